Source: an optimization exercise on an open RTL-to-GDS flow (aim: small area and a short achievable clock period). Production flows keep margins and buffers that such runs may drop.
The RTL was checked by simulation tests, not by an equivalence proof against the original design.
Order is by start time. A run may have started before the one above it ended, and the first run may already hold edits.
Some runs may be left out. An edit can pass the tests and still lose a function that they never use.
No driver is modelled on the clock port, so clocking that relies on it looks cheaper here than on a real chip.
No activity file was given, so power comes from the tool's default toggle rates.

## flow/run.sh

```bash
#!/bin/bash
# synth_recipe.tcl (not shown) runs the flow's synth.tcl, then flattens the netlist and writes it again
# the make line also repeats each setting of config.mk as NAME=value (left out here)
make -C /OpenROAD-flow-scripts/flow DESIGN_CONFIG=/design/flow/config.mk WORK_HOME=/design/flow/orfs CLKGATE_MAP_FILE= SYNTH_SCRIPT=/design/flow/synth_recipe.tcl finish
```

## flow/config.mk

```make
export PLATFORM = sky130hd
export DESIGN_NAME = mce_core
export DESIGN_NICKNAME = mce_core
export VERILOG_FILES = /design/flow/design.v
export SDC_FILE = /design/flow/constraint.sdc
export NUM_CORES = 8
export LEC_CHECK = 0
export CAP_MARGIN = 20
export CORE_MARGIN = 2
export CORE_UTILIZATION = 25
export SLEW_MARGIN = 20
```

## flow/constraint.sdc

```tcl
create_clock -name core_clock -period 15.0 [get_ports {clk}]
set_input_delay 3.0000 -clock core_clock [delete_from_list [all_inputs] [get_ports {clk}]]
set_output_delay 3.0000 -clock core_clock [all_outputs]
set_load 0.01 [all_outputs]
```

## flow/design.v

```verilog
module mce_core (
    input  wire         clk,
    input  wire         rst,             
    input  wire         arm,             
    input  wire         stop,            
    input  wire         issue_en,        
    input  wire [13:0]  start_addr,
    input  wire [39:0]  start_va,
    input  wire [14:0]  cslen,
    input  wire [79:0]  cdm,             
    input  wire [255:0] lreg,            
    input  wire [15:1]  cmap_latch,      
    input  wire         hflag,
    input  wire         lclr,
    input  wire [15:1]  cond_in,
    input  wire         fail_any_in,
    input  wire         fail_all_in,
    output wire [13:0]  cs_addr,
    input  wire [159:0] cs_word,
    output wire [11:0]  vtt_idx,
    input  wire [39:0]  vtt_data,
    output wire         issue_valid,
    output wire [39:0]  issue_va,
    output wire [5:0]   issue_tset,
    output wire [3:0]   issue_lset,
    output wire [2:0]   issue_thr,
    output wire         issue_gate,
    output wire         issue_trig,
    output wire         issue_mark,
    output wire [7:0]   issue_evt,
    output wire [3:0]   issue_pmu,
    output wire [3:0]   issue_dacq,
    output wire         busy,
    output wire         waiting,
    output wire [13:0]  upc,
    output wire [39:0]  va,
    output wire [3:0]   lsp,
    output wire [4:0]   rsp,
    output wire [3:0]   flags,
    output wire [17:0]  latches,         
    output wire [3:0]   stopcause,
    output wire [13:0]  faddr,
    output wire         evt_stopflt,
    output wire         evt_cs_parity,
    output wire         evt_wait_to,
    output wire [31:0]  csparerr,
    output wire [31:0]  waitto,
    input  wire [2:0]   cnt_sel,
    output wire [31:0]  cnt_q
);
    reg         busy_q;
    reg  [13:0] upc_q;
    reg  [39:0] va_q;
    reg  [15:0] wcnt_q;                  
    reg  [31:0] cnt_q_r [0:7];
    reg  [3:0]  flags_q;
    reg         gate_q;
    reg  [17:0] latch_q;                 
    reg  [3:0]  stopcause_q;
    reg  [13:0] faddr_q;
    reg         evt_stopflt_q, evt_cs_parity_q, evt_wait_to_q;
    reg  [31:0] csparerr_q, waitto_q;
    reg  [3:0]  lsp_q;
    reg  [13:0] ls_start [0:7];
    reg  [2:0]  ls_ctr   [0:7];
    reg  [39:0] ls_va    [0:7];
    reg         ls_rst   [0:7];
    reg  [4:0]  rsp_q;
    reg  [13:0] rs_addr [0:15];
    reg  [39:0] rs_va   [0:15];
    wire [159:0] w = cs_word;
    wire [13:0] f_nxt   = w[13:0];
    wire [2:0]  f_bmode = w[16:14];
    wire [3:0]  f_bc0   = w[20:17];
    wire [3:0]  f_bc1   = w[24:21];
    wire [3:0]  f_bc2   = w[28:25];
    wire [3:0]  f_bc3   = w[32:29];
    wire [4:0]  f_wsel  = w[37:33];
    wire        f_wpol  = w[38];
    wire [15:0] f_wto   = w[54:39];
    wire [3:0]  f_lop   = w[58:55];
    wire [2:0]  f_lsel  = w[61:59];
    wire [4:0]  f_vop   = w[66:62];
    wire [5:0]  f_tset  = w[72:67];
    wire [3:0]  f_lset  = w[76:73];
    wire [3:0]  f_pmu   = w[80:77];
    wire [3:0]  f_cap   = w[84:81];
    wire [7:0]  f_evt   = w[92:85];
    wire [3:0]  f_dacq  = w[96:93];
    wire [3:0]  f_flg   = w[100:97];
    wire [2:0]  f_thr   = w[103:101];
    wire [17:0] f_imm   = w[121:104];
    localparam BM_RET = 3'd5, BM_CALL = 3'd6, BM_LOOP = 3'd7;
    localparam VOP_INC = 5'd0, VOP_HOLD = 5'd1, VOP_JMP = 5'd2, VOP_JMPH = 5'd3,
               VOP_RETVA = 5'd4, VOP_REL = 5'd5, VOP_IDX = 5'd6;
    localparam LOP_BEGIN = 4'd1, LOP_BEGIN_W = 4'd2, LOP_BEGIN_R = 4'd3,
               LOP_BEGIN_RW = 4'd4, LOP_LOAD = 4'd5, LOP_LOADR = 4'd6, LOP_DEC = 4'd7,
               LOP_INC = 4'd8, LOP_BREAK = 4'd9;
    localparam SC_NONE = 4'd0, SC_END = 4'd1, SC_STOP = 4'd2, SC_PARITY = 4'd4,
               SC_LSTACK = 4'd5, SC_RSTACK = 4'd6, SC_RANGE = 4'd7;
    wire [14:0] cslen_eff = (cslen == 15'd0) ? 15'd1 :
                            (cslen > 15'd16384) ? 15'd16384 : cslen;
    wire        range_bad = ({1'b0, upc_q} >= cslen_eff);
    reg  [7:0]  slice_par;
    integer k;
    always @(*) begin
        for (k = 0; k < 8; k = k + 1)
            slice_par[k] = ^{w[19*k +: 19], w[152 + k]};
    end
    wire        par_bad = |slice_par;
    wire        attempt  = busy_q & issue_en;
    wire        issuing  = attempt & ~range_bad & ~par_bad;
    wire        first    = (wcnt_q == 16'd0);
    wire [31:0] cond;
    wire [17:0] latch_set = {fail_all_in, fail_any_in, cond_in & cmap_latch, 1'b0};
    wire [17:0] latch_view = latch_q | latch_set;
    genvar g;
    assign cond[0] = 1'b0;
    generate
        for (g = 1; g < 16; g = g + 1) begin : g_cmap
            assign cond[g] = cmap_latch[g] ? latch_view[g] : cond_in[g];
        end
        for (g = 0; g < 8; g = g + 1) begin : g_cnz
            assign cond[20 + g] = (cnt_q_r[g] != 32'd0);
        end
    endgenerate
    assign cond[16] = 1'b1;
    assign cond[17] = latch_view[16];
    assign cond[18] = latch_view[17];
    assign cond[19] = hflag;
    assign cond[31:28] = flags_q;
    function [17:0] latch_of;
        input [4:0] code;
        begin
            latch_of = 18'd0;
            if (code >= 5'd1 && code <= 5'd15) begin
                if (cmap_latch[code[3:0]]) latch_of[code] = 1'b1;
            end else if (code == 5'd17) latch_of[16] = 1'b1;
            else if (code == 5'd18) latch_of[17] = 1'b1;
        end
    endfunction
    wire        has_wait  = (f_wsel != 5'd0);
    wire        wait_seen = cond[f_wsel] ^ f_wpol;
    wire        timed_out = has_wait & ~wait_seen & (f_wto != 16'd0) & (wcnt_q == f_wto);
    wire        final_iss = ~has_wait | wait_seen | timed_out;
    assign vtt_idx = f_imm[11:0];
    wire [39:0] imm_sx  = {{22{f_imm[17]}}, f_imm};
    wire [31:0] c_lsel  = cnt_q_r[f_lsel];
    reg  [39:0] word_va;
    reg  [39:0] va_after;
    always @(*) begin
        case (f_vop)
            VOP_INC:  begin word_va = va_q;             va_after = va_q + 40'd1; end
            VOP_HOLD: begin word_va = va_q;             va_after = va_q; end
            VOP_JMP:  begin word_va = vtt_data;         va_after = vtt_data + 40'd1; end
            VOP_JMPH: begin word_va = vtt_data;         va_after = vtt_data; end
            VOP_RETVA:begin word_va = va_q;             va_after = va_q; end
            VOP_REL:  begin word_va = va_q + imm_sx;    va_after = va_q + imm_sx + 40'd1; end
            VOP_IDX:  begin word_va = vtt_data + {8'd0, c_lsel};
                            va_after = vtt_data + {8'd0, c_lsel} + 40'd1; end
            default:  begin word_va = va_q;             va_after = va_q; end
        endcase
    end
    wire gate_now = (f_cap == 4'd1) ? 1'b1 :
                    (f_cap == 4'd2) ? 1'b0 :
                    (f_cap == 4'd3) ? 1'b1 : gate_q;
    reg  [31:0] cnt_lop [0:7];           
    reg  [31:0] cnt_nx  [0:7];           
    reg         ls_push, ls_pop, rs_push, rs_pop;
    reg         lfault, rfault;
    reg  [13:0] next_pc;
    reg  [39:0] va_final;
    reg  [17:0] consume;
    reg  [3:0]  lop_bits;
    reg  [2:0]  top;
    reg  [31:0] tc;
    integer i, j;
    always @(*) begin
        for (i = 0; i < 8; i = i + 1) cnt_lop[i] = cnt_q_r[i];
        ls_push = 1'b0; ls_pop = 1'b0; rs_push = 1'b0; rs_pop = 1'b0;
        lfault = 1'b0; rfault = 1'b0;
        consume = 18'd0;
        va_final = va_after;
        top = lsp_q[2:0] - 3'd1;
        tc = 32'd0;
        case (f_lop)
            LOP_BEGIN, LOP_BEGIN_W: begin
                cnt_lop[f_lsel] = {14'd0, f_imm};
                if (lsp_q == 4'd8) lfault = 1'b1; else ls_push = 1'b1;
            end
            LOP_BEGIN_R, LOP_BEGIN_RW: begin
                cnt_lop[f_lsel] = lreg[32*f_lsel +: 32];
                if (lsp_q == 4'd8) lfault = 1'b1; else ls_push = 1'b1;
            end
            LOP_LOAD:  cnt_lop[f_lsel] = {14'd0, f_imm};
            LOP_LOADR: cnt_lop[f_lsel] = lreg[32*f_lsel +: 32];
            LOP_DEC:   if (cnt_q_r[f_lsel] != 32'd0) cnt_lop[f_lsel] = cnt_q_r[f_lsel] - 32'd1;
            LOP_INC:   if (cnt_q_r[f_lsel] != 32'hFFFF_FFFF) cnt_lop[f_lsel] = cnt_q_r[f_lsel] + 32'd1;
            LOP_BREAK: if (lsp_q == 4'd0) lfault = 1'b1; else ls_pop = 1'b1;
            default: ;
        endcase
        for (i = 0; i < 8; i = i + 1) cnt_nx[i] = cnt_lop[i];
        next_pc = f_nxt;
        lop_bits = 4'd0;
        case (f_bmode)
            3'd1, 3'd2, 3'd3, 3'd4: begin
                lop_bits[0] = cond[cdm[5*f_bc0 +: 5]];
                lop_bits[1] = cond[cdm[5*f_bc1 +: 5]];
                lop_bits[2] = cond[cdm[5*f_bc2 +: 5]];
                lop_bits[3] = cond[cdm[5*f_bc3 +: 5]];
                for (j = 0; j < 4; j = j + 1) begin
                    if (j < f_bmode) begin
                        next_pc[j] = f_nxt[j] | lop_bits[j];
                        if (lop_bits[j]) begin
                            case (j)
                                0: consume = consume | latch_of(cdm[5*f_bc0 +: 5]);
                                1: consume = consume | latch_of(cdm[5*f_bc1 +: 5]);
                                2: consume = consume | latch_of(cdm[5*f_bc2 +: 5]);
                                default: consume = consume | latch_of(cdm[5*f_bc3 +: 5]);
                            endcase
                        end
                    end
                end
            end
            BM_RET: begin
                if (rsp_q == 5'd0) rfault = 1'b1;
                else begin
                    rs_pop = 1'b1;
                    next_pc = rs_addr[rsp_q[3:0] - 4'd1];
                    if (f_vop == VOP_RETVA) va_final = rs_va[rsp_q[3:0] - 4'd1];
                end
            end
            BM_CALL: begin
                if (rsp_q == 5'd16) rfault = 1'b1; else rs_push = 1'b1;
            end
            BM_LOOP: begin
                if (lsp_q == 4'd0) lfault = 1'b1;
                else begin
                    tc = cnt_lop[ls_ctr[top]];
                    if (tc == 32'd1) begin
                        ls_pop = 1'b1;
                        next_pc = f_nxt;
                    end else begin
                        if (tc != 32'd0) cnt_nx[ls_ctr[top]] = tc - 32'd1;
                        next_pc = ls_start[top];
                        if (ls_rst[top]) va_final = ls_va[top];
                    end
                end
            end
            default: ;
        endcase
        if (has_wait && wait_seen) consume = consume | latch_of(f_wsel);
    end
    wire stack_fault = lfault | rfault;
    wire normal_end  = issuing & final_iss & ~timed_out & ~stop;
    wire to_end      = issuing & timed_out & ~stop;
    wire end_flag    = (f_flg == 4'd13);
    wire [3:0] flg_m1 = f_flg - 4'd1;
    wire [1:0] flg_idx = flg_m1[1:0];        
    integer n;
    always @(posedge clk) begin
        if (rst) begin
            busy_q <= 1'b0;
            upc_q <= 14'd0;
            va_q <= 40'd0;
            wcnt_q <= 16'd0;
            for (n = 0; n < 8; n = n + 1) cnt_q_r[n] <= 32'd0;
            flags_q <= 4'd0;
            gate_q <= 1'b0;
            latch_q <= 18'd0;
            stopcause_q <= SC_NONE;
            faddr_q <= 14'd0;
            evt_stopflt_q <= 1'b0;
            evt_cs_parity_q <= 1'b0;
            evt_wait_to_q <= 1'b0;
            csparerr_q <= 32'd0;
            waitto_q <= 32'd0;
            lsp_q <= 4'd0;
            rsp_q <= 5'd0;
        end else begin
            begin : latch_upd
                reg [17:0] clr;
                clr = 18'd0;
                if (lclr || (arm && !busy_q)) clr = 18'h3FFFE;
                if (normal_end && !stack_fault) clr = clr | consume;
                latch_q <= ((latch_q & ~clr) | latch_set) & 18'h3FFFE;
            end
            if (!busy_q) begin
                if (arm) begin
                    busy_q <= 1'b1;
                    upc_q <= start_addr;
                    va_q <= start_va;
                    wcnt_q <= 16'd0;
                    for (n = 0; n < 8; n = n + 1) cnt_q_r[n] <= 32'd0;
                    flags_q <= 4'd0;
                    gate_q <= 1'b0;
                    stopcause_q <= SC_NONE;
                    faddr_q <= 14'd0;
                    evt_stopflt_q <= 1'b0;
                    evt_cs_parity_q <= 1'b0;
                    evt_wait_to_q <= 1'b0;
                    lsp_q <= 4'd0;
                    rsp_q <= 5'd0;
                end
            end else begin
                if (attempt && !range_bad && par_bad)
                    csparerr_q <= csparerr_q + 32'd1;
                if (issuing) begin
                    va_q <= va_after;
                    if (f_cap == 4'd1) gate_q <= 1'b1;
                    if (f_cap == 4'd2) gate_q <= 1'b0;
                    if (wcnt_q != 16'hFFFF) wcnt_q <= wcnt_q + 16'd1;
                    if (first) begin
                        if (f_flg >= 4'd1 && f_flg <= 4'd4)   flags_q[flg_idx] <= 1'b1;
                        if (f_flg >= 4'd5 && f_flg <= 4'd8)   flags_q[flg_idx] <= 1'b0;
                        if (f_flg >= 4'd9 && f_flg <= 4'd12)  flags_q[flg_idx] <= ~flags_q[flg_idx];
                    end
                end
                if (stop) begin
                    busy_q <= 1'b0;
                    stopcause_q <= SC_STOP;
                    faddr_q <= upc_q;
                end else if (attempt && range_bad) begin
                    busy_q <= 1'b0;
                    stopcause_q <= SC_RANGE;
                    faddr_q <= upc_q;
                    evt_stopflt_q <= 1'b1;
                end else if (attempt && par_bad) begin
                    busy_q <= 1'b0;
                    stopcause_q <= SC_PARITY;
                    faddr_q <= upc_q;
                    evt_stopflt_q <= 1'b1;
                    evt_cs_parity_q <= 1'b1;
                end else if (to_end) begin
                    wcnt_q <= 16'd0;
                    upc_q <= {f_nxt[13:1], 1'b1};
                    waitto_q <= waitto_q + 32'd1;
                    evt_wait_to_q <= 1'b1;
                    if (end_flag) begin
                        busy_q <= 1'b0;
                        stopcause_q <= SC_END;
                        faddr_q <= upc_q;
                    end
                end else if (normal_end) begin
                    wcnt_q <= 16'd0;
                    if (stack_fault) begin
                        busy_q <= 1'b0;
                        stopcause_q <= lfault ? SC_LSTACK : SC_RSTACK;
                        faddr_q <= upc_q;
                        evt_stopflt_q <= 1'b1;
                    end else begin
                        upc_q <= next_pc;
                        va_q <= va_final;
                        for (n = 0; n < 8; n = n + 1) cnt_q_r[n] <= cnt_nx[n];
                        if (ls_push) begin
                            ls_start[lsp_q[2:0]] <= f_nxt;
                            ls_ctr[lsp_q[2:0]]   <= f_lsel;
                            ls_va[lsp_q[2:0]]    <= va_after;
                            ls_rst[lsp_q[2:0]]   <= (f_lop == LOP_BEGIN) || (f_lop == LOP_BEGIN_R);
                        end
                        if (ls_push) lsp_q <= lsp_q + 4'd1;
                        if (ls_pop)  lsp_q <= lsp_q - 4'd1;
                        if (rs_push) begin
                            rs_addr[rsp_q[3:0]] <= upc_q + 14'd1;
                            rs_va[rsp_q[3:0]]   <= va_after;
                            rsp_q <= rsp_q + 5'd1;
                        end
                        if (rs_pop) rsp_q <= rsp_q - 5'd1;
                        if (end_flag) begin
                            busy_q <= 1'b0;
                            stopcause_q <= SC_END;
                            faddr_q <= upc_q;
                        end
                    end
                end
            end
        end
    end
    assign cs_addr     = upc_q;
    assign issue_valid = issuing;
    assign issue_va    = word_va;
    assign issue_tset  = f_tset;
    assign issue_lset  = f_lset;
    assign issue_thr   = f_thr;
    assign issue_gate  = gate_now;
    assign issue_trig  = first & (f_cap == 4'd4);
    assign issue_mark  = first & (f_cap == 4'd5);
    assign issue_evt   = first ? f_evt  : 8'd0;
    assign issue_pmu   = first ? f_pmu  : 4'd0;
    assign issue_dacq  = first ? f_dacq : 4'd0;
    assign busy          = busy_q;
    assign waiting       = busy_q & (wcnt_q != 16'd0);
    assign upc           = upc_q;
    assign va            = va_q;
    assign lsp           = lsp_q;
    assign rsp           = rsp_q;
    assign flags         = flags_q;
    assign latches       = latch_q;
    assign stopcause     = stopcause_q;
    assign faddr         = faddr_q;
    assign evt_stopflt   = evt_stopflt_q;
    assign evt_cs_parity = evt_cs_parity_q;
    assign evt_wait_to   = evt_wait_to_q;
    assign csparerr      = csparerr_q;
    assign waitto        = waitto_q;
    assign cnt_q         = cnt_q_r[cnt_sel];
endmodule
```

==> run_summary.xml, run 1 <==
<?xml version="1.0" encoding="UTF-8"?>
<metrics>
  <group name="run_status">
    <metric name="outcome" unit="">no timing/DRC/antenna violations</metric>
  </group>
  <group name="global_route">
    <metric name="global_route.overflow_total" unit="">0</metric>
    <metric name="grt_max_degree" unit="">133</metric>
    <metric name="grt_first_pass_wirelength" unit="mm">1070</metric>
    <metric name="antenna_found_initial" unit="">210</metric>
    <metric name="grt_pass1_vias" unit="">107000</metric>
    <metric name="track_usage" unit="%">34.5</metric>
  </group>
  <group name="final_layout">
    <metric name="area_growth" unit="%">25.6</metric>
    <metric name="area.sequential" unit="mm^2">0.0488</metric>
    <metric name="multi_input_comb_area" unit="mm^2">0.0614</metric>
    <metric name="final_cell_mix" unit="">edfxtp_1, nand2_1, clkdlybuf4s50_1</metric>
    <metric name="final_nets" unit="">12800</metric>
    <metric name="fill_cells" unit="">45700</metric>
    <metric name="final_common_cell" unit="">edfxtp_1</metric>
    <metric name="drive_above_1_share" unit="%">17.3</metric>
  </group>
  <group name="timing">
    <metric name="slew_headroom" unit="%">5.86</metric>
    <metric name="fmax" unit="MHz">70.9</metric>
    <metric name="finalClockSkew" unit="ps">133</metric>
    <metric name="final_min_period_over_clock_period" unit="%">94.1</metric>
    <metric name="rsz0062_at_grt" unit="">no</metric>
    <metric name="final.min_clock_period" unit="ps">14110</metric>
    <metric name="timing.final.max_slew_violations" unit="">0</metric>
    <metric name="worst_pin_slew" unit="ps">1400</metric>
    <metric name="final_count_of_negative_setup_slack_endpoints" unit="">0</metric>
    <metric name="totalNegativeSetupSlack" unit="ps">0</metric>
    <metric name="final.hold.worst_slack" unit="ps">455</metric>
    <metric name="final-hold-violation-count" unit="">0</metric>
  </group>
  <group name="setup_path">
    <metric name="critPathKind" unit="">in2out</metric>
    <metric name="worst_ep_arrival_time" unit="ps">11110</metric>
    <metric name="path_max_fanout" unit="">38</metric>
    <metric name="timing.critical_path.required" unit="ps">12000</metric>
    <metric name="cp-start-kind" unit="">primary input</metric>
    <metric name="worstSetupEndpointType" unit="">output port</metric>
  </group>
  <group name="yosys">
    <metric name="synthesis.area_per_instance" unit="um^2">10.4</metric>
    <metric name="post_synthesis_instance_total" unit="">10900</metric>
    <metric name="mappedNetlistArea" unit="mm^2">0.113</metric>
    <metric name="dominant_synthesized_flop_cell" unit="">edfxtp_1</metric>
    <metric name="synth_sequential_area_ratio" unit="%">43.1</metric>
    <metric name="yosysUniqueCellTypes" unit="">118</metric>
    <metric name="synth.yosys.warnings" unit="">5</metric>
    <metric name="postSynth.asyncResetShare" unit="%">0</metric>
    <metric name="ys_ff_latch" unit="">1771</metric>
    <metric name="edff_count_synth" unit="">1328</metric>
  </group>
  <group name="clock_network">
    <metric name="worstSkewPairLatency" unit="ps">1030</metric>
    <metric name="cts_hold_repair.buffers" unit="">0</metric>
    <metric name="post_cts_buffers" unit="">0</metric>
    <metric name="number_of_levels_the_h_tree_was_split_into" unit="">4</metric>
    <metric name="number_of_buffers_on_the_longest_clock_path" unit="">4</metric>
    <metric name="cts_tree" unit="">built</metric>
    <metric name="clock_transition_at_the_register_clock_pins_on_the_worst_setup_and_hold_paths_after_cts" unit="ps">60</metric>
    <metric name="ctsResizeCount" unit="">0</metric>
    <metric name="cts-root-buf" unit="">clkbuf_16</metric>
    <metric name="clkSinkCount" unit="">1771</metric>
    <metric name="cts_buffers" unit="">208</metric>
  </group>
  <group name="routing">
    <metric name="route.detailed.drc" unit="">0</metric>
    <metric name="viasPerCell" unit="">6.55</metric>
    <metric name="antenna_violating_nets_post_route" unit="">0</metric>
    <metric name="drtIter0Drc" unit="">20600</metric>
    <metric name="firstDrtPassIters" unit="">13</metric>
    <metric name="wl" unit="mm">818</metric>
    <metric name="vias" unit="">120000</metric>
    <metric name="route.detailed.wl_per_inst" unit="um">44.8</metric>
  </group>
  <group name="placed_design">
    <metric name="place.port_buffers" unit="">948</metric>
    <metric name="place_hpwl" unit="mm">596</metric>
    <metric name="routability_congestion_estimate" unit="">1.13</metric>
  </group>
  <group name="floorplan">
    <metric name="placeableCoreArea" unit="mm^2">0.449</metric>
    <metric name="design.die.area" unit="mm^2">0.457</metric>
    <metric name="fp.dieH" unit="um">676</metric>
    <metric name="ios" unit="">950</metric>
    <metric name="starting_density_of_the_core" unit="%">25.1</metric>
    <metric name="row_count" unit="">246</metric>
    <metric name="die_width" unit="um">676</metric>
  </group>
  <group name="power_and_ir_drop">
    <metric name="power.density_cell_area" unit="mW/mm^2">98.5</metric>
    <metric name="net_sw_share" unit="%">32.8</metric>
    <metric name="vdd.ir_drop.worst" unit="uV">106</metric>
    <metric name="leak_pwr" unit="uW">0.0471</metric>
    <metric name="net-switching-power" unit="uW">4580</metric>
    <metric name="power.internal" unit="uW">9390</metric>
    <metric name="power_frac_clock" unit="%">38.3</metric>
    <metric name="p_seq_share" unit="%">38.6</metric>
    <metric name="combPwrFrac" unit="%">23.0</metric>
  </group>
  <group name="min_path">
    <metric name="worst_hold_path_type" unit="">reg2reg</metric>
  </group>
  <group name="flow_run">
    <metric name="drv_cap" unit="">0</metric>
  </group>
</metrics>
## worst max-delay path: stages
cell	delay, ps
buf_6	400
clkinv_1	470
ha_1	380
or3_1	700
nor2_4	870
a211oi_1	150
nor2_1	510
ha_1	290
inv_1	70
fa_1	430
nor2b_1	130
o21a_1	170
o211ai_1	150
a211oi_1	690
a221o_1	350
a21oi_1	130
a211o_1	320
and2_1	190
o21ai_0	250
buf_4	240
nand3_1	110
xnor2_1	170
a22oi_1	210
nand2_1	100
clkdlybuf4s50_1	490
## logic make-up after synthesis
kind of cell | count (synthesis) | synth area share (%)
AOI/OAI and AO/OA | 3288 | 19.9
xor gates and xnor gates | 397 | 3.08
adders and majority gates | 184 | 2.06
buffers and inverters | 1099 | 3.95
DFF | 1771 | 43.1
muxes | 916 | 14.2
other | 1 | 0.00332
and+or+nand+nor | 3257 | 13.7
## routing by layer
metal	global-route usage, %	vias up	share of wire, %
met5	2.72	-	0.13
met4	30.5	54	11
met3	16.8	3653	13
met2	47.8	11000	40
met1	38.9	59800	35
li1	-	45300	-
## final cells by class
type	count	share of cell area (%)
Multi-Input combinational cell	8043	43.3
Sequential cell	1771	34.4
Timing Repair Buffer	1735	11.3
Tap cell	5952	5.25
Clock buffer	240	3.78
Clock inverter	138	1.11
Inverter	190	0.503
Antenna cell	210	0.370
## synthesized netlist by cell type, drive strengths merged (27+ instances only)
| cell | number | area share, % |
|---|---|---|
| a211o | 35 | 0.27 |
| nor2 | 833 | 2.8 |
| a22o | 44 | 0.34 |
| a31oi | 144 | 0.81 |
| xor2 | 109 | 0.84 |
| nand3 | 294 | 1.3 |
| ha | 180 | 2.0 |
| or2 | 39 | 0.22 |
| a21oi | 691 | 3.1 |
| nand3b | 27 | 0.18 |
| clkbuf | 663 | 2.2 |
| a32oi | 67 | 0.52 |
| o221ai | 80 | 0.62 |
| nand4 | 103 | 0.58 |
| o21ai | 651 | 2.9 |
| mux2i | 319 | 2.8 |
| a21o | 98 | 0.65 |
| nand2b | 53 | 0.29 |
| nand2 | 1026 | 3.4 |
| o2111ai | 32 | 0.25 |
| nor4 | 139 | 0.81 |
| inv | 183 | 0.61 |
| and3 | 110 | 0.61 |
| a211oi | 117 | 0.79 |
| a221o | 172 | 1.5 |
| xnor2 | 288 | 2.2 |
| a22oi | 154 | 1.0 |
| nor2b | 59 | 0.33 |
| o211ai | 195 | 1.3 |
| or3 | 87 | 0.48 |
| mux4 | 540 | 11 |
| mux2 | 57 | 0.57 |
| o31ai | 89 | 0.60 |
| o22ai | 158 | 0.88 |
| and2 | 127 | 0.70 |
| o21a | 52 | 0.35 |
| edfxtp | 1328 | 35 |
| buf | 246 | 1.1 |
| dfxtp | 443 | 7.8 |
| a221oi | 165 | 1.3 |
| nor3 | 257 | 1.2 |
## power by group through the flow
stage,clock network (uW),logic [uW],registers (uW)
final,5360,3220,5390
after CTS,5400,3000,5390
after global routing,5590,3230,5390
after floorplan,0,1410,5490
after detailed placement,0,2990,5500
after global placement,0,3000,5500
## worst paths after layout
kind	start	endpoint	slack (ps)	depth (start not counted)
hold reg to reg	evt_wait_to_q	evt_wait_to_q	450	2
setup reg to reg	cnt_q_r[2][20]	va_q[20]	4700	20
setup / recovery	cs_word[60]	issue_va[38]	890	25
hold / removal	evt_wait_to_q	evt_wait_to_q	450	2
## through the flow
| stage | power [uW] | cell area [um^2] | std cells | setup WS (ps) | utilization, % |
|---|---|---|---|---|---|
| floorplan | 6910 | 113000 | 10900 | 2530 | - |
| global placement | 8500 | 134000 | 17700 | 1370 | 29.7 |
| detailed placement | 8490 | 134000 | 17700 | 1300 | 29.7 |
| CTS | 13800 | 141000 | 18000 | 1290 | 31.3 |
| global route | 14200 | 142000 | 18100 | 760 | 31.5 |
| finish | 14000 | 142000 | 18300 | 891 | 31.6 |
## state kept, by name, indices dropped and copies added, names as in the netlist, 5 cells and up
| name | count |
|---|---|
| va_q | 40 |
| csparerr_q | 32 |
| ls_va | 320 |
| latch_q | 17 |
| ls_start | 112 |
| cnt_q_r | 256 |
| ls_ctr | 24 |
| wcnt_q | 16 |
| upc_q | 14 |
| waitto_q | 32 |
| rsp_q | 5 |
| ls_rst | 8 |
| rs_va | 640 |
| rs_addr | 224 |
| faddr_q | 14 |
==> run 2: changes to the inputs <==
==> flow/design.v (replaced) <==
module mce_core (
    input  wire         clk,
    input  wire         rst,             
    input  wire         arm,             
    input  wire         stop,            
    input  wire         issue_en,        
    input  wire [13:0]  start_addr,
    input  wire [39:0]  start_va,
    input  wire [14:0]  cslen,
    input  wire [79:0]  cdm,             
    input  wire [255:0] lreg,            
    input  wire [15:1]  cmap_latch,      
    input  wire         hflag,
    input  wire         lclr,
    input  wire [15:1]  cond_in,
    input  wire         fail_any_in,
    input  wire         fail_all_in,
    output wire [13:0]  cs_addr,
    input  wire [159:0] cs_word,
    output wire [11:0]  vtt_idx,
    input  wire [39:0]  vtt_data,
    output wire         issue_valid,
    output wire [39:0]  issue_va,
    output wire [5:0]   issue_tset,
    output wire [3:0]   issue_lset,
    output wire [2:0]   issue_thr,
    output wire         issue_gate,
    output wire         issue_trig,
    output wire         issue_mark,
    output wire [7:0]   issue_evt,
    output wire [3:0]   issue_pmu,
    output wire [3:0]   issue_dacq,
    output wire         busy,
    output wire         waiting,
    output wire [13:0]  upc,
    output wire [39:0]  va,
    output wire [3:0]   lsp,
    output wire [4:0]   rsp,
    output wire [3:0]   flags,
    output wire [17:0]  latches,         
    output wire [3:0]   stopcause,
    output wire [13:0]  faddr,
    output wire         evt_stopflt,
    output wire         evt_cs_parity,
    output wire         evt_wait_to,
    output wire [31:0]  csparerr,
    output wire [31:0]  waitto,
    input  wire [2:0]   cnt_sel,
    output wire [31:0]  cnt_q
);
    reg         busy_q;
    reg  [13:0] upc_q;
    reg  [39:0] va_q;
    reg  [15:0] wcnt_q;                  
    reg  [31:0] cnt_r [0:7];
    reg  [3:0]  flags_q;
    reg         gate_q;
    reg  [17:1] latch_q;
    reg  [2:0]  stopcause_q;
    reg  [13:0] faddr_q;
    reg         evt_stopflt_q, evt_cs_parity_q, evt_wait_to_q;
    reg  [31:0] csparerr_q, waitto_q;
    reg  [3:0]  lsp_q;
    reg  [13:0] ls_start [0:7];
    reg  [2:0]  ls_ctr   [0:7];
    reg  [39:0] ls_va    [0:7];
    reg         ls_rst   [0:7];
    reg  [4:0]  rsp_q;
    reg  [13:0] rs_addr [0:15];
    reg  [39:0] rs_va   [0:15];
    wire [159:0] w = cs_word;
    wire [13:0] f_nxt   = w[13:0];
    wire [2:0]  f_bmode = w[16:14];
    wire [4:0]  f_wsel  = w[37:33];
    wire        f_wpol  = w[38];
    wire [15:0] f_wto   = w[54:39];
    wire [3:0]  f_lop   = w[58:55];
    wire [2:0]  f_lsel  = w[61:59];
    wire [4:0]  f_vop   = w[66:62];
    wire [3:0]  f_cap   = w[84:81];
    wire [3:0]  f_flg   = w[100:97];
    wire [17:0] f_imm   = w[121:104];
    wire [255:0] cnt_flat = {cnt_r[7], cnt_r[6], cnt_r[5], cnt_r[4],
                             cnt_r[3], cnt_r[2], cnt_r[1], cnt_r[0]};
    wire        range_bad = cslen[14] ? 1'b0 :
                            (cslen == 15'd0) ? (upc_q != 14'd0) : (upc_q >= cslen[13:0]);
    wire        par_bad;
    mce_parity u_parity (.w(w), .bad(par_bad));
    wire        attempt  = busy_q & issue_en;
    wire        issuing  = attempt & ~range_bad & ~par_bad;
    wire        first    = ~|wcnt_q;
    wire [17:1] latch_set  = {fail_all_in, fail_any_in, cond_in & cmap_latch};
    wire [17:1] latch_view = latch_q | latch_set;
    wire [31:0] cond;
    assign cond[0]     = 1'b0;
    assign cond[15:1]  = (cmap_latch & latch_view[15:1]) | (~cmap_latch & cond_in);
    assign cond[16]    = 1'b1;
    assign cond[17]    = latch_view[16];
    assign cond[18]    = latch_view[17];
    assign cond[19]    = hflag;
    genvar g;
    generate
        for (g = 0; g < 8; g = g + 1) begin : g_cnz
            assign cond[20 + g] = |cnt_r[g];
        end
    endgenerate
    assign cond[31:28] = flags_q;
    wire [17:1] is_latch = {2'b11, cmap_latch};
    function [17:1] latch_of;
        input [4:0] code;
        input [17:1] il;
        reg [31:0] oh;
        begin
            oh = 32'd1 << code;
            latch_of = {oh[18:17], oh[15:1]} & il;
        end
    endfunction
    wire        has_wait  = |f_wsel;
    wire        wait_seen = cond[f_wsel] ^ f_wpol;
    wire        timed_out = has_wait & ~wait_seen & (|f_wto) & (wcnt_q == f_wto);
    wire        final_iss = ~has_wait | wait_seen | timed_out;
    assign vtt_idx = f_imm[11:0];
    wire [39:0] word_va, va_after;
    mce_va_add u_va_add (
        .va_q(va_q), .vtt_data(vtt_data), .imm(f_imm), .lsel(f_lsel), .cnt(cnt_flat),
        .vop(f_vop[2:0]), .word_va(word_va), .va_after(va_after));
    wire        lsp_empty = (lsp_q == 4'd0);
    wire        lsp_full  = lsp_q[3];
    wire        rsp_empty = (rsp_q == 5'd0);
    wire        rsp_full  = rsp_q[4];
    wire [2:0]  ltop  = lsp_q[2:0] - 3'd1;
    wire [3:0]  rtop  = rsp_q[3:0] - 4'd1;
    wire [2:0]  t_ctr = ls_ctr[ltop];
    wire        bm_multi = (f_bmode >= 3'd1) & (f_bmode <= 3'd4);
    wire        bm_ret   = (f_bmode == 3'd5);
    wire        bm_call  = (f_bmode == 3'd6);
    wire        bm_loop  = (f_bmode == 3'd7);
    wire        lop_wr, lop_begin, lop_brk, same, tc_one, tc_zero;
    wire [31:0] val_a, val_b;
    mce_cnt_next u_cnt_next (
        .cnt(cnt_flat), .lreg(lreg), .imm(f_imm), .lsel(f_lsel), .lop(f_lop),
        .t_ctr(t_ctr), .bm_loop(bm_loop),
        .lop_wr(lop_wr), .lop_begin(lop_begin), .lop_brk(lop_brk), .same(same),
        .tc_one(tc_one), .tc_zero(tc_zero), .val_a(val_a), .val_b(val_b));
    wire        lfault = (lop_begin & lsp_full) | (lop_brk & lsp_empty) | (bm_loop & lsp_empty);
    wire        rfault = (bm_ret & rsp_empty) | (bm_call & rsp_full);
    wire        stack_fault = lfault | rfault;
    wire        ls_push  = lop_begin;
    wire        ls_pop   = lop_brk | (bm_loop & tc_one);
    wire        loop_dec = bm_loop & ~tc_one & ~tc_zero;
    wire        loop_back = bm_loop & ~tc_one;
    wire [4:0]  code0 = cdm[5*w[20:17] +: 5];
    wire [4:0]  code1 = cdm[5*w[24:21] +: 5];
    wire [4:0]  code2 = cdm[5*w[28:25] +: 5];
    wire [4:0]  code3 = cdm[5*w[32:29] +: 5];
    wire [3:0]  bbit;
    assign bbit[0] = bm_multi & cond[code0];
    assign bbit[1] = bm_multi & (f_bmode >= 3'd2) & cond[code1];
    assign bbit[2] = bm_multi & (f_bmode >= 3'd3) & cond[code2];
    assign bbit[3] = bm_multi & (f_bmode == 3'd4) & cond[code3];
    wire [13:0] next_pc = bm_ret    ? rs_addr[rtop] :
                          loop_back ? ls_start[ltop] :
                                      {f_nxt[13:4], f_nxt[3:0] | bbit};
    wire        va_from_rs = bm_ret & (f_vop[2:0] == 3'd4);
    wire        va_from_ls = loop_back & ls_rst[ltop];
    wire [39:0] va_saved   = va_from_rs ? rs_va[rtop] : ls_va[ltop];
    wire [17:1] consume = (bbit[0] ? latch_of(code0, is_latch) : 17'd0) |
                          (bbit[1] ? latch_of(code1, is_latch) : 17'd0) |
                          (bbit[2] ? latch_of(code2, is_latch) : 17'd0) |
                          (bbit[3] ? latch_of(code3, is_latch) : 17'd0) |
                          ((has_wait & wait_seen) ? latch_of(f_wsel, is_latch) : 17'd0);
    wire arm_idle    = arm & ~busy_q;
    wire normal_end  = issuing & final_iss & ~timed_out & ~stop;
    wire to_end      = issuing & timed_out & ~stop;
    wire commit      = normal_end & ~stack_fault;
    wire end_flag    = (f_flg == 4'd13);
    wire [1:0] flg_idx = f_flg[1:0] - 2'd1;
    always @(posedge clk) begin
        if (rst) begin
            latch_q <= 17'd0;
        end else begin
            latch_q <= (latch_q & ~(((lclr | arm_idle) ? 17'h1FFFF : 17'd0) |
                                    (commit ? consume : 17'd0))) | latch_set;
        end
    end
    integer n;
    always @(posedge clk) begin
        for (n = 0; n < 8; n = n + 1) begin
            if (rst | arm_idle)
                cnt_r[n] <= 32'd0;
            else if (commit & lop_wr & (f_lsel == n))
                cnt_r[n] <= val_a;
            else if (commit & loop_dec & ~same & (t_ctr == n))
                cnt_r[n] <= val_b;
        end
    end
    always @(posedge clk) begin
        for (n = 0; n < 8; n = n + 1) begin
            if (lsp_q == n) begin
                ls_start[n] <= f_nxt;
                ls_ctr[n]   <= f_lsel;
                ls_va[n]    <= va_after;
                ls_rst[n]   <= f_lop[0];
            end
        end
        for (n = 0; n < 16; n = n + 1) begin
            if (rsp_q == n) begin
                rs_addr[n] <= upc_q + 14'd1;
                rs_va[n]   <= va_after;
            end
        end
    end
    always @(posedge clk) begin
        if (rst) begin
            busy_q <= 1'b0;
            upc_q <= 14'd0;
            va_q <= 40'd0;
            wcnt_q <= 16'd0;
            flags_q <= 4'd0;
            gate_q <= 1'b0;
            stopcause_q <= 3'd0;
            faddr_q <= 14'd0;
            evt_stopflt_q <= 1'b0;
            evt_cs_parity_q <= 1'b0;
            evt_wait_to_q <= 1'b0;
            csparerr_q <= 32'd0;
            waitto_q <= 32'd0;
            lsp_q <= 4'd0;
            rsp_q <= 5'd0;
        end else if (!busy_q) begin
            if (arm) begin
                busy_q <= 1'b1;
                upc_q <= start_addr;
                va_q <= start_va;
                wcnt_q <= 16'd0;
                flags_q <= 4'd0;
                gate_q <= 1'b0;
                stopcause_q <= 3'd0;
                faddr_q <= 14'd0;
                evt_stopflt_q <= 1'b0;
                evt_cs_parity_q <= 1'b0;
                evt_wait_to_q <= 1'b0;
                lsp_q <= 4'd0;
                rsp_q <= 5'd0;
            end
        end else begin
            if (attempt && !range_bad && par_bad)
                csparerr_q <= csparerr_q + 32'd1;
            if (issuing) begin
                va_q <= (commit & (va_from_rs | va_from_ls)) ? va_saved : va_after;
                if (f_cap == 4'd1) gate_q <= 1'b1;
                if (f_cap == 4'd2) gate_q <= 1'b0;
                if (~&wcnt_q) wcnt_q <= wcnt_q + 16'd1;
                if (first) begin
                    if (f_flg >= 4'd1 && f_flg <= 4'd4)   flags_q[flg_idx] <= 1'b1;
                    if (f_flg >= 4'd5 && f_flg <= 4'd8)   flags_q[flg_idx] <= 1'b0;
                    if (f_flg >= 4'd9 && f_flg <= 4'd12)  flags_q[flg_idx] <= ~flags_q[flg_idx];
                end
            end
            if (stop) begin
                busy_q <= 1'b0;
                stopcause_q <= 3'd2;
                faddr_q <= upc_q;
            end else if (attempt && range_bad) begin
                busy_q <= 1'b0;
                stopcause_q <= 3'd7;
                faddr_q <= upc_q;
                evt_stopflt_q <= 1'b1;
            end else if (attempt && par_bad) begin
                busy_q <= 1'b0;
                stopcause_q <= 3'd4;
                faddr_q <= upc_q;
                evt_stopflt_q <= 1'b1;
                evt_cs_parity_q <= 1'b1;
            end else if (to_end) begin
                wcnt_q <= 16'd0;
                upc_q <= {f_nxt[13:1], 1'b1};
                waitto_q <= waitto_q + 32'd1;
                evt_wait_to_q <= 1'b1;
                if (end_flag) begin
                    busy_q <= 1'b0;
                    stopcause_q <= 3'd1;
                    faddr_q <= upc_q;
                end
            end else if (normal_end) begin
                wcnt_q <= 16'd0;
                if (stack_fault) begin
                    busy_q <= 1'b0;
                    stopcause_q <= lfault ? 3'd5 : 3'd6;
                    faddr_q <= upc_q;
                    evt_stopflt_q <= 1'b1;
                end else begin
                    upc_q <= next_pc;
                    if (ls_pop)       lsp_q <= lsp_q - 4'd1;
                    else if (ls_push) lsp_q <= lsp_q + 4'd1;
                    if (bm_ret)       rsp_q <= rsp_q - 5'd1;
                    else if (bm_call) rsp_q <= rsp_q + 5'd1;
                    if (end_flag) begin
                        busy_q <= 1'b0;
                        stopcause_q <= 3'd1;
                        faddr_q <= upc_q;
                    end
                end
            end
        end
    end
    assign cs_addr     = upc_q;
    assign issue_valid = issuing;
    assign issue_va    = word_va;
    assign issue_tset  = w[72:67];
    assign issue_lset  = w[76:73];
    assign issue_thr   = w[103:101];
    assign issue_gate  = (f_cap == 4'd1) | (f_cap == 4'd3) | ((f_cap != 4'd2) & gate_q);
    assign issue_trig  = first & (f_cap == 4'd4);
    assign issue_mark  = first & (f_cap == 4'd5);
    assign issue_evt   = first ? w[92:85] : 8'd0;
    assign issue_pmu   = first ? w[80:77] : 4'd0;
    assign issue_dacq  = first ? w[96:93] : 4'd0;
    assign busy          = busy_q;
    assign waiting       = busy_q & ~first;
    assign upc           = upc_q;
    assign va            = va_q;
    assign lsp           = lsp_q;
    assign rsp           = rsp_q;
    assign flags         = flags_q;
    assign latches       = {latch_q, 1'b0};
    assign stopcause     = {1'b0, stopcause_q};
    assign faddr         = faddr_q;
    assign evt_stopflt   = evt_stopflt_q;
    assign evt_cs_parity = evt_cs_parity_q;
    assign evt_wait_to   = evt_wait_to_q;
    assign csparerr      = csparerr_q;
    assign waitto        = waitto_q;
    assign cnt_q         = cnt_r[cnt_sel];
endmodule
module mce_parity (
    input  wire [159:0] w,
    output wire         bad
);
    wire [7:0] slice_par;
    genvar g;
    generate
        for (g = 0; g < 8; g = g + 1) begin : g_par
            assign slice_par[g] = ^{w[19*g +: 19], w[152 + g]};
        end
    endgenerate
    assign bad = |slice_par;
endmodule
module mce_va_add (
    input  wire [39:0]  va_q,
    input  wire [39:0]  vtt_data,
    input  wire [17:0]  imm,
    input  wire [2:0]   lsel,
    input  wire [255:0] cnt,
    input  wire [2:0]   vop,
    output wire [39:0]  word_va,
    output wire [39:0]  va_after
);
    wire        is_idx  = (vop == 3'd6);
    wire        is_rel  = (vop == 3'd5);
    wire        sel_vtt = (vop == 3'd2) | (vop == 3'd3) | is_idx;
    wire        inc     = (vop == 3'd0) | (vop == 3'd2) | is_rel | is_idx;
    wire [31:0] cnt_l;
    wire [7:0]  oh;
    mce_dec u_dec (.sel(lsel), .vop(vop), .oh(oh));
    mce_cmux u_cmux (.oh(oh), .cnt(cnt), .q(cnt_l));
    wire [39:0] add_a   = sel_vtt ? vtt_data : va_q;
    wire [39:0] add_b   = {8'd0, cnt_l} | ({40{is_rel}} & {{22{imm[17]}}, imm});
    wire [39:0] pg_p [0:6];
    wire [39:0] pg_g [0:6];
    assign pg_p[0] = add_a ^ add_b;
    assign pg_g[0] = add_a & add_b;
    genvar g, b;
    generate
        for (g = 0; g < 6; g = g + 1) begin : g_ks
            for (b = 0; b < 40; b = b + 1) begin : g_bit
                if (b >= (1 << g)) begin : g_op
                    assign pg_g[g + 1][b] = pg_g[g][b] | (pg_p[g][b] & pg_g[g][b - (1 << g)]);
                    assign pg_p[g + 1][b] = pg_p[g][b] & pg_p[g][b - (1 << g)];
                end else begin : g_pass
                    assign pg_g[g + 1][b] = pg_g[g][b];
                    assign pg_p[g + 1][b] = pg_p[g][b];
                end
            end
        end
    endgenerate
    wire [39:0] cy0 = {pg_g[6][38:0], 1'b0};
    wire [39:0] cy1 = {pg_g[6][38:0] | pg_p[6][38:0], 1'b1};
    assign word_va  = pg_p[0] ^ cy0;
    assign va_after = pg_p[0] ^ (inc ? cy1 : cy0);
endmodule
module mce_cnt_next (
    input  wire [255:0] cnt,
    input  wire [255:0] lreg,
    input  wire [17:0]  imm,
    input  wire [2:0]   lsel,
    input  wire [3:0]   lop,
    input  wire [2:0]   t_ctr,
    input  wire         bm_loop,
    output wire         lop_wr,
    output wire         lop_begin,
    output wire         lop_brk,
    output wire         same,
    output wire         tc_one,
    output wire         tc_zero,
    output wire [31:0]  val_a,
    output wire [31:0]  val_b
);
    wire        op_imm  = (lop == 4'd1) | (lop == 4'd2) | (lop == 4'd5);
    wire        op_lreg = (lop == 4'd3) | (lop == 4'd4) | (lop == 4'd6);
    wire        op_dec  = (lop == 4'd7);
    wire        op_inc  = (lop == 4'd8);
    assign      lop_begin = (lop >= 4'd1) & (lop <= 4'd4);
    assign      lop_brk   = (lop == 4'd9);
    assign      lop_wr    = op_imm | op_lreg | op_dec | op_inc;
    wire [31:0] c_l    = cnt[32*lsel +: 32];
    wire [31:0] lreg_l = lreg[32*lsel +: 32];
    wire [31:0] c_t    = cnt[32*t_ctr +: 32];
    wire        cl_z   = (c_l == 32'd0);
    wire        cl_1   = (c_l == 32'd1);
    wire        cl_2   = (c_l == 32'd2);
    wire        cl_m   = &c_l;
    wire [31:0] src    = op_imm ? {14'd0, imm} : op_lreg ? lreg_l : c_l;
    wire [31:0] s_m1   = src - 32'd1;
    wire [31:0] s_m2   = {src[31:1] - 31'd1, src[0]};
    wire [31:0] s_p1   = src + 32'd1;
    wire [31:0] lop_val = op_dec ? (cl_z ? src : s_m1) :
                          op_inc ? (cl_m ? src : s_p1) : src;
    wire [31:0] lop_m1  = op_dec ? s_m2 :
                          op_inc ? (cl_m ? s_m1 : src) : s_m1;
    wire        lv_one  = op_imm  ? (imm == 18'd1) :
                          op_lreg ? (lreg_l == 32'd1) :
                          op_dec  ? cl_2 :
                          op_inc  & cl_z;
    wire        lv_zero = op_imm  ? (imm == 18'd0) :
                          op_lreg ? (lreg_l == 32'd0) :
                          op_dec  & (cl_z | cl_1);
    assign same    = lop_wr & (lsel == t_ctr);
    assign tc_one  = same ? lv_one  : (c_t == 32'd1);
    assign tc_zero = same ? lv_zero : (c_t == 32'd0);
    assign val_a   = (same & bm_loop & ~lv_one & ~lv_zero) ? lop_m1 : lop_val;
    assign val_b   = c_t - 32'd1;
endmodule
module mce_dec (
    input  wire [2:0]   sel,
    input  wire [2:0]   vop,
    output wire [7:0]   oh
);
    genvar i;
    generate
        for (i = 0; i < 8; i = i + 1) begin : g_oh
            assign oh[i] = (vop == 3'd6) & (sel == i);
        end
    endgenerate
endmodule
module mce_cmux (
    input  wire [7:0]   oh,
    input  wire [255:0] cnt,
    output reg  [31:0]  q
);
    integer i;
    always @(*) begin
        q = 32'd0;
        for (i = 0; i < 8; i = i + 1)
            q = q | ({32{oh[i]}} & cnt[32*i +: 32]);
    end
endmodule
==> flow/flow/run.sh (new file) <==
#!/bin/bash
# Standard layout (standard.sh) with these changes to how it is made:
#  - port buffers use the smallest buffer cell;
#  - timing repair aims for more setup slack than the clock period needs;
#  - clock tree: larger sink clusters, no dummy loads.
# Each tool's full output stays in its own log under orfs/logs/; make's output
# goes to flow_make.log in this folder.
set -euo pipefail
bash standard.sh \
  "BUFFER_PORTS_ARGS=-buffer_cell sky130_fd_sc_hd__buf_1" \
  SETUP_SLACK_MARGIN=6.5 \
  "CTS_ARGS=-sink_clustering_enable -repair_clock_nets -dont_use_dummy_load -sink_clustering_size 20 -sink_clustering_max_diameter 100" \
  finish > flow_make.log 2>&1
==> flow/standard.sh (new file) <==
#!/bin/bash
# synth_recipe.tcl (not shown) runs the flow's synth.tcl, then flattens the netlist and writes it again
# the make line also repeats each setting of config.mk as NAME=value (left out here)
make -C /OpenROAD-flow-scripts/flow DESIGN_CONFIG=/design/flow/config.mk WORK_HOME=/design/flow/orfs CLKGATE_MAP_FILE= SYNTH_SCRIPT=/design/flow/synth_recipe.tcl "${@:-finish}"
--- a/flow/config.mk
+++ b/flow/config.mk
@@ -7,5 +7,6 @@
 export LEC_CHECK = 0
 export CAP_MARGIN = 20
 export CORE_MARGIN = 2
-export CORE_UTILIZATION = 25
+export CORE_UTILIZATION = 40
 export SLEW_MARGIN = 20
+export SYNTH_HIERARCHICAL = 1
removed: flow/run.sh
==> run_summary.xml, run 2 <==
<?xml version="1.0" encoding="UTF-8"?>
<metrics>
  <group name="power_and_ir_drop">
    <metric name="power.density_cell_area" unit="mW/mm^2">90.2</metric>
    <metric name="power_frac_clock" unit="%">28.6</metric>
    <metric name="net_sw_share" unit="%">28.9</metric>
    <metric name="p_seq_share" unit="%">53.1</metric>
    <metric name="combPwrFrac" unit="%">18.3</metric>
    <metric name="power.internal" unit="uW">7300</metric>
    <metric name="vdd.ir_drop.worst" unit="uV">108</metric>
    <metric name="p_total" unit="uW">10300</metric>
    <metric name="leak_pwr" unit="uW">0.0379</metric>
    <metric name="net-switching-power" unit="uW">2970</metric>
  </group>
  <group name="yosys">
    <metric name="yosys.cell_count.top_type" unit="">edfxtp_1</metric>
    <metric name="postSynth.asyncResetShare" unit="%">0</metric>
    <metric name="dominant_synthesized_flop_cell" unit="">edfxtp_1</metric>
    <metric name="synth.area.top_cells" unit="">edfxtp_1, dfxtp_1, mux4_2, nand2_1, a22oi_1</metric>
    <metric name="synth_sequential_area_ratio" unit="%">49.9</metric>
    <metric name="synth_top_area_share" unit="%">40.8</metric>
    <metric name="mappedNetlistArea" unit="mm^2">0.0976</metric>
    <metric name="yosysUniqueCellTypes" unit="">153</metric>
    <metric name="synth_top_area_cell" unit="">edfxtp_1</metric>
    <metric name="ys_ff_latch" unit="">1770</metric>
    <metric name="edff_count_synth" unit="">1328</metric>
    <metric name="synth.yosys.warnings" unit="">16</metric>
    <metric name="post_synthesis_instance_total" unit="">8847</metric>
    <metric name="post_synth_most_frequent_cells" unit="">edfxtp_1, nand2_1, clkbuf_1, a22oi_1, o21ai_0</metric>
    <metric name="synthesis.area_per_instance" unit="um^2">11.0</metric>
  </group>
  <group name="timing">
    <metric name="slew_headroom" unit="%">13.1</metric>
    <metric name="totalNegativeSetupSlack" unit="ps">0</metric>
    <metric name="fmax" unit="MHz">105</metric>
    <metric name="rsz0062_at_grt" unit="">yes</metric>
    <metric name="worst_pin_slew" unit="ps">1300</metric>
    <metric name="final.min_clock_period" unit="ps">9560</metric>
    <metric name="final_count_of_negative_setup_slack_endpoints" unit="">0</metric>
    <metric name="final_worst_setup_slack" unit="ps">5440</metric>
    <metric name="final_min_period_over_clock_period" unit="%">63.8</metric>
    <metric name="finalClockSkew" unit="ps">143</metric>
    <metric name="timing.final.max_slew_violations" unit="">0</metric>
    <metric name="final.hold.worst_slack" unit="ps">482</metric>
    <metric name="final-hold-violation-count" unit="">0</metric>
  </group>
  <group name="routing">
    <metric name="route.detailed.wl_per_inst" unit="um">41.6</metric>
    <metric name="viasPerCell" unit="">6.95</metric>
    <metric name="firstDrtPassIters" unit="">7</metric>
    <metric name="wl" unit="mm">542</metric>
    <metric name="vias" unit="">90600</metric>
    <metric name="drtIter0Drc" unit="">15000</metric>
    <metric name="route.detailed.drc" unit="">0</metric>
    <metric name="antenna_violating_nets_post_route" unit="">0</metric>
  </group>
  <group name="floorplan">
    <metric name="starting_density_of_the_core" unit="%">40.2</metric>
    <metric name="fp.dieH" unit="um">498</metric>
    <metric name="design.die.area" unit="mm^2">0.248</metric>
    <metric name="die_width" unit="um">498</metric>
    <metric name="ios" unit="">950</metric>
    <metric name="row_count" unit="">181</metric>
    <metric name="placeableCoreArea" unit="mm^2">0.243</metric>
  </group>
  <group name="setup_path">
    <metric name="worstSetupEndpointType" unit="">output port</metric>
    <metric name="critPathKind" unit="">in2out</metric>
    <metric name="cpMaxStageDelayCell" unit="">nand4_1</metric>
    <metric name="critical_path.max_stage_delay" unit="ps">560</metric>
    <metric name="timing.critical_path.required" unit="ps">12000</metric>
    <metric name="cp-start-kind" unit="">primary input</metric>
    <metric name="crit_path_cells" unit="">buf_12 -&gt; or3b_4 -&gt; nor3_4 -&gt; buf_12 -&gt; buf_16 -&gt; a22oi_2 -&gt; nand4_1 -&gt; nand2b_4 -&gt; ha_4 -&gt; nand2_4 -&gt; or3_4 -&gt; nor3_4 -&gt; and2_4 -&gt; a21oi_2 -&gt; xor2_1 -&gt; buf_2</metric>
    <metric name="worst_ep_arrival_time" unit="ps">6560</metric>
    <metric name="worstPathBufferInverterCount" unit="">4</metric>
    <metric name="path_max_fanout" unit="">8</metric>
    <metric name="worst_path_dominant_cell_family" unit="">simple AND/OR/NAND/NOR gates</metric>
  </group>
  <group name="final_layout">
    <metric name="area_growth" unit="%">16.6</metric>
    <metric name="largest_reg_flops" unit="">640</metric>
    <metric name="drive_above_1_share" unit="%">17.8</metric>
    <metric name="final_core_utilization" unit="%">46.9</metric>
    <metric name="final_cell_mix" unit="">edfxtp_1, nand2_1, buf_1</metric>
    <metric name="final_nets" unit="">10500</metric>
    <metric name="final_common_cell" unit="">edfxtp_1</metric>
  </group>
  <group name="run_status">
    <metric name="outcome" unit="">no timing/DRC/antenna violations</metric>
  </group>
  <group name="global_route">
    <metric name="track_usage" unit="%">41.9</metric>
    <metric name="grt_pass1_vias" unit="">81700</metric>
    <metric name="global_route.overflow_total" unit="">0</metric>
    <metric name="antenna_found_initial" unit="">122</metric>
    <metric name="grt_max_degree" unit="">128</metric>
    <metric name="grt_first_pass_wirelength" unit="mm">720</metric>
  </group>
  <group name="min_path">
    <metric name="worst_hold_path_type" unit="">reg2reg</metric>
  </group>
  <group name="clock_network">
    <metric name="worstSkewPairLatency" unit="ps">840</metric>
    <metric name="number_of_buffers_on_the_longest_clock_path" unit="">3</metric>
    <metric name="cts_tree" unit="">built</metric>
    <metric name="cts-root-buf" unit="">clkbuf_16</metric>
    <metric name="clock_transition_at_the_register_clock_pins_on_the_worst_setup_and_hold_paths_after_cts" unit="ps">80</metric>
    <metric name="cts_hold_repair.buffers" unit="">0</metric>
    <metric name="number_of_levels_the_h_tree_was_split_into" unit="">3</metric>
    <metric name="clkSinkCount" unit="">1770</metric>
    <metric name="cts_buffers" unit="">111</metric>
  </group>
  <group name="placed_design">
    <metric name="place_hpwl" unit="mm">383</metric>
    <metric name="routability_congestion_estimate" unit="">1.09</metric>
    <metric name="place.port_buffers" unit="">947</metric>
    <metric name="dp_worst_setup_slack" unit="ps">4400</metric>
  </group>
  <group name="flow_run">
    <metric name="drv_cap" unit="">0</metric>
  </group>
</metrics>
[run 2: changes by cell type after synthesis, sizes merged, moves of 127 or more]
cell and delta:
a21oi -233, a221o -157, a22oi +297, clkbuf -206, mux4 -264, nor2 -460, nor3 -127, o211ai -168
o21ai -161
[run 2: modules after synthesis (local to each module, per instance)]
| module | cells | copies in the design |
|---|---|---|
| mce_va_add | 609 | 1 |
| mce_cmux | 184 | 1 |
| mce_cnt_next | 1221 | 1 |
| mce_parity | 149 | 1 |
| mce_core | 6670 | 1 |
| mce_dec | 14 | 1 |
[run 2: timing repair]
item,CTS,global route
gates resized for setup,587,157
cloned,13,3
pin swaps,137,112
endpoints found under the setup margin,379,290
setup buffers,117,79
[run 2: power groups by stage]
stage	clock network [uW]	registers [uW]	logic [uW]
CTS	2940	5450	1770
detailed placement	0	5560	1630
global route	3080	5450	1910
floorplan	0	5540	853
global placement	0	5560	1620
finish	2930	5450	1880
[run 2: worst paths after layout]
path | startpoint | end | slack (ps) | cells past startpoint
min reg2reg | faddr_q[2] | faddr_q[2] | 480 | 1
min | faddr_q[2] | faddr_q[2] | 480 | 1
max reg2reg | lsp_q[0] | va_q[29] | 6670 | 28
max | cs_word[63] | issue_va[39] | 5440 | 16
[run 2: worst reg2reg max path, delay by kind of cell, from the launching register on]
kind | cells | cell delay (ps)
xor gates and xnor gates | 1 | 170
and+or+nand+nor | 9 | 2190
AOI/OAI and AO/OA | 7 | 1340
buffers and inverters | 7 | 2120
muxes | 3 | 1410
DFF | 1 | 570
adders and majority gates | 1 | 370
[run 2: through the flow]
step           std cells  cell area, um^2
2_1_floorplan       8848            97900
3_3_place_gp       12600           105000
3_5_place_dp       12600           105000
4_1_cts            12900           112000
5_1_grt            13000           114000
6_report           13000           114000
[run 2: final cells by class]
cell class	count	area (um^2)
inverters	92	367
multi-input cells	6242	48600
repair buffers	1520	9110
diodes	105	263
clock buffers	111	2780
flip-flops and latches	1770	48700
well taps	3202	4010
fillers	22300	129000
[run 2: cell families (layout without fill, tap and decap cells)]
family	count (synthesis)	after routing	share of synthesized area (%)
xor+xnor	387	387	3.59
mux	676	676	10.7
compound gates	2470	2470	17.3
other cells	1	107	0.00384
fa+ha+maj	86	86	1.11
flops	1770	1770	49.9
simple gates	2617	2621	13.3
buf+inv	840	1723	4.10
[run 2: layer usage]
layer  track usage, %  vias up  part of all wire, %
met4             27.6       58                  8.1
met5            0.965        -                 0.14
met2             59.9     7433                   41
met1             52.6    45400                   36
met3             15.6     1480                   14
li1                 -    36300                    -
==> run 3: changes to the inputs <==
==> flow/flow/run.sh (replaced) <==
#!/bin/bash
# Standard layout (standard.sh) with these changes to how it is made:
#  - synthesis: the standard flow's script, but the non-critical modules mce_core (top
#    level logic) and mce_cnt_next are mapped by ABC for area (synth_own.tcl);
#  - port buffers use the smallest buffer cell;
#  - timing repair aims for more setup slack than the clock period needs;
#  - clock tree: larger sink clusters, no dummy loads.
# Each tool's full output stays in its own log under orfs/logs/; make's output
# goes to flow_make.log in this folder.
set -euo pipefail
export OWN_FLOW_DIR="$PWD/flow"
export OWN_AREA_MODULES="mce_core mce_cnt_next"
bash standard.sh \
  "SYNTH_SCRIPT=$PWD/flow/synth_own.tcl" \
  "BUFFER_PORTS_ARGS=-buffer_cell sky130_fd_sc_hd__buf_1" \
  SETUP_SLACK_MARGIN=6.5 \
  "CTS_ARGS=-sink_clustering_enable -repair_clock_nets -dont_use_dummy_load -sink_clustering_size 20 -sink_clustering_max_diameter 100" \
  finish > flow_make.log 2>&1
==> flow/flow/abc_area.script (new file) <==
&get -n
&st
&dch
&nf -R 1000
&st
&syn2
&dch
&nf -R 1000
&put
==> flow/flow/synth_own.tcl (new file) <==
# The standard flow's synthesis script (synth_recipe.tcl) with one change: the modules named
# in OWN_AREA_MODULES are mapped by ABC with an area-oriented script
# (abc_area.script beside this file) instead of ORFS's speed script. Flop
# mapping, names and everything else are those of the standard synthesis.
set own_dir $::env(OWN_FLOW_DIR)
set fh [open $::env(SCRIPTS_DIR)/synth.tcl]
set orfs_synth [read $fh]
close $fh
set call "  log_cmd abc {*}\$abc_args\n"
if {[string first $call $orfs_synth] < 0} { error "synth_own.tcl: ORFS synth.tcl has no abc call to patch" }
set patch {
  set own_area_args [lreplace $abc_args 1 1 [file join $::env(OWN_FLOW_DIR) abc_area.script]]
  set own_amods {}
  set own_smods {}
  foreach m [split [string trim [tee -q -s result.string select -list-mod *]] "\n"] {
    if {[lsearch -exact $::env(OWN_AREA_MODULES) $m] >= 0} { lappend own_amods $m } else { lappend own_smods $m }
  }
  if {[llength $own_amods]} { log_cmd abc {*}$own_area_args {*}$own_amods }
  if {[llength $own_smods]} { log_cmd abc {*}$abc_args {*}$own_smods }
}
set patched [string map [list $call $patch] $orfs_synth]
set fh [open $::env(RESULTS_DIR)/synth_own_orfs.tcl w]
puts -nonewline $fh $patched
close $fh
set fh [open [file join $own_dir .. synth_recipe.tcl]]
set synth_recipe [read $fh]
close $fh
set src {source $::env(SCRIPTS_DIR)/synth.tcl}
if {[string first $src $synth_recipe] < 0} { error "synth_own.tcl: synth_recipe.tcl does not source ORFS synth.tcl" }
set synth_recipe [string map [list $src "source $::env(RESULTS_DIR)/synth_own_orfs.tcl"] $synth_recipe]
eval $synth_recipe
==> run_summary.xml, run 3 <==
<?xml version="1.0" encoding="UTF-8"?>
<metrics>
  <group name="routing">
    <metric name="firstDrtPassIters" unit="">10</metric>
    <metric name="wl" unit="mm">476</metric>
    <metric name="m1WireLength" unit="mm">176</metric>
    <metric name="viasPerCell" unit="">6.79</metric>
    <metric name="topRoutingLayerUsed" unit="">met5</metric>
    <metric name="dr_wl_met3" unit="mm">58.2</metric>
    <metric name="drtIter0Drc" unit="">14400</metric>
    <metric name="route.detailed.drc" unit="">0</metric>
    <metric name="met2RoutedLength" unit="mm">206</metric>
    <metric name="vias" unit="">88500</metric>
    <metric name="route.detailed.wl_per_inst" unit="um">36.5</metric>
    <metric name="antenna_violating_nets_post_route" unit="">0</metric>
  </group>
  <group name="final_layout">
    <metric name="final_common_cell" unit="">edfxtp_1</metric>
    <metric name="drive_above_1_share" unit="%">12.9</metric>
    <metric name="fill_cells" unit="">20900</metric>
    <metric name="largest_reg_flops" unit="">640</metric>
    <metric name="finalInstanceArea" unit="mm^2">0.109</metric>
    <metric name="final_nets" unit="">10700</metric>
    <metric name="area_growth" unit="%">19.6</metric>
    <metric name="final_cell_mix" unit="">edfxtp_1, buf_1, o21ai_0</metric>
  </group>
  <group name="timing">
    <metric name="fmax" unit="MHz">104</metric>
    <metric name="worst_pin_slew" unit="ps">1570</metric>
    <metric name="totalNegativeSetupSlack" unit="ps">0</metric>
    <metric name="rsz0062_at_grt" unit="">yes</metric>
    <metric name="final_min_period_over_clock_period" unit="%">63.8</metric>
    <metric name="final.min_clock_period" unit="ps">9580</metric>
    <metric name="finalClockSkew" unit="ps">130</metric>
    <metric name="slew_headroom" unit="%">-4.85</metric>
    <metric name="timing.final.max_slew_violations" unit="">68</metric>
    <metric name="final-hold-violation-count" unit="">0</metric>
    <metric name="final_count_of_negative_setup_slack_endpoints" unit="">0</metric>
  </group>
  <group name="clock_network">
    <metric name="cts_hold_repair.buffers" unit="">0</metric>
    <metric name="number_of_buffers_on_the_longest_clock_path" unit="">3</metric>
    <metric name="worstSkewPairLatency" unit="ps">810</metric>
    <metric name="cts_tree" unit="">built</metric>
    <metric name="clock_transition_at_the_register_clock_pins_on_the_worst_setup_and_hold_paths_after_cts" unit="ps">90</metric>
    <metric name="number_of_levels_the_h_tree_was_split_into" unit="">3</metric>
    <metric name="cts_buffers" unit="">108</metric>
    <metric name="clkSinkCount" unit="">1770</metric>
    <metric name="cts-root-buf" unit="">clkbuf_16</metric>
  </group>
  <group name="floorplan">
    <metric name="placeableCoreArea" unit="mm^2">0.227</metric>
    <metric name="fp.dieH" unit="um">482</metric>
    <metric name="design.die.area" unit="mm^2">0.232</metric>
    <metric name="row_count" unit="">175</metric>
    <metric name="die_width" unit="um">482</metric>
    <metric name="starting_density_of_the_core" unit="%">40.2</metric>
    <metric name="ios" unit="">950</metric>
  </group>
  <group name="power_and_ir_drop">
    <metric name="leak_pwr" unit="uW">0.0350</metric>
    <metric name="power.density_cell_area" unit="mW/mm^2">98.3</metric>
    <metric name="vdd.ir_drop.worst" unit="uV">106</metric>
  </group>
  <group name="setup_path">
    <metric name="critical_path.max_stage_delay" unit="ps">430</metric>
    <metric name="critPathCapture" unit="">issue_va[36]</metric>
    <metric name="reg2reg_to" unit="">va_q[2]</metric>
    <metric name="r2r_setup_slack" unit="ps">6350</metric>
    <metric name="path_max_fanout" unit="">7</metric>
    <metric name="timing.critical_path.required" unit="ps">12000</metric>
    <metric name="cp-start-kind" unit="">primary input</metric>
    <metric name="worst_ep_arrival_time" unit="ps">6580</metric>
    <metric name="timing.reg2reg.worst_path_depth" unit="">28</metric>
    <metric name="worstSetupEndpointType" unit="">output port</metric>
    <metric name="crit_path_cells" unit="">clkbuf_16 -&gt; buf_16 -&gt; or3b_4 -&gt; nor2_4 -&gt; buf_12 -&gt; buf_16 -&gt; a22oi_2 -&gt; nand4_1 -&gt; a21o_4 -&gt; ha_4 -&gt; buf_12 -&gt; nand4_1 -&gt; buf_4 -&gt; nor3_4 -&gt; a41oi_2 -&gt; o211ai_1 -&gt; a21oi_2 -&gt; xnor2_1 -&gt; buf_2</metric>
    <metric name="critPathKind" unit="">in2out</metric>
    <metric name="critPathLaunch" unit="">cs_word[59]</metric>
    <metric name="cpMaxStageDelayCell" unit="">or3b_4</metric>
    <metric name="crit-reg2reg-launch" unit="">lsp_q[0]</metric>
  </group>
  <group name="global_route">
    <metric name="global_route.overflow_total" unit="">0</metric>
    <metric name="antenna_found_initial" unit="">80</metric>
    <metric name="grt_pass1_vias" unit="">80900</metric>
    <metric name="track_usage" unit="%">39.2</metric>
    <metric name="grt_max_degree" unit="">256</metric>
    <metric name="grt_first_pass_wirelength" unit="mm">646</metric>
  </group>
  <group name="placed_design">
    <metric name="routability_congestion_estimate" unit="">1.06</metric>
    <metric name="place_hpwl" unit="mm">314</metric>
    <metric name="place.port_buffers" unit="">947</metric>
    <metric name="post_dp_cell_area" unit="mm^2">0.101</metric>
  </group>
  <group name="run_status">
    <metric name="outcome" unit="">failed layout checks</metric>
    <metric name="failed_checks" unit="">slew limit</metric>
  </group>
  <group name="yosys">
    <metric name="edff_count_synth" unit="">1328</metric>
    <metric name="synth.yosys.warnings" unit="">16</metric>
    <metric name="synth_top_area_cell" unit="">edfxtp_1</metric>
    <metric name="mappedNetlistArea" unit="mm^2">0.0914</metric>
    <metric name="yosys.cell_count.top_type" unit="">edfxtp_1</metric>
    <metric name="postSynth.asyncResetShare" unit="%">0</metric>
    <metric name="post_synthesis_instance_total" unit="">8517</metric>
    <metric name="synth_sequential_area_ratio" unit="%">53.3</metric>
    <metric name="synth.area.top_cells" unit="">edfxtp_1, dfxtp_1, o21ai_0, a22oi_1, mux2i_1</metric>
    <metric name="synth_top_area_share" unit="%">43.7</metric>
    <metric name="synthesis.area_per_instance" unit="um^2">10.7</metric>
    <metric name="ys_ff_latch" unit="">1770</metric>
    <metric name="yosysUniqueCellTypes" unit="">113</metric>
    <metric name="dominant_synthesized_flop_cell" unit="">edfxtp_1</metric>
    <metric name="post_synth_most_frequent_cells" unit="">edfxtp_1, o21ai_0, nand2_1, a21oi_1, nor2_1</metric>
  </group>
  <group name="min_path">
    <metric name="holdPathStages" unit="">2</metric>
    <metric name="worst_hold_path_type" unit="">reg2reg</metric>
  </group>
  <group name="flow_run">
    <metric name="drv_cap" unit="">0</metric>
  </group>
</metrics>
run 3: cell families after synthesis:
logic type,after synthesis,share of synthesized area [%]
AO/OA/AOI/OAI,3155,22.4
AND/OR/NAND/NOR,2345,11.9
flip-flops,1770,53.3
multiplexers,471,5.66
XOR/XNOR,390,3.86
buffers and inverters,299,1.64
adder cells (fa/ha/maj),86,1.19
other,1,0.00410
run 3: per-layer routing:
layer / vias up / track usage [%]
li1: 36700 / -
met1: 43900 / 49.5
met2: 6398 / 58.7
met3: 1466 / 12.1
met4: 38 / 24.1
met5: - / 0
run 3: modules after synthesis (local to each module, per instance):
module,times used,area (um^2)
mce_core,1,73900
mce_cmux,1,1340
mce_dec,1,81.3
mce_va_add,1,4420
mce_parity,1,1390
mce_cnt_next,1,10200
run 3: area by class of cell:
class / count / area, um^2 / area share (%)
diodes: 68 / 170 / 0.156
clock buffers: 108 / 2700 / 2.47
inverters: 188 / 761 / 0.696
multi-input cells: 6450 / 44800 / 41.0
flip-flops and latches: 1770 / 48700 / 44.6
well taps: 3009 / 3760 / 3.45
repair buffers: 1435 / 8310 / 7.61
repair inverters: 3 / 26.3 / 0.0240
run 3: power breakdown:
part	internal (uW)	total [uW]	switching (uW)
combinational	698	2300	1600
sequential	5490	5570	71.3
clock	1270	2870	1610
run 3: critical path: cells and delay by family:
kind	cells	cell delay, ps
XOR/XNOR	1	190
AO/OA/AOI/OAI	5	830
buffers and inverters	7	1100
adder cells (fa/ha/maj)	1	170
AND/OR/NAND/NOR	5	1280
run 3: timing repair:
item                       CTS  global route
setup endpoints to repair  394           332
resized for setup          559           126
setup buffers              138            63
pin swaps                  132            73
cloned                      12             2
run 3: how the worst min path moves through the flow:
stage,startpoint,end
floorplan,lsp_q[3],lsp_q[3]
global placement,stopcause_q[2],stopcause_q[2]
detailed placement,evt_wait_to_q,evt_wait_to_q
CTS,stopcause_q[2],stopcause_q[2]
global route,stopcause_q[0],stopcause_q[0]
finish,stopcause_q[0],stopcause_q[0]
run 3: metrics by stage:
| stage | instances | total power, uW | hold WS [ps] | util (%) | worst slack, ps |
|---|---|---|---|---|---|
| finish | 13000 | 10700 | 486 | 48.1 | 5420 |
| floorplan | 8518 | 6730 | 467 | - | 6370 |
| global placement | 12600 | 7680 | 466 | 44.4 | 4440 |
| detailed placement | 12600 | 7700 | 469 | 44.5 | 4360 |
| CTS | 12900 | 10600 | 487 | 47.5 | 5570 |
| global route | 13000 | 11000 | 505 | 48.0 | 5440 |
==> run 4: changes to the inputs <==
--- a/flow/design.v
+++ b/flow/design.v
@@ -356,9 +356,9 @@
     output wire [39:0]  word_va,
     output wire [39:0]  va_after
 );
-    wire        is_idx  = (vop == 3'd6);
-    wire        is_rel  = (vop == 3'd5);
-    wire        sel_vtt = (vop == 3'd2) | (vop == 3'd3) | is_idx;
+    wire        is_idx  = vop[2] & vop[1];
+    wire        is_rel  = vop[2] & vop[0];
+    wire        sel_vtt = vop[1];
     wire        inc     = (vop == 3'd0) | (vop == 3'd2) | is_rel | is_idx;
     wire [31:0] cnt_l;
     wire [7:0]  oh;
@@ -449,7 +449,7 @@
     genvar i;
     generate
         for (i = 0; i < 8; i = i + 1) begin : g_oh
-            assign oh[i] = (vop == 3'd6) & (sel == i);
+            assign oh[i] = vop[2] & vop[1] & (sel == i);
         end
     endgenerate
 endmodule
--- a/flow/config.mk
+++ b/flow/config.mk
@@ -5,8 +5,9 @@
 export SDC_FILE = /design/flow/constraint.sdc
 export NUM_CORES = 8
 export LEC_CHECK = 0
-export CAP_MARGIN = 20
+export CAP_MARGIN = 40
 export CORE_MARGIN = 2
 export CORE_UTILIZATION = 40
-export SLEW_MARGIN = 20
+export SLEW_MARGIN = 40
 export SYNTH_HIERARCHICAL = 1
+export TNS_END_PERCENT = 0
==> run_summary.xml, run 4 <==
<?xml version="1.0" encoding="UTF-8"?>
<metrics>
  <group name="timing">
    <metric name="fmax" unit="MHz">104</metric>
    <metric name="timing.final.max_slew_violations" unit="">0</metric>
    <metric name="final_min_period_over_clock_period" unit="%">63.8</metric>
    <metric name="worst_pin_slew" unit="ps">1040</metric>
    <metric name="final.min_clock_period" unit="ps">9570</metric>
    <metric name="finalClockSkew" unit="ps">121</metric>
    <metric name="slew_headroom" unit="%">30.7</metric>
    <metric name="rsz0062_at_grt" unit="">yes</metric>
    <metric name="totalNegativeSetupSlack" unit="ps">0</metric>
    <metric name="final-hold-violation-count" unit="">0</metric>
    <metric name="final_count_of_negative_setup_slack_endpoints" unit="">0</metric>
  </group>
  <group name="routing">
    <metric name="firstDrtPassIters" unit="">13</metric>
    <metric name="antenna_violating_nets_post_route" unit="">0</metric>
    <metric name="wl" unit="mm">473</metric>
    <metric name="route.detailed.wl_per_inst" unit="um">36.5</metric>
    <metric name="viasPerCell" unit="">6.75</metric>
    <metric name="vias" unit="">87400</metric>
    <metric name="drtIter0Drc" unit="">13400</metric>
    <metric name="route.detailed.drc" unit="">0</metric>
  </group>
  <group name="yosys">
    <metric name="synthesis.area_per_instance" unit="um^2">10.7</metric>
    <metric name="edff_count_synth" unit="">1328</metric>
    <metric name="post_synthesis_instance_total" unit="">8580</metric>
    <metric name="ys_ff_latch" unit="">1770</metric>
    <metric name="yosysUniqueCellTypes" unit="">103</metric>
    <metric name="synth_top_area_cell" unit="">edfxtp_1</metric>
    <metric name="synth.yosys.warnings" unit="">16</metric>
    <metric name="dominant_synthesized_flop_cell" unit="">edfxtp_1</metric>
    <metric name="synth_sequential_area_ratio" unit="%">53.3</metric>
    <metric name="synth_top_area_share" unit="%">43.6</metric>
    <metric name="synth.area.top_cells" unit="">edfxtp_1, dfxtp_1, o21ai_0, a22oi_1, mux2i_1</metric>
    <metric name="postSynth.asyncResetShare" unit="%">0</metric>
    <metric name="yosys.cell_count.top_type" unit="">edfxtp_1</metric>
    <metric name="post_synth_most_frequent_cells" unit="">edfxtp_1, o21ai_0, nand2_1, nor2_1, a21oi_1</metric>
    <metric name="mappedNetlistArea" unit="mm^2">0.0915</metric>
  </group>
  <group name="final_layout">
    <metric name="area.sequential" unit="mm^2">0.0487</metric>
    <metric name="final_common_cell" unit="">edfxtp_1</metric>
    <metric name="area_growth" unit="%">16.9</metric>
    <metric name="final_cell_mix" unit="">edfxtp_1, buf_1, o21ai_0</metric>
    <metric name="largest_reg_flops" unit="">640</metric>
    <metric name="finalInstanceArea" unit="mm^2">0.107</metric>
    <metric name="final_core_utilization" unit="%">47.0</metric>
    <metric name="fill_cells" unit="">21200</metric>
    <metric name="final_nets" unit="">10600</metric>
    <metric name="finalNonFillerCells" unit="">12900</metric>
    <metric name="drive_above_1_share" unit="%">9.90</metric>
    <metric name="multi_input_comb_area" unit="mm^2">0.0440</metric>
  </group>
  <group name="power_and_ir_drop">
    <metric name="vdd.ir_drop.worst" unit="uV">107</metric>
    <metric name="power.density_cell_area" unit="mW/mm^2">100</metric>
    <metric name="leak_pwr" unit="uW">0.0338</metric>
    <metric name="p_total" unit="uW">10700</metric>
  </group>
  <group name="global_route">
    <metric name="grt_pass1_vias" unit="">80100</metric>
    <metric name="grt_first_pass_wirelength" unit="mm">641</metric>
    <metric name="grt_max_degree" unit="">159</metric>
    <metric name="track_usage" unit="%">38.9</metric>
    <metric name="antenna_found_initial" unit="">60</metric>
    <metric name="global_route.overflow_total" unit="">0</metric>
  </group>
  <group name="placed_design">
    <metric name="routability_congestion_estimate" unit="">1.06</metric>
    <metric name="dp_cells" unit="">12700</metric>
    <metric name="place_hpwl" unit="mm">324</metric>
    <metric name="post_dp_cell_area" unit="mm^2">0.102</metric>
    <metric name="place.port_buffers" unit="">947</metric>
  </group>
  <group name="floorplan">
    <metric name="starting_density_of_the_core" unit="%">40.2</metric>
    <metric name="row_count" unit="">175</metric>
    <metric name="design.die.area" unit="mm^2">0.233</metric>
    <metric name="placeableCoreArea" unit="mm^2">0.227</metric>
    <metric name="ios" unit="">950</metric>
    <metric name="fp.dieH" unit="um">482</metric>
    <metric name="die_width" unit="um">482</metric>
  </group>
  <group name="setup_path">
    <metric name="cp-start-kind" unit="">primary input</metric>
    <metric name="worstSetupEndpointType" unit="">output port</metric>
    <metric name="worst_ep_arrival_time" unit="ps">6570</metric>
    <metric name="timing.critical_path.required" unit="ps">12000</metric>
    <metric name="path_max_fanout" unit="">16</metric>
    <metric name="critPathKind" unit="">in2out</metric>
  </group>
  <group name="run_status">
    <metric name="outcome" unit="">no timing/DRC/antenna violations</metric>
  </group>
  <group name="clock_network">
    <metric name="clkSinkCount" unit="">1770</metric>
    <metric name="number_of_buffers_on_the_longest_clock_path" unit="">3</metric>
    <metric name="number_of_levels_the_h_tree_was_split_into" unit="">3</metric>
    <metric name="cts-root-buf" unit="">clkbuf_16</metric>
    <metric name="worstSkewPairLatency" unit="ps">820</metric>
    <metric name="cts_hold_repair.buffers" unit="">0</metric>
    <metric name="clock_transition_at_the_register_clock_pins_on_the_worst_setup_and_hold_paths_after_cts" unit="ps">70</metric>
    <metric name="cts_tree" unit="">built</metric>
    <metric name="cts_buffers" unit="">106</metric>
  </group>
  <group name="flow_run">
    <metric name="drv_cap" unit="">0</metric>
  </group>
  <group name="min_path">
    <metric name="worst_hold_path_type" unit="">reg2reg</metric>
  </group>
</metrics>
run 4: final timing paths:
kind	start	endpoint	slack, ps	cells after the start
max	cs_word[63]	issue_va[34]	5430	18
min	stopcause_q[0]	stopcause_q[0]	480	2
max reg2reg	lsp_q[1]	cnt_r[3][8]	5500	27
min reg2reg	stopcause_q[0]	stopcause_q[0]	480	2
run 4: what timing repair did:
| item | CTS | global route |
|---|---|---|
| cloned | 1 | 6 |
| pin swaps | 5 | 70 |
| setup endpoints to repair | 384 | 408 |
| setup buffers | 2 | 69 |
| resized for setup | 103 | 210 |
run 4: area by class of cell:
class / count / share of cell area [%]
Clock buffer: 106 / 2.48
Multi-Input combinational cell: 6513 / 41.1
Sequential cell: 1770 / 45.6
Antenna cell: 43 / 0.101
Timing Repair Buffer: 1321 / 6.54
Tap cell: 3009 / 3.52
Inverter: 185 / 0.668
run 4: routing by layer:
| metal | up-vias | wire (um) | GRT usage [%] |
|---|---|---|---|
| met5 | - | 327 | 0.286 |
| met4 | 36 | 35000 | 23.6 |
| met3 | 1332 | 56200 | 12.2 |
| met2 | 6048 | 205000 | 58.5 |
| met1 | 43300 | 176000 | 48.9 |
| li1 | 36700 | - | - |
run 4: kinds of logic after synthesis:
| family | synth area share, % |
|---|---|
| other | 0.00410 |
| AO/OA/AOI/OAI | 22.5 |
| XOR/XNOR | 3.74 |
| multiplexers | 5.68 |
| flip-flops | 53.3 |
| adder cells (fa/ha/maj) | 1.18 |
| buffers and inverters | 1.53 |
| AND/OR/NAND/NOR | 12.1 |
run 4: critical path: stages:
cell	delay, ps
buf_6	150
buf_12	160
nand3_4	100
nor3_4	60
buf_4	170
clkbuf_16	210
a22oi_1	230
nand4_1	170
a21o_4	260
ha_4	260
buf_4	150
and4_1	260
and4_4	250
and4_1	180
o21a_1	190
a211oi_2	360
xnor2_1	200
buf_2	180
run 4: metrics by stage:
step / hold slack [ps] / setup slack [ps]
floorplan: 467 / 5610
global placement: 455 / 4010
detailed placement: 465 / 3980
CTS: 483 / 5220
global route: 513 / 5410
finish: 483 / 5430
run 4: report_power, final:
| part | switching [uW] | internal [uW] |
|---|---|---|
| Clock | 1600 | 1250 |
| Sequential | 73.2 | 5510 |
| Combinational | 1650 | 670 |
run 4: modules after synthesis (local to each module, per instance):
module | times used | cells | flops+latches
mce_cmux | 1 | 184 | 0
mce_cnt_next | 1 | 1743 | 0
mce_core | 1 | 5818 | 1770
mce_dec | 1 | 13 | 0
mce_parity | 1 | 149 | 0
mce_va_add | 1 | 673 | 0
==> run 5: changes to the inputs <==
--- a/flow/flow/run.sh
+++ b/flow/flow/run.sh
@@ -13,6 +13,6 @@
 bash standard.sh \
   "SYNTH_SCRIPT=$PWD/flow/synth_own.tcl" \
   "BUFFER_PORTS_ARGS=-buffer_cell sky130_fd_sc_hd__buf_1" \
-  SETUP_SLACK_MARGIN=6.5 \
-  "CTS_ARGS=-sink_clustering_enable -repair_clock_nets -dont_use_dummy_load -sink_clustering_size 20 -sink_clustering_max_diameter 100" \
+  SETUP_SLACK_MARGIN=8 \
+  "CTS_ARGS=-sink_clustering_enable -repair_clock_nets -dont_use_dummy_load -sink_clustering_size 24 -sink_clustering_max_diameter 100" \
   finish > flow_make.log 2>&1
--- a/flow/config.mk
+++ b/flow/config.mk
@@ -5,9 +5,9 @@
 export SDC_FILE = /design/flow/constraint.sdc
 export NUM_CORES = 8
 export LEC_CHECK = 0
-export CAP_MARGIN = 40
+export CAP_MARGIN = 30
 export CORE_MARGIN = 2
 export CORE_UTILIZATION = 40
-export SLEW_MARGIN = 40
+export SLEW_MARGIN = 30
 export SYNTH_HIERARCHICAL = 1
 export TNS_END_PERCENT = 0
==> run_summary.xml, run 5 <==
<?xml version="1.0" encoding="UTF-8"?>
<metrics>
  <group name="routing">
    <metric name="viasPerCell" unit="">6.74</metric>
    <metric name="drtIter0Drc" unit="">12900</metric>
    <metric name="route.detailed.drc" unit="">0</metric>
    <metric name="wl" unit="mm">464</metric>
    <metric name="vias" unit="">87200</metric>
    <metric name="antenna_violating_nets_post_route" unit="">0</metric>
    <metric name="route.detailed.wl_per_inst" unit="um">35.9</metric>
    <metric name="firstDrtPassIters" unit="">8</metric>
  </group>
  <group name="yosys">
    <metric name="synth_simple_gate_area_share" unit="%">12.1</metric>
    <metric name="post_synth_fa_ha_maj_area_fraction" unit="%">1.18</metric>
    <metric name="synth.area.top_cells" unit="">edfxtp_1, dfxtp_1, o21ai_0, a22oi_1, mux2i_1</metric>
    <metric name="synth_compound_gate_area_share" unit="%">22.5</metric>
    <metric name="synth.yosys.warnings" unit="">16</metric>
    <metric name="synth.mux.area_fraction" unit="%">5.68</metric>
    <metric name="post_synth_most_frequent_cells" unit="">edfxtp_1, o21ai_0, nand2_1, nor2_1, a21oi_1</metric>
    <metric name="synthesis.area_per_instance" unit="um^2">10.7</metric>
    <metric name="post_synthesis_instance_total" unit="">8580</metric>
    <metric name="synth_top_area_cell" unit="">edfxtp_1</metric>
    <metric name="ys_ff_latch" unit="">1770</metric>
    <metric name="main_combinational_cell_family_by_area_after_synthesis" unit="">compound AO/OA/AOI/OAI gates</metric>
    <metric name="edff_count_synth" unit="">1328</metric>
    <metric name="xor_xnor_share_of_the_synthesized_area" unit="%">3.74</metric>
    <metric name="dominant_synthesized_flop_cell" unit="">edfxtp_1</metric>
    <metric name="yosysUniqueCellTypes" unit="">103</metric>
    <metric name="yosys.cell_count.top_type" unit="">edfxtp_1</metric>
    <metric name="synth_sequential_area_ratio" unit="%">53.3</metric>
    <metric name="postSynth.asyncResetShare" unit="%">0</metric>
    <metric name="synth_top_area_share" unit="%">43.6</metric>
    <metric name="mappedNetlistArea" unit="mm^2">0.0915</metric>
  </group>
  <group name="timing">
    <metric name="totalNegativeSetupSlack" unit="ps">0</metric>
    <metric name="finalClockSkew" unit="ps">120</metric>
    <metric name="final_min_period_over_clock_period" unit="%">64.8</metric>
    <metric name="timing.final.max_slew_violations" unit="">0</metric>
    <metric name="slew_headroom" unit="%">23.5</metric>
    <metric name="final_count_of_negative_setup_slack_endpoints" unit="">0</metric>
    <metric name="final.min_clock_period" unit="ps">9710</metric>
    <metric name="fmax" unit="MHz">103</metric>
    <metric name="final-hold-violation-count" unit="">0</metric>
    <metric name="final_worst_setup_slack" unit="ps">5290</metric>
    <metric name="final.hold.worst_slack" unit="ps">500</metric>
    <metric name="worst_pin_slew" unit="ps">1140</metric>
    <metric name="rsz0062_at_grt" unit="">yes</metric>
  </group>
  <group name="final_layout">
    <metric name="final_common_cell" unit="">edfxtp_1</metric>
    <metric name="fill_cells" unit="">21200</metric>
    <metric name="drive_above_1_share" unit="%">9.88</metric>
    <metric name="final_nets" unit="">10600</metric>
    <metric name="final_cell_mix" unit="">edfxtp_1, buf_1, o21ai_0</metric>
    <metric name="finalInstanceArea" unit="mm^2">0.107</metric>
    <metric name="area_growth" unit="%">16.5</metric>
    <metric name="largest_reg_flops" unit="">640</metric>
    <metric name="multi_input_comb_area" unit="mm^2">0.0439</metric>
    <metric name="area.sequential" unit="mm^2">0.0487</metric>
    <metric name="final_core_utilization" unit="%">46.9</metric>
  </group>
  <group name="min_path">
    <metric name="worst_hold_path_type" unit="">reg2reg</metric>
    <metric name="hold_path.startpoint" unit="">evt_wait_to_q</metric>
    <metric name="min_delay_worst_endpoint" unit="">evt_wait_to_q</metric>
    <metric name="holdPathStages" unit="">2</metric>
  </group>
  <group name="floorplan">
    <metric name="die_width" unit="um">482</metric>
    <metric name="fp.dieH" unit="um">482</metric>
    <metric name="design.die.area" unit="mm^2">0.233</metric>
    <metric name="ios" unit="">950</metric>
    <metric name="starting_density_of_the_core" unit="%">40.2</metric>
    <metric name="row_count" unit="">175</metric>
    <metric name="placeableCoreArea" unit="mm^2">0.227</metric>
  </group>
  <group name="flow_run">
    <metric name="drv_cap" unit="">0</metric>
  </group>
  <group name="setup_path">
    <metric name="critical_path.max_stage_delay" unit="ps">940</metric>
    <metric name="crit_path_cells" unit="">buf_1 -&gt; buf_4 -&gt; clkinv_1 -&gt; buf_4 -&gt; nor3_2 -&gt; buf_4 -&gt; a22oi_1 -&gt; a31oi_1 -&gt; buf_1</metric>
    <metric name="path_max_fanout" unit="">25</metric>
    <metric name="reg2reg_to" unit="">va_q[18]</metric>
    <metric name="crit-reg2reg-launch" unit="">lsp_q[0]</metric>
    <metric name="cp-start-kind" unit="">primary input</metric>
    <metric name="critPathKind" unit="">in2out</metric>
    <metric name="timing.critical_path.required" unit="ps">12000</metric>
    <metric name="timing.reg2reg.worst_path_depth" unit="">26</metric>
    <metric name="r2r_setup_slack" unit="ps">5820</metric>
    <metric name="worstSetupEndpointType" unit="">output port</metric>
    <metric name="library_cell_appearing_most_often_on_the_critical_path" unit="">buf_4</metric>
    <metric name="cpMaxStageDelayCell" unit="">a31oi_1</metric>
    <metric name="worst_ep_arrival_time" unit="ps">6710</metric>
  </group>
  <group name="clock_network">
    <metric name="clkSinkCount" unit="">1770</metric>
    <metric name="clock_transition_at_the_register_clock_pins_on_the_worst_setup_and_hold_paths_after_cts" unit="ps">100</metric>
    <metric name="cts_tree" unit="">built</metric>
    <metric name="worstSkewPairLatency" unit="ps">810</metric>
    <metric name="cts-root-buf" unit="">clkbuf_16</metric>
    <metric name="number_of_buffers_on_the_longest_clock_path" unit="">3</metric>
    <metric name="cts_buffers" unit="">92</metric>
    <metric name="number_of_levels_the_h_tree_was_split_into" unit="">3</metric>
  </group>
  <group name="placed_design">
    <metric name="place_hpwl" unit="mm">316</metric>
    <metric name="routability_congestion_estimate" unit="">1.07</metric>
    <metric name="post_dp_cell_area" unit="mm^2">0.101</metric>
    <metric name="place.port_buffers" unit="">947</metric>
    <metric name="dp_worst_setup_slack" unit="ps">3620</metric>
  </group>
  <group name="global_route">
    <metric name="global_route.overflow_total" unit="">0</metric>
    <metric name="track_usage" unit="%">38.3</metric>
    <metric name="antenna_found_initial" unit="">72</metric>
    <metric name="grt_max_degree" unit="">259</metric>
    <metric name="grt_first_pass_wirelength" unit="mm">635</metric>
    <metric name="grt_pass1_vias" unit="">79800</metric>
  </group>
  <group name="power_and_ir_drop">
    <metric name="power.density_cell_area" unit="mW/mm^2">99.0</metric>
    <metric name="leak_pwr" unit="uW">0.0337</metric>
    <metric name="vdd.ir_drop.worst" unit="uV">98.8</metric>
  </group>
  <group name="run_status">
    <metric name="outcome" unit="">no timing/DRC/antenna violations</metric>
  </group>
</metrics>
## run 5: worst max path at each step
| stage | startpoint | to | slack [ps] |
|---|---|---|---|
| 2_1_floorplan | cs_word[61] | issue_va[37] | 6450 |
| 3_3_place_gp | cs_word[63] | issue_va[35] | 3670 |
| 3_5_place_dp | cs_word[63] | issue_va[25] | 3620 |
| 4_1_cts | cs_word[63] | issue_va[38] | 5600 |
| 5_1_grt | cs_word[63] | issue_va[39] | 5500 |
| 6_report | cnt_sel[2] | cnt_q[6] | 5290 |
## run 5: kinds of logic (layout without fill, tap and decap cells)
logic type	Yosys count	after routing
AOI/OAI and AO/OA	3177	3177
xor gates and xnor gates	380	380
adders and majority gates	86	86
buffers and inverters	298	1609
DFF	1770	1770
muxes	474	474
other	1	42
and+or+nand+nor	2394	2394
## run 5: per-stage QoR
step | instances | total power [uW]
4_1_cts | 12900 | 10500
6_report | 12900 | 10600
3_3_place_gp | 12700 | 7750
5_1_grt | 12900 | 10800
3_5_place_dp | 12700 | 7790
2_1_floorplan | 8581 | 6770
## run 5: what timing repair did
action	in CTS	in global routing
hold buffers	0	0
cloned	7	1
gates resized for setup	282	73
setup buffers	80	16
endpoints found under the setup margin	1330	502
pin swaps	71	25
## run 5: layout make-up
class | instances | share of cell area [%]
clock buffer | 92 | 2.16
multi-input combinational | 6513 | 41.2
inverter | 185 | 0.674
antenna | 40 | 0.0939
tap | 3009 | 3.53
sequential | 1770 | 45.7
timing repair buffer | 1332 | 6.61
## run 5: worst max-delay path: cells and delay by family
family          cells  cell delay [ps]
buf+inv             6             2050
simple gates        1              530
compound gates      2             1110
## run 5: modules after synthesis (local to each module, per instance)
module	cell area, um^2	flip-flops and latches
mce_cmux	1340	0
mce_dec	88.8	0
mce_parity	1390	0
mce_cnt_next	10200	0
mce_va_add	4560	0
mce_core	73900	1770
## run 5: where the power goes
group / switching [uW] / leakage [uW] / internal (uW)
clock network: 1580 / 0.00113 / 1090
logic: 1620 / 0.0168 / 678
registers: 66.2 / 0.0158 / 5510
## run 5: metal layers
| layer | part of all wire (%) | wire (um) | vias up | global-route usage [%] |
|---|---|---|---|---|
| met4 | 7.1 | 33200 | 46 | 22.6 |
| met3 | 12 | 56700 | 1312 | 12.0 |
| li1 | - | - | 36700 | - |
| met1 | 37 | 174000 | 43100 | 49.0 |
| met2 | 43 | 200000 | 6067 | 57.1 |
| met5 | 0.064 | 295 | - | 0 |
==> run 6: changes to the inputs <==
--- a/flow/design.v
+++ b/flow/design.v
@@ -137,11 +137,40 @@
     wire        bm_loop  = (f_bmode == 3'd7);
     wire        lop_wr, lop_begin, lop_brk, same, tc_one, tc_zero;
     wire [31:0] val_a, val_b;
-    mce_cnt_next u_cnt_next (
-        .cnt(cnt_flat), .lreg(lreg), .imm(f_imm), .lsel(f_lsel), .lop(f_lop),
-        .t_ctr(t_ctr), .bm_loop(bm_loop),
-        .lop_wr(lop_wr), .lop_begin(lop_begin), .lop_brk(lop_brk), .same(same),
-        .tc_one(tc_one), .tc_zero(tc_zero), .val_a(val_a), .val_b(val_b));
+    wire        cn_op_imm  = (f_lop == 4'd1) | (f_lop == 4'd2) | (f_lop == 4'd5);
+    wire        cn_op_lreg = (f_lop == 4'd3) | (f_lop == 4'd4) | (f_lop == 4'd6);
+    wire        cn_op_dec  = (f_lop == 4'd7);
+    wire        cn_op_inc  = (f_lop == 4'd8);
+    assign lop_begin = (f_lop >= 4'd1) & (f_lop <= 4'd4);
+    assign lop_brk   = (f_lop == 4'd9);
+    assign lop_wr    = cn_op_imm | cn_op_lreg | cn_op_dec | cn_op_inc;
+    wire [31:0] cn_c_l    = cnt_flat[32*f_lsel +: 32];
+    wire [31:0] cn_lreg_l = lreg[32*f_lsel +: 32];
+    wire [31:0] cn_c_t    = cnt_flat[32*t_ctr +: 32];
+    wire        cn_cl_z   = (cn_c_l == 32'd0);
+    wire        cn_cl_1   = (cn_c_l == 32'd1);
+    wire        cn_cl_2   = (cn_c_l == 32'd2);
+    wire        cn_cl_m   = &cn_c_l;
+    wire [31:0] cn_src    = cn_op_imm ? {14'd0, f_imm} : cn_op_lreg ? cn_lreg_l : cn_c_l;
+    wire [31:0] cn_s_m1   = cn_src - 32'd1;
+    wire [31:0] cn_s_m2   = {cn_src[31:1] - 31'd1, cn_src[0]};
+    wire [31:0] cn_s_p1   = cn_src + 32'd1;
+    wire [31:0] cn_lop_val = cn_op_dec ? (cn_cl_z ? cn_src : cn_s_m1) :
+                             cn_op_inc ? (cn_cl_m ? cn_src : cn_s_p1) : cn_src;
+    wire [31:0] cn_lop_m1  = cn_op_dec ? cn_s_m2 :
+                             cn_op_inc ? (cn_cl_m ? cn_s_m1 : cn_src) : cn_s_m1;
+    wire        cn_lv_one  = cn_op_imm  ? (f_imm == 18'd1) :
+                             cn_op_lreg ? (cn_lreg_l == 32'd1) :
+                             cn_op_dec  ? cn_cl_2 :
+                             cn_op_inc  & cn_cl_z;
+    wire        cn_lv_zero = cn_op_imm  ? (f_imm == 18'd0) :
+                             cn_op_lreg ? (cn_lreg_l == 32'd0) :
+                             cn_op_dec  & (cn_cl_z | cn_cl_1);
+    assign same    = lop_wr & (f_lsel == t_ctr);
+    assign tc_one  = same ? cn_lv_one  : (cn_c_t == 32'd1);
+    assign tc_zero = same ? cn_lv_zero : (cn_c_t == 32'd0);
+    assign val_a   = (same & bm_loop & ~cn_lv_one & ~cn_lv_zero) ? cn_lop_m1 : cn_lop_val;
+    assign val_b   = cn_c_t - 32'd1;
     wire        lfault = (lop_begin & lsp_full) | (lop_brk & lsp_empty) | (bm_loop & lsp_empty);
     wire        rfault = (bm_ret & rsp_empty) | (bm_call & rsp_full);
     wire        stack_fault = lfault | rfault;
@@ -389,58 +418,6 @@
     assign word_va  = pg_p[0] ^ cy0;
     assign va_after = pg_p[0] ^ (inc ? cy1 : cy0);
 endmodule
-module mce_cnt_next (
-    input  wire [255:0] cnt,
-    input  wire [255:0] lreg,
-    input  wire [17:0]  imm,
-    input  wire [2:0]   lsel,
-    input  wire [3:0]   lop,
-    input  wire [2:0]   t_ctr,
-    input  wire         bm_loop,
-    output wire         lop_wr,
-    output wire         lop_begin,
-    output wire         lop_brk,
-    output wire         same,
-    output wire         tc_one,
-    output wire         tc_zero,
-    output wire [31:0]  val_a,
-    output wire [31:0]  val_b
-);
-    wire        op_imm  = (lop == 4'd1) | (lop == 4'd2) | (lop == 4'd5);
-    wire        op_lreg = (lop == 4'd3) | (lop == 4'd4) | (lop == 4'd6);
-    wire        op_dec  = (lop == 4'd7);
-    wire        op_inc  = (lop == 4'd8);
-    assign      lop_begin = (lop >= 4'd1) & (lop <= 4'd4);
-    assign      lop_brk   = (lop == 4'd9);
-    assign      lop_wr    = op_imm | op_lreg | op_dec | op_inc;
-    wire [31:0] c_l    = cnt[32*lsel +: 32];
-    wire [31:0] lreg_l = lreg[32*lsel +: 32];
-    wire [31:0] c_t    = cnt[32*t_ctr +: 32];
-    wire        cl_z   = (c_l == 32'd0);
-    wire        cl_1   = (c_l == 32'd1);
-    wire        cl_2   = (c_l == 32'd2);
-    wire        cl_m   = &c_l;
-    wire [31:0] src    = op_imm ? {14'd0, imm} : op_lreg ? lreg_l : c_l;
-    wire [31:0] s_m1   = src - 32'd1;
-    wire [31:0] s_m2   = {src[31:1] - 31'd1, src[0]};
-    wire [31:0] s_p1   = src + 32'd1;
-    wire [31:0] lop_val = op_dec ? (cl_z ? src : s_m1) :
-                          op_inc ? (cl_m ? src : s_p1) : src;
-    wire [31:0] lop_m1  = op_dec ? s_m2 :
-                          op_inc ? (cl_m ? s_m1 : src) : s_m1;
-    wire        lv_one  = op_imm  ? (imm == 18'd1) :
-                          op_lreg ? (lreg_l == 32'd1) :
-                          op_dec  ? cl_2 :
-                          op_inc  & cl_z;
-    wire        lv_zero = op_imm  ? (imm == 18'd0) :
-                          op_lreg ? (lreg_l == 32'd0) :
-                          op_dec  & (cl_z | cl_1);
-    assign same    = lop_wr & (lsel == t_ctr);
-    assign tc_one  = same ? lv_one  : (c_t == 32'd1);
-    assign tc_zero = same ? lv_zero : (c_t == 32'd0);
-    assign val_a   = (same & bm_loop & ~lv_one & ~lv_zero) ? lop_m1 : lop_val;
-    assign val_b   = c_t - 32'd1;
-endmodule
 module mce_dec (
     input  wire [2:0]   sel,
     input  wire [2:0]   vop,
==> flow/flow/run.sh (replaced) <==
#!/bin/bash
# Standard layout (standard.sh) with these changes to how it is made:
#  - synthesis: the standard flow's script, but the top module mce_core, whose logic is
#    not timing-critical, is mapped by ABC for area (synth_own.tcl); the
#    critical submodules keep ORFS's speed mapping;
#  - port buffers use the smallest buffer cell;
#  - timing repair aims for more setup slack than the clock period needs;
#  - clock tree: larger sink clusters, no dummy loads.
# Each tool's full output stays in its own log under orfs/logs/; make's output
# goes to flow_make.log in this folder.
set -euo pipefail
export OWN_FLOW_DIR="$PWD/flow"
export OWN_AREA_MODULES="mce_core"
bash standard.sh \
  "SYNTH_SCRIPT=$PWD/flow/synth_own.tcl" \
  "BUFFER_PORTS_ARGS=-buffer_cell sky130_fd_sc_hd__buf_1" \
  SETUP_SLACK_MARGIN=8 \
  "CTS_ARGS=-sink_clustering_enable -repair_clock_nets -dont_use_dummy_load -sink_clustering_size 24 -sink_clustering_max_diameter 100" \
  finish > flow_make.log 2>&1
==> run_summary.xml, run 6 <==
<?xml version="1.0" encoding="UTF-8"?>
<metrics>
  <group name="yosys">
    <metric name="synth_top_area_share" unit="%">45.2</metric>
    <metric name="ys_ff_latch" unit="">1770</metric>
    <metric name="post_synth_most_frequent_cells" unit="">edfxtp_1, nor2_1, nand2_1, a22oi_1, a21oi_1</metric>
    <metric name="postSynth.asyncResetShare" unit="%">0</metric>
    <metric name="edff_count_synth" unit="">1328</metric>
    <metric name="synth_sequential_area_ratio" unit="%">55.2</metric>
    <metric name="synthesis.area_per_instance" unit="um^2">10.9</metric>
    <metric name="mappedNetlistArea" unit="mm^2">0.0883</metric>
    <metric name="yosysUniqueCellTypes" unit="">102</metric>
    <metric name="synth.yosys.warnings" unit="">16</metric>
    <metric name="synth.area.top_cells" unit="">edfxtp_1, dfxtp_1, a22oi_1, a21oi_1, nor2_1</metric>
    <metric name="yosys.cell_count.top_type" unit="">edfxtp_1</metric>
    <metric name="synth_top_area_cell" unit="">edfxtp_1</metric>
    <metric name="post_synthesis_instance_total" unit="">8104</metric>
    <metric name="dominant_synthesized_flop_cell" unit="">edfxtp_1</metric>
  </group>
  <group name="routing">
    <metric name="route.detailed.drc" unit="">0</metric>
    <metric name="vias" unit="">87400</metric>
    <metric name="route.detailed.wl_per_inst" unit="um">40.1</metric>
    <metric name="viasPerCell" unit="">7.07</metric>
    <metric name="wl" unit="mm">496</metric>
    <metric name="drtIter0Drc" unit="">14700</metric>
    <metric name="firstDrtPassIters" unit="">14</metric>
    <metric name="antenna_violating_nets_post_route" unit="">0</metric>
  </group>
  <group name="timing">
    <metric name="slew_headroom" unit="%">18.2</metric>
    <metric name="final_worst_setup_slack" unit="ps">5470</metric>
    <metric name="timing.final.max_slew_violations" unit="">0</metric>
    <metric name="worst_pin_slew" unit="ps">1230</metric>
    <metric name="totalNegativeSetupSlack" unit="ps">0</metric>
    <metric name="final_count_of_negative_setup_slack_endpoints" unit="">0</metric>
    <metric name="fmax" unit="MHz">105</metric>
    <metric name="final.min_clock_period" unit="ps">9530</metric>
    <metric name="rsz0062_at_grt" unit="">yes</metric>
    <metric name="final-hold-violation-count" unit="">0</metric>
    <metric name="final_min_period_over_clock_period" unit="%">63.6</metric>
    <metric name="finalClockSkew" unit="ps">162</metric>
  </group>
  <group name="power_and_ir_drop">
    <metric name="power_frac_clock" unit="%">24.6</metric>
    <metric name="leak_pwr" unit="uW">0.0330</metric>
    <metric name="combPwrFrac" unit="%">23.6</metric>
    <metric name="p_total" unit="uW">10800</metric>
    <metric name="net_sw_share" unit="%">32.4</metric>
    <metric name="power.density_cell_area" unit="mW/mm^2">105</metric>
    <metric name="vdd.ir_drop.worst" unit="uV">101</metric>
    <metric name="p_seq_share" unit="%">51.7</metric>
    <metric name="net-switching-power" unit="uW">3510</metric>
    <metric name="power.internal" unit="uW">7330</metric>
  </group>
  <group name="final_layout">
    <metric name="largest_reg_flops" unit="">640</metric>
    <metric name="final_common_cell" unit="">edfxtp_1</metric>
    <metric name="finalNonFillerCells" unit="">12400</metric>
    <metric name="final_cell_mix" unit="">edfxtp_1, buf_1, nand2_1</metric>
    <metric name="drive_above_1_share" unit="%">10.3</metric>
    <metric name="area_growth" unit="%">17.0</metric>
    <metric name="final_nets" unit="">10200</metric>
  </group>
  <group name="placed_design">
    <metric name="dp_cells" unit="">12100</metric>
    <metric name="routability_congestion_estimate" unit="">1.03</metric>
    <metric name="dp_worst_setup_slack" unit="ps">3990</metric>
    <metric name="place.port_buffers" unit="">947</metric>
    <metric name="place_hpwl" unit="mm">331</metric>
  </group>
  <group name="floorplan">
    <metric name="row_count" unit="">172</metric>
    <metric name="design.die.area" unit="mm^2">0.225</metric>
    <metric name="starting_density_of_the_core" unit="%">40.2</metric>
    <metric name="fp.dieH" unit="um">474</metric>
    <metric name="ios" unit="">950</metric>
    <metric name="placeableCoreArea" unit="mm^2">0.220</metric>
    <metric name="die_width" unit="um">474</metric>
  </group>
  <group name="global_route">
    <metric name="grt_first_pass_wirelength" unit="mm">672</metric>
    <metric name="grt_pass1_vias" unit="">79400</metric>
    <metric name="antenna_found_initial" unit="">82</metric>
    <metric name="track_usage" unit="%">42.7</metric>
    <metric name="global_route.overflow_total" unit="">0</metric>
    <metric name="grt_max_degree" unit="">131</metric>
  </group>
  <group name="setup_path">
    <metric name="cpMaxStageDelayCell" unit="">o21ai_0</metric>
    <metric name="critical_path.max_stage_delay" unit="ps">450</metric>
    <metric name="crit_path_cells" unit="">buf_8 -&gt; buf_12 -&gt; nand2b_4 -&gt; nor2_4 -&gt; buf_12 -&gt; buf_16 -&gt; a22oi_2 -&gt; nand4_1 -&gt; nand2b_4 -&gt; ha_4 -&gt; nand2_2 -&gt; o21ai_0 -&gt; a21oi_2 -&gt; a21o_1 -&gt; nor3b_2 -&gt; xnor2_2 -&gt; buf_2</metric>
    <metric name="cp-start-kind" unit="">primary input</metric>
    <metric name="worst_ep_arrival_time" unit="ps">6530</metric>
    <metric name="worstSetupEndpointType" unit="">output port</metric>
    <metric name="critPathKind" unit="">in2out</metric>
    <metric name="timing.critical_path.required" unit="ps">12000</metric>
    <metric name="path_max_fanout" unit="">8</metric>
  </group>
  <group name="run_status">
    <metric name="outcome" unit="">no timing/DRC/antenna violations</metric>
  </group>
  <group name="clock_network">
    <metric name="cts_buffers" unit="">92</metric>
    <metric name="number_of_levels_the_h_tree_was_split_into" unit="">3</metric>
    <metric name="clock_transition_at_the_register_clock_pins_on_the_worst_setup_and_hold_paths_after_cts" unit="ps">100</metric>
    <metric name="cts-root-buf" unit="">clkbuf_16</metric>
    <metric name="clkSinkCount" unit="">1770</metric>
    <metric name="worstSkewPairLatency" unit="ps">820</metric>
    <metric name="cts_tree" unit="">built</metric>
    <metric name="number_of_buffers_on_the_longest_clock_path" unit="">3</metric>
  </group>
  <group name="min_path">
    <metric name="worst_hold_path_type" unit="">reg2reg</metric>
  </group>
  <group name="flow_run">
    <metric name="drv_cap" unit="">0</metric>
  </group>
</metrics>
## run 6: repair_timing
item,CTS,global route
pin swaps,33,43
gates cloned,5,2
resized for setup,209,126
endpoints found under the setup margin,1197,503
setup buffers,24,43
hold buffers,0,0
## run 6: final cells by class
| cell class | instances | area, um^2 |
|---|---|---|
| Multi-Input combinational cell | 6104 | 40900 |
| Fill cell | 20700 | 116000 |
| Tap cell | 2871 | 3590 |
| Timing Repair Buffer | 1341 | 7220 |
| Inverter | 118 | 447 |
| Antenna cell | 59 | 148 |
| Sequential cell | 1770 | 48700 |
| Clock buffer | 92 | 2300 |
## run 6: per-stage QoR
stage | cell area [um^2] | utilization, % | hold WS, ps
CTS | 102000 | 46.4 | 484
global route | 103000 | 47.0 | 508
finish | 103000 | 47.1 | 485
floorplan | 88400 | - | 473
detailed placement | 98300 | 44.8 | 468
global placement | 97800 | 44.6 | 449
## run 6: final timing paths
kind	from	endpoint	slack, ps	cells past startpoint
setup / recovery	cs_word[59]	issue_va[31]	5470	17
hold / removal	evt_stopflt_q	evt_stopflt_q	480	2
setup reg to reg	lsp_q[1]	cnt_r[6][27]	5560	25
hold reg to reg	evt_stopflt_q	evt_stopflt_q	480	2
## run 6: cell families (layout without fill, tap and decap cells)
group                    after synthesis  after routing  share of synthesized area [%]
adder cells (fa/ha/maj)               87             87                           1.24
buffers and inverters                231           1551                           1.30
AND/OR/NAND/NOR                     2674           2674                           14.0
AO/OA/AOI/OAI                       2834           2834                           22.5
flip-flops                          1770           1770                           55.2
XOR/XNOR                             384            384                           3.91
other                                  1             61                        0.00425
multiplexers                         123            123                           1.79
## run 6: Yosys stat by module (local to each module, per instance)
module,cells inside,times used,cell area (um^2),flops+latches
mce_core,7085,1,80900,1770
mce_va_add,673,1,4560,0
mce_parity,149,1,1390,0
mce_cmux,184,1,1340,0
mce_dec,13,1,88.8,0
## run 6: critical path: cells and delay by family
family	cells	cell delay, ps
compound gates	4	1040
fa+ha+maj	1	310
buf+inv	5	740
xor+xnor	1	230
simple gates	6	1190
## run 6: power by group through the flow
stage	registers, uW	clock network, uW	logic [uW]
2_1_floorplan	5710	0	1200
3_3_place_gp	5710	0	2320
3_5_place_dp	5720	0	2350
4_1_cts	5600	2670	2410
5_1_grt	5620	2820	2650
6_report	5610	2670	2560
## run 6: routing by layer
layer	share of wire (%)	track usage, %	routed length [um]	up-vias
met5	0.075	0	370	-
met4	8.2	27.4	40600	48
met3	14	17.5	68300	1664
met2	42	62.0	209000	6881
met1	36	52.2	177000	43400
li1	-	-	-	35400
==> run 7: changes to the inputs <==
--- a/flow/design.v
+++ b/flow/design.v
@@ -121,9 +121,10 @@
     wire        final_iss = ~has_wait | wait_seen | timed_out;
     assign vtt_idx = f_imm[11:0];
     wire [39:0] word_va, va_after;
+    wire [31:0] cnt_lsel;                    
     mce_va_add u_va_add (
         .va_q(va_q), .vtt_data(vtt_data), .imm(f_imm), .lsel(f_lsel), .cnt(cnt_flat),
-        .vop(f_vop[2:0]), .word_va(word_va), .va_after(va_after));
+        .vop(f_vop[2:0]), .cnt_l(cnt_lsel), .word_va(word_va), .va_after(va_after));
     wire        lsp_empty = (lsp_q == 4'd0);
     wire        lsp_full  = lsp_q[3];
     wire        rsp_empty = (rsp_q == 5'd0);
@@ -144,7 +145,7 @@
     assign lop_begin = (f_lop >= 4'd1) & (f_lop <= 4'd4);
     assign lop_brk   = (f_lop == 4'd9);
     assign lop_wr    = cn_op_imm | cn_op_lreg | cn_op_dec | cn_op_inc;
-    wire [31:0] cn_c_l    = cnt_flat[32*f_lsel +: 32];
+    wire [31:0] cn_c_l    = cnt_lsel;
     wire [31:0] cn_lreg_l = lreg[32*f_lsel +: 32];
     wire [31:0] cn_c_t    = cnt_flat[32*t_ctr +: 32];
     wire        cn_cl_z   = (cn_c_l == 32'd0);
@@ -382,6 +383,7 @@
     input  wire [2:0]   lsel,
     input  wire [255:0] cnt,
     input  wire [2:0]   vop,
+    output wire [31:0]  cnt_l,
     output wire [39:0]  word_va,
     output wire [39:0]  va_after
 );
@@ -389,12 +391,11 @@
     wire        is_rel  = vop[2] & vop[0];
     wire        sel_vtt = vop[1];
     wire        inc     = (vop == 3'd0) | (vop == 3'd2) | is_rel | is_idx;
-    wire [31:0] cnt_l;
     wire [7:0]  oh;
-    mce_dec u_dec (.sel(lsel), .vop(vop), .oh(oh));
+    mce_dec u_dec (.sel(lsel), .oh(oh));
     mce_cmux u_cmux (.oh(oh), .cnt(cnt), .q(cnt_l));
     wire [39:0] add_a   = sel_vtt ? vtt_data : va_q;
-    wire [39:0] add_b   = {8'd0, cnt_l} | ({40{is_rel}} & {{22{imm[17]}}, imm});
+    wire [39:0] add_b   = ({40{is_idx}} & {8'd0, cnt_l}) | ({40{is_rel}} & {{22{imm[17]}}, imm});
     wire [39:0] pg_p [0:6];
     wire [39:0] pg_g [0:6];
     assign pg_p[0] = add_a ^ add_b;
@@ -420,13 +421,12 @@
 endmodule
 module mce_dec (
     input  wire [2:0]   sel,
-    input  wire [2:0]   vop,
     output wire [7:0]   oh
 );
     genvar i;
     generate
         for (i = 0; i < 8; i = i + 1) begin : g_oh
-            assign oh[i] = vop[2] & vop[1] & (sel == i);
+            assign oh[i] = (sel == i);
         end
     endgenerate
 endmodule
==> run_summary.xml, run 7 <==
<?xml version="1.0" encoding="UTF-8"?>
<metrics>
  <group name="yosys">
    <metric name="yosys.cell_count.top_type" unit="">edfxtp_1</metric>
    <metric name="synth_top_area_cell" unit="">edfxtp_1</metric>
    <metric name="post_synth_most_frequent_cells" unit="">edfxtp_1, nand2_1, a21oi_1, nor2_1, a22oi_1</metric>
    <metric name="synthesis.area_per_instance" unit="um^2">11.2</metric>
    <metric name="synth_sequential_area_ratio" unit="%">56.0</metric>
    <metric name="post_synthesis_instance_total" unit="">7739</metric>
    <metric name="postSynth.asyncResetShare" unit="%">0</metric>
    <metric name="yosysUniqueCellTypes" unit="">105</metric>
    <metric name="synth.yosys.warnings" unit="">16</metric>
    <metric name="synth.area.top_cells" unit="">edfxtp_1, dfxtp_1, a22oi_1, a21oi_1, nand2_1</metric>
    <metric name="ys_ff_latch" unit="">1770</metric>
    <metric name="mappedNetlistArea" unit="mm^2">0.0870</metric>
    <metric name="edff_count_synth" unit="">1328</metric>
    <metric name="synth_top_area_share" unit="%">45.8</metric>
    <metric name="dominant_synthesized_flop_cell" unit="">edfxtp_1</metric>
  </group>
  <group name="run_status">
    <metric name="outcome" unit="">no timing/DRC/antenna violations</metric>
  </group>
  <group name="setup_path">
    <metric name="timing.critical_path.required" unit="ps">15560</metric>
    <metric name="worstPathBufferInverterCount" unit="">7</metric>
    <metric name="worst_path_dominant_cell_family" unit="">simple AND/OR/NAND/NOR gates</metric>
    <metric name="critical_path.max_stage_delay" unit="ps">710</metric>
    <metric name="path_max_fanout" unit="">41</metric>
    <metric name="critPathKind" unit="">reg2reg</metric>
    <metric name="worstSetupEndpointType" unit="">flip-flop</metric>
    <metric name="cp-start-kind" unit="">flip-flop</metric>
    <metric name="worst_ep_arrival_time" unit="ps">10150</metric>
    <metric name="cpMaxStageDelayCell" unit="">o32a_1</metric>
  </group>
  <group name="clock_network">
    <metric name="cts-root-buf" unit="">clkbuf_16</metric>
    <metric name="clock_transition_at_the_register_clock_pins_on_the_worst_setup_and_hold_paths_after_cts" unit="ps">100</metric>
    <metric name="cts_buffers" unit="">93</metric>
    <metric name="cts_hold_repair.buffers" unit="">0</metric>
    <metric name="number_of_buffers_on_the_longest_clock_path" unit="">3</metric>
    <metric name="cts_tree" unit="">built</metric>
    <metric name="number_of_levels_the_h_tree_was_split_into" unit="">3</metric>
    <metric name="clkSinkCount" unit="">1770</metric>
    <metric name="worstSkewPairLatency" unit="ps">820</metric>
  </group>
  <group name="floorplan">
    <metric name="fp.dieH" unit="um">470</metric>
    <metric name="placeableCoreArea" unit="mm^2">0.217</metric>
    <metric name="starting_density_of_the_core" unit="%">40.1</metric>
    <metric name="design.die.area" unit="mm^2">0.221</metric>
    <metric name="row_count" unit="">171</metric>
    <metric name="die_width" unit="um">470</metric>
    <metric name="ios" unit="">950</metric>
  </group>
  <group name="final_layout">
    <metric name="finalInstanceArea" unit="mm^2">0.102</metric>
    <metric name="final_nets" unit="">9829</metric>
    <metric name="area.sequential" unit="mm^2">0.0487</metric>
    <metric name="area_growth" unit="%">17.2</metric>
    <metric name="multi_input_comb_area" unit="mm^2">0.0397</metric>
    <metric name="largest_reg_flops" unit="">640</metric>
    <metric name="drive_above_1_share" unit="%">10.7</metric>
    <metric name="final_common_cell" unit="">edfxtp_1</metric>
    <metric name="fill_cells" unit="">20200</metric>
    <metric name="final_cell_mix" unit="">edfxtp_1, buf_1, nand2_1</metric>
  </group>
  <group name="routing">
    <metric name="antenna_violating_nets_post_route" unit="">0</metric>
    <metric name="route.detailed.wl_per_inst" unit="um">39.1</metric>
    <metric name="drtIter0Drc" unit="">14800</metric>
    <metric name="dr_wl_met3" unit="mm">61.4</metric>
    <metric name="m1WireLength" unit="mm">174</metric>
    <metric name="topRoutingLayerUsed" unit="">met5</metric>
    <metric name="viasPerCell" unit="">6.98</metric>
    <metric name="route.detailed.drc" unit="">0</metric>
    <metric name="vias" unit="">83800</metric>
    <metric name="wl" unit="mm">469</metric>
    <metric name="firstDrtPassIters" unit="">17</metric>
    <metric name="met2RoutedLength" unit="mm">199</metric>
  </group>
  <group name="timing">
    <metric name="slew_headroom" unit="%">27.2</metric>
    <metric name="final-hold-violation-count" unit="">0</metric>
    <metric name="fmax" unit="MHz">104</metric>
    <metric name="timing.final.max_slew_violations" unit="">0</metric>
    <metric name="rsz0062_at_grt" unit="">yes</metric>
    <metric name="worst_pin_slew" unit="ps">1090</metric>
    <metric name="totalNegativeSetupSlack" unit="ps">0</metric>
    <metric name="final.min_clock_period" unit="ps">9590</metric>
    <metric name="final_count_of_negative_setup_slack_endpoints" unit="">0</metric>
    <metric name="final_min_period_over_clock_period" unit="%">63.9</metric>
    <metric name="finalClockSkew" unit="ps">147</metric>
  </group>
  <group name="placed_design">
    <metric name="place.port_buffers" unit="">947</metric>
    <metric name="post_dp_cell_area" unit="mm^2">0.0967</metric>
    <metric name="routability_congestion_estimate" unit="">1.07</metric>
    <metric name="place_hpwl" unit="mm">316</metric>
  </group>
  <group name="global_route">
    <metric name="track_usage" unit="%">40.5</metric>
    <metric name="grt_first_pass_wirelength" unit="mm">632</metric>
    <metric name="grt_max_degree" unit="">87</metric>
    <metric name="global_route.overflow_total" unit="">0</metric>
    <metric name="antenna_found_initial" unit="">67</metric>
    <metric name="grt_pass1_vias" unit="">76600</metric>
  </group>
  <group name="power_and_ir_drop">
    <metric name="leak_pwr" unit="uW">0.0329</metric>
    <metric name="power.density_cell_area" unit="mW/mm^2">116</metric>
    <metric name="vdd.ir_drop.worst" unit="uV">116</metric>
  </group>
  <group name="min_path">
    <metric name="worst_hold_path_type" unit="">reg2reg</metric>
  </group>
  <group name="flow_run">
    <metric name="drv_cap" unit="">0</metric>
  </group>
</metrics>
run 7: cell types whose count changed after synthesis, moves of 43 or more:
cell | before | now
nor3_1 | 198 | 151
a21oi_1 | 627 | 690
o221a_1 | 12 | 101
o22ai_1 | 125 | 48
a221oi_1 | 172 | 129
nand2_1 | 786 | 718
nor2_1 | 800 | 643
a22oi_1 | 657 | 579
run 7: final cells by class:
cell class	count	area share [%]
inverter	100	0.371
multi-input combinational	5771	38.9
timing repair buffer	1359	7.00
clock buffer	93	2.28
sequential	1770	47.8
tap	2854	3.50
antenna	58	0.142
run 7: stage by stage:
step	cells	setup WS [ps]	total power (uW)	hold slack, ps	utilization (%)
finish	12000	5410	11800	475	47.0
global route	12000	5410	12100	519	47.0
detailed placement	11700	3550	8990	458	44.6
floorplan	7740	6310	7500	460	-
CTS	11900	5360	11600	470	46.4
global placement	11700	3550	8950	440	44.4
run 7: repair_timing:
item / 4_1_cts / 5_1_grt
pin swaps: 54 / 56
endpoints found under the hold margin: 0 / 0
setup buffers: 79 / 35
gates cloned: 20 / 5
gates resized for setup: 186 / 146
endpoints found under the setup margin: 1243 / 653
run 7: worst paths after layout:
check	end	slack, ps	depth (start not counted)	from
worst max register to register	cnt_r[0][28]	5410	29	lsp_q[0]
worst max-delay path	cnt_r[0][28]	5410	29	lsp_q[0]
worst min-delay path	evt_stopflt_q	470	2	evt_stopflt_q
worst min register to register	evt_stopflt_q	470	2	evt_stopflt_q
run 7: metal layers:
| metal | GRT usage [%] | up-vias |
|---|---|---|
| met5 | 0 | - |
| met4 | 24.8 | 24 |
| met3 | 13.2 | 1407 |
| met2 | 59.5 | 6604 |
| met1 | 51.7 | 41600 |
| li1 | - | 34200 |
run 7: worst register-to-register path: cells and delay by family, from the launching register on:
kind | cells | cell delay, ps
AOI/OAI and AO/OA | 5 | 1890
xor gates and xnor gates | 1 | 220
adders and majority gates | 1 | 310
buffers and inverters | 7 | 2300
DFF | 1 | 520
and+or+nand+nor | 15 | 4130
run 7: modules after synthesis (local to each module, per instance):
module	copies in the design	flip-flops and latches
mce_cmux	1	0
mce_core	1	1770
mce_dec	1	0
mce_parity	1	0
mce_va_add	1	0
run 7: power breakdown:
part	switching, uW	total [uW]	internal [uW]
Sequential	105	5760	5650
Combinational	2490	3380	890
Clock	1590	2690	1100
Total	4180	11800	7640
run 7: logic make-up (layout without fill, tap and decap cells):
logic type | Yosys count | after routing | synth area share (%)
compound gates | 2810 | 2810 | 22.8
other cells | 1 | 60 | 0.00431
fa+ha+maj | 88 | 88 | 1.27
simple gates | 2349 | 2363 | 12.7
buf+inv | 213 | 1552 | 1.29
xor+xnor | 367 | 367 | 3.80
flops | 1770 | 1770 | 56.0
mux | 141 | 141 | 2.08
==> run 8: changes to the inputs <==
--- a/flow/design.v
+++ b/flow/design.v
@@ -122,16 +122,56 @@
     assign vtt_idx = f_imm[11:0];
     wire [39:0] word_va, va_after;
     wire [31:0] cnt_lsel;                    
+    wire [7:0]  lsel_oh;                     
     mce_va_add u_va_add (
         .va_q(va_q), .vtt_data(vtt_data), .imm(f_imm), .lsel(f_lsel), .cnt(cnt_flat),
-        .vop(f_vop[2:0]), .cnt_l(cnt_lsel), .word_va(word_va), .va_after(va_after));
+        .vop(f_vop[2:0]), .cnt_l(cnt_lsel), .lsel_oh(lsel_oh), .word_va(word_va), .va_after(va_after));
     wire        lsp_empty = (lsp_q == 4'd0);
     wire        lsp_full  = lsp_q[3];
     wire        rsp_empty = (rsp_q == 5'd0);
     wire        rsp_full  = rsp_q[4];
     wire [2:0]  ltop  = lsp_q[2:0] - 3'd1;
     wire [3:0]  rtop  = rsp_q[3:0] - 4'd1;
-    wire [2:0]  t_ctr = ls_ctr[ltop];
+    wire [15:0] rtop_oh;
+    wire [7:0]  ltop_oh, t_oh, sel_oh;
+    mce_dec4 u_rtop_dec (.sel(rtop), .en(~rsp_empty), .oh(rtop_oh));
+    mce_dec3 u_ltop_dec (.sel(ltop), .en(~lsp_empty), .oh(ltop_oh));
+    reg  [13:0] rs_addr_top, ls_start_top;
+    reg  [39:0] rs_va_top, ls_va_top;
+    reg  [2:0]  t_ctr;
+    reg         ls_rst_top;
+    integer r;
+    always @(*) begin
+        rs_addr_top = 14'd0;
+        rs_va_top   = 40'd0;
+        for (r = 0; r < 16; r = r + 1) begin
+            rs_addr_top = rs_addr_top | ({14{rtop_oh[r]}} & rs_addr[r]);
+            rs_va_top   = rs_va_top   | ({40{rtop_oh[r]}} & rs_va[r]);
+        end
+        ls_start_top = 14'd0;
+        ls_va_top    = 40'd0;
+        t_ctr        = 3'd0;
+        ls_rst_top   = 1'b0;
+        for (r = 0; r < 8; r = r + 1) begin
+            ls_start_top = ls_start_top | ({14{ltop_oh[r]}} & ls_start[r]);
+            ls_va_top    = ls_va_top    | ({40{ltop_oh[r]}} & ls_va[r]);
+            t_ctr        = t_ctr        | ({3{ltop_oh[r]}}  & ls_ctr[r]);
+            ls_rst_top   = ls_rst_top   | (ltop_oh[r] & ls_rst[r]);
+        end
+    end
+    mce_dec3 u_t_dec (.sel(t_ctr), .en(1'b1), .oh(t_oh));
+    mce_dec3 u_sel_dec (.sel(cnt_sel), .en(1'b1), .oh(sel_oh));
+    reg  [31:0] lreg_lsel, cnt_top, cnt_out;
+    always @(*) begin
+        lreg_lsel = 32'd0;
+        cnt_top   = 32'd0;
+        cnt_out   = 32'd0;
+        for (r = 0; r < 8; r = r + 1) begin
+            lreg_lsel = lreg_lsel | ({32{lsel_oh[r]}} & lreg[32*r +: 32]);
+            cnt_top   = cnt_top   | ({32{t_oh[r]}}    & cnt_r[r]);
+            cnt_out   = cnt_out   | ({32{sel_oh[r]}}  & cnt_r[r]);
+        end
+    end
     wire        bm_multi = (f_bmode >= 3'd1) & (f_bmode <= 3'd4);
     wire        bm_ret   = (f_bmode == 3'd5);
     wire        bm_call  = (f_bmode == 3'd6);
@@ -146,8 +186,8 @@
     assign lop_brk   = (f_lop == 4'd9);
     assign lop_wr    = cn_op_imm | cn_op_lreg | cn_op_dec | cn_op_inc;
     wire [31:0] cn_c_l    = cnt_lsel;
-    wire [31:0] cn_lreg_l = lreg[32*f_lsel +: 32];
-    wire [31:0] cn_c_t    = cnt_flat[32*t_ctr +: 32];
+    wire [31:0] cn_lreg_l = lreg_lsel;
+    wire [31:0] cn_c_t    = cnt_top;
     wire        cn_cl_z   = (cn_c_l == 32'd0);
     wire        cn_cl_1   = (cn_c_l == 32'd1);
     wire        cn_cl_2   = (cn_c_l == 32'd2);
@@ -188,12 +228,12 @@
     assign bbit[1] = bm_multi & (f_bmode >= 3'd2) & cond[code1];
     assign bbit[2] = bm_multi & (f_bmode >= 3'd3) & cond[code2];
     assign bbit[3] = bm_multi & (f_bmode == 3'd4) & cond[code3];
-    wire [13:0] next_pc = bm_ret    ? rs_addr[rtop] :
-                          loop_back ? ls_start[ltop] :
+    wire [13:0] next_pc = bm_ret    ? rs_addr_top :
+                          loop_back ? ls_start_top :
                                       {f_nxt[13:4], f_nxt[3:0] | bbit};
     wire        va_from_rs = bm_ret & (f_vop[2:0] == 3'd4);
-    wire        va_from_ls = loop_back & ls_rst[ltop];
-    wire [39:0] va_saved   = va_from_rs ? rs_va[rtop] : ls_va[ltop];
+    wire        va_from_ls = loop_back & ls_rst_top;
+    wire [39:0] va_saved   = va_from_rs ? rs_va_top : ls_va_top;
     wire [17:1] consume = (bbit[0] ? latch_of(code0, is_latch) : 17'd0) |
                           (bbit[1] ? latch_of(code1, is_latch) : 17'd0) |
                           (bbit[2] ? latch_of(code2, is_latch) : 17'd0) |
@@ -361,7 +401,7 @@
     assign evt_wait_to   = evt_wait_to_q;
     assign csparerr      = csparerr_q;
     assign waitto        = waitto_q;
-    assign cnt_q         = cnt_r[cnt_sel];
+    assign cnt_q         = cnt_out;
 endmodule
 module mce_parity (
     input  wire [159:0] w,
@@ -384,6 +424,7 @@
     input  wire [255:0] cnt,
     input  wire [2:0]   vop,
     output wire [31:0]  cnt_l,
+    output wire [7:0]   lsel_oh,
     output wire [39:0]  word_va,
     output wire [39:0]  va_after
 );
@@ -394,6 +435,7 @@
     wire [7:0]  oh;
     mce_dec u_dec (.sel(lsel), .oh(oh));
     mce_cmux u_cmux (.oh(oh), .cnt(cnt), .q(cnt_l));
+    assign lsel_oh = oh;
     wire [39:0] add_a   = sel_vtt ? vtt_data : va_q;
     wire [39:0] add_b   = ({40{is_idx}} & {8'd0, cnt_l}) | ({40{is_rel}} & {{22{imm[17]}}, imm});
     wire [39:0] pg_p [0:6];
@@ -442,3 +484,27 @@
             q = q | ({32{oh[i]}} & cnt[32*i +: 32]);
     end
 endmodule
+module mce_dec3 (
+    input  wire [2:0]   sel,
+    input  wire         en,
+    output wire [7:0]   oh
+);
+    genvar i;
+    generate
+        for (i = 0; i < 8; i = i + 1) begin : g_oh
+            assign oh[i] = en & (sel == i);
+        end
+    endgenerate
+endmodule
+module mce_dec4 (
+    input  wire [3:0]   sel,
+    input  wire         en,
+    output wire [15:0]  oh
+);
+    genvar i;
+    generate
+        for (i = 0; i < 16; i = i + 1) begin : g_oh
+            assign oh[i] = en & (sel == i);
+        end
+    endgenerate
+endmodule
==> run_summary.xml, run 8 <==
<?xml version="1.0" encoding="UTF-8"?>
<metrics>
  <group name="timing">
    <metric name="final_min_period_over_clock_period" unit="%">65.4</metric>
    <metric name="finalClockSkew" unit="ps">139</metric>
    <metric name="final_worst_setup_slack" unit="ps">5190</metric>
    <metric name="fmax" unit="MHz">102</metric>
    <metric name="worst_pin_slew" unit="ps">1290</metric>
    <metric name="final-hold-violation-count" unit="">0</metric>
    <metric name="rsz0062_at_grt" unit="">yes</metric>
    <metric name="timing.final.max_slew_violations" unit="">0</metric>
    <metric name="slew_headroom" unit="%">13.1</metric>
    <metric name="final_count_of_negative_setup_slack_endpoints" unit="">0</metric>
    <metric name="final.min_clock_period" unit="ps">9810</metric>
    <metric name="totalNegativeSetupSlack" unit="ps">0</metric>
  </group>
  <group name="power_and_ir_drop">
    <metric name="power.density_cell_area" unit="mW/mm^2">104</metric>
    <metric name="leak_pwr" unit="uW">0.0319</metric>
    <metric name="vdd.ir_drop.worst" unit="uV">97.9</metric>
    <metric name="p_total" unit="uW">10500</metric>
  </group>
  <group name="placed_design">
    <metric name="routability_congestion_estimate" unit="">1.05</metric>
    <metric name="dp_worst_setup_slack" unit="ps">3670</metric>
    <metric name="place.port_buffers" unit="">947</metric>
    <metric name="place_hpwl" unit="mm">319</metric>
    <metric name="post_dp_cell_area" unit="mm^2">0.0952</metric>
    <metric name="dp_cells" unit="">11300</metric>
  </group>
  <group name="yosys">
    <metric name="dominant_synthesized_flop_cell" unit="">edfxtp_1</metric>
    <metric name="main_combinational_cell_family_by_area_after_synthesis" unit="">compound AO/OA/AOI/OAI gates</metric>
    <metric name="yosysUniqueCellTypes" unit="">110</metric>
    <metric name="synth_simple_gate_area_share" unit="%">12.7</metric>
    <metric name="post_synth_fa_ha_maj_area_fraction" unit="%">1.21</metric>
    <metric name="synth_top_area_cell" unit="">edfxtp_1</metric>
    <metric name="synth_sequential_area_ratio" unit="%">57.0</metric>
    <metric name="synth_top_area_share" unit="%">46.6</metric>
    <metric name="edff_count_synth" unit="">1328</metric>
    <metric name="synth.area.top_cells" unit="">edfxtp_1, dfxtp_1, a22oi_1, a222oi_1, a21oi_1</metric>
    <metric name="synth_compound_gate_area_share" unit="%">21.9</metric>
    <metric name="synth.mux.area_fraction" unit="%">1.92</metric>
    <metric name="ys_ff_latch" unit="">1770</metric>
    <metric name="synth.yosys.warnings" unit="">16</metric>
    <metric name="synthesis.area_per_instance" unit="um^2">11.6</metric>
    <metric name="post_synthesis_instance_total" unit="">7381</metric>
    <metric name="postSynth.asyncResetShare" unit="%">0</metric>
    <metric name="xor_xnor_share_of_the_synthesized_area" unit="%">3.86</metric>
    <metric name="mappedNetlistArea" unit="mm^2">0.0855</metric>
    <metric name="yosys.cell_count.top_type" unit="">edfxtp_1</metric>
    <metric name="post_synth_most_frequent_cells" unit="">edfxtp_1, nand2_1, a22oi_1, a21oi_1, dfxtp_1</metric>
  </group>
  <group name="min_path">
    <metric name="worst_hold_path_type" unit="">reg2reg</metric>
    <metric name="min_delay_worst_endpoint" unit="">stopcause_q[2]</metric>
    <metric name="hold_path.startpoint" unit="">stopcause_q[2]</metric>
    <metric name="holdPathStages" unit="">2</metric>
  </group>
  <group name="setup_path">
    <metric name="r2r_setup_slack" unit="ps">5260</metric>
    <metric name="worstSetupEndpointType" unit="">output port</metric>
    <metric name="path_max_fanout" unit="">41</metric>
    <metric name="cp-start-kind" unit="">primary input</metric>
    <metric name="timing.critical_path.required" unit="ps">12000</metric>
    <metric name="worst_ep_arrival_time" unit="ps">6810</metric>
    <metric name="crit-reg2reg-launch" unit="">lsp_q[0]</metric>
    <metric name="reg2reg_to" unit="">va_q[30]</metric>
    <metric name="critPathKind" unit="">in2out</metric>
    <metric name="timing.reg2reg.worst_path_depth" unit="">28</metric>
  </group>
  <group name="routing">
    <metric name="route.detailed.wl_per_inst" unit="um">41.1</metric>
    <metric name="viasPerCell" unit="">7.11</metric>
    <metric name="vias" unit="">82900</metric>
    <metric name="firstDrtPassIters" unit="">14</metric>
    <metric name="dr_wl_met3" unit="mm">67.6</metric>
    <metric name="antenna_violating_nets_post_route" unit="">0</metric>
    <metric name="topRoutingLayerUsed" unit="">met5</metric>
    <metric name="met2RoutedLength" unit="mm">202</metric>
    <metric name="m1WireLength" unit="mm">176</metric>
    <metric name="route.detailed.drc" unit="">0</metric>
    <metric name="wl" unit="mm">479</metric>
    <metric name="drtIter0Drc" unit="">16300</metric>
  </group>
  <group name="final_layout">
    <metric name="largest_reg_flops" unit="">640</metric>
    <metric name="final_nets" unit="">9539</metric>
    <metric name="finalInstanceArea" unit="mm^2">0.101</metric>
    <metric name="finalNonFillerCells" unit="">11700</metric>
    <metric name="final_common_cell" unit="">edfxtp_1</metric>
    <metric name="drive_above_1_share" unit="%">11.3</metric>
    <metric name="area_growth" unit="%">18.0</metric>
    <metric name="final_cell_mix" unit="">edfxtp_1, buf_1, nand2_1</metric>
  </group>
  <group name="clock_network">
    <metric name="cts_tree" unit="">built</metric>
    <metric name="cts_buffers" unit="">90</metric>
    <metric name="clock_transition_at_the_register_clock_pins_on_the_worst_setup_and_hold_paths_after_cts" unit="ps">100</metric>
    <metric name="number_of_buffers_on_the_longest_clock_path" unit="">3</metric>
    <metric name="clkSinkCount" unit="">1770</metric>
    <metric name="cts-root-buf" unit="">clkbuf_16</metric>
    <metric name="number_of_levels_the_h_tree_was_split_into" unit="">3</metric>
    <metric name="worstSkewPairLatency" unit="ps">820</metric>
    <metric name="cts_hold_repair.buffers" unit="">0</metric>
  </group>
  <group name="global_route">
    <metric name="grt_pass1_vias" unit="">75500</metric>
    <metric name="global_route.overflow_total" unit="">0</metric>
    <metric name="track_usage" unit="%">42.1</metric>
    <metric name="grt_first_pass_wirelength" unit="mm">642</metric>
    <metric name="grt_max_degree" unit="">88</metric>
    <metric name="antenna_found_initial" unit="">50</metric>
  </group>
  <group name="run_status">
    <metric name="outcome" unit="">no timing/DRC/antenna violations</metric>
  </group>
  <group name="floorplan">
    <metric name="placeableCoreArea" unit="mm^2">0.212</metric>
    <metric name="design.die.area" unit="mm^2">0.218</metric>
    <metric name="die_width" unit="um">466</metric>
    <metric name="row_count" unit="">169</metric>
    <metric name="fp.dieH" unit="um">466</metric>
    <metric name="starting_density_of_the_core" unit="%">40.3</metric>
    <metric name="ios" unit="">950</metric>
  </group>
  <group name="flow_run">
    <metric name="drv_cap" unit="">0</metric>
  </group>
</metrics>
==> run 8: Yosys stat by module (local to each module, per instance) <==
module,cells,cell area (um^2),times used
mce_dec3,8,96.3,3
mce_va_add,597,4260,1
mce_parity,149,1390,1
mce_dec,8,65.1,1
mce_dec4,23,118,1
mce_cmux,184,1340,1
mce_core,6396,78100,1
==> run 8: power breakdown <==
part,switching (uW),internal (uW),total [uW]
logic,1580,600,2180
registers,81.8,5570,5650
clock network,1580,1070,2650
==> run 8: per-stage QoR <==
stage / utilization [%] / hold WS (ps)
floorplan: - / 464
global placement: 44.7 / 454
detailed placement: 44.8 / 474
CTS: 47.3 / 487
global route: 47.5 / 544
finish: 47.6 / 487
==> run 8: critical path: stages <==
cell	delay, ps
buf_8	140
buf_12	140
buf_12	140
nor3_4	190
buf_12	330
a22oi_2	140
nand4_1	130
buf_6	160
a22o_4	160
ha_4	210
buf_4	160
a21oi_2	240
o21ai_1	180
a21o_1	230
a31oi_2	230
o21bai_2	200
a31oi_1	290
xnor2_1	260
buf_1	200
==> run 8: routing by layer <==
layer	GRT usage, %	vias up
met3	14.2	1311
met5	0.944	-
li1	-	33200
met4	23.4	30
met1	54.9	41600
met2	61.3	6758
==> run 8: worst max-delay path by stage <==
| stage | start | endpoint | slack [ps] |
|---|---|---|---|
| 5_1_grt | cs_word[60] | issue_va[21] | 5190 |
| 3_5_place_dp | cs_word[60] | issue_va[36] | 3670 |
| 2_1_floorplan | cs_word[60] | issue_va[37] | 6010 |
| 6_report | cs_word[59] | issue_va[27] | 5190 |
| 3_3_place_gp | cs_word[60] | issue_va[36] | 3400 |
| 4_1_cts | cs_word[60] | issue_va[36] | 5340 |
==> run 8: layout make-up <==
class                           count  area, um^2
Inverter                          106         405
Sequential cell                  1770       48700
Fill cell                       19600      111000
Clock buffer                       90        2250
Antenna cell                       31        77.6
Multi-Input combinational cell   5416       37900
Tap cell                         2821        3530
Timing Repair Buffer             1426        8120
==> run 8: cells by family (layout without fill, tap and decap cells) <==
kind of cell,after synthesis,count (layout)
other cells,2,49
mux,130,130
compound gates,2591,2592
flops,1770,1770
buf+inv,219,1622
fa+ha+maj,82,82
xor+xnor,367,367
simple gates,2220,2227
==> run 8: what timing repair did <==
action                      CTS  global route
setup endpoints to repair  1200           600
setup buffers               148            10
hold endpoints to repair      0             0
pin swaps                    76            17
gates cloned                 28             1
gates resized for setup     274            45
==> run 9: changes to the inputs <==
--- a/flow/design.v
+++ b/flow/design.v
@@ -61,11 +61,14 @@
     reg         evt_stopflt_q, evt_cs_parity_q, evt_wait_to_q;
     reg  [31:0] csparerr_q, waitto_q;
     reg  [3:0]  lsp_q;
+    reg  [8:0]  lsp_oh_q;
+    reg  [7:0]  t_oh_q;
     reg  [13:0] ls_start [0:7];
     reg  [2:0]  ls_ctr   [0:7];
     reg  [39:0] ls_va    [0:7];
     reg         ls_rst   [0:7];
     reg  [4:0]  rsp_q;
+    reg  [16:0] rsp_oh_q;
     reg  [13:0] rs_addr [0:15];
     reg  [39:0] rs_va   [0:15];
     wire [159:0] w = cs_word;
@@ -84,10 +87,9 @@
                              cnt_r[3], cnt_r[2], cnt_r[1], cnt_r[0]};
     wire        range_bad = cslen[14] ? 1'b0 :
                             (cslen == 15'd0) ? (upc_q != 14'd0) : (upc_q >= cslen[13:0]);
-    wire        par_bad;
-    mce_parity u_parity (.w(w), .bad(par_bad));
     wire        attempt  = busy_q & issue_en;
-    wire        issuing  = attempt & ~range_bad & ~par_bad;
+    wire        par_bad, issuing;
+    mce_parity u_parity (.w(w), .en(attempt & ~range_bad), .bad(par_bad), .ok(issuing));
     wire        first    = ~|wcnt_q;
     wire [17:1] latch_set  = {fail_all_in, fail_any_in, cond_in & cmap_latch};
     wire [17:1] latch_view = latch_q | latch_set;
@@ -126,19 +128,17 @@
     mce_va_add u_va_add (
         .va_q(va_q), .vtt_data(vtt_data), .imm(f_imm), .lsel(f_lsel), .cnt(cnt_flat),
         .vop(f_vop[2:0]), .cnt_l(cnt_lsel), .lsel_oh(lsel_oh), .word_va(word_va), .va_after(va_after));
-    wire        lsp_empty = (lsp_q == 4'd0);
-    wire        lsp_full  = lsp_q[3];
-    wire        rsp_empty = (rsp_q == 5'd0);
-    wire        rsp_full  = rsp_q[4];
-    wire [2:0]  ltop  = lsp_q[2:0] - 3'd1;
-    wire [3:0]  rtop  = rsp_q[3:0] - 4'd1;
-    wire [15:0] rtop_oh;
-    wire [7:0]  ltop_oh, t_oh, sel_oh;
-    mce_dec4 u_rtop_dec (.sel(rtop), .en(~rsp_empty), .oh(rtop_oh));
-    mce_dec3 u_ltop_dec (.sel(ltop), .en(~lsp_empty), .oh(ltop_oh));
+    wire        lsp_empty = lsp_oh_q[0];
+    wire        lsp_full  = lsp_oh_q[8];
+    wire        rsp_empty = rsp_oh_q[0];
+    wire        rsp_full  = rsp_oh_q[16];
+    wire [15:0] rtop_oh = rsp_oh_q[16:1];
+    wire [7:0]  ltop_oh = lsp_oh_q[8:1];
+    wire [7:0]  lsec_oh = {1'b0, lsp_oh_q[8:2]};     
+    wire [7:0]  sel_oh;
     reg  [13:0] rs_addr_top, ls_start_top;
     reg  [39:0] rs_va_top, ls_va_top;
-    reg  [2:0]  t_ctr;
+    reg  [2:0]  t_sec;
     reg         ls_rst_top;
     integer r;
     always @(*) begin
@@ -150,28 +150,29 @@
         end
         ls_start_top = 14'd0;
         ls_va_top    = 40'd0;
-        t_ctr        = 3'd0;
+        t_sec        = 3'd0;
         ls_rst_top   = 1'b0;
         for (r = 0; r < 8; r = r + 1) begin
             ls_start_top = ls_start_top | ({14{ltop_oh[r]}} & ls_start[r]);
             ls_va_top    = ls_va_top    | ({40{ltop_oh[r]}} & ls_va[r]);
-            t_ctr        = t_ctr        | ({3{ltop_oh[r]}}  & ls_ctr[r]);
+            t_sec        = t_sec        | ({3{lsec_oh[r]}}  & ls_ctr[r]);
             ls_rst_top   = ls_rst_top   | (ltop_oh[r] & ls_rst[r]);
         end
     end
-    mce_dec3 u_t_dec (.sel(t_ctr), .en(1'b1), .oh(t_oh));
+    wire [7:0]  t_sec_oh;
+    mce_dec3 u_tsec_dec (.sel(t_sec), .en(1'b1), .oh(t_sec_oh));
     mce_dec3 u_sel_dec (.sel(cnt_sel), .en(1'b1), .oh(sel_oh));
-    reg  [31:0] lreg_lsel, cnt_top, cnt_out;
+    reg  [31:0] lreg_lsel, cnt_top;
     always @(*) begin
         lreg_lsel = 32'd0;
         cnt_top   = 32'd0;
-        cnt_out   = 32'd0;
         for (r = 0; r < 8; r = r + 1) begin
             lreg_lsel = lreg_lsel | ({32{lsel_oh[r]}} & lreg[32*r +: 32]);
-            cnt_top   = cnt_top   | ({32{t_oh[r]}}    & cnt_r[r]);
-            cnt_out   = cnt_out   | ({32{sel_oh[r]}}  & cnt_r[r]);
+            cnt_top   = cnt_top   | ({32{t_oh_q[r]}}  & cnt_r[r]);
         end
     end
+    wire [31:0] cnt_out;
+    mce_cmux u_cnt_out (.oh(sel_oh), .cnt(cnt_flat), .q(cnt_out));
     wire        bm_multi = (f_bmode >= 3'd1) & (f_bmode <= 3'd4);
     wire        bm_ret   = (f_bmode == 3'd5);
     wire        bm_call  = (f_bmode == 3'd6);
@@ -207,7 +208,7 @@
     wire        cn_lv_zero = cn_op_imm  ? (f_imm == 18'd0) :
                              cn_op_lreg ? (cn_lreg_l == 32'd0) :
                              cn_op_dec  & (cn_cl_z | cn_cl_1);
-    assign same    = lop_wr & (f_lsel == t_ctr);
+    assign same    = lop_wr & |(lsel_oh & t_oh_q);
     assign tc_one  = same ? cn_lv_one  : (cn_c_t == 32'd1);
     assign tc_zero = same ? cn_lv_zero : (cn_c_t == 32'd0);
     assign val_a   = (same & bm_loop & ~cn_lv_one & ~cn_lv_zero) ? cn_lop_m1 : cn_lop_val;
@@ -260,13 +261,13 @@
                 cnt_r[n] <= 32'd0;
             else if (commit & lop_wr & (f_lsel == n))
                 cnt_r[n] <= val_a;
-            else if (commit & loop_dec & ~same & (t_ctr == n))
+            else if (commit & loop_dec & ~same & t_oh_q[n])
                 cnt_r[n] <= val_b;
         end
     end
     always @(posedge clk) begin
         for (n = 0; n < 8; n = n + 1) begin
-            if (lsp_q == n) begin
+            if (lsp_oh_q[n]) begin
                 ls_start[n] <= f_nxt;
                 ls_ctr[n]   <= f_lsel;
                 ls_va[n]    <= va_after;
@@ -274,7 +275,7 @@
             end
         end
         for (n = 0; n < 16; n = n + 1) begin
-            if (rsp_q == n) begin
+            if (rsp_oh_q[n]) begin
                 rs_addr[n] <= upc_q + 14'd1;
                 rs_va[n]   <= va_after;
             end
@@ -297,6 +298,9 @@
             waitto_q <= 32'd0;
             lsp_q <= 4'd0;
             rsp_q <= 5'd0;
+            lsp_oh_q <= 9'd1;
+            rsp_oh_q <= 17'd1;
+            t_oh_q <= 8'd0;
         end else if (!busy_q) begin
             if (arm) begin
                 busy_q <= 1'b1;
@@ -312,6 +316,9 @@
                 evt_wait_to_q <= 1'b0;
                 lsp_q <= 4'd0;
                 rsp_q <= 5'd0;
+                lsp_oh_q <= 9'd1;
+                rsp_oh_q <= 17'd1;
+                t_oh_q <= 8'd0;
             end
         end else begin
             if (attempt && !range_bad && par_bad)
@@ -361,10 +368,22 @@
                     evt_stopflt_q <= 1'b1;
                 end else begin
                     upc_q <= next_pc;
-                    if (ls_pop)       lsp_q <= lsp_q - 4'd1;
-                    else if (ls_push) lsp_q <= lsp_q + 4'd1;
-                    if (bm_ret)       rsp_q <= rsp_q - 5'd1;
-                    else if (bm_call) rsp_q <= rsp_q + 5'd1;
+                    if (ls_pop) begin
+                        lsp_q <= lsp_q - 4'd1;
+                        lsp_oh_q <= {1'b0, lsp_oh_q[8:1]};
+                        t_oh_q <= t_sec_oh;
+                    end else if (ls_push) begin
+                        lsp_q <= lsp_q + 4'd1;
+                        lsp_oh_q <= {lsp_oh_q[7:0], 1'b0};
+                        t_oh_q <= lsel_oh;
+                    end
+                    if (bm_ret) begin
+                        rsp_q <= rsp_q - 5'd1;
+                        rsp_oh_q <= {1'b0, rsp_oh_q[16:1]};
+                    end else if (bm_call) begin
+                        rsp_q <= rsp_q + 5'd1;
+                        rsp_oh_q <= {rsp_oh_q[15:0], 1'b0};
+                    end
                     if (end_flag) begin
                         busy_q <= 1'b0;
                         stopcause_q <= 3'd1;
@@ -405,7 +424,9 @@
 endmodule
 module mce_parity (
     input  wire [159:0] w,
-    output wire         bad
+    input  wire         en,
+    output wire         bad,
+    output wire         ok              
 );
     wire [7:0] slice_par;
     genvar g;
@@ -415,6 +436,7 @@
         end
     endgenerate
     assign bad = |slice_par;
+    assign ok  = en & ~bad;
 endmodule
 module mce_va_add (
     input  wire [39:0]  va_q,
@@ -495,16 +517,4 @@
             assign oh[i] = en & (sel == i);
         end
     endgenerate
-endmodule
-module mce_dec4 (
-    input  wire [3:0]   sel,
-    input  wire         en,
-    output wire [15:0]  oh
-);
-    genvar i;
-    generate
-        for (i = 0; i < 16; i = i + 1) begin : g_oh
-            assign oh[i] = en & (sel == i);
-        end
-    endgenerate
 endmodule
==> run_summary.xml, run 9 <==
<?xml version="1.0" encoding="UTF-8"?>
<metrics>
  <group name="run_status">
    <metric name="outcome" unit="">no timing/DRC/antenna violations</metric>
  </group>
  <group name="floorplan">
    <metric name="design.die.area" unit="mm^2">0.222</metric>
    <metric name="starting_density_of_the_core" unit="%">40.2</metric>
    <metric name="ios" unit="">950</metric>
    <metric name="fp.dieH" unit="um">471</metric>
    <metric name="die_width" unit="um">471</metric>
    <metric name="row_count" unit="">171</metric>
    <metric name="placeableCoreArea" unit="mm^2">0.217</metric>
  </group>
  <group name="yosys">
    <metric name="edff_count_synth" unit="">1325</metric>
    <metric name="synth_sequential_area_ratio" unit="%">56.6</metric>
    <metric name="dominant_synthesized_flop_cell" unit="">edfxtp_1</metric>
    <metric name="post_synth_fa_ha_maj_area_fraction" unit="%">1.17</metric>
    <metric name="yosys.cell_count.top_type" unit="">edfxtp_1</metric>
    <metric name="yosysUniqueCellTypes" unit="">113</metric>
    <metric name="post_synth_most_frequent_cells" unit="">edfxtp_1, nor2_1, o21ai_0, nand2_1, a21oi_1</metric>
    <metric name="synthesis.area_per_instance" unit="um^2">11.3</metric>
    <metric name="ys_ff_latch" unit="">1801</metric>
    <metric name="postSynth.asyncResetShare" unit="%">0</metric>
    <metric name="synth_top_area_share" unit="%">45.6</metric>
    <metric name="mappedNetlistArea" unit="mm^2">0.0872</metric>
    <metric name="post_synthesis_instance_total" unit="">7745</metric>
    <metric name="synth.mux.area_fraction" unit="%">2.10</metric>
    <metric name="synth_top_area_cell" unit="">edfxtp_1</metric>
    <metric name="synth.area.top_cells" unit="">edfxtp_1, dfxtp_1, a22oi_1, a222oi_1, o21ai_0</metric>
    <metric name="synth.yosys.warnings" unit="">16</metric>
    <metric name="main_combinational_cell_family_by_area_after_synthesis" unit="">compound AO/OA/AOI/OAI gates</metric>
    <metric name="synth_simple_gate_area_share" unit="%">12.7</metric>
    <metric name="xor_xnor_share_of_the_synthesized_area" unit="%">3.68</metric>
    <metric name="synth_compound_gate_area_share" unit="%">22.3</metric>
  </group>
  <group name="power_and_ir_drop">
    <metric name="power.density_cell_area" unit="mW/mm^2">99.0</metric>
    <metric name="leak_pwr" unit="uW">0.0333</metric>
    <metric name="vdd.ir_drop.worst" unit="uV">118</metric>
  </group>
  <group name="placed_design">
    <metric name="dp_worst_setup_slack" unit="ps">4060</metric>
    <metric name="routability_congestion_estimate" unit="">1.03</metric>
    <metric name="dp_cells" unit="">11700</metric>
    <metric name="place_hpwl" unit="mm">281</metric>
    <metric name="post_dp_cell_area" unit="mm^2">0.0960</metric>
    <metric name="place.port_buffers" unit="">947</metric>
  </group>
  <group name="final_layout">
    <metric name="final_nets" unit="">9794</metric>
    <metric name="final_cell_mix" unit="">edfxtp_1, buf_1, nor2_1</metric>
    <metric name="largest_reg_flops" unit="">640</metric>
    <metric name="final_common_cell" unit="">edfxtp_1</metric>
    <metric name="area_growth" unit="%">16.1</metric>
    <metric name="drive_above_1_share" unit="%">9.71</metric>
    <metric name="finalInstanceArea" unit="mm^2">0.101</metric>
    <metric name="finalNonFillerCells" unit="">11900</metric>
  </group>
  <group name="global_route">
    <metric name="grt_max_degree" unit="">170</metric>
    <metric name="grt_pass1_vias" unit="">75300</metric>
    <metric name="global_route.overflow_total" unit="">0</metric>
    <metric name="antenna_found_initial" unit="">54</metric>
    <metric name="track_usage" unit="%">36.8</metric>
    <metric name="grt_first_pass_wirelength" unit="mm">589</metric>
  </group>
  <group name="routing">
    <metric name="route.detailed.wl_per_inst" unit="um">35.6</metric>
    <metric name="viasPerCell" unit="">6.85</metric>
    <metric name="route.detailed.drc" unit="">0</metric>
    <metric name="drtIter0Drc" unit="">14600</metric>
    <metric name="antenna_violating_nets_post_route" unit="">0</metric>
    <metric name="wl" unit="mm">425</metric>
    <metric name="vias" unit="">81800</metric>
    <metric name="firstDrtPassIters" unit="">11</metric>
  </group>
  <group name="clock_network">
    <metric name="cts_buffers" unit="">93</metric>
    <metric name="cts_hold_repair.buffers" unit="">0</metric>
    <metric name="cts-root-buf" unit="">clkbuf_16</metric>
    <metric name="worstSkewPairLatency" unit="ps">780</metric>
    <metric name="clock_transition_at_the_register_clock_pins_on_the_worst_setup_and_hold_paths_after_cts" unit="ps">100</metric>
    <metric name="clkSinkCount" unit="">1801</metric>
    <metric name="number_of_levels_the_h_tree_was_split_into" unit="">3</metric>
    <metric name="cts_tree" unit="">built</metric>
    <metric name="number_of_buffers_on_the_longest_clock_path" unit="">3</metric>
  </group>
  <group name="timing">
    <metric name="rsz0062_at_grt" unit="">yes</metric>
    <metric name="finalClockSkew" unit="ps">89.9</metric>
    <metric name="slew_headroom" unit="%">23.0</metric>
    <metric name="final-hold-violation-count" unit="">0</metric>
    <metric name="fmax" unit="MHz">104</metric>
    <metric name="final_min_period_over_clock_period" unit="%">64.3</metric>
    <metric name="final.hold.worst_slack" unit="ps">471</metric>
    <metric name="worst_pin_slew" unit="ps">1140</metric>
    <metric name="timing.final.max_slew_violations" unit="">0</metric>
    <metric name="totalNegativeSetupSlack" unit="ps">0</metric>
    <metric name="final.min_clock_period" unit="ps">9640</metric>
    <metric name="final_count_of_negative_setup_slack_endpoints" unit="">0</metric>
    <metric name="final_worst_setup_slack" unit="ps">5360</metric>
  </group>
  <group name="setup_path">
    <metric name="critical_path.max_stage_delay" unit="ps">370</metric>
    <metric name="critPathKind" unit="">in2out</metric>
    <metric name="path_max_fanout" unit="">8</metric>
    <metric name="cp-start-kind" unit="">primary input</metric>
    <metric name="crit_path_cells" unit="">buf_6 -&gt; buf_12 -&gt; and3b_4 -&gt; buf_12 -&gt; a22oi_2 -&gt; nand4_1 -&gt; a22o_4 -&gt; ha_4 -&gt; buf_4 -&gt; nand4_1 -&gt; o221ai_4 -&gt; nand3_2 -&gt; nor2b_1 -&gt; o21ai_0 -&gt; xor2_1 -&gt; buf_1</metric>
    <metric name="worst_ep_arrival_time" unit="ps">6640</metric>
    <metric name="timing.critical_path.required" unit="ps">12000</metric>
    <metric name="worstSetupEndpointType" unit="">output port</metric>
    <metric name="cpMaxStageDelayCell" unit="">a22o_4</metric>
  </group>
  <group name="min_path">
    <metric name="worst_hold_path_type" unit="">reg2reg</metric>
  </group>
  <group name="flow_run">
    <metric name="drv_cap" unit="">0</metric>
  </group>
</metrics>
run 9: kinds of logic (layout without fill, tap and decap cells):
group | count (synthesis) | count (layout)
AO/OA/AOI/OAI | 2815 | 2815
AND/OR/NAND/NOR | 2318 | 2323
flip-flops | 1801 | 1801
XOR/XNOR | 354 | 354
buffers and inverters | 232 | 1532
multiplexers | 143 | 143
adder cells (fa/ha/maj) | 80 | 80
other | 2 | 38
run 9: final timing paths:
check	endpoint	slack [ps]	startpoint	cells after the start
setup reg to reg	waitto_q[31]	7640	upc_q[0]	24
hold / removal	waitto_q[31]	470	waitto_q[31]	1
hold reg to reg	waitto_q[31]	470	waitto_q[31]	1
setup / recovery	issue_va[22]	5360	cs_word[60]	16
run 9: power by group:
part,internal (uW),switching (uW)
clock network,1100,1590
logic,502,1180
registers,5580,72.9
total,7180,2840
run 9: metrics by stage:
| step | util (%) | power, uW |
|---|---|---|
| floorplan | - | 6520 |
| global placement | 44.2 | 7290 |
| detailed placement | 44.3 | 7310 |
| CTS | 46.5 | 9990 |
| global route | 46.7 | 10300 |
| finish | 46.7 | 10000 |
run 9: repair_timing:
action	4_1_cts	5_1_grt
setup buffers	120	10
setup endpoints to repair	1220	558
pin swaps	69	24
cloned	17	1
resized for setup	250	41
run 9: final cells by class:
class	count	area, um^2
inverter	97	364
clock buffer	93	2330
sequential	1801	49400
tap	2854	3570
timing repair buffer	1342	7250
antenna	20	50.0
fill	20200	116000
multi-input combinational	5733	38200
run 9: modules after synthesis (local to each module, per instance):
module      area (um^2)  copies in the design
mce_dec            65.1                     1
mce_cmux           1340                     2
mce_parity         1410                     1
mce_dec3           96.3                     2
mce_va_add         4260                     1
mce_core          78600                     1
run 9: worst max-delay path, delay by kind of cell:
family | cells | cell delay (ps)
AND/OR/NAND/NOR | 5 | 1180
AO/OA/AOI/OAI | 4 | 990
buffers and inverters | 5 | 820
XOR/XNOR | 1 | 320
adder cells (fa/ha/maj) | 1 | 290
run 9: layer usage:
layer  part of all wire (%)  track usage [%]
met2                     43             55.2
met1                     38             48.4
met4                    6.6             18.6
met3                     12             10.5
met5                  0.036                0
==> run 10: changes to the inputs <==
--- a/flow/design.v
+++ b/flow/design.v
@@ -123,11 +123,9 @@
     wire        final_iss = ~has_wait | wait_seen | timed_out;
     assign vtt_idx = f_imm[11:0];
     wire [39:0] word_va, va_after;
-    wire [31:0] cnt_lsel;                    
-    wire [7:0]  lsel_oh;                     
     mce_va_add u_va_add (
         .va_q(va_q), .vtt_data(vtt_data), .imm(f_imm), .lsel(f_lsel), .cnt(cnt_flat),
-        .vop(f_vop[2:0]), .cnt_l(cnt_lsel), .lsel_oh(lsel_oh), .word_va(word_va), .va_after(va_after));
+        .vop(f_vop[2:0]), .word_va(word_va), .va_after(va_after));
     wire        lsp_empty = lsp_oh_q[0];
     wire        lsp_full  = lsp_oh_q[8];
     wire        rsp_empty = rsp_oh_q[0];
@@ -159,15 +157,19 @@
             ls_rst_top   = ls_rst_top   | (ltop_oh[r] & ls_rst[r]);
         end
     end
+    wire [7:0]  lsel_oh;
+    mce_dec3 u_lsel_dec (.sel(f_lsel), .en(1'b1), .oh(lsel_oh));
     wire [7:0]  t_sec_oh;
     mce_dec3 u_tsec_dec (.sel(t_sec), .en(1'b1), .oh(t_sec_oh));
     mce_dec3 u_sel_dec (.sel(cnt_sel), .en(1'b1), .oh(sel_oh));
-    reg  [31:0] lreg_lsel, cnt_top;
+    reg  [31:0] lreg_lsel, cnt_lsel, cnt_top;
     always @(*) begin
         lreg_lsel = 32'd0;
+        cnt_lsel  = 32'd0;
         cnt_top   = 32'd0;
         for (r = 0; r < 8; r = r + 1) begin
             lreg_lsel = lreg_lsel | ({32{lsel_oh[r]}} & lreg[32*r +: 32]);
+            cnt_lsel  = cnt_lsel  | ({32{lsel_oh[r]}} & cnt_r[r]);
             cnt_top   = cnt_top   | ({32{t_oh_q[r]}}  & cnt_r[r]);
         end
     end
@@ -445,8 +447,6 @@
     input  wire [2:0]   lsel,
     input  wire [255:0] cnt,
     input  wire [2:0]   vop,
-    output wire [31:0]  cnt_l,
-    output wire [7:0]   lsel_oh,
     output wire [39:0]  word_va,
     output wire [39:0]  va_after
 );
@@ -456,8 +456,8 @@
     wire        inc     = (vop == 3'd0) | (vop == 3'd2) | is_rel | is_idx;
     wire [7:0]  oh;
     mce_dec u_dec (.sel(lsel), .oh(oh));
+    wire [31:0] cnt_l;
     mce_cmux u_cmux (.oh(oh), .cnt(cnt), .q(cnt_l));
-    assign lsel_oh = oh;
     wire [39:0] add_a   = sel_vtt ? vtt_data : va_q;
     wire [39:0] add_b   = ({40{is_idx}} & {8'd0, cnt_l}) | ({40{is_rel}} & {{22{imm[17]}}, imm});
     wire [39:0] pg_p [0:6];
--- a/flow/flow/run.sh
+++ b/flow/flow/run.sh
@@ -15,5 +15,7 @@
   "SYNTH_SCRIPT=$PWD/flow/synth_own.tcl" \
   "BUFFER_PORTS_ARGS=-buffer_cell sky130_fd_sc_hd__buf_1" \
   SETUP_SLACK_MARGIN=8 \
+  "POST_CTS_TCL=$PWD/flow/post_cts.tcl" \
+  "POST_GLOBAL_ROUTE_TCL=$PWD/flow/post_grt.tcl" \
   "CTS_ARGS=-sink_clustering_enable -repair_clock_nets -dont_use_dummy_load -sink_clustering_size 24 -sink_clustering_max_diameter 100" \
   finish > flow_make.log 2>&1
==> flow/flow/post_cts.tcl (new file) <==
# Extra timing-repair passes after CTS: ORFS's one repair_timing call stops
# short of what repeating it (with legalization in between) reaches.
for {set own_i 0} {$own_i < 2} {incr own_i} {
  estimate_parasitics -placement
  repair_timing_helper
  detailed_placement
}
==> flow/flow/post_grt.tcl (new file) <==
# Extra timing-repair passes after global routing, as after CTS; then the
# routing guides are written again for the changed nets.
for {set own_i 0} {$own_i < 2} {incr own_i} {
  estimate_parasitics -global_routing
  repair_timing_helper
  global_route -start_incremental
  detailed_placement
  global_route -end_incremental
}
estimate_parasitics -global_routing
write_guides $::env(RESULTS_DIR)/route.guide
==> run_summary.xml, run 10 <==
<?xml version="1.0" encoding="UTF-8"?>
<metrics>
  <group name="run_status">
    <metric name="outcome" unit="">no timing/DRC/antenna violations</metric>
  </group>
  <group name="final_layout">
    <metric name="area_growth" unit="%">15.3</metric>
    <metric name="drive_above_1_share" unit="%">9.39</metric>
    <metric name="final_common_cell" unit="">edfxtp_1</metric>
    <metric name="largest_reg_flops" unit="">640</metric>
    <metric name="finalInstanceArea" unit="mm^2">0.101</metric>
    <metric name="final_nets" unit="">9625</metric>
    <metric name="final_cell_mix" unit="">edfxtp_1, buf_1, a22oi_1</metric>
  </group>
  <group name="yosys">
    <metric name="mappedNetlistArea" unit="mm^2">0.0879</metric>
    <metric name="yosysUniqueCellTypes" unit="">111</metric>
    <metric name="post_synth_most_frequent_cells" unit="">edfxtp_1, a22oi_1, nor2_1, nand2_1, dfxtp_1</metric>
    <metric name="synth_top_area_share" unit="%">45.3</metric>
    <metric name="ys_ff_latch" unit="">1801</metric>
    <metric name="edff_count_synth" unit="">1325</metric>
    <metric name="synthesis.area_per_instance" unit="um^2">11.5</metric>
    <metric name="synth.area.top_cells" unit="">edfxtp_1, dfxtp_1, a22oi_1, a222oi_1, nor2_1</metric>
    <metric name="post_synthesis_instance_total" unit="">7641</metric>
    <metric name="yosys.cell_count.top_type" unit="">edfxtp_1</metric>
    <metric name="synth_top_area_cell" unit="">edfxtp_1</metric>
    <metric name="postSynth.asyncResetShare" unit="%">0</metric>
    <metric name="synth_sequential_area_ratio" unit="%">56.1</metric>
    <metric name="dominant_synthesized_flop_cell" unit="">edfxtp_1</metric>
    <metric name="synth.yosys.warnings" unit="">16</metric>
  </group>
  <group name="min_path">
    <metric name="min_delay_worst_endpoint" unit="">evt_stopflt_q</metric>
    <metric name="hold_path.startpoint" unit="">evt_stopflt_q</metric>
    <metric name="holdPathStages" unit="">2</metric>
    <metric name="worst_hold_path_type" unit="">reg2reg</metric>
  </group>
  <group name="setup_path">
    <metric name="worst_ep_arrival_time" unit="ps">6500</metric>
    <metric name="reg2reg_to" unit="">cnt_r[7][8]</metric>
    <metric name="path_max_fanout" unit="">8</metric>
    <metric name="timing.critical_path.required" unit="ps">12000</metric>
    <metric name="cp-start-kind" unit="">primary input</metric>
    <metric name="r2r_setup_slack" unit="ps">7940</metric>
    <metric name="timing.reg2reg.worst_path_depth" unit="">19</metric>
    <metric name="worstSetupEndpointType" unit="">output port</metric>
    <metric name="critPathKind" unit="">in2out</metric>
    <metric name="crit-reg2reg-launch" unit="">cnt_r[5][24]</metric>
    <metric name="critPathLaunch" unit="">cs_word[60]</metric>
  </group>
  <group name="timing">
    <metric name="fmax" unit="MHz">105</metric>
    <metric name="final.min_clock_period" unit="ps">9500</metric>
    <metric name="slew_headroom" unit="%">26.9</metric>
    <metric name="final.hold.worst_slack" unit="ps">481</metric>
    <metric name="final-hold-violation-count" unit="">0</metric>
    <metric name="final_min_period_over_clock_period" unit="%">63.3</metric>
    <metric name="worst_pin_slew" unit="ps">1100</metric>
    <metric name="finalClockSkew" unit="ps">124</metric>
    <metric name="totalNegativeSetupSlack" unit="ps">0</metric>
    <metric name="timing.final.max_slew_violations" unit="">0</metric>
    <metric name="final_count_of_negative_setup_slack_endpoints" unit="">0</metric>
  </group>
  <group name="placed_design">
    <metric name="post_dp_cell_area" unit="mm^2">0.0968</metric>
    <metric name="routability_congestion_estimate" unit="">1.08</metric>
    <metric name="place_hpwl" unit="mm">284</metric>
    <metric name="place.port_buffers" unit="">947</metric>
  </group>
  <group name="power_and_ir_drop">
    <metric name="p_total" unit="uW">10000</metric>
    <metric name="power.density_cell_area" unit="mW/mm^2">98.8</metric>
    <metric name="vdd.ir_drop.worst" unit="uV">96.4</metric>
    <metric name="leak_pwr" unit="uW">0.0322</metric>
  </group>
  <group name="routing">
    <metric name="drtIter0Drc" unit="">15000</metric>
    <metric name="route.detailed.drc" unit="">0</metric>
    <metric name="viasPerCell" unit="">7.00</metric>
    <metric name="vias" unit="">82600</metric>
    <metric name="firstDrtPassIters" unit="">14</metric>
    <metric name="route.detailed.wl_per_inst" unit="um">36.3</metric>
    <metric name="antenna_violating_nets_post_route" unit="">0</metric>
    <metric name="wl" unit="mm">429</metric>
  </group>
  <group name="floorplan">
    <metric name="starting_density_of_the_core" unit="%">40.1</metric>
    <metric name="ios" unit="">950</metric>
    <metric name="design.die.area" unit="mm^2">0.223</metric>
    <metric name="row_count" unit="">172</metric>
    <metric name="placeableCoreArea" unit="mm^2">0.219</metric>
    <metric name="fp.dieH" unit="um">473</metric>
    <metric name="die_width" unit="um">473</metric>
  </group>
  <group name="global_route">
    <metric name="grt_max_degree" unit="">99</metric>
    <metric name="grt_pass1_vias" unit="">76000</metric>
    <metric name="grt_first_pass_wirelength" unit="mm">592</metric>
    <metric name="global_route.overflow_total" unit="">0</metric>
    <metric name="track_usage" unit="%">36.7</metric>
    <metric name="antenna_found_initial" unit="">38</metric>
  </group>
  <group name="flow_run">
    <metric name="drv_cap" unit="">0</metric>
  </group>
  <group name="clock_network">
    <metric name="worstSkewPairLatency" unit="ps">820</metric>
    <metric name="clock_transition_at_the_register_clock_pins_on_the_worst_setup_and_hold_paths_after_cts" unit="ps">90</metric>
    <metric name="cts_tree" unit="">built</metric>
    <metric name="clkSinkCount" unit="">1801</metric>
  </group>
</metrics>
## run 10: routing by layer
layer  vias up  track usage [%]  part of all wire (%)
li1      34100                -                     -
met1     41000             49.7                    39
met2      6187             52.9                    42
met3      1217             10.8                    12
met4        18             19.1                   6.2
met5         -                0                 0.026
## run 10: area by class of cell
type | instances | area [um^2]
Inverter | 91 | 349
Timing Repair Buffer | 1263 | 6340
Fill cell | 20400 | 118000
Antenna cell | 30 | 75.1
Clock buffer | 97 | 2430
Tap cell | 2871 | 3590
Multi-Input combinational cell | 5645 | 39100
Sequential cell | 1801 | 49400
## run 10: cell families after synthesis
logic type      synth area share, %
compound gates                 22.4
simple gates                   13.3
flops                          56.1
xor+xnor                       3.73
buf+inv                        1.42
mux                            1.87
fa+ha+maj                      1.16
other cells                 0.00855
## run 10: where the power goes
part           switching [uW]  internal, uW
combinational            1130           485
sequential               67.7          5570
clock                    1600          1150
total                    2800          7210
## run 10: metrics by stage
stage | utilization, % | std cells | setup WS, ps
after global placement | 44.1 | 11600 | 4330
final | 46.2 | 11800 | 5500
after detailed placement | 44.2 | 11600 | 4250
after floorplan | - | 7665 | 6310
## run 10: how the worst max path moves through the flow
stage                        end  slack (ps)
floorplan           cnt_r[5][10]        6310
global placement    issue_va[36]        4330
detailed placement  issue_va[36]        4250
finish              issue_va[36]        5500
## run 10: worst max-delay path, cell delays in order
cell	delay, ps
buf_8	130
buf_12	150
nor3b_4	160
buf_12	160
buf_16	160
a22oi_1	170
nand4_1	110
a22o_2	270
ha_4	320
nand4_1	240
nor4_4	370
nor3b_4	310
o21ai_2	90
a21oi_2	140
a21o_1	160
xor2_2	310
buf_2	210
## run 10: per-module statistics from Yosys, one instance, submodules excluded
module / flops+latches / cell area, um^2 / copies in the design / cells inside
mce_parity: 0 / 1410 / 1 / 148
mce_dec: 0 / 65.1 / 1 / 8
mce_core: 1801 / 79100 / 1 / 6496
mce_cmux: 0 / 1340 / 2 / 184
mce_va_add: 0 / 4260 / 1 / 597
mce_dec3: 0 / 96.3 / 3 / 8
==> run 11: changes to the inputs <==
--- a/flow/flow/run.sh
+++ b/flow/flow/run.sh
@@ -5,16 +5,21 @@
 #    critical submodules keep ORFS's speed mapping;
 #  - port buffers use the smallest buffer cell;
 #  - timing repair aims for more setup slack than the clock period needs;
+#    it also runs once right after placement (post_resize.tcl) and twice
+#    more after CTS and after global routing (post_cts.tcl, post_grt.tcl),
+#    since one call stops short of what it can reach;
 #  - clock tree: larger sink clusters, no dummy loads.
 # Each tool's full output stays in its own log under orfs/logs/; make's output
 # goes to flow_make.log in this folder.
 set -euo pipefail
 export OWN_FLOW_DIR="$PWD/flow"
 export OWN_AREA_MODULES="mce_core"
+export OWN_SETUP_MARGIN=8
 bash standard.sh \
   "SYNTH_SCRIPT=$PWD/flow/synth_own.tcl" \
   "BUFFER_PORTS_ARGS=-buffer_cell sky130_fd_sc_hd__buf_1" \
-  SETUP_SLACK_MARGIN=8 \
+  "SETUP_SLACK_MARGIN=$OWN_SETUP_MARGIN" \
+  "POST_RESIZE_TCL=$PWD/flow/post_resize.tcl" \
   "POST_CTS_TCL=$PWD/flow/post_cts.tcl" \
   "POST_GLOBAL_ROUTE_TCL=$PWD/flow/post_grt.tcl" \
   "CTS_ARGS=-sink_clustering_enable -repair_clock_nets -dont_use_dummy_load -sink_clustering_size 24 -sink_clustering_max_diameter 100" \
==> flow/flow/post_resize.tcl (new file) <==
# Setup repair already after placement (ORFS's first repair_timing call comes
# only after CTS); detailed placement legalizes the result next. The place
# stage does not see SETUP_SLACK_MARGIN, so run.sh passes it as
# OWN_SETUP_MARGIN.
estimate_parasitics -placement
repair_timing -setup -setup_margin $::env(OWN_SETUP_MARGIN) -repair_tns 0 -verbose
==> run_summary.xml, run 11 <==
<?xml version="1.0" encoding="UTF-8"?>
<metrics>
  <group name="global_route">
    <metric name="grt_max_degree" unit="">99</metric>
    <metric name="antenna_found_initial" unit="">39</metric>
    <metric name="global_route.overflow_total" unit="">0</metric>
    <metric name="grt_pass1_vias" unit="">76200</metric>
    <metric name="grt_first_pass_wirelength" unit="mm">592</metric>
    <metric name="track_usage" unit="%">36.6</metric>
  </group>
  <group name="placed_design">
    <metric name="place.port_buffers" unit="">947</metric>
    <metric name="post_dp_cell_area" unit="mm^2">0.0981</metric>
    <metric name="place_hpwl" unit="mm">288</metric>
    <metric name="dp_worst_setup_slack" unit="ps">5500</metric>
    <metric name="routability_congestion_estimate" unit="">1.08</metric>
  </group>
  <group name="final_layout">
    <metric name="fill_cells" unit="">20400</metric>
    <metric name="multi_input_comb_area" unit="mm^2">0.0394</metric>
    <metric name="final_cell_mix" unit="">edfxtp_1, buf_1, a22oi_1</metric>
    <metric name="final_nets" unit="">9660</metric>
    <metric name="area_growth" unit="%">16.0</metric>
    <metric name="final_core_utilization" unit="%">46.5</metric>
    <metric name="final_common_cell" unit="">edfxtp_1</metric>
    <metric name="finalInstanceArea" unit="mm^2">0.102</metric>
    <metric name="largest_reg_flops" unit="">640</metric>
    <metric name="drive_above_1_share" unit="%">10.1</metric>
    <metric name="area.sequential" unit="mm^2">0.0494</metric>
  </group>
  <group name="routing">
    <metric name="vias" unit="">82700</metric>
    <metric name="antenna_violating_nets_post_route" unit="">0</metric>
    <metric name="drtIter0Drc" unit="">14500</metric>
    <metric name="wl" unit="mm">431</metric>
    <metric name="firstDrtPassIters" unit="">11</metric>
    <metric name="viasPerCell" unit="">7.00</metric>
    <metric name="route.detailed.wl_per_inst" unit="um">36.4</metric>
    <metric name="route.detailed.drc" unit="">0</metric>
  </group>
  <group name="min_path">
    <metric name="worst_hold_path_type" unit="">reg2reg</metric>
    <metric name="holdPathStages" unit="">2</metric>
    <metric name="hold_path.startpoint" unit="">evt_stopflt_q</metric>
    <metric name="min_delay_worst_endpoint" unit="">evt_stopflt_q</metric>
  </group>
  <group name="yosys">
    <metric name="synthesis.area_per_instance" unit="um^2">11.5</metric>
    <metric name="yosysUniqueCellTypes" unit="">111</metric>
    <metric name="synth.area.top_cells" unit="">edfxtp_1, dfxtp_1, a22oi_1, a222oi_1, nor2_1</metric>
    <metric name="mappedNetlistArea" unit="mm^2">0.0879</metric>
    <metric name="synth_top_area_share" unit="%">45.3</metric>
    <metric name="yosys.cell_count.top_type" unit="">edfxtp_1</metric>
    <metric name="post_synth_most_frequent_cells" unit="">edfxtp_1, a22oi_1, nor2_1, nand2_1, dfxtp_1</metric>
    <metric name="synth_sequential_area_ratio" unit="%">56.1</metric>
    <metric name="synth.yosys.warnings" unit="">16</metric>
    <metric name="dominant_synthesized_flop_cell" unit="">edfxtp_1</metric>
    <metric name="edff_count_synth" unit="">1325</metric>
    <metric name="ys_ff_latch" unit="">1801</metric>
    <metric name="synth_top_area_cell" unit="">edfxtp_1</metric>
    <metric name="post_synthesis_instance_total" unit="">7641</metric>
    <metric name="postSynth.asyncResetShare" unit="%">0</metric>
  </group>
  <group name="timing">
    <metric name="slew_headroom" unit="%">22.2</metric>
    <metric name="finalClockSkew" unit="ps">106</metric>
    <metric name="timing.final.max_slew_violations" unit="">0</metric>
    <metric name="final.min_clock_period" unit="ps">9530</metric>
    <metric name="worst_pin_slew" unit="ps">1170</metric>
    <metric name="final_min_period_over_clock_period" unit="%">63.5</metric>
    <metric name="final_count_of_negative_setup_slack_endpoints" unit="">0</metric>
    <metric name="final_worst_setup_slack" unit="ps">5470</metric>
    <metric name="fmax" unit="MHz">105</metric>
    <metric name="totalNegativeSetupSlack" unit="ps">0</metric>
    <metric name="final-hold-violation-count" unit="">0</metric>
  </group>
  <group name="clock_network">
    <metric name="cts_tree" unit="">built</metric>
    <metric name="worstSkewPairLatency" unit="ps">800</metric>
    <metric name="clock_transition_at_the_register_clock_pins_on_the_worst_setup_and_hold_paths_after_cts" unit="ps">90</metric>
    <metric name="clkSinkCount" unit="">1801</metric>
  </group>
  <group name="floorplan">
    <metric name="fp.dieH" unit="um">473</metric>
    <metric name="die_width" unit="um">473</metric>
    <metric name="placeableCoreArea" unit="mm^2">0.219</metric>
    <metric name="design.die.area" unit="mm^2">0.223</metric>
    <metric name="starting_density_of_the_core" unit="%">40.1</metric>
    <metric name="ios" unit="">950</metric>
    <metric name="row_count" unit="">172</metric>
  </group>
  <group name="setup_path">
    <metric name="worstPathBufferInverterCount" unit="">6</metric>
    <metric name="r2r_setup_slack" unit="ps">7960</metric>
    <metric name="critical_path.max_stage_delay" unit="ps">390</metric>
    <metric name="timing.reg2reg.worst_path_depth" unit="">19</metric>
    <metric name="cp-start-kind" unit="">primary input</metric>
    <metric name="critPathKind" unit="">in2out</metric>
    <metric name="worst_path_dominant_cell_family" unit="">buffers and inverters</metric>
    <metric name="total_stage_count_of_the_critical_path" unit="">17</metric>
    <metric name="cpMaxStageDelayCell" unit="">xor2_2</metric>
    <metric name="timing.critical_path.required" unit="ps">12000</metric>
    <metric name="library_cell_appearing_most_often_on_the_critical_path" unit="">buf_12</metric>
    <metric name="path_max_fanout" unit="">10</metric>
    <metric name="crit-reg2reg-launch" unit="">cnt_r[5][0]</metric>
    <metric name="worstSetupEndpointType" unit="">output port</metric>
    <metric name="reg2reg_to" unit="">cnt_r[7][9]</metric>
    <metric name="worst_ep_arrival_time" unit="ps">6530</metric>
    <metric name="crit_path_cells" unit="">buf_8 -&gt; buf_12 -&gt; buf_12 -&gt; nor3b_4 -&gt; buf_12 -&gt; clkbuf_16 -&gt; a22oi_1 -&gt; nand4_1 -&gt; a22o_1 -&gt; ha_4 -&gt; nand4_1 -&gt; o221ai_4 -&gt; nand3_2 -&gt; nor2b_4 -&gt; o21ai_1 -&gt; xor2_2 -&gt; clkbuf_2</metric>
  </group>
  <group name="power_and_ir_drop">
    <metric name="power.density_cell_area" unit="mW/mm^2">98.3</metric>
    <metric name="leak_pwr" unit="uW">0.0325</metric>
    <metric name="vdd.ir_drop.worst" unit="uV">97.4</metric>
    <metric name="p_total" unit="uW">10000</metric>
  </group>
  <group name="flow_run">
    <metric name="drv_cap" unit="">0</metric>
  </group>
  <group name="run_status">
    <metric name="outcome" unit="">no timing/DRC/antenna violations</metric>
  </group>
</metrics>
## run 11: cell count changes in the layout (fill, tap and decap cells not counted), sizes merged
| cell | delta |
|---|---|
| buf | +24 |
| diode | -8 |
| clkbuf | +14 |
| bufbuf | -3 |
| and3b | +2 |
| and3 | -1 |
| clkdlybuf4s18 | -1 |
## run 11: stage by stage
stage	hold slack (ps)	cells
after floorplan	476	7665
after global placement	443	11600
after detailed placement	470	11600
final	492	11800
## run 11: Yosys stat by module (local to each module, per instance)
module,cells inside,area [um^2],flip-flops and latches
mce_va_add,597,4260,0
mce_parity,148,1410,0
mce_dec,8,65.1,0
mce_dec3,8,96.3,0
mce_core,6496,79100,1801
mce_cmux,184,1340,0
## run 11: worst max path at each step
stage	to	start	slack (ps)
floorplan	cnt_r[5][10]	cs_word[61]	6310
global placement	issue_va[36]	cs_word[61]	4330
detailed placement	cnt_r[6][31]	cs_word[60]	5500
finish	issue_va[22]	cs_word[60]	5470
## run 11: report_power, final
part           leakage (uW)  switching, uW  internal (uW)
combinational        0.0152           1140            503
clock               0.00120           1580           1150
sequential           0.0161           68.0           5570
## run 11: cell families (layout without fill, tap and decap cells)
kind of cell,count (synthesis),count (layout),synth area share [%]
compound gates,2647,2647,22.4
simple gates,2394,2402,13.3
flops,1801,1801,56.1
xor+xnor,361,361,3.73
buf+inv,226,1485,1.42
mux,130,130,1.87
fa+ha+maj,80,80,1.16
other cells,2,48,0.00855
## run 11: final cells by class
| cell class | count | area share, % |
|---|---|---|
| timing repair buffer | 1297 | 6.59 |
| clock buffer | 97 | 2.38 |
| inverter | 91 | 0.342 |
| multi-input combinational | 5646 | 38.6 |
| antenna | 22 | 0.0540 |
| sequential | 1801 | 48.5 |
| tap | 2871 | 3.52 |
## run 11: worst min-delay path, stage by stage, from the launching register on
cell and delay (ps):
dfxtp_1 330, nand2_1 60, o31ai_1 50
## run 11: layer usage
layer	global-route usage, %	vias to the layer above	part of all wire [%]
li1	-	34200	-
met1	49.6	41100	39
met2	53.0	6139	42
met3	10.5	1288	12
met4	19.2	36	6.6
met5	0.216	-	0.060
==> run 12: changes to the inputs <==
==> flow/flow/run.sh (replaced) <==
#!/bin/bash
# Standard layout (standard.sh) with these changes to how it is made:
#  - synthesis: the standard flow's script, but the top module mce_core, whose logic is
#    not timing-critical, is mapped by ABC for area (synth_own.tcl); the
#    critical submodules keep ORFS's speed mapping;
#  - port buffers use the smallest buffer cell;
#  - timing repair aims for more setup slack than the clock period needs,
#    and runs twice more after CTS and after global routing (post_cts.tcl,
#    post_grt.tcl), since one call stops short of what it can reach;
#  - clock tree: larger sink clusters, no dummy loads.
# Each tool's full output stays in its own log under orfs/logs/; make's output
# goes to flow_make.log in this folder.
set -euo pipefail
export OWN_FLOW_DIR="$PWD/flow"
export OWN_AREA_MODULES="mce_core"
bash standard.sh \
  "SYNTH_SCRIPT=$PWD/flow/synth_own.tcl" \
  "BUFFER_PORTS_ARGS=-buffer_cell sky130_fd_sc_hd__buf_1" \
  SETUP_SLACK_MARGIN=8 \
  "POST_CTS_TCL=$PWD/flow/post_cts.tcl" \
  "POST_GLOBAL_ROUTE_TCL=$PWD/flow/post_grt.tcl" \
  "CTS_ARGS=-sink_clustering_enable -repair_clock_nets -dont_use_dummy_load -sink_clustering_size 24 -sink_clustering_max_diameter 100" \
  finish > flow_make.log 2>&1
==> flow/flow/abc_area.script (replaced) <==
&get -n
&st
&dch -f
&nf -R 1000 -p -C 32 -F 10
&st
&syn2
&dch -f
&nf -R 1000 -p -C 32 -F 10
&st
&dch -f
&nf -R 1000 -p -C 32 -F 10
&put
removed: flow/flow/post_resize.tcl
==> run_summary.xml, run 12 <==
<?xml version="1.0" encoding="UTF-8"?>
<metrics>
  <group name="run_status">
    <metric name="outcome" unit="">no timing/DRC/antenna violations</metric>
  </group>
  <group name="setup_path">
    <metric name="timing.critical_path.required" unit="ps">12000</metric>
    <metric name="cpMaxStageDelayCell" unit="">fa_2</metric>
    <metric name="cp-start-kind" unit="">primary input</metric>
    <metric name="crit-reg2reg-launch" unit="">cnt_r[3][15]</metric>
    <metric name="critical_path.max_stage_delay" unit="ps">400</metric>
    <metric name="worstSetupEndpointType" unit="">output port</metric>
    <metric name="critPathKind" unit="">in2out</metric>
    <metric name="path_max_fanout" unit="">36</metric>
    <metric name="worst_ep_arrival_time" unit="ps">6580</metric>
    <metric name="crit_path_cells" unit="">clkbuf_16 -&gt; nor3b_2 -&gt; buf_12 -&gt; a22oi_2 -&gt; nand4_1 -&gt; a22o_1 -&gt; ha_4 -&gt; fa_2 -&gt; a21o_1 -&gt; a21oi_4 -&gt; buf_6 -&gt; nor3b_2 -&gt; o21ai_1 -&gt; a21oi_1 -&gt; a21o_1 -&gt; xor2_2 -&gt; buf_2</metric>
    <metric name="critPathLaunch" unit="">cs_word[60]</metric>
  </group>
  <group name="timing">
    <metric name="timing.final.max_slew_violations" unit="">0</metric>
    <metric name="final-hold-violation-count" unit="">0</metric>
    <metric name="final_count_of_negative_setup_slack_endpoints" unit="">0</metric>
    <metric name="worst_pin_slew" unit="ps">1230</metric>
    <metric name="fmax" unit="MHz">104</metric>
    <metric name="final_min_period_over_clock_period" unit="%">63.9</metric>
    <metric name="totalNegativeSetupSlack" unit="ps">0</metric>
    <metric name="finalClockSkew" unit="ps">134</metric>
    <metric name="final.min_clock_period" unit="ps">9580</metric>
    <metric name="slew_headroom" unit="%">18.1</metric>
  </group>
  <group name="final_layout">
    <metric name="drive_above_1_share" unit="%">9.90</metric>
    <metric name="area_growth" unit="%">14.7</metric>
    <metric name="final_nets" unit="">9074</metric>
    <metric name="final_common_cell" unit="">edfxtp_1</metric>
    <metric name="final_cell_mix" unit="">edfxtp_1, buf_1, a22oi_1</metric>
    <metric name="largest_reg_flops" unit="">640</metric>
    <metric name="finalInstanceArea" unit="mm^2">0.0993</metric>
  </group>
  <group name="routing">
    <metric name="route.detailed.wl_per_inst" unit="um">37.8</metric>
    <metric name="drtIter0Drc" unit="">16200</metric>
    <metric name="route.detailed.drc" unit="">0</metric>
    <metric name="antenna_violating_nets_post_route" unit="">0</metric>
    <metric name="wl" unit="mm">425</metric>
    <metric name="firstDrtPassIters" unit="">14</metric>
    <metric name="viasPerCell" unit="">7.16</metric>
    <metric name="vias" unit="">80400</metric>
  </group>
  <group name="power_and_ir_drop">
    <metric name="power.density_cell_area" unit="mW/mm^2">100</metric>
    <metric name="leak_pwr" unit="uW">0.0309</metric>
    <metric name="vdd.ir_drop.worst" unit="uV">91.4</metric>
  </group>
  <group name="floorplan">
    <metric name="fp.dieH" unit="um">469</metric>
    <metric name="design.die.area" unit="mm^2">0.220</metric>
    <metric name="starting_density_of_the_core" unit="%">40.3</metric>
    <metric name="row_count" unit="">170</metric>
    <metric name="placeableCoreArea" unit="mm^2">0.215</metric>
    <metric name="die_width" unit="um">469</metric>
    <metric name="ios" unit="">950</metric>
  </group>
  <group name="placed_design">
    <metric name="post_dp_cell_area" unit="mm^2">0.0954</metric>
    <metric name="place_hpwl" unit="mm">289</metric>
    <metric name="routability_congestion_estimate" unit="">1.07</metric>
    <metric name="place.port_buffers" unit="">947</metric>
  </group>
  <group name="clock_network">
    <metric name="worstSkewPairLatency" unit="ps">810</metric>
    <metric name="cts_tree" unit="">built</metric>
    <metric name="clkSinkCount" unit="">1801</metric>
    <metric name="clock_transition_at_the_register_clock_pins_on_the_worst_setup_and_hold_paths_after_cts" unit="ps">100</metric>
  </group>
  <group name="yosys">
    <metric name="synth_top_area_share" unit="%">46.0</metric>
    <metric name="synth_top_area_cell" unit="">edfxtp_1</metric>
    <metric name="synth.yosys.warnings" unit="">16</metric>
    <metric name="post_synth_most_frequent_cells" unit="">edfxtp_1, a22oi_1, nor2_1, a222oi_1, dfxtp_1</metric>
    <metric name="post_synthesis_instance_total" unit="">7125</metric>
    <metric name="edff_count_synth" unit="">1325</metric>
    <metric name="dominant_synthesized_flop_cell" unit="">edfxtp_1</metric>
    <metric name="postSynth.asyncResetShare" unit="%">0</metric>
    <metric name="synth_sequential_area_ratio" unit="%">57.0</metric>
    <metric name="synth.area.top_cells" unit="">edfxtp_1, dfxtp_1, a222oi_1, a22oi_1, nor2_1</metric>
    <metric name="yosysUniqueCellTypes" unit="">110</metric>
    <metric name="mappedNetlistArea" unit="mm^2">0.0865</metric>
    <metric name="ys_ff_latch" unit="">1801</metric>
    <metric name="synthesis.area_per_instance" unit="um^2">12.1</metric>
    <metric name="yosys.cell_count.top_type" unit="">edfxtp_1</metric>
  </group>
  <group name="global_route">
    <metric name="grt_pass1_vias" unit="">73500</metric>
    <metric name="grt_max_degree" unit="">87</metric>
    <metric name="grt_first_pass_wirelength" unit="mm">583</metric>
    <metric name="global_route.overflow_total" unit="">0</metric>
    <metric name="track_usage" unit="%">37.0</metric>
    <metric name="antenna_found_initial" unit="">65</metric>
  </group>
  <group name="flow_run">
    <metric name="drv_cap" unit="">0</metric>
  </group>
  <group name="min_path">
    <metric name="worst_hold_path_type" unit="">reg2reg</metric>
    <metric name="hold_path.startpoint" unit="">evt_stopflt_q</metric>
  </group>
</metrics>
run 12: cell count changes after synthesis, sizes merged, moves of 43 or more:
cell / delta
a211oi: -57
a221oi: -144
a222oi: +206
a22o: -64
a22oi: +50
mux4: +59
nand2: -244
nand3: -43
nor2b: +43
nor3: -52
o21ai: -108
o22ai: -58
run 12: metrics by stage:
| step | utilization, % | instances | setup WS (ps) | power (uW) | hold slack [ps] |
|---|---|---|---|---|---|
| after global placement | 44.3 | 11000 | 4490 | 7200 | 450 |
| after floorplan | - | 7149 | 6290 | 6490 | 470 |
| after detailed placement | 44.4 | 11100 | 4440 | 7230 | 449 |
| final | 46.2 | 11200 | 5420 | 9940 | 472 |
run 12: per-module statistics from Yosys, one instance, submodules excluded:
module	flops+latches	times used	cells	area [um^2]
mce_cmux	0	2	184	1340
mce_core	1801	1	5980	77800
mce_dec	0	1	8	65.1
mce_dec3	0	3	8	96.3
mce_parity	0	1	148	1410
mce_va_add	0	1	597	4260
run 12: worst max-delay path: cells and delay by family:
| kind | cells | cell delay (ps) |
|---|---|---|
| buffers and inverters | 4 | 700 |
| XOR/XNOR | 1 | 290 |
| AND/OR/NAND/NOR | 3 | 520 |
| adder cells (fa/ha/maj) | 2 | 600 |
| AO/OA/AOI/OAI | 7 | 1400 |
run 12: metal layers:
| metal | track usage, % | up-vias | part of all wire (%) |
|---|---|---|---|
| met5 | 0.455 | - | 0.064 |
| met4 | 19.9 | 24 | 6.6 |
| met3 | 11.2 | 1199 | 13 |
| met2 | 53.7 | 6442 | 42 |
| met1 | 49.4 | 40100 | 38 |
| li1 | - | 32600 | - |
run 12: kinds of logic after synthesis:
family / share of synthesized area, %
buf+inv: 1.46
mux: 3.33
fa+ha+maj: 1.17
simple gates: 12.1
other cells: 0.00868
xor+xnor: 3.37
flops: 57.0
compound gates: 21.6
run 12: power breakdown:
group / internal [uW] / switching, uW
sequential: 5580 / 71.8
clock: 1110 / 1590
combinational: 470 / 1120
run 12: path summary, 6_finish.rpt:
path         cells past startpoint  slack (ps)            end
min reg2reg                      2         470  evt_stopflt_q
max reg2reg                     21        7660   cnt_r[2][22]
max                             17        5420   issue_va[36]
min                              2         470  evt_stopflt_q
run 12: layout make-up:
| class | instances | area [um^2] |
|---|---|---|
| Inverter | 94 | 354 |
| Tap cell | 2838 | 3550 |
| Fill cell | 19900 | 116000 |
| Multi-Input combinational cell | 5126 | 37600 |
| Clock buffer | 94 | 2350 |
| Sequential cell | 1801 | 49400 |
| Timing Repair Buffer | 1231 | 5960 |
| Antenna cell | 43 | 108 |
==> run 13: changes to the inputs <==
==> flow/flow/abc_area.script (replaced) <==
&get -n
&st
&dch -f
&nf -R 1000 -p -C 32 -F 10
&st
&syn2
&dch -f
&nf -R 1000 -p -C 32 -F 10
&st
&syn2
&dch -f
&nf -R 1000 -p -C 32 -F 10
&st
&dch -f
&nf -R 1000 -p -C 32 -F 10
&put
==> run_summary.xml, run 13 <==
<?xml version="1.0" encoding="UTF-8"?>
<metrics>
  <group name="setup_path">
    <metric name="path_max_fanout" unit="">37</metric>
    <metric name="timing.critical_path.required" unit="ps">12000</metric>
    <metric name="reg2reg_to" unit="">cnt_r[2][31]</metric>
    <metric name="worst_ep_arrival_time" unit="ps">6780</metric>
    <metric name="timing.reg2reg.worst_path_depth" unit="">24</metric>
    <metric name="critPathKind" unit="">in2out</metric>
    <metric name="worstSetupEndpointType" unit="">output port</metric>
    <metric name="crit-reg2reg-launch" unit="">upc_q[0]</metric>
    <metric name="cp-start-kind" unit="">primary input</metric>
    <metric name="r2r_setup_slack" unit="ps">7570</metric>
  </group>
  <group name="clock_network">
    <metric name="clkSinkCount" unit="">1801</metric>
    <metric name="clock_transition_at_the_register_clock_pins_on_the_worst_setup_and_hold_paths_after_cts" unit="ps">90</metric>
    <metric name="cts_tree" unit="">built</metric>
    <metric name="worstSkewPairLatency" unit="ps">790</metric>
  </group>
  <group name="final_layout">
    <metric name="area_growth" unit="%">14.3</metric>
    <metric name="fill_cells" unit="">19900</metric>
    <metric name="area.sequential" unit="mm^2">0.0494</metric>
    <metric name="final_common_cell" unit="">edfxtp_1</metric>
    <metric name="finalNonFillerCells" unit="">11100</metric>
    <metric name="final_nets" unit="">8984</metric>
    <metric name="drive_above_1_share" unit="%">9.27</metric>
    <metric name="final_core_utilization" unit="%">45.9</metric>
    <metric name="finalInstanceArea" unit="mm^2">0.0985</metric>
    <metric name="final_cell_mix" unit="">edfxtp_1, buf_1, a222oi_1</metric>
    <metric name="largest_reg_flops" unit="">640</metric>
    <metric name="multi_input_comb_area" unit="mm^2">0.0371</metric>
  </group>
  <group name="floorplan">
    <metric name="ios" unit="">950</metric>
    <metric name="row_count" unit="">170</metric>
    <metric name="die_width" unit="um">468</metric>
    <metric name="starting_density_of_the_core" unit="%">40.2</metric>
    <metric name="placeableCoreArea" unit="mm^2">0.214</metric>
    <metric name="fp.dieH" unit="um">468</metric>
    <metric name="design.die.area" unit="mm^2">0.219</metric>
  </group>
  <group name="timing">
    <metric name="totalNegativeSetupSlack" unit="ps">0</metric>
    <metric name="timing.final.max_slew_violations" unit="">0</metric>
    <metric name="final.min_clock_period" unit="ps">9780</metric>
    <metric name="finalClockSkew" unit="ps">102</metric>
    <metric name="worst_pin_slew" unit="ps">1130</metric>
    <metric name="final-hold-violation-count" unit="">0</metric>
    <metric name="slew_headroom" unit="%">24.7</metric>
    <metric name="final_min_period_over_clock_period" unit="%">65.2</metric>
    <metric name="final_count_of_negative_setup_slack_endpoints" unit="">0</metric>
    <metric name="fmax" unit="MHz">102</metric>
  </group>
  <group name="yosys">
    <metric name="post_synthesis_instance_total" unit="">7077</metric>
    <metric name="post_synth_most_frequent_cells" unit="">edfxtp_1, a222oi_1, nor2_1, a22oi_1, dfxtp_1</metric>
    <metric name="synth_sequential_area_ratio" unit="%">57.3</metric>
    <metric name="synthesis.area_per_instance" unit="um^2">12.2</metric>
    <metric name="synth_top_area_cell" unit="">edfxtp_1</metric>
    <metric name="yosysUniqueCellTypes" unit="">107</metric>
    <metric name="mappedNetlistArea" unit="mm^2">0.0861</metric>
    <metric name="synth.area.top_cells" unit="">edfxtp_1, dfxtp_1, a222oi_1, a22oi_1, nor2_1</metric>
    <metric name="postSynth.asyncResetShare" unit="%">0</metric>
    <metric name="dominant_synthesized_flop_cell" unit="">edfxtp_1</metric>
    <metric name="synth.yosys.warnings" unit="">16</metric>
    <metric name="yosys.cell_count.top_type" unit="">edfxtp_1</metric>
    <metric name="ys_ff_latch" unit="">1801</metric>
    <metric name="edff_count_synth" unit="">1325</metric>
    <metric name="synth_top_area_share" unit="%">46.2</metric>
  </group>
  <group name="power_and_ir_drop">
    <metric name="leak_pwr" unit="uW">0.0309</metric>
    <metric name="power.density_cell_area" unit="mW/mm^2">99.7</metric>
    <metric name="vdd.ir_drop.worst" unit="uV">87.5</metric>
  </group>
  <group name="flow_run">
    <metric name="drv_cap" unit="">0</metric>
  </group>
  <group name="min_path">
    <metric name="min_delay_worst_endpoint" unit="">evt_stopflt_q</metric>
    <metric name="hold_path.startpoint" unit="">evt_stopflt_q</metric>
    <metric name="worst_hold_path_type" unit="">reg2reg</metric>
    <metric name="holdPathStages" unit="">2</metric>
  </group>
  <group name="global_route">
    <metric name="antenna_found_initial" unit="">49</metric>
    <metric name="global_route.overflow_total" unit="">0</metric>
    <metric name="grt_max_degree" unit="">94</metric>
    <metric name="grt_first_pass_wirelength" unit="mm">580</metric>
    <metric name="grt_pass1_vias" unit="">72700</metric>
    <metric name="track_usage" unit="%">37.0</metric>
  </group>
  <group name="routing">
    <metric name="viasPerCell" unit="">7.14</metric>
    <metric name="route.detailed.wl_per_inst" unit="um">38.1</metric>
    <metric name="route.detailed.drc" unit="">0</metric>
    <metric name="wl" unit="mm">424</metric>
    <metric name="firstDrtPassIters" unit="">17</metric>
    <metric name="vias" unit="">79400</metric>
    <metric name="antenna_violating_nets_post_route" unit="">0</metric>
    <metric name="drtIter0Drc" unit="">16200</metric>
  </group>
  <group name="placed_design">
    <metric name="routability_congestion_estimate" unit="">1.03</metric>
    <metric name="place.port_buffers" unit="">947</metric>
    <metric name="place_hpwl" unit="mm">285</metric>
    <metric name="post_dp_cell_area" unit="mm^2">0.0950</metric>
    <metric name="dp_cells" unit="">11000</metric>
  </group>
  <group name="run_status">
    <metric name="outcome" unit="">no timing/DRC/antenna violations</metric>
  </group>
</metrics>
[run 13: cell types whose count changed after synthesis, moves of 15 or more]
| cell | previous run | this run |
|---|---|---|
| a211oi_1 | 64 | 83 |
| a222oi_1 | 636 | 698 |
| a22o_1 | 27 | 43 |
| a22oi_1 | 718 | 600 |
| and4_1 | 42 | 27 |
| nand2_1 | 360 | 417 |
| nand4_1 | 261 | 240 |
| nor2_1 | 685 | 660 |
[run 13: routing by layer]
| layer | track usage (%) | routed length [um] | share of wire, % |
|---|---|---|---|
| met2 | 52.8 | 176000 | 42 |
| met4 | 17.1 | 23700 | 5.6 |
| met3 | 11.2 | 56400 | 13 |
| met1 | 51.2 | 167000 | 39 |
| met5 | 1.14 | 400 | 0.094 |
[run 13: per-module statistics from Yosys (local to each module, per instance)]
module	times used	cells inside	cell area, um^2	flops+latches
mce_cmux	2	184	1340	0
mce_core	1	5932	77400	1801
mce_dec	1	8	65.1	0
mce_dec3	3	8	96.3	0
mce_parity	1	148	1410	0
mce_va_add	1	597	4260	0
[run 13: worst max-delay path, stage by stage]
cell	delay [ps]
clkbuf_2	110
buf_12	230
and3b_2	430
a22oi_1	240
nand4_1	380
a21o_1	360
ha_4	380
and4_4	290
nand2_1	150
a2111oi_4	380
o21ai_1	160
o211ai_4	190
xor2_4	250
buf_1	180
[run 13: layout make-up]
type / instances / area share [%]
inverters: 102 / 0.391
flip-flops and latches: 1801 / 50.2
well taps: 2838 / 3.61
multi-input cells: 5071 / 37.7
clock buffers: 92 / 2.34
repair buffers: 1190 / 5.67
diodes: 34 / 0.0864
[run 13: worst max path at each step]
stage,from,to,slack (ps),cells past startpoint
finish,cs_word[60],issue_va[37],5220,14
detailed placement,cs_word[61],issue_va[27],3950,15
global placement,cs_word[61],issue_va[27],4030,15
floorplan,cs_word[60],issue_va[32],6440,14
[run 13: power breakdown]
group	switching (uW)	total [uW]	internal (uW)
Clock	1580	2670	1090
Combinational	1100	1550	450
Sequential	56.9	5600	5540
[run 13: metrics by stage]
stage                     total power, uW  setup WS (ps)  hold slack, ps
after detailed placement             7170           3950             447
after floorplan                      6420           6440             471
after global placement               7140           4030             443
final                                9820           5220             462
[run 13: kinds of logic after synthesis]
logic type	count (synthesis)	synth area share, %
buffers and inverters	237	1.50
adder cells (fa/ha/maj)	79	1.17
flip-flops	1801	57.3
other	2	0.00872
multiplexers	172	3.22
XOR/XNOR	310	3.28
AND/OR/NAND/NOR	2068	11.9
AO/OA/AOI/OAI	2408	21.7
==> run 14: changes to the inputs <==
--- a/flow/flow/run.sh
+++ b/flow/flow/run.sh
@@ -4,6 +4,8 @@
 #    not timing-critical, is mapped by ABC for area (synth_own.tcl); the
 #    critical submodules keep ORFS's speed mapping;
 #  - port buffers use the smallest buffer cell;
+#  - after placement, drive-1 gates on nets longer than 150 um get their
+#    drive-2 variant (post_resize.tcl);
 #  - timing repair aims for more setup slack than the clock period needs,
 #    and runs twice more after CTS and after global routing (post_cts.tcl,
 #    post_grt.tcl), since one call stops short of what it can reach;
@@ -17,6 +19,7 @@
   "SYNTH_SCRIPT=$PWD/flow/synth_own.tcl" \
   "BUFFER_PORTS_ARGS=-buffer_cell sky130_fd_sc_hd__buf_1" \
   SETUP_SLACK_MARGIN=8 \
+  "POST_RESIZE_TCL=$PWD/flow/post_resize.tcl" \
   "POST_CTS_TCL=$PWD/flow/post_cts.tcl" \
   "POST_GLOBAL_ROUTE_TCL=$PWD/flow/post_grt.tcl" \
   "CTS_ARGS=-sink_clustering_enable -repair_clock_nets -dont_use_dummy_load -sink_clustering_size 24 -sink_clustering_max_diameter 100" \
==> flow/flow/abc_area.script (replaced) <==
&get -n
&st
&dch -f
&nf -R 1000 -p -C 32 -F 10
&st
&syn2
&dch -f
&nf -R 1000 -p -C 32 -F 10
&st
&dch -f
&nf -R 1000 -p -C 32 -F 10
&put
==> flow/flow/post_resize.tcl (new file) <==
# Weak drivers on long nets: a drive-1 gate whose net spans more than 150 um
# (half-perimeter of its pins) gets the drive-2 variant before CTS, so that
# timing repair starts from gates that can drive the wire.
set own_block [ord::get_db_block]
set own_dbu [$own_block getDbUnitsPerMicron]
set own_n 0
foreach own_net [$own_block getNets] {
  if {[$own_net getSigType] ne "SIGNAL"} { continue }
  set own_drv ""
  set xs {}
  set ys {}
  foreach own_it [$own_net getITerms] {
    if {[$own_it isOutputSignal]} { set own_drv [$own_it getInst] }
    lassign [$own_it getAvgXY] own_ok own_x own_y
    if {$own_ok} { lappend xs $own_x; lappend ys $own_y }
  }
  if {$own_drv eq "" || [llength $xs] < 2} { continue }
  set own_hpwl [expr {([tcl::mathfunc::max {*}$xs] - [tcl::mathfunc::min {*}$xs] + [tcl::mathfunc::max {*}$ys] - [tcl::mathfunc::min {*}$ys]) / double($own_dbu)}]
  if {$own_hpwl < 150} { continue }
  set own_cell [[$own_drv getMaster] getName]
  if {![regexp {^(sky130_fd_sc_hd__[a-z0-9]+)_[01]$} $own_cell -> own_base]} { continue }
  if {[string match "*buf*" $own_base] || [string match "*df*" $own_base]} { continue }
  set own_new [get_lib_cells -quiet */${own_base}_2]
  if {[llength $own_new] == 0} { continue }
  replace_cell [get_cells [$own_drv getName]] [get_name [lindex $own_new 0]]
  incr own_n
}
puts "post_resize: upsized $own_n weak drivers of long nets"
==> run_summary.xml, run 14 <==
<?xml version="1.0" encoding="UTF-8"?>
<metrics>
  <group name="run_status">
    <metric name="outcome" unit="">no timing/DRC/antenna violations</metric>
  </group>
  <group name="clock_network">
    <metric name="cts_tree" unit="">built</metric>
    <metric name="worstSkewPairLatency" unit="ps">800</metric>
    <metric name="clkSinkCount" unit="">1801</metric>
    <metric name="clock_transition_at_the_register_clock_pins_on_the_worst_setup_and_hold_paths_after_cts" unit="ps">100</metric>
  </group>
  <group name="yosys">
    <metric name="synth.yosys.warnings" unit="">16</metric>
    <metric name="edff_count_synth" unit="">1325</metric>
    <metric name="yosys.cell_count.top_type" unit="">edfxtp_1</metric>
    <metric name="postSynth.asyncResetShare" unit="%">0</metric>
    <metric name="dominant_synthesized_flop_cell" unit="">edfxtp_1</metric>
    <metric name="synth_top_area_cell" unit="">edfxtp_1</metric>
    <metric name="synth_top_area_share" unit="%">46.0</metric>
    <metric name="post_synthesis_instance_total" unit="">7125</metric>
    <metric name="yosysUniqueCellTypes" unit="">110</metric>
    <metric name="synth.area.top_cells" unit="">edfxtp_1, dfxtp_1, a222oi_1, a22oi_1, nor2_1</metric>
    <metric name="synth_sequential_area_ratio" unit="%">57.0</metric>
    <metric name="mappedNetlistArea" unit="mm^2">0.0865</metric>
    <metric name="synthesis.area_per_instance" unit="um^2">12.1</metric>
    <metric name="ys_ff_latch" unit="">1801</metric>
    <metric name="post_synth_most_frequent_cells" unit="">edfxtp_1, a22oi_1, nor2_1, a222oi_1, dfxtp_1</metric>
  </group>
  <group name="setup_path">
    <metric name="worstSetupEndpointType" unit="">output port</metric>
    <metric name="cp-start-kind" unit="">primary input</metric>
    <metric name="path_max_fanout" unit="">18</metric>
    <metric name="worst_ep_arrival_time" unit="ps">6680</metric>
    <metric name="critPathKind" unit="">in2out</metric>
    <metric name="timing.critical_path.required" unit="ps">12000</metric>
  </group>
  <group name="flow_run">
    <metric name="drv_cap" unit="">0</metric>
  </group>
  <group name="final_layout">
    <metric name="largest_reg_flops" unit="">640</metric>
    <metric name="final_nets" unit="">9066</metric>
    <metric name="drive_above_1_share" unit="%">10.5</metric>
    <metric name="area_growth" unit="%">15.0</metric>
    <metric name="final_cell_mix" unit="">edfxtp_1, buf_1, a22oi_1</metric>
    <metric name="final_common_cell" unit="">edfxtp_1</metric>
    <metric name="multi_input_comb_area" unit="mm^2">0.0378</metric>
    <metric name="area.sequential" unit="mm^2">0.0494</metric>
    <metric name="fill_cells" unit="">19700</metric>
  </group>
  <group name="floorplan">
    <metric name="row_count" unit="">170</metric>
    <metric name="fp.dieH" unit="um">469</metric>
    <metric name="design.die.area" unit="mm^2">0.220</metric>
    <metric name="starting_density_of_the_core" unit="%">40.3</metric>
    <metric name="ios" unit="">950</metric>
    <metric name="placeableCoreArea" unit="mm^2">0.215</metric>
    <metric name="die_width" unit="um">469</metric>
  </group>
  <group name="timing">
    <metric name="timing.final.max_slew_violations" unit="">0</metric>
    <metric name="final.min_clock_period" unit="ps">9680</metric>
    <metric name="final_count_of_negative_setup_slack_endpoints" unit="">0</metric>
    <metric name="slew_headroom" unit="%">22.0</metric>
    <metric name="worst_pin_slew" unit="ps">1160</metric>
    <metric name="totalNegativeSetupSlack" unit="ps">0</metric>
    <metric name="final.hold.worst_slack" unit="ps">479</metric>
    <metric name="fmax" unit="MHz">103</metric>
    <metric name="final-hold-violation-count" unit="">0</metric>
    <metric name="final_min_period_over_clock_period" unit="%">64.5</metric>
    <metric name="finalClockSkew" unit="ps">113</metric>
  </group>
  <group name="routing">
    <metric name="route.detailed.wl_per_inst" unit="um">37.8</metric>
    <metric name="antenna_violating_nets_post_route" unit="">0</metric>
    <metric name="vias" unit="">80500</metric>
    <metric name="wl" unit="mm">425</metric>
    <metric name="drtIter0Drc" unit="">16400</metric>
    <metric name="route.detailed.drc" unit="">0</metric>
    <metric name="firstDrtPassIters" unit="">15</metric>
    <metric name="viasPerCell" unit="">7.17</metric>
  </group>
  <group name="global_route">
    <metric name="grt_pass1_vias" unit="">73200</metric>
    <metric name="grt_max_degree" unit="">87</metric>
    <metric name="antenna_found_initial" unit="">69</metric>
    <metric name="global_route.overflow_total" unit="">0</metric>
    <metric name="track_usage" unit="%">36.8</metric>
    <metric name="grt_first_pass_wirelength" unit="mm">581</metric>
  </group>
  <group name="placed_design">
    <metric name="place.port_buffers" unit="">947</metric>
    <metric name="routability_congestion_estimate" unit="">1.07</metric>
    <metric name="place_hpwl" unit="mm">289</metric>
  </group>
  <group name="power_and_ir_drop">
    <metric name="power.density_cell_area" unit="mW/mm^2">100</metric>
    <metric name="leak_pwr" unit="uW">0.0309</metric>
    <metric name="vdd.ir_drop.worst" unit="uV">91.5</metric>
    <metric name="p_total" unit="uW">9950</metric>
  </group>
  <group name="min_path">
    <metric name="worst_hold_path_type" unit="">reg2reg</metric>
  </group>
</metrics>
run 14: cell families (layout without fill, tap and decap cells):
family	count (synthesis)	after routing	share of synthesized area, %
buf+inv	229	1411	1.46
simple gates	2085	2092	12.1
mux	180	180	3.33
fa+ha+maj	79	79	1.17
xor+xnor	320	320	3.37
other cells	2	70	0.00868
flops	1801	1801	57.0
compound gates	2429	2429	21.6
run 14: layout make-up:
cell class	instances	share of cell area (%)
antenna	44	0.111
clock buffer	95	2.39
inverter	94	0.357
multi-input combinational	5126	38.0
sequential	1801	49.7
tap	2838	3.57
timing repair buffer	1222	5.87
run 14: Yosys stat by module (local to each module, per instance):
module / cells inside / flops+latches / cell area, um^2 / times used
mce_parity: 148 / 0 / 1410 / 1
mce_cmux: 184 / 0 / 1340 / 2
mce_core: 5980 / 1801 / 77800 / 1
mce_dec: 8 / 0 / 65.1 / 1
mce_dec3: 8 / 0 / 96.3 / 3
mce_va_add: 597 / 0 / 4260 / 1
run 14: report_power, final:
group / total [uW] / internal, uW / switching (uW)
logic: 1580 / 469 / 1110
registers: 5650 / 5580 / 71.8
clock network: 2720 / 1120 / 1590
run 14: per-layer routing:
metal	share of wire [%]	vias to the layer above	track usage [%]
met5	0.095	-	0.671
met4	6.7	22	19.4
met3	13	1251	11.2
met2	42	6483	53.7
met1	38	40100	49.2
li1	-	32600	-
run 14: critical path, cell delays in order:
cell       delay [ps]
clkbuf_16         160
nor3b_4           170
buf_12            140
clkbuf_16         180
a22oi_2           160
nand4_1           260
a22o_1            330
ha_4              180
fa_2              410
a21o_1            210
a21oi_4           260
buf_6             170
nor3b_2            50
o21ai_1           130
a21oi_1            90
a21o_1            220
xor2_2            310
buf_2             200
run 14: final timing paths:
kind	depth (start not counted)	end	from	slack (ps)
max	18	issue_va[36]	cs_word[60]	5320
min reg2reg	2	evt_stopflt_q	evt_stopflt_q	480
max reg2reg	21	cnt_r[2][16]	cnt_r[3][15]	7920
min	2	evt_stopflt_q	evt_stopflt_q	480
run 14: through the flow:
step | cell area (um^2) | instances | utilization (%) | setup WS (ps)
floorplan | 86700 | 7149 | - | 6290
global placement | 95200 | 11000 | 44.3 | 4490
finish | 99500 | 11200 | 46.3 | 5320
detailed placement | 95900 | 11100 | 44.6 | 4290

afterwards: timing with drivers on the ports:
In the flow no input, the clock included, has a driving cell. The finished layouts below were timed again as built, in two steps.
Step 1, drivers: a clkbuf_16 drives clk and a buf_2 each remaining input, both assumed.
Step 2 moves the port delays by t, midway between the first and last clock arrival at a register: inputs arrive t later, outputs are due t later. That takes back most of the time a late clock gives input paths.
a / b / c = ideal ports / drivers / drivers and shift; a / b = the first two.
run | t, ns | slack for setup (ns) | hold WS [ns] | worst register clock-pin slew, ns
run 1 | 1.050 | 0.891 / 0.709 / -0.033 | 0.455 / 0.455 / 0.455 | 0.08 / 0.08
run 2 | 0.869 | 5.437 / 5.262 / 5.262 | 0.482 / 0.482 / 0.482 | 0.09 / 0.09
run 3 | 0.848 | 5.423 / 5.335 / 5.299 | 0.486 / 0.486 / 0.486 | 0.10 / 0.10
run 4 | 0.850 | 5.428 / 5.236 / 5.138 | 0.483 / 0.483 / 0.483 | 0.10 / 0.10
run 5 | 0.844 | 5.286 / 5.260 / 4.929 | 0.500 / 0.500 / 0.500 | 0.11 / 0.11
run 6 | 0.838 | 5.465 / 5.354 / 4.689 | 0.485 / 0.485 / 0.485 | 0.11 / 0.11
run 7 | 0.847 | 5.409 / 4.990 / 4.990 | 0.475 / 0.475 / 0.475 | 0.11 / 0.11
run 8 | 0.849 | 5.191 / 5.130 / 4.411 | 0.487 / 0.487 / 0.487 | 0.11 / 0.11
run 9 | 0.835 | 5.358 / 5.279 / 4.622 | 0.471 / 0.471 / 0.471 | 0.11 / 0.11
run 10 | 0.857 | 5.498 / 5.460 / 4.904 | 0.481 / 0.481 / 0.481 | 0.11 / 0.11
run 11 | 0.843 | 5.474 / 5.414 / 4.694 | 0.492 / 0.492 / 0.492 | 0.11 / 0.11
run 12 | 0.845 | 5.422 / 5.320 / 5.038 | 0.472 / 0.472 / 0.472 | 0.11 / 0.11
run 13 | 0.826 | 5.219 / 5.190 / 4.781 | 0.462 / 0.462 / 0.462 | 0.11 / 0.11
run 14 | 0.837 | 5.322 / 5.206 / 5.040 | 0.479 / 0.479 / 0.479 | 0.11 / 0.11
Met with ideal ports but missed after step 2: setup timing in run 1. The setup slack of run 1, which loses most, moves by -0.182 ns with the drivers and by -0.924 ns with both steps.
